Source: an optimization exercise on an open RTL-to-GDS flow (aim: small area, a short achievable clock period and few clock cycles). Production flows keep margins and buffers that such runs may drop.
RTL that was checked went through simulation tests only; none was proved equivalent to the original.
Runs are listed by start time; runs that overlapped did not see each other's results, and the first one shown may already differ from the original design.
Not every run is shown, and edits may drop behaviour that the tests do not exercise.
For runs 3, 4, 8, 10, 11, 13, 15, 19 and 21, only the layout was checked, not whether the RTL still works.

==> flow/config.mk <==
export PLATFORM = sky130hd
export DESIGN_NAME = dec_unit
export DESIGN_NICKNAME = dec_unit
export VERILOG_FILES = /design/flow/design.v
export SDC_FILE = /design/flow/constraint.sdc
export NUM_CORES = 8
export LEC_CHECK = 0
export CAP_MARGIN = 20
export CORE_MARGIN = 2
export CORE_UTILIZATION = 40
export PLACE_DENSITY = 0.6
export SLEW_MARGIN = 20
==> flow/constraint.sdc <==
create_clock -name core_clock -period 80.0 [get_ports {clk}]
set_input_delay 16.0000 -clock core_clock [delete_from_list [all_inputs] [get_ports {clk}]]
set_output_delay 16.0000 -clock core_clock [all_outputs]
set_load 0.01 [all_outputs]
==> flow/design.v <==
module dec_unit (
    input  wire         clk,
    input  wire         rst,         
    input  wire         in_valid,
    output wire         in_ready,
    input  wire [2:0]   op,          
    input  wire [2:0]   size,        
    input  wire [2:0]   dmode,       
    input  wire [4:0]   digits,      
    input  wire [127:0] a,           
    input  wire [127:0] m,           
    output reg          out_valid,
    output reg  [127:0] result,
    output reg  [127:0] breakage,
    output reg          flag_n,
    output reg          flag_z,
    output reg          flag_c,
    output reg          flag_v,
    output reg          dov,
    output reg          ddata
);
    localparam OP_DAD  = 3'd0, OP_DSB  = 3'd1, OP_DMUL = 3'd2, OP_DRND = 3'd3,
               OP_DCMP = 3'd4, OP_DVAL = 3'd5, OP_DCVB = 3'd6, OP_BCVD = 3'd7;
    localparam DM_HALF_EVEN = 3'd0, DM_TOWARD_ZERO = 3'd1, DM_TOWARD_POS = 3'd2,
               DM_TOWARD_NEG = 3'd3, DM_HALF_AWAY = 3'd4;
    localparam S_IDLE   = 3'd0, S_DECODE = 3'd1, S_ADD  = 3'd2, S_MUL  = 3'd3,
               S_RND    = 3'd4, S_CVB    = 3'd5, S_BCVD = 3'd6, S_PACK = 3'd7;
    function [128:0] bcd_add;
        input [127:0] x;
        input [127:0] y;
        input         cin;
        integer k;
        reg [4:0] s;
        reg       c;
        reg [127:0] r;
        begin
            c = cin;
            r = 128'd0;
            for (k = 0; k < 32; k = k + 1) begin
                s = {1'b0, x[4*k +: 4]} + {1'b0, y[4*k +: 4]} + {4'd0, c};
                if (s > 5'd9) begin
                    s = s + 5'd6;
                    c = 1'b1;
                end else begin
                    c = 1'b0;
                end
                r[4*k +: 4] = s[3:0];
            end
            bcd_add = {c, r};
        end
    endfunction
    function [127:0] bcd_nines;
        input [127:0] x;
        integer k;
        begin
            for (k = 0; k < 32; k = k + 1)
                bcd_nines[4*k +: 4] = 4'd9 - x[4*k +: 4];
        end
    endfunction
    function [127:0] bcd_sub;
        input [127:0] x;
        input [127:0] y;
        reg [128:0] t;
        begin
            t = bcd_add(x, bcd_nines(y), 1'b1);
            bcd_sub = t[127:0];
        end
    endfunction
    function [5:0] ndigits;
        input [2:0] sz;
        begin
            case (sz)
                3'd0:    ndigits = 6'd1;
                3'd1:    ndigits = 6'd3;
                3'd2:    ndigits = 6'd7;
                3'd3:    ndigits = 6'd15;
                default: ndigits = 6'd31;
            endcase
        end
    endfunction
    function [123:0] digit_mask;
        input [5:0] n;
        integer k;
        begin
            for (k = 0; k < 31; k = k + 1)
                digit_mask[4*k +: 4] = (k < n) ? 4'hF : 4'h0;
        end
    endfunction
    reg [2:0]   state;
    reg [2:0]   op_r;
    reg [2:0]   dmode_r;
    reg [4:0]   digits_r;
    reg [5:0]   n_r;           
    reg         ext_r;
    reg [127:0] a_r;
    reg [127:0] m_r;
    assign in_ready = (state == S_IDLE);
    wire [5:0] n_in = (op == OP_BCVD) ? 6'd31 :
                      (op == OP_DCVB) ? ((size == 3'd4) ? 6'd31 : 6'd15) :
                      ndigits(size);
    wire [123:0] nmask = digit_mask(n_r);
    wire [123:0] a_mag = a_r[127:4] & nmask;
    wire [123:0] m_mag = m_r[127:4] & nmask;
    wire         a_neg = (a_r[3:0] == 4'hB) || (a_r[3:0] == 4'hD);
    wire         m_neg = (m_r[3:0] == 4'hB) || (m_r[3:0] == 4'hD);
    reg a_bad_digit, m_bad_digit;
    integer di;
    always @* begin
        a_bad_digit = 1'b0;
        m_bad_digit = 1'b0;
        for (di = 0; di < 31; di = di + 1) begin
            if (a_mag[4*di +: 4] > 4'd9) a_bad_digit = 1'b1;
            if (m_mag[4*di +: 4] > 4'd9) m_bad_digit = 1'b1;
        end
    end
    wire a_bad_sign = (a_r[3:0] < 4'hA);
    wire m_bad_sign = (m_r[3:0] < 4'hA);
    wire a_bad = a_bad_digit | a_bad_sign;
    wire m_bad = m_bad_digit | m_bad_sign;
    wire a_zero = (a_mag == 124'd0);
    wire m_zero = (m_mag == 124'd0);
    wire a_sneg = a_neg & ~a_zero;
    wire m_sneg = m_neg & ~m_zero;
    wire mag_gt = (a_mag > m_mag);
    wire mag_eq = (a_mag == m_mag);
    wire cmp_eq = (a_zero & m_zero) | ((a_sneg == m_sneg) & mag_eq);
    wire cmp_lt = ~cmp_eq & ((a_sneg & ~m_sneg) |
                             ((a_sneg == m_sneg) & (a_sneg ? mag_gt : ~mag_gt)));
    wire cmp_gt = ~cmp_eq & ~cmp_lt;
    reg [123:0] xa, xb;        
    reg         sa, sb;        
    reg [123:0] res_mag;       
    reg         res_carry;     
    reg         res_neg;
    reg [123:0] brk_mag;
    reg         brk_neg;
    reg [123:0] lo_prod;       
    reg [5:0]   cnt;
    reg [103:0] bin;           
    reg [63:0]  bsrc;          
    reg [79:0]  dd;            
    wire [128:0] add_ab = bcd_add({4'd0, xa}, {4'd0, xb}, 1'b0);
    wire [127:0] sub_ab = bcd_sub({4'd0, xa}, {4'd0, xb});
    wire [127:0] sub_ba = bcd_sub({4'd0, xb}, {4'd0, xa});
    wire         xa_ge_xb = (xa >= xb);
    wire         eff_sub = sa ^ sb ^ (op_r == OP_DSB);
    reg [127:0] pp_lo, pp_hi;
    reg [6:0]   dprod;
    integer pj;
    always @* begin
        pp_lo = 128'd0;
        pp_hi = 128'd0;
        for (pj = 0; pj < 31; pj = pj + 1) begin
            dprod = xa[4*pj +: 4] * xb[3:0];
            pp_lo[4*pj +: 4]     = dprod % 7'd10;
            pp_hi[4*pj + 4 +: 4] = dprod / 7'd10;
        end
    end
    wire [128:0] pp      = bcd_add(pp_lo, pp_hi, 1'b0);
    wire [128:0] mul_sum = bcd_add({4'd0, res_mag}, pp[127:0], 1'b0);
    reg [123:0] lo_aligned;
    always @* begin
        case (n_r)
            6'd1:    lo_aligned = lo_prod >> (4 * 30);
            6'd3:    lo_aligned = lo_prod >> (4 * 28);
            6'd7:    lo_aligned = lo_prod >> (4 * 24);
            6'd15:   lo_aligned = lo_prod >> (4 * 16);
            default: lo_aligned = lo_prod;
        endcase
    end
    wire [123:0] dmask   = digit_mask({1'b0, digits_r});
    wire [123:0] rem     = xa & dmask;
    wire [123:0] lo_mult = xa & ~dmask;
    wire [127:0] u_vec   = 128'd1 << (4 * digits_r);
    wire [127:0] half_vec = 128'd5 << (4 * (digits_r - 5'd1));
    wire         rem_nz  = (rem != 124'd0);
    wire         rem_gt  = ({4'd0, rem} > half_vec);
    wire         rem_eq  = ({4'd0, rem} == half_vec);
    wire [123:0] lo_shift = lo_mult >> (4 * digits_r);
    wire         lo_odd  = lo_shift[0];
    reg          rnd_up;
    always @* begin
        case (dmode_r)
            DM_TOWARD_ZERO: rnd_up = 1'b0;
            DM_TOWARD_POS:  rnd_up = ~sa & rem_nz;
            DM_TOWARD_NEG:  rnd_up = sa & rem_nz;
            DM_HALF_AWAY:   rnd_up = rem_gt | rem_eq;
            default:        rnd_up = rem_gt | (rem_eq & lo_odd);
        endcase
    end
    wire [128:0] rnd_hi  = bcd_add({4'd0, lo_mult}, u_vec, 1'b0);
    wire [127:0] rnd_cmp = bcd_sub(u_vec, {4'd0, rem});
    wire [123:0] res_trunc = res_mag & nmask;
    wire [127:0] res_wide  = {4'd0, res_mag};
    wire         res_over  = res_carry | (res_wide[4*n_r[4:0] +: 4] != 4'd0);
    wire         res_zero  = (res_trunc == 124'd0);
    wire [3:0]   res_sign  = (res_neg & ~res_zero) ? 4'hD : 4'hC;
    wire [3:0]   brk_sign  = (brk_neg & (brk_mag != 124'd0)) ? 4'hD : 4'hC;
    wire [63:0]  cvb_val  = sa ? (64'd0 - bin[63:0]) : bin[63:0];
    wire         cvb_over = ext_r & (sa ? (bin > {40'd0, 64'h8000_0000_0000_0000})
                                        : (bin >= {40'd0, 64'h8000_0000_0000_0000}));
    reg [79:0] dd_adj;
    integer bk;
    always @* begin
        for (bk = 0; bk < 20; bk = bk + 1)
            dd_adj[4*bk +: 4] = (dd[4*bk +: 4] >= 4'd5) ? dd[4*bk +: 4] + 4'd3
                                                         : dd[4*bk +: 4];
    end
    always @(posedge clk) begin
        if (rst) begin
            state     <= S_IDLE;
            out_valid <= 1'b0;
        end else begin
            out_valid <= 1'b0;
            case (state)
                S_IDLE: begin
                    if (in_valid) begin
                        op_r     <= op;
                        dmode_r  <= dmode;
                        digits_r <= digits;
                        n_r      <= n_in;
                        ext_r    <= (size == 3'd4);
                        a_r      <= a;
                        m_r      <= m;
                        state    <= S_DECODE;
                    end
                end
                S_DECODE: begin
                    xa        <= a_mag;
                    xb        <= m_mag;
                    sa        <= a_neg;
                    sb        <= m_neg;
                    res_mag   <= 124'd0;
                    res_carry <= 1'b0;
                    res_neg   <= 1'b0;
                    brk_mag   <= 124'd0;
                    brk_neg   <= 1'b0;
                    lo_prod   <= 124'd0;
                    bin       <= 104'd0;
                    dd        <= 80'd0;
                    cnt       <= n_r;
                    case (op_r)
                        OP_DAD, OP_DSB, OP_DMUL, OP_DCMP: begin
                            if (a_bad | m_bad) begin
                                ddata_finish();
                            end else if (op_r == OP_DCMP) begin
                                flags_finish(cmp_lt, cmp_eq, cmp_gt, 1'b0);
                            end else begin
                                state <= (op_r == OP_DMUL) ? S_MUL : S_ADD;
                            end
                        end
                        OP_DRND: begin
                            if (a_bad) ddata_finish();
                            else       state <= S_RND;
                        end
                        OP_DVAL: begin
                            flags_finish(~m_bad & m_neg & ~m_zero, ~m_bad,
                                         m_bad_digit, m_bad_sign);
                        end
                        OP_DCVB: begin
                            if (a_bad) begin
                                ddata_finish();
                            end else begin
                                xa    <= a_mag << (4 * (6'd31 - n_r));
                                state <= S_CVB;
                            end
                        end
                        default: begin  
                            sa    <= a_r[63];
                            bsrc  <= a_r[63] ? (64'd0 - a_r[63:0]) : a_r[63:0];
                            cnt   <= 6'd63;
                            state <= S_BCVD;
                        end
                    endcase
                end
                S_ADD: begin
                    if (!eff_sub) begin
                        res_mag   <= add_ab[123:0];
                        res_carry <= add_ab[124];
                        res_neg   <= sa;
                    end else if (xa_ge_xb) begin
                        res_mag   <= sub_ab[123:0];
                        res_neg   <= sa;
                    end else begin
                        res_mag   <= sub_ba[123:0];
                        res_neg   <= sb ^ (op_r == OP_DSB);
                    end
                    state <= S_PACK;
                end
                S_MUL: begin
                    lo_prod <= {mul_sum[3:0], lo_prod[123:4]};
                    res_mag <= mul_sum[127:4];
                    xb      <= xb >> 4;
                    cnt     <= cnt - 6'd1;
                    if (cnt == 6'd1)
                        state <= S_PACK;
                end
                S_RND: begin
                    if (digits_r == 5'd0) begin
                        res_mag <= xa;
                        res_neg <= sa;
                    end else if ({1'b0, digits_r} >= n_r) begin
                        brk_mag <= xa;
                        brk_neg <= sa;
                    end else if (rnd_up) begin
                        res_mag   <= rnd_hi[123:0];
                        res_carry <= rnd_hi[124];
                        res_neg   <= sa;
                        brk_mag   <= rnd_cmp[123:0];
                        brk_neg   <= ~sa;
                    end else begin
                        res_mag <= lo_mult;
                        res_neg <= sa;
                        brk_mag <= rem;
                        brk_neg <= sa;
                    end
                    state <= S_PACK;
                end
                S_CVB: begin
                    bin <= (bin << 3) + (bin << 1) + {100'd0, xa[123:120]};
                    xa  <= xa << 4;
                    cnt <= cnt - 6'd1;
                    if (cnt == 6'd1)
                        state <= S_PACK;
                end
                S_BCVD: begin
                    dd   <= {dd_adj[78:0], bsrc[63]};
                    bsrc <= bsrc << 1;
                    cnt  <= cnt - 6'd1;
                    if (cnt == 6'd0) begin
                        res_mag <= {44'd0, dd_adj[78:0], bsrc[63]};
                        res_neg <= sa;
                        state   <= S_PACK;
                    end
                end
                default: begin  
                    if (op_r == OP_DCVB) begin
                        result   <= {64'd0, cvb_val};
                        flag_n   <= cvb_val[63];
                        flag_z   <= (cvb_val == 64'd0);
                        flag_c   <= 1'b0;
                        flag_v   <= cvb_over;
                        dov      <= 1'b0;
                    end else begin
                        if (op_r == OP_DMUL) begin
                            result <= {lo_aligned, res_sign_mul(sa ^ sb, lo_aligned)};
                            flag_n <= (sa ^ sb) & (lo_aligned != 124'd0);
                            flag_z <= (lo_aligned == 124'd0);
                            flag_v <= (res_mag != 124'd0);
                            dov    <= (res_mag != 124'd0);
                        end else begin
                            result <= {res_trunc, res_sign};
                            flag_n <= (res_sign == 4'hD);
                            flag_z <= res_zero;
                            flag_v <= res_over;
                            dov    <= res_over;
                        end
                        breakage <= {brk_mag, brk_sign};
                        flag_c   <= 1'b0;
                    end
                    ddata     <= 1'b0;
                    out_valid <= 1'b1;
                    state     <= S_IDLE;
                end
            endcase
        end
    end
    function [3:0] res_sign_mul;
        input        neg;
        input [123:0] mag;
        begin
            res_sign_mul = (neg && mag != 124'd0) ? 4'hD : 4'hC;
        end
    endfunction
    task ddata_finish;
        begin
            ddata     <= 1'b1;
            out_valid <= 1'b1;
            state     <= S_IDLE;
        end
    endtask
    task flags_finish;
        input fn, fz, fc, fv;
        begin
            flag_n    <= fn;
            flag_z    <= fz;
            flag_c    <= fc;
            flag_v    <= fv;
            dov       <= 1'b0;
            ddata     <= 1'b0;
            out_valid <= 1'b1;
            state     <= S_IDLE;
        end
    endtask
endmodule
==> flow/run.sh <==
#!/bin/bash
# synth_recipe.tcl (not shown) runs the flow's synth.tcl, then flattens the netlist and writes it again
# the make line also repeats each setting of config.mk as NAME=value (left out here)
make -C /OpenROAD-flow-scripts/flow DESIGN_CONFIG=/design/flow/config.mk WORK_HOME=/design/flow/orfs CLKGATE_MAP_FILE= SYNTH_SCRIPT=/design/flow/synth_recipe.tcl finish
==> qor.txt, run 1 <==
status: timing/DRC/antenna clean
most frequent cells in the layout: ha_1 (1906), nand2_1 (1873), nor2_1 (1617), edfxtp_1 (1410), inv_1 (1391)
Worst Path Class, Setup: reg2reg
cts hold-fix bufs: 0
first-pass GRT wire length: 1040 mm
Max-Slew Margin vs Limit: 9.44%
largest stage delay on the critical path: 710 ps
maximum buffer depth of the clock tree: 4
nets: 20900
Max Used Layer: met5
Met1 Wirelength: 298 mm
DR DRC count: 0
post-synthesis cell type count: 101
initial cell density of the core: 40.2%
fraction of registers with async set/reset: 0%
critical-path maximum fanout: 44
core area: 389000 um^2
vias per cell: 6.28
post-cts gate resize count: 0
gr ovfl total: 0
FP Rows: 229
drt wl/cell: 32.1 um
H-Tree Depth: 4
Slew @ Worst Pin: 1350 ps
worst path required time: 80820 ps
share of cells above drive strength 1: 5.55%
DR vias: 148000
Slowest-stage cell, CP: buf_4
metal3 WL: 108 mm
root buffer cell: clkbuf_16
area of the multi-input gates: 106000 um^2
Worst Reg2Reg Path Length in Cells: 266
clock sink total: 1414
Synth Register Bits: 1414
initial antenna violation count: 93
Reg clk slew, reported paths: 70 ps
CTS tree: built
clock skew: 145 ps
Max Cap Viol: 0
Routed Antenna Nets: 0
TritonCTS Buffers: 185
Hold Fails Final Rpt: 0
startpoint types: register
FMAX: 15.0 MHz
Reg area: 42400 um^2
Syn Inst Count: 18000
Final Cycle Share: 83.5%
Worst Setup SP: xb[2]$_DFFE_PP_
setup TNS: 0 ps
Overall Global Routing Usage: 36.9%
RSZ-0062 raised after global routing: false
DP HPWL: 602 mm
Final setup viols: 0
drt initial violations: 20400
fin crit period: 66810 ps
crit end category: register
drt first pass iters: 9
Port Buf Inserts: 533
RR Endpoint: res_mag[123]$_DFFE_PP_
Setup Buffers After CTS: 0
yosys warns: 1
metal2 WL: 297 mm
Main synth FF type: edfxtp_1
total die area: 396000 um^2
CP endpoint: res_mag[123]$_DFFE_PP_
Reg-to-Reg Start: xb[2]$_DFFE_PP_
fin. max-slew vios: 0
Mapped Area: 156000 um^2
aggregate routed wire length: 759 mm
EDFF count, synth: 1410
IO Pins: 537
synthesis-to-finish area growth: 12.0%
Crit path arrival time: 67630 ps
Fillers: 38100
largest net degree at the start of global routing: 153
vias in the first global route: 136000
reg-to-reg slack, setup: 13190 ps
most common cell after layout, fill and taps aside: ha_1
Die W: 629 um
post-synthesis sequential area ratio: 27.2%
Worst-Skew Late Latency: 1040 ps
Hold Path Class: reg2reg
Die Y: 629 um
RePlAce Congestion: 1.07
Mean Syn Cell Area: 8.69 um^2
-- critical path, delay by kind of cell (launching register included) --
family	cells	cell delay (ps)
DFF	1	320
adders and majority gates	93	29690
AOI/OAI and AO/OA	64	15530
buffers and inverters	62	8130
xor gates and xnor gates	19	5690
and+or+nand+nor	28	7210
-- synthesized netlist by cell type (45+ instances only) --
cell,count,share of area (%)
a211o_1,48,0.27
a211oi_1,150,0.72
a21boi_0,73,0.35
a21o_1,430,2.1
a21oi_1,1187,3.8
a221o_1,54,0.35
a221oi_1,113,0.63
a22o_1,132,0.74
a22oi_1,79,0.38
a311oi_1,72,0.40
a31oi_1,123,0.49
a32oi_1,57,0.32
and2_1,165,0.66
and3_1,196,0.79
buf_1,100,0.24
clkbuf_1,742,1.8
edfxtp_1,1410,27
fa_1,490,6.3
ha_1,1906,15
inv_1,1397,3.4
mux2_2,93,0.67
mux2i_1,314,2.0
nand2_1,1876,4.5
nand2b_1,156,0.62
nand3_1,267,0.86
nand4_1,192,0.77
nor2_1,1632,3.9
nor2b_1,158,0.63
nor3_1,267,0.86
nor4_1,140,0.56
o211ai_1,184,0.88
o21a_1,111,0.53
o21ai_0,1174,3.8
o21bai_1,57,0.27
o221ai_1,59,0.33
o22ai_1,155,0.62
o31ai_1,88,0.42
o32ai_1,77,0.43
or2_2,45,0.18
or3_1,62,0.25
or4_1,60,0.29
xnor2_1,784,4.4
xor2_1,603,3.4
-- through the flow --
step           hold slack, ps  std cells  worst slack [ps]  cell area, um^2  util, %
3_3_place_gp              432      23200             14660           168000     43.3
4_1_cts                   432      23600             14150           175000     44.9
3_5_place_dp              437      23200             14270           168000     43.3
5_1_grt                   459      23600              7670           175000     45.0
6_report                  446      23600             13190           175000     45.0
2_1_floorplan             417      18000             22200           156000        -
-- metal layers --
layer,track usage [%],vias up
met5,0,-
met4,22.5,56
met3,14.2,1893
met2,51.1,9447
met1,48.1,71900
li1,-,65100
-- sequential cells by signal, indices dropped and copies added (netlist names), 4 cells and up --
| signal | flops |
|---|---|
| res_mag | 124 |
| bin | 104 |
| xa | 124 |
| lo_prod | 124 |
| cnt | 6 |
| xb | 124 |
| bsrc | 64 |
| brk_mag | 124 |
| result | 128 |
| a_r | 128 |
| dd | 80 |
| breakage | 125 |
| digits_r | 5 |
| n_r | 4 |
| m_r | 128 |
-- layout make-up --
cell class | count | area share [%]
timing repair buffer | 956 | 4.92
antenna | 48 | 0.0687
clock buffer | 201 | 2.68
tap | 5197 | 3.72
sequential | 1414 | 24.3
inverter | 1411 | 3.03
clock inverter | 134 | 0.918
multi-input combinational | 14300 | 60.4
-- worst min path at each step --
stage | slack (ps) | start | depth (start not counted) | endpoint
finish | 450 | bsrc[30]$_DFFE_PP_ | 2 | bsrc[31]$_DFFE_PP_
global placement | 430 | brk_mag[43]$_SDFFCE_PN0P_ | 0 | breakage[47]$_DFFE_PP_
detailed placement | 440 | brk_mag[10]$_SDFFCE_PN0P_ | 0 | breakage[14]$_DFFE_PP_
floorplan | 420 | brk_mag[89]$_SDFFCE_PN0P_ | 0 | breakage[93]$_DFFE_PP_
global route | 460 | brk_mag[79]$_SDFFCE_PN0P_ | 0 | breakage[83]$_DFFE_PP_
CTS | 430 | bsrc[30]$_DFFE_PP_ | 2 | bsrc[31]$_DFFE_PP_
-- cells by family after synthesis --
kind of cell	share of synthesized area, %
AO/OA/AOI/OAI	19.7
flip-flops	27.2
XOR/XNOR	7.79
AND/OR/NAND/NOR	15.3
adder cells (fa/ha/maj)	21.6
other	0.00481
buffers and inverters	5.53
multiplexers	2.90
Testbench counts, summed over its fixed seeds: cycles 32,488.
Power of run 1 is left out: the tool's default activity adds up to more than one toggle a clock period on the data nets, which glitch-free logic cannot reach.
==> run 2: changes to the inputs <==
==> flow/design.v (replaced) <==
module dec_unit (
    input  wire         clk,
    input  wire         rst,         
    input  wire         in_valid,
    output wire         in_ready,
    input  wire [2:0]   op,          
    input  wire [2:0]   size,        
    input  wire [2:0]   dmode,       
    input  wire [4:0]   digits,      
    input  wire [127:0] a,           
    input  wire [127:0] m,           
    output reg          out_valid,
    output reg  [127:0] result,
    output reg  [127:0] breakage,
    output reg          flag_n,
    output reg          flag_z,
    output reg          flag_c,
    output reg          flag_v,
    output reg          dov,
    output reg          ddata
);
    localparam OP_DAD  = 3'd0, OP_DSB  = 3'd1, OP_DMUL = 3'd2, OP_DRND = 3'd3,
               OP_DCMP = 3'd4, OP_DVAL = 3'd5, OP_DCVB = 3'd6, OP_BCVD = 3'd7;
    function [127:0] bcd_add;
        input [127:0] x;
        input [127:0] y;
        input         cin;
        integer k;
        reg [4:0]  t;
        reg [31:0] g, p;
        reg [32:0] c;
        reg [4:0]  u;
        begin
            for (k = 0; k < 32; k = k + 1) begin
                t    = x[4*k +: 4] + y[4*k +: 4];
                g[k] = (t >= 5'd10);
                p[k] = (t == 5'd9);
            end
            c = ({1'b0, g | p} + {1'b0, g} + {32'd0, cin}) ^ {1'b0, g | p} ^ {1'b0, g};
            for (k = 0; k < 32; k = k + 1) begin
                u = x[4*k +: 4] + y[4*k +: 4] + {4'd0, c[k]};
                bcd_add[4*k +: 4] = c[k+1] ? u[3:0] + 4'd6 : u[3:0];
            end
        end
    endfunction
    function [123:0] nines;
        input [123:0] x;
        integer k;
        begin
            for (k = 0; k < 31; k = k + 1)
                nines[4*k +: 4] = 4'd9 - x[4*k +: 4];
        end
    endfunction
    function [127:0] bcd_dbl;
        input [127:0] x;
        integer k;
        reg [4:0] t;
        reg c;
        begin
            c = 1'b0;
            for (k = 0; k < 32; k = k + 1) begin
                t = {x[4*k +: 4], 1'b0};
                bcd_dbl[4*k +: 4] = ((t >= 5'd10) ? t[3:0] + 4'd6 : t[3:0]) | {3'd0, c};
                c = (t >= 5'd10);
            end
        end
    endfunction
    function [127:0] bcd_x5;
        input [127:0] x;
        integer k;
        begin
            bcd_x5[3:0] = x[0] ? 4'd5 : 4'd0;
            for (k = 1; k < 32; k = k + 1)
                bcd_x5[4*k +: 4] = (x[4*k] ? 4'd5 : 4'd0) + {1'b0, x[4*k-1 -: 3]};
        end
    endfunction
    function [75:0] dabble;
        input [75:0] dd;
        input        b;
        integer k;
        reg [75:0] t;
        begin
            for (k = 0; k < 19; k = k + 1)
                t[4*k +: 4] = (dd[4*k +: 4] >= 4'd5) ? dd[4*k +: 4] + 4'd3 : dd[4*k +: 4];
            dabble = {t[74:0], b};
        end
    endfunction
    reg         v1;            
    reg         first;         
    reg         rdy;
    reg [2:0]   op1;
    reg [2:0]   sz1;
    reg [2:0]   dm1;
    reg [4:0]   dg1;
    reg [127:0] a1;
    reg [127:0] m1;
    reg [2:0]   ptr;           
    reg         a_lost;        
    assign in_ready = rdy;
    wire is_dad  = (op1 == OP_DAD);
    wire is_dsb  = (op1 == OP_DSB);
    wire is_mul  = (op1 == OP_DMUL);
    wire is_rnd  = (op1 == OP_DRND);
    wire is_cmp  = (op1 == OP_DCMP);
    wire is_val  = (op1 == OP_DVAL);
    wire is_cvb  = (op1 == OP_DCVB);
    wire is_bcvd = (op1 == OP_BCVD);
    wire ext  = (sz1 == 3'd4);
    wire n31  = is_bcvd | (is_cvb ? ext : (sz1 >= 3'd4));
    wire n15  = n31 | is_cvb | (sz1 == 3'd3);
    wire n7   = n15 | (sz1 == 3'd2);
    wire n3   = n7  | (sz1 == 3'd1);
    wire [30:0] dmaskn = {{16{n31}}, {8{n15}}, {4{n7}}, {2{n3}}, 1'b1};
    reg  [123:0] nmask;
    integer ki;
    always @* begin
        for (ki = 0; ki < 31; ki = ki + 1)
            nmask[4*ki +: 4] = {4{dmaskn[ki]}};
    end
    wire [123:0] A  = a1[127:4];
    wire [123:0] M  = m1[127:4];
    wire [123:0] Am = A & nmask;
    wire [123:0] Mm = M & nmask;
    wire a_neg = (a1[3:0] == 4'hB) || (a1[3:0] == 4'hD);
    wire m_neg = (m1[3:0] == 4'hB) || (m1[3:0] == 4'hD);
    reg a_bad_digit, m_bad_digit;
    reg [7:0] blk_a, blk_m;      
    integer di;
    always @* begin
        a_bad_digit = 1'b0;
        m_bad_digit = 1'b0;
        for (di = 0; di < 31; di = di + 1) begin
            if (Am[4*di+3] & (Am[4*di+2] | Am[4*di+1])) a_bad_digit = 1'b1;
            if (Mm[4*di+3] & (Mm[4*di+2] | Mm[4*di+1])) m_bad_digit = 1'b1;
        end
        for (di = 0; di < 7; di = di + 1) begin
            blk_a[di] = |Am[16*di +: 16];
            blk_m[di] = |Mm[16*di +: 16];
        end
        blk_a[7] = |Am[123:112];
        blk_m[7] = |Mm[123:112];
    end
    wire a_bad_sign = (a1[3:0] < 4'hA);
    wire m_bad_sign = (m1[3:0] < 4'hA);
    wire a_bad = a_bad_digit | a_bad_sign;
    wire m_bad = m_bad_digit | m_bad_sign;
    wire a_zero = ~|blk_a;
    wire m_zero = ~|blk_m;
    wire trap = first & (((is_dad | is_dsb | is_mul | is_cmp) & (a_bad | m_bad)) |
                         ((is_rnd | is_cvb) & a_bad));
    reg [7:0] sfx_a;
    integer si;
    always @* begin
        sfx_a[7] = blk_a[7];
        for (si = 6; si >= 0; si = si - 1)
            sfx_a[si] = sfx_a[si+1] | blk_a[si];
    end
    wire swap = first & is_mul & |(blk_m & ~sfx_a);
    wire [123:0] mk    = (first | ~is_mul) ? nmask : {124{1'b1}};
    wire [123:0] X     = (swap ? M : A) & mk;
    wire [123:0] Y     = (swap ? A : M) & mk;
    reg [30:0] dlow;             
    integer ri;
    always @* begin
        for (ri = 0; ri < 31; ri = ri + 1)
            dlow[ri] = (ri < dg1);
    end
    reg [123:0] dmask, dmask1;   
    reg [127:0] u_vec;
    always @* begin
        for (ri = 0; ri < 31; ri = ri + 1) begin
            dmask[4*ri +: 4]  = {4{dlow[ri]}};
            dmask1[4*ri +: 4] = {4{(ri < 30) ? dlow[ri+1] : 1'b0}};
        end
        u_vec = 128'd0;
        u_vec[{dg1, 2'b00}] = 1'b1;
    end
    wire [127:0] Xw      = {4'd0, X};
    wire [3:0]   g_dm1   = (dg1 == 5'd0) ? 4'd0 : Xw[{dg1 - 5'd1, 2'b00} +: 4];
    wire         lo_odd  = Xw[{dg1, 2'b00}];
    wire         below_nz = |(X & dmask1);
    wire         rem_nz  = |(X & dmask);
    wire         h_gt    = (g_dm1 > 4'd5) | ((g_dm1 == 4'd5) & below_nz);
    wire         h_eq    = (g_dm1 == 4'd5) & ~below_nz;
    wire         h_ge    = (g_dm1 >= 4'd5);
    wire [31:0]  dmaskx  = {1'b0, dmaskn};
    wire         d_lt_n  = dmaskx[dg1];         
    reg          up_m;
    always @* begin
        case (dm1)
            3'd1:    up_m = 1'b0;
            3'd2:    up_m = ~a_neg & rem_nz;
            3'd3:    up_m = a_neg & rem_nz;
            3'd4:    up_m = h_ge;
            default: up_m = h_gt | (h_eq & lo_odd);
        endcase
    end
    wire up = up_m & d_lt_n & is_rnd;
    wire [3:0]   dig  = Y[3:0];
    wire [127:0] x1   = {4'd0, X};
    wire [127:0] x2   = bcd_dbl(x1);
    wire [127:0] x4   = bcd_dbl(x2);
    wire [127:0] x5   = bcd_x5(x1);
    reg  [127:0] mp1, mp2;
    always @* begin
        case (dig)
            4'd1, 4'd3:       mp1 = x1;
            4'd4, 4'd6, 4'd8: mp1 = x4;
            4'd5, 4'd7, 4'd9: mp1 = x5;
            default:          mp1 = 128'd0;
        endcase
        case (dig)
            4'd2, 4'd3, 4'd6, 4'd7: mp2 = x2;
            4'd8, 4'd9:             mp2 = x4;
            default:                mp2 = 128'd0;
        endcase
    end
    wire addsub = is_dad | is_dsb | is_cmp;
    wire subm   = is_cmp | (a_neg ^ m_neg ^ is_dsb);
    wire [123:0] nX = nines(X);
    wire [123:0] nY = nines(Y);
    wire         bneg  = a1[63];
    wire [63:0]  bsrc  = a1[63:0] ^ {64{bneg}};
    reg  [7:0]   blk_b;
    integer bi;
    always @* begin
        for (bi = 0; bi < 8; bi = bi + 1)
            blk_b[bi] = |bsrc[8*bi +: 8];
    end
    wire [7:0] tb_in = is_bcvd ? blk_b : blk_a;
    reg  [2:0] top;
    integer ti;
    always @* begin
        top = 3'd0;
        for (ti = 1; ti < 8; ti = ti + 1)
            if (tb_in[ti]) top = ti[2:0];
    end
    wire [2:0] blk  = first ? top : ptr;
    wire       last = (blk == 3'd0);
    wire [7:0]  bbyte = bsrc[{blk, 3'b000} +: 8];
    wire [75:0] dd0   = first ? 76'd0 : result[79:4];
    wire [75:0] dd1 = dabble(dd0, bbyte[7]);
    wire [75:0] dd2 = dabble(dd1, bbyte[6]);
    wire [75:0] dd3 = dabble(dd2, bbyte[5]);
    wire [75:0] dd4 = dabble(dd3, bbyte[4]);
    wire [75:0] dd5 = dabble(dd4, bbyte[3]);
    wire [75:0] dd6 = dabble(dd5, bbyte[2]);
    wire [75:0] dd7 = dabble(dd6, bbyte[1]);
    wire [75:0] dd8 = dabble(dd7, bbyte[0]);
    wire [123:0] acc = first ? 124'd0 : result[127:4];
    wire [127:0] p2  = is_mul ? mp1 : {4'd0, nX & (is_rnd ? dmask : {124{1'b1}})};
    wire [127:0] q2  = is_mul ? mp2 : {4'd0, Y & {124{~is_rnd}}};
    wire [127:0] s2  = bcd_add(p2, q2, ~is_mul);
    wire [127:0] p1  = is_mul  ? {4'd0, acc} :
                       is_bcvd ? {52'd0, dd8} :
                                 {4'd0, X & (is_rnd ? ~dmask : {124{1'b1}})};
    wire [127:0] q1  = is_mul ? s2 :
                       (({128{addsub}} & {4'd0, subm ? nY : Y}) |
                        ({128{up}} & u_vec));
    wire         c1  = (addsub & subm) | (is_bcvd & bneg & last);
    wire [127:0] s1  = bcd_add(p1, q1, c1);
    wire [127:0] Xc    = {4'd0, X};
    wire [15:0]  chunk = Xc[{blk, 4'b0000} +: 16];
    wire [13:0]  cval  = chunk[3:0] + chunk[7:4] * 4'd10 + chunk[11:8] * 7'd100 +
                         chunk[15:12] * 10'd1000;
    wire [63:0]  bin0  = first ? 64'd0 : result[63:0];
    wire [63:0]  cs    = a_neg ? (64'd0 - {50'd0, cval}) : {50'd0, cval};
    wire [63:0]  bin1  = (bin0 << 13) + (bin0 << 11) - (bin0 << 8) + (bin0 << 4) + cs;
    wire         cv_hi = |X[123:76];
    wire         cv_gt = (X[75:0] > 76'h9223372036854775808);
    wire         cv_eq = (X[75:0] == 76'h9223372036854775808);
    wire         cv_v  = ext & (cv_hi | cv_gt | (cv_eq & ~a_neg));
    wire         ge      = s1[124];                   
    wire         use_s2  = addsub & subm & ~ge;
    wire [123:0] rmag    = (use_s2 ? s2[123:0] : s1[123:0]) & nmask;
    wire         rnz     = |rmag;
    wire         r_over  = ~(addsub & subm) & |(s1 & ~{4'd0, nmask});
    wire         rneg    = is_mul ? (a_neg ^ m_neg) :
                           is_bcvd ? bneg :
                           (addsub & subm & ~ge) ? (m_neg ^ is_dsb) : a_neg;
    wire [3:0]   rsign   = (rneg & rnz) ? 4'hD : 4'hC;
    wire [123:0] rem     = X & dmask;
    wire [123:0] bmag    = up ? s2[123:0] : rem;
    wire         bneg_r  = up ? ~a_neg : (a_neg & rem_nz);
    wire         mul_ovf = r_over | ((dig != 4'd0) & a_lost & ~first);
    wire         v_mul   = (flag_v & ~first) | mul_ovf;
    wire         a_sneg  = a_neg & ~a_zero;
    wire         m_sneg  = m_neg & ~m_zero;
    wire         mag_eq  = ~rnz;
    wire         cmp_eq  = (a_zero & m_zero) | ((a_sneg == m_sneg) & mag_eq);
    wire         cmp_lt  = ~cmp_eq & ((a_sneg & ~m_sneg) |
                                      ((a_sneg == m_sneg) & (a_sneg ? ge : ~ge)));
    wire         cmp_gt  = ~cmp_eq & ~cmp_lt;
    wire done      = trap | (is_mul ? ~|Y[123:4] : ((is_cvb | is_bcvd) ? last : 1'b1));
    wire done_next = is_mul ? ~|Y[123:8] : (blk == 3'd1);
    wire accept    = in_valid & rdy;
    wire multi_in  = (op == OP_DMUL) | (op == OP_DCVB) | (op == OP_BCVD);
    always @(posedge clk) begin
        if (rst) begin
            v1        <= 1'b0;
            rdy       <= 1'b1;
            out_valid <= 1'b0;
            first     <= 1'b0;
        end else begin
            out_valid <= v1 & done;
            first     <= accept;
            if (v1 & ~done) begin
                v1  <= 1'b1;
                rdy <= done_next;
            end else begin
                v1  <= accept;
                rdy <= ~(accept & multi_in);
            end
        end
    end
    always @(posedge clk) begin
        if (rdy) begin
            op1 <= op;
            sz1 <= size;
            dm1 <= dmode;
            dg1 <= digits;
            a1  <= a;
            m1  <= m;
        end else if (is_mul) begin
            a1[127:4] <= {X[119:0], 4'd0};
            m1[127:4] <= {4'd0, Y[123:4]};
        end
        ptr    <= blk - 3'd1;
        a_lost <= (a_lost & ~first) | (|X[123:120]);
    end
    always @(posedge clk) begin
        if (is_cvb)
            result <= {64'd0, bin1};
        else
            result <= {rmag, rsign};
        breakage <= {bmag, (bneg_r & |bmag) ? 4'hD : 4'hC};
        ddata    <= trap;
        case (op1)
            OP_DCMP: begin
                flag_n <= cmp_lt; flag_z <= cmp_eq; flag_c <= cmp_gt;
                flag_v <= 1'b0;   dov    <= 1'b0;
            end
            OP_DVAL: begin
                flag_n <= ~m_bad & m_neg & ~m_zero; flag_z <= ~m_bad;
                flag_c <= m_bad_digit;              flag_v <= m_bad_sign;
                dov    <= 1'b0;
            end
            OP_DCVB: begin
                flag_n <= bin1[63]; flag_z <= (bin1 == 64'd0); flag_c <= 1'b0;
                flag_v <= cv_v;     dov    <= 1'b0;
            end
            OP_BCVD: begin
                flag_n <= bneg; flag_z <= (a1[63:0] == 64'd0); flag_c <= 1'b0;
                flag_v <= 1'b0; dov    <= 1'b0;
            end
            OP_DMUL: begin
                flag_n <= rneg & rnz; flag_z <= ~rnz; flag_c <= 1'b0;
                flag_v <= v_mul;      dov    <= v_mul;
            end
            default: begin  
                flag_n <= rneg & rnz; flag_z <= ~rnz; flag_c <= 1'b0;
                flag_v <= r_over;     dov    <= r_over;
            end
        endcase
    end
endmodule
==> qor.txt, run 2 <==
post-cts gate resize count: 0 (unchanged)
TritonCTS Buffers: 75 (-59%)
worst path required time: 80600 ps (-220 ps)
Synth Register Bits: 537 (-62%)
DR vias: 105000 (-29%)
initial cell density of the core: 40.2% (+0.046 points)
Post-synth top cells: nand2_1 (1400), ha_1 (1227), o21ai_0 (987)
Final setup viols: 0 (unchanged)
Met1 Wirelength: 209 mm (-30%)
Syn Inst Count: 12400 (-31%)
Final Cycle Share: 30.9% (-53 points)
largest net degree at the start of global routing: 218 (+42%)
root buffer cell: clkbuf_16
share of cells above drive strength 1: 7.03% (+1.5 points)
Worst Path Class, Setup: reg2reg
clock skew: 59.4 ps (-85.5 ps)
Max Used Layer: met5
setup TNS: 0 ps (unchanged)
Die W: 488 um (-22%)
Reg clk slew, reported paths: 60 ps (about the same)
total die area: 238000 um^2 (-40%)
Max Cap Viol: 0 (unchanged)
RePlAce Congestion: 1.11 (+3.6%)
RSZ-0062 raised after global routing: false
largest cells by area after synthesis: ha_1 (16%), edfxtp_1 (8.7%), dfxtp_1 (5.7%)
Fillers: 23400 (-39%)
largest stage delay on the critical path: 1020 ps (+310 ps)
startpoint types: register
synthesis-to-finish area growth: 13.7%
cts hold-fix bufs: 0 (unchanged)
EDFF count, synth: 270 (-81%)
Reg area: 13500 um^2 (-68%)
Slew @ Worst Pin: 1370 ps (+18.7 ps)
first-pass GRT wire length: 784 mm (-25%)
crit end category: register
FP Rows: 177 (-23%)
most common cell in the synthesized netlist: nand2_1
metal3 WL: 60.5 mm (-44%)
Largest regs: a1 (128), m1 (128), result (128)
FMAX: 40.4 MHz (+170%)
DP HPWL: 458 mm (-24%)
Die Y: 488 um (-22%)
Hold Fails Final Rpt: 0 (unchanged)
post-synthesis cell type count: 114 (+13%)
fin. max-slew vios: 0 (unchanged)
initial antenna violation count: 64 (-31%)
fin crit period: 24750 ps (-42060 ps)
drt initial violations: 14000 (-32%)
post-synthesis sequential area ratio: 14.4% (-13 points)
CTS tree: built
Setup Buffers After CTS: 0 (unchanged)
Routed Antenna Nets: 0 (unchanged)
dpl cell area: 104000 um^2 (-38%)
worst hold slack: 465 ps (+18.4 ps)
Yosys top cell area share: 16.4% (-11 points)
Main synth FF type: edfxtp_1
maximum buffer depth of the clock tree: 3 (-1)
most frequent cells in the layout: nand2_1 (1392), ha_1 (1227), o21ai_0 (978), inv_1 (918), nor2_1 (873)
aggregate routed wire length: 573 mm (-24%)
final non-filler cell total: 15900 (-33%)
Mapped Area: 93500 um^2 (-40%)
fraction of registers with async set/reset: 0% (unchanged)
DR DRC count: 0 (unchanged)
Mean Syn Cell Area: 7.54 um^2 (-13%)
area leader, netlist: ha_1
status: timing/DRC/antenna clean
Worst-Skew Late Latency: 780 ps (-260 ps)
drt first pass iters: 7 (-2)
nets: 14500 (-31%)
Crit path arrival time: 25350 ps (-42280 ps)
most common cell after layout, fill and taps aside: nand2_1
clock sink total: 537 (-62%)
drt wl/cell: 36.0 um (+12%)
Design Area, Final: 106000 um^2 (-39%)
Max-Slew Margin vs Limit: 8.74% (-0.70 points)
Slowest-stage cell, CP: edfxtp_1
vias per cell: 6.60 (+5.1%)
critical path's most frequent cell: ha_1
Port Buf Inserts: 533 (unchanged)
IO Pins: 537 (unchanged)
area of the multi-input gates: 74500 um^2 (-30%)
metal2 WL: 241 mm (-19%)
gr ovfl total: 0 (unchanged)
yosys warns: 1 (unchanged)
core area: 233000 um^2 (-40%)
critical-path maximum fanout: 22 (-50%)
Overall Global Routing Usage: 46.5% (+9.6 points)
placed insts: 15800 (-32%)
vias in the first global route: 101000 (-26%)
H-Tree Depth: 3 (-1)
Hold Path Class: reg2reg
run 2: changes by cell type in the layout (fill, tap and decap cells not counted), moves of 208 or more:
cell and change:
edfxtp_1 -1140, nor2_1 -744, ha_1 -679, nand2_1 -481, inv_1 -473, a21oi_1 -363, xor2_1 -341, dfxtp_1 +262
fa_1 -253, xnor2_1 -208
run 2: layout make-up:
cell class                 count  share of cell area [%]
antenna                       33                  0.0777
clock buffer                  91                    1.95
clock inverter                45                   0.453
inverter                     987                    3.49
multi-input combinational  10300                    70.1
sequential                   537                    12.7
tap                         3043                    3.58
timing repair buffer         912                    7.73
run 2: through the flow:
stage          worst slack (ps)  utilization, %
3_3_place_gp              56920            44.5
4_1_cts                   56210            45.7
6_report                  55250            45.7
5_1_grt                   54310            45.7
2_1_floorplan             60870               -
3_5_place_dp              56300            44.6
run 2: path summary, 6_finish.rpt:
kind                                       start  depth (start not counted)              to  slack [ps]
worst max-delay path            op1[1]$_DFFE_PP_                         91  flag_n$_DFF_P_       55250
worst min-delay path              a_lost$_DFF_P_                          1  a_lost$_DFF_P_         460
worst max register to register  op1[1]$_DFFE_PP_                         91  flag_n$_DFF_P_       55250
worst min register to register    a_lost$_DFF_P_                          1  a_lost$_DFF_P_         460
run 2: routing by layer:
layer	up-vias	track usage (%)
li1	45200	-
met1	51000	53.6
met2	6878	70.5
met3	2034	12.9
met4	38	41.2
met5	-	0
run 2: kinds of logic (layout without fill, tap and decap cells):
kind of cell	after synthesis	in the layout	synth area share, %
other cells	2	36	0.00803
compound gates	3520	3520	23.5
flops	537	537	14.4
xor+xnor	842	842	8.00
mux	582	582	6.87
simple gates	3869	3869	19.3
fa+ha+maj	1464	1464	21.5
buf+inv	1589	2035	6.49
run 2: worst max-delay path: cells and delay by family, from the launching register on:
| kind | cells | cell delay (ps) |
|---|---|---|
| compound gates | 30 | 9350 |
| simple gates | 32 | 7480 |
| fa+ha+maj | 11 | 2610 |
| buf+inv | 11 | 2120 |
| xor+xnor | 6 | 1500 |
| flops | 1 | 1020 |
| mux | 1 | 400 |
Testbench counts for the RTL of run 2, summed over its fixed seeds: cycles 6,301.
Power of run 2 is left out for the same reason.
==> run 3: changes to the inputs <==
--- a/flow/design.v
+++ b/flow/design.v
@@ -23,2 +23,11 @@
                OP_DCMP = 3'd4, OP_DVAL = 3'd5, OP_DCVB = 3'd6, OP_BCVD = 3'd7;
+    function [3:0] m5;
+        input [3:0] d;
+        begin
+            m5[3] = d[3] | (d[2] & (d[1] | d[0]));
+            m5[2] = (d[2] & ~d[1] & ~d[0]) | (d[3] & d[0]);
+            m5[1] = (d[1] & d[0]) | (d[1] & ~d[2]) | (d[3] & ~d[0]);
+            m5[0] = (d[0] & ~d[2] & ~d[3]) | (d[2] & d[1] & ~d[0]) | (d[3] & ~d[0]);
+        end
+    endfunction
     function [127:0] bcd_add;
@@ -28,16 +37,31 @@
         integer k;
-        reg [4:0]  t;
+        reg [4:0]  z;
+        reg [3:0]  h, hm;
         reg [31:0] g, p;
         reg [32:0] c;
-        reg [4:0]  u;
+        reg        c1, c2, c3;
+        reg [127:0] zz;
+        reg [31:0]  zc;
         begin
             for (k = 0; k < 32; k = k + 1) begin
-                t    = x[4*k +: 4] + y[4*k +: 4];
-                g[k] = (t >= 5'd10);
-                p[k] = (t == 5'd9);
+                z[0] = x[4*k] ^ y[4*k];
+                c1   = x[4*k] & y[4*k];
+                z[1] = x[4*k+1] ^ y[4*k+1] ^ c1;
+                c2   = (x[4*k+1] & y[4*k+1]) | (c1 & (x[4*k+1] ^ y[4*k+1]));
+                z[2] = x[4*k+2] ^ y[4*k+2] ^ c2;
+                c3   = (x[4*k+2] & y[4*k+2]) | (c2 & (x[4*k+2] ^ y[4*k+2]));
+                z[3] = x[4*k+3] ^ y[4*k+3] ^ c3;
+                z[4] = (x[4*k+3] & y[4*k+3]) | (c3 & (x[4*k+3] ^ y[4*k+3]));
+                g[k] = z[4] | (z[3] & (z[2] | z[1]));
+                p[k] = z[3] & ~z[2] & ~z[1] & z[0];
+                zz[4*k +: 4] = z[4:1];
+                zc[k] = z[0];
             end
-            c = ({1'b0, g | p} + {1'b0, g} + {32'd0, cin}) ^ {1'b0, g | p} ^ {1'b0, g};
+            c[0] = cin;
+            for (k = 0; k < 32; k = k + 1)
+                c[k+1] = g[k] | (p[k] & c[k]);
             for (k = 0; k < 32; k = k + 1) begin
-                u = x[4*k +: 4] + y[4*k +: 4] + {4'd0, c[k]};
-                bcd_add[4*k +: 4] = c[k+1] ? u[3:0] + 4'd6 : u[3:0];
+                h  = zz[4*k +: 4] + {3'd0, zc[k] & c[k]};
+                hm = m5(h);
+                bcd_add[4*k +: 4] = {hm[2:0], zc[k] ^ c[k]};
             end
@@ -50,3 +74,4 @@
             for (k = 0; k < 31; k = k + 1)
-                nines[4*k +: 4] = 4'd9 - x[4*k +: 4];
+                nines[4*k +: 4] = {~(x[4*k+3] | x[4*k+2] | x[4*k+1]),
+                                   x[4*k+2] ^ x[4*k+1], x[4*k+1], ~x[4*k]};
         end
@@ -56,3 +81,3 @@
         integer k;
-        reg [4:0] t;
+        reg [3:0] t;
         reg c;
@@ -61,5 +86,5 @@
             for (k = 0; k < 32; k = k + 1) begin
-                t = {x[4*k +: 4], 1'b0};
-                bcd_dbl[4*k +: 4] = ((t >= 5'd10) ? t[3:0] + 4'd6 : t[3:0]) | {3'd0, c};
-                c = (t >= 5'd10);
+                t = m5(x[4*k +: 4]);
+                bcd_dbl[4*k +: 4] = {t[2:0], c};
+                c = t[3];
             end
@@ -67,2 +92,12 @@
     endfunction
+    function [3:0] h5;
+        input       o;
+        input [2:0] q;
+        begin
+            h5[3] = o & (q[2] | (q[1] & q[0]));
+            h5[2] = o ? ~(q[2] | (q[1] & q[0])) : q[2];
+            h5[1] = o ? (q[1] ^ q[0]) : q[1];
+            h5[0] = o ^ q[0];
+        end
+    endfunction
     function [127:0] bcd_x5;
@@ -71,5 +106,5 @@
         begin
-            bcd_x5[3:0] = x[0] ? 4'd5 : 4'd0;
+            bcd_x5[3:0] = {1'b0, x[0], 1'b0, x[0]};
             for (k = 1; k < 32; k = k + 1)
-                bcd_x5[4*k +: 4] = (x[4*k] ? 4'd5 : 4'd0) + {1'b0, x[4*k-1 -: 3]};
+                bcd_x5[4*k +: 4] = h5(x[4*k], x[4*k-1 -: 3]);
         end
@@ -80,7 +115,11 @@
         integer k;
-        reg [75:0] t;
+        reg [3:0] t;
+        reg c;
         begin
-            for (k = 0; k < 19; k = k + 1)
-                t[4*k +: 4] = (dd[4*k +: 4] >= 4'd5) ? dd[4*k +: 4] + 4'd3 : dd[4*k +: 4];
-            dabble = {t[74:0], b};
+            c = b;
+            for (k = 0; k < 19; k = k + 1) begin
+                t = m5(dd[4*k +: 4]);
+                dabble[4*k +: 4] = {t[2:0], c};
+                c = t[3];
+            end
         end
==> qor.txt, run 3 <==
status: timing/DRC/antenna clean
drt initial violations: 17400 (+25%)
fin. max-slew vios: 0 (unchanged)
Largest regs: a1 (128), m1 (128), result (128)
clock sink total: 537 (unchanged)
met2 usage: 73.5% (+3.0 points)
total die area: 222000 um^2 (-6.7%)
pre-CTS WS: 57640 ps (+1330 ps)
Worst Path Class, Setup: reg2reg
DP HPWL: 462 mm (+0.82%)
DR DRC count: 0 (unchanged)
area leader, netlist: edfxtp_1
Routed Antenna Nets: 0 (unchanged)
synthesis-to-finish area growth: 13.0%
Die Y: 471 um (-3.4%)
RePlAce Congestion: 1.12 (+0.47%)
vias in the first global route: 99400 (-1.6%)
most common cell in the synthesized netlist: nand2_1
drt first pass iters: 13 (+6)
Buf/Inv on CP: 11 (unchanged)
yosys warns: 1 (unchanged)
grt met3 use: 15.1% (+2.2 points)
Final setup viols: 0 (unchanged)
largest stage delay on the critical path: 900 ps (-120 ps)
vias per cell: 7.06 (+7.0%)
Post-synth top cells: nand2_1 (1485), nor2_1 (1282), o21ai_0 (1240)
Synth Register Bits: 537 (unchanged)
fraction of registers with async set/reset: 0% (unchanged)
H-Tree Depth: 3 (unchanged)
Design Area, Final: 98500 um^2 (-7.3%)
initial antenna violation count: 64 (unchanged)
crit end category: register
nets: 13400 (-7.9%)
RSZ-0062 raised after global routing: false
Reg clk slew, reported paths: 60 ps (about the same)
critical path's most frequent cell: o21ai_0
Crit path depth: 80 (-12%)
worst path required time: 80620 ps (+20 ps)
most common cell after layout, fill and taps aside: nand2_1
critical-path maximum fanout: 77 (+250%)
FP Rows: 171 (-3.4%)
initial cell density of the core: 40.2% (about the same)
Mapped Area: 87200 um^2 (-6.7%)
Hold Fails Final Rpt: 0 (unchanged)
RR Endpoint: flag_n$_DFF_P_
aggregate routed wire length: 580 mm (+1.2%)
Max-Slew Margin vs Limit: 4.34% (-4.4 points)
drt wl/cell: 38.2 um (+6.1%)
EDFF count, synth: 270 (unchanged)
dpl cell area: 95900 um^2 (-7.4%)
Yosys top cell area share: 9.30% (-7.1 points)
fin crit period: 23720 ps (-1020 ps)
Overall Global Routing Usage: 50.0% (+3.5 points)
largest net degree at the start of global routing: 108 (-50%)
reg-to-reg slack, setup: 56280 ps (+1020 ps)
GR peak layer: met2
CTS tree: built
Worst Setup SP: op1[0]$_DFFE_PP_
core area: 217000 um^2 (-6.7%)
IO Pins: 537 (unchanged)
PnR worst setup slack: 56280 ps (+1020 ps)
CP endpoint: flag_n$_DFF_P_
Largest delay share family, worst path: compound AO/OA/AOI/OAI gates
Die W: 471 um (-3.4%)
startpoint types: register
setup TNS: 0 ps (unchanged)
Mean Syn Cell Area: 7.22 um^2 (-4.3%)
Worst Reg2Reg Path Length in Cells: 80 (-12%)
TritonCTS Buffers: 71 (-5.3%)
Main synth FF type: edfxtp_1
most frequent cells in the layout: nand2_1 (1480), nor2_1 (1264), o21ai_0 (1223), a21oi_1 (827), inv_1 (582)
root buffer cell: clkbuf_16
Hold Path Class: reg2reg
Crit path arrival time: 24350 ps (-1000 ps)
post-cts gate resize count: 0 (unchanged)
Max Cap Viol: 0 (unchanged)
Worst-Skew Late Latency: 800 ps (+20 ps)
first-pass GRT wire length: 787 mm (+0.34%)
Reg-to-Reg Start: op1[0]$_DFFE_PP_
gr ovfl total: 0 (unchanged)
Final Cycle Share: 29.7% (-1.3 points)
post-synthesis sequential area ratio: 15.4% (+1.0 points)
cts hold-fix bufs: 0 (unchanged)
Setup Buffers After CTS: 0 (unchanged)
maximum buffer depth of the clock tree: 3 (unchanged)
share of cells above drive strength 1: 7.03% (about the same)
Slowest-stage cell, CP: a2111oi_0
Slew @ Worst Pin: 1430 ps (+60.8 ps)
Util after Layout: 45.4% (-0.30 points)
Syn Inst Count: 12100 (-2.6%)
post-synthesis cell type count: 120 (+5.3%)
DR vias: 107000 (+2.1%)
largest cells by area after synthesis: edfxtp_1 (9.3%), fa_1 (8.3%), ha_1 (7.1%)
FMAX: 42.2 MHz (+4.3%)
Port Buf Inserts: 533 (unchanged)
clock skew: 70.0 ps (+10.7 ps)
met1 Usage GRT: 57.0% (+3.3 points)
run 3: cell count changes in the layout (fill, tap and decap cells not counted), sizes merged, moves of 142 or more:
| cell | previous run | this run |
|---|---|---|
| a21o | 266 | 121 |
| ha | 1227 | 496 |
| inv | 956 | 596 |
| nand3 | 446 | 218 |
| nor2 | 890 | 1284 |
| nor3 | 146 | 322 |
| o21ai | 1054 | 1302 |
| or2 | 42 | 184 |
| xnor2 | 571 | 195 |
run 3: logic make-up after synthesis:
family / count (synthesis) / share of synthesized area, %
simple gates: 4272 / 22.3
xor+xnor: 355 / 3.56
buf+inv: 1412 / 6.41
mux: 441 / 5.73
compound gates: 4193 / 30.9
flops: 537 / 15.4
other cells: 2 / 0.00861
fa+ha+maj: 872 / 15.6
run 3: per-layer routing:
metal	part of all wire (%)	routed length, um
met3	12	69200
met1	35	201000
met4	12	70600
met2	41	239000
met5	0.038	219
run 3: area by class of cell:
| class | count | area, um^2 |
|---|---|---|
| Timing Repair Buffer | 891 | 8090 |
| Inverter | 609 | 2290 |
| Antenna cell | 41 | 103 |
| Clock buffer | 95 | 1970 |
| Multi-Input combinational cell | 10100 | 68600 |
| Fill cell | 21900 | 118000 |
| Tap cell | 2854 | 3570 |
| Clock inverter | 37 | 429 |
| Sequential cell | 537 | 13500 |
run 3: worst min path at each step:
stage / endpoint / start / cells past startpoint / slack [ps]
detailed placement: rdy$_SDFF_PP1_ / v1$_SDFF_PP0_ / 2 / 450
floorplan: a_lost$_DFF_P_ / a_lost$_DFF_P_ / 1 / 430
finish: rdy$_SDFF_PP1_ / v1$_SDFF_PP0_ / 2 / 460
global placement: rdy$_SDFF_PP1_ / v1$_SDFF_PP0_ / 2 / 460
CTS: rdy$_SDFF_PP1_ / v1$_SDFF_PP0_ / 2 / 470
global route: rdy$_SDFF_PP1_ / v1$_SDFF_PP0_ / 2 / 510
run 3: per-stage QoR:
step	cells	hold slack (ps)
floorplan	12100	430
global placement	15000	460
detailed placement	15000	452
CTS	15200	467
global route	15200	511
finish	15200	462
run 3: worst register-to-register path, delay by kind of cell (launching register included):
family	cells	cell delay, ps
buf+inv	11	4510
simple gates	19	5280
fa+ha+maj	11	3850
flops	1	750
compound gates	38	8880
xor+xnor	1	280
Power of run 3 is left out for the same reason.
==> run 4: changes to the inputs <==
--- a/flow/design.v
+++ b/flow/design.v
@@ -130,3 +130,4 @@
     reg [2:0]   op1;
-    reg [2:0]   sz1;
+    reg         is_dsb, is_mul, is_rnd, is_cmp, is_cvb, is_bcvd, addsub, ext;
+    reg         n3, n7, n15, n31;    
     reg [2:0]   dm1;
@@ -138,15 +139,8 @@
     assign in_ready = rdy;
-    wire is_dad  = (op1 == OP_DAD);
-    wire is_dsb  = (op1 == OP_DSB);
-    wire is_mul  = (op1 == OP_DMUL);
-    wire is_rnd  = (op1 == OP_DRND);
-    wire is_cmp  = (op1 == OP_DCMP);
-    wire is_val  = (op1 == OP_DVAL);
-    wire is_cvb  = (op1 == OP_DCVB);
-    wire is_bcvd = (op1 == OP_BCVD);
-    wire ext  = (sz1 == 3'd4);
-    wire n31  = is_bcvd | (is_cvb ? ext : (sz1 >= 3'd4));
-    wire n15  = n31 | is_cvb | (sz1 == 3'd3);
-    wire n7   = n15 | (sz1 == 3'd2);
-    wire n3   = n7  | (sz1 == 3'd1);
+    wire in_cvb  = (op == OP_DCVB);
+    wire in_bcvd = (op == OP_BCVD);
+    wire in_n31  = in_bcvd | (in_cvb ? (size == 3'd4) : (size >= 3'd4));
+    wire in_n15  = in_n31 | in_cvb | (size == 3'd3);
+    wire in_n7   = in_n15 | (size == 3'd2);
+    wire in_n3   = in_n7  | (size == 3'd1);
     wire [30:0] dmaskn = {{16{n31}}, {8{n15}}, {4{n7}}, {2{n3}}, 1'b1};
@@ -187,3 +181,3 @@
     wire m_zero = ~|blk_m;
-    wire trap = first & (((is_dad | is_dsb | is_mul | is_cmp) & (a_bad | m_bad)) |
+    wire trap = first & (((addsub | is_mul) & (a_bad | m_bad)) |
                          ((is_rnd | is_cvb) & a_bad));
@@ -198,4 +192,4 @@
     wire [123:0] mk    = (first | ~is_mul) ? nmask : {124{1'b1}};
-    wire [123:0] X     = (swap ? M : A) & mk;
-    wire [123:0] Y     = (swap ? A : M) & mk;
+    wire [123:0] X     = A & mk;
+    wire [123:0] Y     = M & mk;
     reg [30:0] dlow;             
@@ -256,3 +250,2 @@
     end
-    wire addsub = is_dad | is_dsb | is_cmp;
     wire subm   = is_cmp | (a_neg ^ m_neg ^ is_dsb);
@@ -261,3 +254,3 @@
     wire         bneg  = a1[63];
-    wire [63:0]  bsrc  = a1[63:0] ^ {64{bneg}};
+    wire [63:0]  bsrc  = bneg ? (64'd0 - a1[63:0]) : a1[63:0];
     reg  [7:0]   blk_b;
@@ -293,3 +286,2 @@
     wire [127:0] p1  = is_mul  ? {4'd0, acc} :
-                       is_bcvd ? {52'd0, dd8} :
                                  {4'd0, X & (is_rnd ? ~dmask : {124{1'b1}})};
@@ -298,3 +290,3 @@
                         ({128{up}} & u_vec));
-    wire         c1  = (addsub & subm) | (is_bcvd & bneg & last);
+    wire         c1  = addsub & subm;
     wire [127:0] s1  = bcd_add(p1, q1, c1);
@@ -305,4 +297,14 @@
     wire [63:0]  bin0  = first ? 64'd0 : result[63:0];
-    wire [63:0]  cs    = a_neg ? (64'd0 - {50'd0, cval}) : {50'd0, cval};
-    wire [63:0]  bin1  = (bin0 << 13) + (bin0 << 11) - (bin0 << 8) + (bin0 << 4) + cs;
+    wire [63:0]  t1    = (bin0 << 13) | 64'd256;
+    wire [63:0]  t2    = bin0 << 11;
+    wire [63:0]  t3    = (~bin0) << 8;
+    wire [63:0]  t4    = bin0 << 4;
+    wire [63:0]  t5    = {50'd0, cval} ^ {64{a_neg}};
+    wire [63:0]  u1s   = t1 ^ t2 ^ t3;
+    wire [63:0]  u1c   = ((t1 & t2) | (t1 & t3) | (t2 & t3)) << 1;
+    wire [63:0]  u2s   = u1s ^ u1c ^ t4;
+    wire [63:0]  u2c   = ((u1s & u1c) | (u1s & t4) | (u1c & t4)) << 1;
+    wire [63:0]  u3s   = u2s ^ u2c ^ t5;
+    wire [63:0]  u3c   = ((u2s & u2c) | (u2s & t5) | (u2c & t5)) << 1;
+    wire [63:0]  bin1  = u3s + u3c + {63'd0, a_neg};
     wire         cv_hi = |X[123:76];
@@ -311,9 +313,8 @@
     wire         cv_v  = ext & (cv_hi | cv_gt | (cv_eq & ~a_neg));
-    wire         ge      = s1[124];                   
+    wire         ge      = ({1'b0, X} >= {1'b0, Y});
     wire         use_s2  = addsub & subm & ~ge;
     wire [123:0] rmag    = (use_s2 ? s2[123:0] : s1[123:0]) & nmask;
-    wire         rnz     = |rmag;
+    wire         rnz     = use_s2 | |(s1[123:0] & nmask);
     wire         r_over  = ~(addsub & subm) & |(s1 & ~{4'd0, nmask});
     wire         rneg    = is_mul ? (a_neg ^ m_neg) :
-                           is_bcvd ? bneg :
                            (addsub & subm & ~ge) ? (m_neg ^ is_dsb) : a_neg;
@@ -332,4 +333,4 @@
     wire         cmp_gt  = ~cmp_eq & ~cmp_lt;
-    wire done      = trap | (is_mul ? ~|Y[123:4] : ((is_cvb | is_bcvd) ? last : 1'b1));
-    wire done_next = is_mul ? ~|Y[123:8] : (blk == 3'd1);
+    wire done      = trap | (is_mul ? (~swap & ~|Y[123:4]) : ((is_cvb | is_bcvd) ? last : 1'b1));
+    wire done_next = is_mul ? (swap ? ~|Am[123:4] : ~|Y[123:8]) : (blk == 3'd1);
     wire accept    = in_valid & rdy;
@@ -344,3 +345,3 @@
             out_valid <= v1 & done;
-            first     <= accept;
+            first     <= accept | (v1 & swap & ~trap);
             if (v1 & ~done) begin
@@ -356,4 +357,15 @@
         if (rdy) begin
-            op1 <= op;
-            sz1 <= size;
+            op1     <= op;
+            is_dsb  <= (op == OP_DSB);
+            is_mul  <= (op == OP_DMUL);
+            is_rnd  <= (op == OP_DRND);
+            is_cmp  <= (op == OP_DCMP);
+            is_cvb  <= in_cvb;
+            is_bcvd <= in_bcvd;
+            addsub  <= (op == OP_DAD) | (op == OP_DSB) | (op == OP_DCMP);
+            ext     <= (size == 3'd4);
+            n3      <= in_n3;
+            n7      <= in_n7;
+            n15     <= in_n15;
+            n31     <= in_n31;
             dm1 <= dmode;
@@ -362,2 +374,5 @@
             m1  <= m;
+        end else if (swap) begin
+            a1 <= {Mm, m1[3:0]};
+            m1 <= {Am, a1[3:0]};
         end else if (is_mul) begin
@@ -372,2 +387,4 @@
             result <= {64'd0, bin1};
+        else if (is_bcvd)
+            result <= {48'd0, dd8, bneg ? 4'hD : 4'hC};
         else
--- a/flow/config.mk
+++ b/flow/config.mk
@@ -7,2 +7,3 @@
 export LEC_CHECK = 0
+export ABC_AREA = 1
 export CAP_MARGIN = 20
==> qor.txt, run 4 <==
IO Pins: 537 (unchanged)
Reg clk slew, reported paths: 70 ps (about the same)
initial cell density of the core: 40.3% (+0.11 points)
Reg area: 13700 um^2 (+2.0%)
Fillers: 22800 (+4.3%)
largest stage delay on the critical path: 730 ps (-170 ps)
Final setup viols: 0 (unchanged)
Die Y: 464 um (-1.5%)
nets: 15000 (+12%)
Slew @ Worst Pin: 1410 ps (-16.0 ps)
largest net degree at the start of global routing: 199 (+84%)
FP Rows: 168 (-1.8%)
Hold Fails Final Rpt: 0 (unchanged)
fraction of registers with async set/reset: 0% (unchanged)
cts hold-fix bufs: 0 (unchanged)
Final Cycle Share: 22.7% (-6.9 points)
Mapped Area: 84600 um^2 (-3.0%)
aggregate routed wire length: 559 mm (-3.6%)
RSZ-0062 raised after global routing: false
post-synthesis sequential area ratio: 16.2% (+0.80 points)
reg-to-reg slack, setup: 62010 ps (+5730 ps)
vias in the first global route: 98900 (-0.51%)
Die W: 464 um (-1.5%)
Overall Global Routing Usage: 50.6% (+0.57 points)
Yosys top cell area share: 9.98% (+0.68 points)
most common cell after layout, fill and taps aside: nand2_1
most common cell in the synthesized netlist: nand2_1
EDFF count, synth: 279 (+3.3%)
drt wl/cell: 33.6 um (-12%)
critical-path maximum fanout: 26 (-66%)
Port Buf Inserts: 533 (unchanged)
Syn Inst Count: 13300 (+10%)
crit end category: output port
clock sink total: 546 (+1.7%)
Post-synth top cells: nand2_1 (2248), inv_1 (2110), nor2_1 (1663)
Setup Buffers After CTS: 0 (unchanged)
fin crit period: 18160 ps (-5560 ps)
Largest regs: a1 (128), m1 (128), result (128)
largest cells by area after synthesis: nand2_1 (10%), edfxtp_1 (9.9%), inv_1 (9.4%)
worst path required time: 64000 ps (-16620 ps)
drt first pass iters: 9 (-4)
Slowest-stage cell, CP: dfxtp_4
gr ovfl total: 0 (unchanged)
TritonCTS Buffers: 75 (+5.6%)
crit-path cells: clkdlybuf4s50_1
Worst-Skew Late Latency: 820 ps (+20 ps)
setup TNS: 0 ps (unchanged)
maximum buffer depth of the clock tree: 3 (unchanged)
CTS tree: built
Crit path arrival time: 2160 ps (-22190 ps)
Buf/Inv on CP: 1 (-10)
root buffer cell: clkbuf_16
core area: 210000 um^2 (-3.3%)
drt initial violations: 14800 (-15%)
Main synth FF type: edfxtp_1
yosys warns: 1 (unchanged)
initial antenna violation count: 69 (+7.8%)
FMAX: 55.1 MHz (+31%)
total die area: 215000 um^2 (-3.0%)
post-cts gate resize count: 0 (unchanged)
RePlAce Congestion: 1.14 (+2.4%)
Synth Register Bits: 546 (+1.7%)
fin. max-slew vios: 0 (unchanged)
Mean Syn Cell Area: 6.34 um^2 (-12%)
Max Cap Viol: 0 (unchanged)
Hold Path Class: reg2reg
post-synthesis cell type count: 79 (-34%)
DR DRC count: 0 (unchanged)
clock skew: 82.0 ps (+12.0 ps)
Largest delay share family, worst path: flip-flops
Routed Antenna Nets: 0 (unchanged)
area leader, netlist: nand2_1
first-pass GRT wire length: 768 mm (-2.3%)
most frequent cells in the layout: nand2_1 (2243), inv_1 (2104), nor2_1 (1640), o21ai_0 (1341), a21oi_1 (1014)
share of cells above drive strength 1: 5.48% (-1.5 points)
DP HPWL: 445 mm (-3.6%)
synthesis-to-finish area growth: 14.4%
Worst Path Class, Setup: reg2out
startpoint types: register
status: timing/DRC/antenna clean
area of the multi-input gates: 60900 um^2 (-11%)
H-Tree Depth: 3 (unchanged)
DR vias: 105000 (-1.8%)
Max-Slew Margin vs Limit: 4.27% (-0.072 points)
vias per cell: 6.33 (-10%)
-- run 4: cell count changes in the layout (fill, tap and decap cells not counted), sizes merged, moves of 115 or more --
cell | before | now
nand3 | 218 | 653
nor2 | 1284 | 1685
xnor2 | 195 | 60
nand2b | 124 | 0
nor3 | 322 | 198
a21oi | 835 | 1021
inv | 596 | 2157
a21o | 121 | 6
mux2i | 306 | 2
ha | 496 | 618
nand2 | 1486 | 2293
-- run 4: worst paths after layout --
kind              depth (start not counted)              to              from
setup / recovery                          1        in_ready    rdy$_SDFF_PP1_
hold reg to reg                           2  a_lost$_DFF_P_    a_lost$_DFF_P_
hold / removal                            2  a_lost$_DFF_P_    a_lost$_DFF_P_
setup reg to reg                        105  flag_n$_DFF_P_  is_mul$_DFFE_PP_
-- run 4: layout make-up --
type                            count  share of cell area [%]
Multi-Input combinational cell  10100                    62.9
Sequential cell                   546                    14.2
Inverter                         2160                    8.42
Timing Repair Buffer              862                    8.12
Tap cell                         2805                    3.63
Clock buffer                       90                    2.05
Clock inverter                     45                   0.464
Antenna cell                       75                   0.194
-- run 4: cells by family after synthesis --
kind of cell	Yosys count	share of synthesized area, %
AOI/OAI and AO/OA	3593	24.9
xor gates and xnor gates	276	2.86
adders and majority gates	979	17.7
buffers and inverters	2716	12.2
DFF	546	16.2
muxes	2	0.0237
other	2	0.00888
and+or+nand+nor	5222	26.1
-- run 4: layer usage --
metal / track usage (%) / share of wire (%)
met1: 53.9 / 34
met2: 76.0 / 42
met5: 0.0223 / 0.019
met4: 54.3 / 14
met3: 16.1 / 11
-- run 4: per-stage QoR --
step | util (%) | instance area, um^2 | setup WS (ps) | cells | hold slack [ps]
CTS | 45.9 | 96400 | 61840 | 16600 | 497
finish | 46.1 | 96700 | 61840 | 16700 | 501
floorplan | - | 84600 | 62870 | 13300 | 436
global placement | 44.8 | 93900 | 62110 | 16400 | 481
global route | 46.0 | 96500 | 61120 | 16600 | 520
detailed placement | 44.8 | 94000 | 62060 | 16400 | 487
Power of run 4 is left out for the same reason.
==> run 5: changes to the inputs <==
--- a/flow/design.v
+++ b/flow/design.v
@@ -154,4 +154,5 @@
     wire [123:0] M  = m1[127:4];
-    wire [123:0] Am = A & nmask;
-    wire [123:0] Mm = M & nmask;
+    wire [123:0] mk = (first | ~is_mul) ? nmask : {124{1'b1}};
+    wire [123:0] X  = A & mk;
+    wire [123:0] Y  = M & mk;
     wire a_neg = (a1[3:0] == 4'hB) || (a1[3:0] == 4'hD);
@@ -159,2 +160,3 @@
     reg a_bad_digit, m_bad_digit;
+    reg [30:0] nz_a, nz_m;       
     reg [7:0] blk_a, blk_m;      
@@ -165,11 +167,13 @@
         for (di = 0; di < 31; di = di + 1) begin
-            if (Am[4*di+3] & (Am[4*di+2] | Am[4*di+1])) a_bad_digit = 1'b1;
-            if (Mm[4*di+3] & (Mm[4*di+2] | Mm[4*di+1])) m_bad_digit = 1'b1;
+            if (X[4*di+3] & (X[4*di+2] | X[4*di+1])) a_bad_digit = 1'b1;
+            if (Y[4*di+3] & (Y[4*di+2] | Y[4*di+1])) m_bad_digit = 1'b1;
+            nz_a[di] = |X[4*di +: 4];
+            nz_m[di] = |Y[4*di +: 4];
         end
         for (di = 0; di < 7; di = di + 1) begin
-            blk_a[di] = |Am[16*di +: 16];
-            blk_m[di] = |Mm[16*di +: 16];
+            blk_a[di] = |nz_a[4*di +: 4];
+            blk_m[di] = |nz_m[4*di +: 4];
         end
-        blk_a[7] = |Am[123:112];
-        blk_m[7] = |Mm[123:112];
+        blk_a[7] = |nz_a[30:28];
+        blk_m[7] = |nz_m[30:28];
     end
@@ -191,5 +195,2 @@
     wire swap = first & is_mul & |(blk_m & ~sfx_a);
-    wire [123:0] mk    = (first | ~is_mul) ? nmask : {124{1'b1}};
-    wire [123:0] X     = A & mk;
-    wire [123:0] Y     = M & mk;
     reg [30:0] dlow;             
@@ -200,20 +201,27 @@
     end
-    reg [123:0] dmask, dmask1;   
+    reg [123:0] dmask;           
     reg [127:0] u_vec;
+    reg [31:0]  dsel;            
+    reg [30:0]  ge5, eq5, odd;   
     always @* begin
+        for (ri = 0; ri < 32; ri = ri + 1)
+            dsel[ri] = (dg1 == ri);
         for (ri = 0; ri < 31; ri = ri + 1) begin
-            dmask[4*ri +: 4]  = {4{dlow[ri]}};
-            dmask1[4*ri +: 4] = {4{(ri < 30) ? dlow[ri+1] : 1'b0}};
+            dmask[4*ri +: 4] = {4{dlow[ri]}};
+            ge5[ri] = X[4*ri+3] | (X[4*ri+2] & (X[4*ri+1] | X[4*ri]));
+            eq5[ri] = ~X[4*ri+3] & X[4*ri+2] & ~X[4*ri+1] & X[4*ri];
+            odd[ri] = X[4*ri];
         end
         u_vec = 128'd0;
-        u_vec[{dg1, 2'b00}] = 1'b1;
+        for (ri = 0; ri < 32; ri = ri + 1)
+            u_vec[4*ri] = dsel[ri];
     end
-    wire [127:0] Xw      = {4'd0, X};
-    wire [3:0]   g_dm1   = (dg1 == 5'd0) ? 4'd0 : Xw[{dg1 - 5'd1, 2'b00} +: 4];
-    wire         lo_odd  = Xw[{dg1, 2'b00}];
-    wire         below_nz = |(X & dmask1);
-    wire         rem_nz  = |(X & dmask);
-    wire         h_gt    = (g_dm1 > 4'd5) | ((g_dm1 == 4'd5) & below_nz);
-    wire         h_eq    = (g_dm1 == 4'd5) & ~below_nz;
-    wire         h_ge    = (g_dm1 >= 4'd5);
+    wire         below_nz = |(nz_a[29:0] & dlow[30:1]);
+    wire         rem_nz  = |(nz_a & dlow);
+    wire         g_ge    = |(ge5 & dsel[31:1]);      
+    wire         g_eq    = |(eq5 & dsel[31:1]);      
+    wire         lo_odd  = |(odd & dsel[30:0]);
+    wire         h_gt    = (g_ge & ~g_eq) | (g_eq & below_nz);
+    wire         h_eq    = g_eq & ~below_nz;
+    wire         h_ge    = g_ge;
     wire [31:0]  dmaskx  = {1'b0, dmaskn};
@@ -333,4 +341,4 @@
     wire         cmp_gt  = ~cmp_eq & ~cmp_lt;
-    wire done      = trap | (is_mul ? (~swap & ~|Y[123:4]) : ((is_cvb | is_bcvd) ? last : 1'b1));
-    wire done_next = is_mul ? (swap ? ~|Am[123:4] : ~|Y[123:8]) : (blk == 3'd1);
+    wire done      = trap | (is_mul ? (~swap & ~|nz_m[30:1]) : ((is_cvb | is_bcvd) ? last : 1'b1));
+    wire done_next = is_mul ? (swap ? ~|nz_a[30:1] : ~|nz_m[30:2]) : (blk == 3'd1);
     wire accept    = in_valid & rdy;
@@ -373,10 +381,13 @@
             a1  <= a;
-            m1  <= m;
         end else if (swap) begin
-            a1 <= {Mm, m1[3:0]};
-            m1 <= {Am, a1[3:0]};
+            a1 <= {Y, m1[3:0]};
         end else if (is_mul) begin
             a1[127:4] <= {X[119:0], 4'd0};
-            m1[127:4] <= {4'd0, Y[123:4]};
         end
+        if (rdy)
+            m1 <= m;
+        else if (swap)
+            m1 <= {X, a1[3:0]};
+        else
+            m1 <= {4'd0, Y[123:4], m1[3:0]};
         ptr    <= blk - 3'd1;
==> qor.txt, run 5 <==
share of cells above drive strength 1: 6.16% (+0.68 points)
RePlAce Congestion: 1.17 (+2.6%)
startpoint types: register
drt wl/cell: 35.2 um (+5.0%)
most common cell after layout, fill and taps aside: nand2_1
Setup Buffers After CTS: 0 (unchanged)
yosys warns: 1 (unchanged)
Largest regs: a1 (128), m1 (128), result (128)
largest cells by area after synthesis: ha_1 (10%), nand2_1 (9.6%), dfxtp_1 (9.6%)
EDFF count, synth: 155 (-44%)
Synth Register Bits: 546 (unchanged)
fin crit period: 18170 ps (+7.90 ps)
pre-CTS WS: 62170 ps (+112 ps)
Die W: 457 um (-1.6%)
Slowest-stage cell, CP: dfxtp_4
drt initial violations: 15800 (+6.5%)
total die area: 208000 um^2 (-3.1%)
largest net degree at the start of global routing: 202 (+1.5%)
critical-path maximum fanout: 27 (+3.8%)
Post-synth top cells: nand2_1 (2091), inv_1 (2052), nor2_1 (1711)
fraction of registers with async set/reset: 0% (unchanged)
DR DRC count: 0 (unchanged)
Syn Inst Count: 12900 (-3.2%)
Yosys top cell area share: 10.2% (+0.21 points)
Routed Antenna Nets: 0 (unchanged)
Max Cap Viol: 0 (unchanged)
first-pass GRT wire length: 784 mm (+2.1%)
synthesis-to-finish area growth: 14.9%
crit end category: output port
Worst-Skew Late Latency: 840 ps (+20 ps)
core area: 204000 um^2 (-2.7%)
setup TNS: 0 ps (unchanged)
TritonCTS Buffers: 73 (-2.7%)
Final Cycle Share: 22.7% (about the same)
Util after Layout: 46.1% (about the same)
Main synth FF type: dfxtp_1
IO Pins: 537 (unchanged)
aggregate routed wire length: 570 mm (+1.9%)
Hold Path Class: reg2reg
vias per cell: 6.52 (+3.0%)
Largest delay share family, worst path: flip-flops
H-Tree Depth: 3 (unchanged)
Port Buf Inserts: 533 (unchanged)
initial antenna violation count: 87 (+26%)
vias in the first global route: 101000 (+1.8%)
largest stage delay on the critical path: 700 ps (-30 ps)
crit-path cells: clkdlybuf4s50_1
clock sink total: 546 (unchanged)
Reg clk slew, reported paths: 60 ps (about the same)
Die Y: 457 um (-1.6%)
drt first pass iters: 10 (+1)
Mapped Area: 81900 um^2 (-3.1%)
post-cts gate resize count: 0 (unchanged)
nets: 14600 (-2.2%)
most frequent cells in the layout: nand2_1 (2086), inv_1 (2047), nor2_1 (1691), a21oi_1 (1094), o21ai_0 (946)
maximum buffer depth of the clock tree: 3 (unchanged)
FMAX: 55.0 MHz (about the same)
Slew @ Worst Pin: 1450 ps (+33.8 ps)
PnR worst setup slack: 61830 ps (-7.90 ps)
initial cell density of the core: 40.1% (-0.18 points)
Buf/Inv on CP: 1 (unchanged)
CTS tree: built
Fillers: 21300 (-7.0%)
Overall Global Routing Usage: 53.4% (+2.8 points)
worst path required time: 64000 ps (about the same)
most common cell in the synthesized netlist: nand2_1
post-synthesis cell type count: 87 (+10%)
Crit path arrival time: 2170 ps (about the same)
gr ovfl total: 0 (unchanged)
Reg area: 12500 um^2 (-9.0%)
clock skew: 58.5 ps (-23.5 ps)
FP Rows: 166 (-1.2%)
Worst Path Class, Setup: reg2out
cts hold-fix bufs: 0 (unchanged)
area of the multi-input gates: 59700 um^2 (-2.0%)
root buffer cell: clkbuf_16
DP HPWL: 447 mm (+0.29%)
Final setup viols: 0 (unchanged)
Hold Fails Final Rpt: 0 (unchanged)
RSZ-0062 raised after global routing: false
status: timing/DRC/antenna clean
Max-Slew Margin vs Limit: 2.49% (-1.8 points)
DR vias: 105000 (-0.039%)
fin. max-slew vios: 0 (unchanged)
Mean Syn Cell Area: 6.35 um^2 (+0.13%)
area leader, netlist: ha_1
post-synthesis sequential area ratio: 15.2% (-0.99 points)
-- run 5: changes by cell type after synthesis, moves of 49 or more --
cell      delta
clkbuf_1    -55
o21ai_0    -387
nand2_1    -157
dfxtp_1    +124
edfxtp_1   -124
o22ai_1     +60
a21oi_1     +80
ha_1        +49
inv_1       -58
-- run 5: metal layers --
metal  track usage, %  part of all wire, %  vias up
li1                 -                    -    44300
met1             52.9                   32    49400
met2             80.0                   42     8281
met3             21.7                   11     3340
met4             60.8                   15       36
met5             1.68                0.081        -
-- run 5: path summary, 6_finish.rpt --
| check | start | endpoint | slack [ps] | depth (start not counted) |
|---|---|---|---|---|
| min | v1$_SDFF_PP0_ | out_valid$_SDFF_PP0_ | 470 | 2 |
| max | rdy$_SDFF_PP1_ | in_ready | 61830 | 1 |
| max reg2reg | is_mul$_DFFE_PP_ | flag_z$_DFF_P_ | 62500 | 75 |
| min reg2reg | v1$_SDFF_PP0_ | out_valid$_SDFF_PP0_ | 470 | 2 |
-- run 5: cells by family after synthesis --
| kind of cell | Yosys count | share of synthesized area (%) |
|---|---|---|
| xor gates and xnor gates | 276 | 2.95 |
| and+or+nand+nor | 5093 | 26.4 |
| AOI/OAI and AO/OA | 3338 | 24.2 |
| DFF | 546 | 15.2 |
| buffers and inverters | 2621 | 12.2 |
| other | 2 | 0.00917 |
| adders and majority gates | 1028 | 19.0 |
-- run 5: cell type report --
cell class	instances	share of cell area, %
multi-input cells	9738	63.4
flip-flops and latches	546	13.3
inverters	2117	8.49
repair buffers	866	8.43
well taps	2688	3.57
clock buffers	93	2.10
clock inverters	41	0.542
diodes	80	0.213
-- run 5: stage by stage --
stage	hold slack (ps)	area (um^2)	std cells
2_1_floorplan	417	81900	12900
3_3_place_gp	440	91200	15900
3_5_place_dp	446	91200	15900
4_1_cts	450	93700	16100
5_1_grt	475	94000	16100
6_report	469	94100	16200
-- run 5: worst reg2reg max path, delay by kind of cell, from the launching register on --
kind	cells	cell delay [ps]
buffers and inverters	15	3880
adders and majority gates	8	3280
AOI/OAI and AO/OA	22	4070
and+or+nand+nor	26	5130
xor gates and xnor gates	4	690
DFF	1	370
Testbench counts for the RTL of run 5, summed over its fixed seeds: cycles 6,381.
Power of run 5 is left out for the same reason.
==> run 6: changes to the inputs <==
--- a/flow/design.v
+++ b/flow/design.v
@@ -41,2 +41,3 @@
         reg [32:0] c;
+        reg [7:0]  bg, bp;
         reg        c1, c2, c3;
@@ -59,5 +60,13 @@
             end
+            for (k = 0; k < 8; k = k + 1) begin
+                bp[k] = &p[4*k +: 4];
+                bg[k] = g[4*k+3] | (p[4*k+3] & (g[4*k+2] | (p[4*k+2] &
+                        (g[4*k+1] | (p[4*k+1] & g[4*k])))));
+            end
             c[0] = cin;
+            for (k = 0; k < 8; k = k + 1)
+                c[4*k+4] = bg[k] | (bp[k] & c[4*k]);
             for (k = 0; k < 32; k = k + 1)
-                c[k+1] = g[k] | (p[k] & c[k]);
+                if (k % 4 != 3)
+                    c[k+1] = g[k] | (p[k] & c[k]);
             for (k = 0; k < 32; k = k + 1) begin
@@ -132,2 +141,3 @@
     reg         n3, n7, n15, n31;    
+    reg         zm3, zm7, zm15, zm31;    
     reg [2:0]   dm1;
@@ -154,3 +164,8 @@
     wire [123:0] M  = m1[127:4];
-    wire [123:0] mk = (first | ~is_mul) ? nmask : {124{1'b1}};
+    wire [30:0]  mkd = {{16{zm31}}, {8{zm15}}, {4{zm7}}, {2{zm3}}, 1'b1};
+    reg  [123:0] mk;
+    always @* begin
+        for (ki = 0; ki < 31; ki = ki + 1)
+            mk[4*ki +: 4] = {4{mkd[ki]}};
+    end
     wire [123:0] X  = A & mk;
@@ -297,3 +312,3 @@
                        (({128{addsub}} & {4'd0, subm ? nY : Y}) |
-                        ({128{up}} & u_vec));
+                        ({128{is_rnd}} & u_vec));
     wire         c1  = addsub & subm;
@@ -323,5 +338,7 @@
     wire         use_s2  = addsub & subm & ~ge;
-    wire [123:0] rmag    = (use_s2 ? s2[123:0] : s1[123:0]) & nmask;
-    wire         rnz     = use_s2 | |(s1[123:0] & nmask);
-    wire         r_over  = ~(addsub & subm) & |(s1 & ~{4'd0, nmask});
+    wire         rnd_lo  = is_rnd & ~up;              
+    wire [123:0] rmag    = (use_s2 ? s2[123:0] : rnd_lo ? p1[123:0] : s1[123:0]) & nmask;
+    wire         nz_lo   = |(nz_a & ~dlow);
+    wire         rnz     = use_s2 | (rnd_lo ? nz_lo : |(s1[123:0] & nmask));
+    wire         r_over  = ~(addsub & subm) & ~rnd_lo & |(s1 & ~{4'd0, nmask});
     wire         rneg    = is_mul ? (a_neg ^ m_neg) :
@@ -378,2 +395,6 @@
             n31     <= in_n31;
+            zm3     <= in_n3;
+            zm7     <= in_n7;
+            zm15    <= in_n15;
+            zm31    <= in_n31;
             dm1 <= dmode;
@@ -386,2 +407,8 @@
         end
+        if (~rdy & is_mul) begin
+            zm3  <= 1'b1;
+            zm7  <= 1'b1;
+            zm15 <= 1'b1;
+            zm31 <= 1'b1;
+        end
         if (rdy)
==> qor.txt, run 6 <==
Setup Buffers After CTS: 0 (unchanged)
Port Buf Inserts: 533 (unchanged)
CTS tree: built
Yosys top cell area share: 11.1% (+0.91 points)
post-synthesis xor/xnor area fraction: 2.48% (-0.47 points)
drt initial violations: 16000 (+1.3%)
post-synthesis cell type count: 82 (-5.7%)
Die Y: 466 um (+2.0%)
Worst-Skew Late Latency: 820 ps (-20 ps)
Mapped Area: 85200 um^2 (+4.0%)
post-synthesis simple-gate area fraction: 27.3% (+0.91 points)
Hold Fails Final Rpt: 0 (unchanged)
cts hold-fix bufs: 0 (unchanged)
clock sink total: 550 (+0.73%)
Crit path arrival time: 18810 ps (+16640 ps)
RSZ-0062 raised after global routing: false
mux share of post-synthesis cell area: 0% (unchanged)
largest stage delay on the critical path: 990 ps (+290 ps)
drt first pass iters: 9 (-1)
DR DRC count: 0 (unchanged)
DP HPWL: 459 mm (+2.8%)
status: timing/DRC/antenna clean
startpoint types: register
Largest regs: a1 (128), m1 (128), result (128)
largest cells by area after synthesis: nand2_1 (11%), ha_1 (9.8%), inv_1 (9.6%)
critical-path maximum fanout: 25 (-7.4%)
post-synthesis adder-cell area fraction: 18.3% (-0.74 points)
share of cells above drive strength 1: 4.54% (-1.6 points)
Overall Global Routing Usage: 49.7% (-3.6 points)
Max-Slew Margin vs Limit: 8.34% (+5.9 points)
Mean Syn Cell Area: 6.23 um^2 (-1.9%)
Synth Register Bits: 550 (+0.73%)
worst hold start: v1$_SDFF_PP0_
H-Tree Depth: 3 (unchanged)
initial cell density of the core: 40.2% (+0.10 points)
Slew @ Worst Pin: 1360 ps (-83.0 ps)
most common cell after layout, fill and taps aside: nand2_1
maximum buffer depth of the clock tree: 3 (unchanged)
nets: 15300 (+4.5%)
Reg clk slew, reported paths: 60 ps (about the same)
most common cell in the synthesized netlist: nand2_1
RePlAce Congestion: 1.15 (-1.6%)
worst path required time: 80630 ps (+16630 ps)
Die W: 466 um (+2.0%)
vias per cell: 6.32 (-3.1%)
area leader, netlist: nand2_1
Worst Reg2Reg Path Length in Cells: 83 (+11%)
reg-to-reg slack, setup: 61820 ps (-680 ps)
clock skew: 90.6 ps (+32.1 ps)
first-pass GRT wire length: 763 mm (-2.7%)
Hold Path Class: reg2reg
Fillers: 22700 (+6.9%)
Syn Inst Count: 13700 (+6.0%)
Worst Setup SP: zm3$_SDFFE_PP1P_
setup TNS: 0 ps (unchanged)
Compound-Gate Fraction of Synth Area: 24.6% (+0.46 points)
drt wl/cell: 33.1 um (-5.9%)
Main synth FF type: dfxtp_1
DR vias: 107000 (+1.5%)
vias in the first global route: 97000 (-3.7%)
post-synthesis sequential area ratio: 14.7% (-0.50 points)
Final setup viols: 0 (unchanged)
post-cts gate resize count: 0 (unchanged)
RR Endpoint: flag_n$_DFF_P_
TritonCTS Buffers: 77 (+5.5%)
gr ovfl total: 0 (unchanged)
Final Cycle Share: 22.7% (about the same)
total die area: 217000 um^2 (+4.0%)
initial antenna violation count: 72 (-17%)
fin. max-slew vios: 0 (unchanged)
FMAX: 55.0 MHz (about the same)
Worst Path Class, Setup: reg2reg
Post-synth top cells: nand2_1 (2520), inv_1 (2169), nor2_1 (1685)
root buffer cell: clkbuf_16
fin crit period: 18180 ps (+8.30 ps)
yosys warns: 1 (unchanged)
IO Pins: 537 (unchanged)
critical path's most frequent cell: nand2_1
main combinational cell family by area after synthesis: simple AND/OR/NAND/NOR gates
aggregate routed wire length: 561 mm (-1.5%)
Reg-to-Reg Start: zm3$_SDFFE_PP1P_
Slowest-stage cell, CP: a21oi_1
FP Rows: 169 (+1.8%)
core area: 212000 um^2 (+3.8%)
CP endpoint: flag_n$_DFF_P_
crit end category: register
Max Cap Viol: 0 (unchanged)
Routed Antenna Nets: 0 (unchanged)
fraction of registers with async set/reset: 0% (unchanged)
most frequent cells in the layout: nand2_1 (2518), inv_1 (2159), nor2_1 (1673), a21oi_1 (1131), o21ai_0 (1036)
largest net degree at the start of global routing: 187 (-7.4%)
synthesis-to-finish area growth: 13.6%
EDFF count, synth: 155 (unchanged)
==> run 6: final cells by class <==
type	instances	area [um^2]	share of cell area [%]
Clock inverter	33	392	0.405
Inverter	2275	8580	8.86
Timing Repair Buffer	772	7200	7.44
Antenna cell	47	118	0.122
Clock buffer	108	2250	2.32
Multi-Input combinational cell	10300	62100	64.2
Sequential cell	550	12600	13.0
Tap cell	2821	3530	3.65
==> run 6: worst max-delay path: cells and delay by family (launching register included) <==
family	cells	cell delay, ps
simple gates	44	7160
compound gates	20	5950
fa+ha+maj	9	2840
buf+inv	9	1440
flops	1	310
xor+xnor	1	260
==> run 6: kinds of logic (layout without fill, tap and decap cells) <==
family                   after synthesis  count (layout)
adder cells (fa/ha/maj)             1028            1028
AND/OR/NAND/NOR                     5544            5544
flip-flops                           550             550
AO/OA/AOI/OAI                       3507            3507
other                                  2              50
XOR/XNOR                             241             241
buffers and inverters               2811            3188
==> run 6: worst min-delay path by stage <==
stage	end	slack (ps)	depth (start not counted)
after detailed placement	out_valid$_SDFF_PP0_	430	2
after floorplan	out_valid$_SDFF_PP0_	420	2
final	out_valid$_SDFF_PP0_	470	2
after global routing	a_lost$_DFF_P_	490	2
after CTS	out_valid$_SDFF_PP0_	460	2
after global placement	out_valid$_SDFF_PP0_	430	2
==> run 6: per-layer routing <==
metal,vias to the layer above,share of wire (%),global-route usage (%)
met3,1960,13,17.2
met4,24,9.8,40.3
li1,46600,-,-
met5,-,0.029,0
met1,50200,37,61.2
met2,8162,39,69.8
==> run 6: per-stage QoR <==
stage	area [um^2]	hold WS [ps]	setup slack, ps	instances	util (%)
global placement	94000	427	62400	16700	44.4
detailed placement	94000	428	62400	16700	44.4
CTS	96600	458	61990	16900	45.6
global route	96700	490	61190	16900	45.6
finish	96800	466	61820	16900	45.7
floorplan	85200	418	63150	13700	-
Testbench counts for the RTL of run 6, summed over its fixed seeds: cycles 6,381.
Power of run 6 is left out for the same reason.
==> run 7: changes to the inputs <==
==> flow/design.v: back to that of run 5 <==
==> flow/flow/run.sh (new file) <==
#!/bin/bash
# The standard layout (standard.sh, unchanged synthesis and steps), with
# one change: the port buffers that global placement inserts on every input and
# output are sky130_fd_sc_hd__buf_2 cells instead of the delay buffers
# (clkdlybuf4s50_1) that buffer_ports picks by default. The make output goes to
# standard.log; each ORFS step writes its own log under orfs/logs/.
set -euo pipefail
export BUFFER_PORTS_ARGS="-buffer_cell sky130_fd_sc_hd__buf_2"
bash standard.sh > standard.log 2>&1
==> flow/standard.sh (new file) <==
#!/bin/bash
# synth_recipe.tcl (not shown) runs the flow's synth.tcl, then flattens the netlist and writes it again
# the make line also repeats each setting of config.mk as NAME=value (left out here)
make -C /OpenROAD-flow-scripts/flow DESIGN_CONFIG=/design/flow/config.mk WORK_HOME=/design/flow/orfs CLKGATE_MAP_FILE= SYNTH_SCRIPT=/design/flow/synth_recipe.tcl "${@:-finish}"
removed: flow/run.sh
==> qor.txt, run 7 <==
status: finished with violations
Fail Reasons: max-capacitance violations
Worst Path Class, Setup: reg2out
Mean Syn Cell Area: 6.35 um^2 (+1.9%)
first-pass GRT wire length: 714 mm (-6.4%)
H-Tree Depth: 3 (unchanged)
critical-path maximum fanout: 35 (+40%)
largest cells by area after synthesis: ha_1 (10%), nand2_1 (9.6%), dfxtp_1 (9.6%)
vias per cell: 6.30 (-0.35%)
post-synthesis sequential area ratio: 15.2% (+0.50 points)
initial antenna violation count: 89 (+24%)
Die Y: 457 um (-1.9%)
RSZ-0062 raised after global routing: false
fin crit period: 17810 ps (-373 ps)
most frequent cells in the layout: nand2_1 (2088), inv_1 (2044), nor2_1 (1694), a21oi_1 (1093), o21ai_0 (942)
Util after Layout: 44.7% (-0.95 points)
Final Cycle Share: 22.3% (-0.47 points)
FP Rows: 166 (-1.8%)
RePlAce Congestion: 1.18 (+1.9%)
vias in the first global route: 94200 (-2.8%)
area leader, netlist: ha_1
Largest regs: a1 (128), m1 (128), result (128)
crit end category: output port
Synth Register Bits: 546 (-0.73%)
clock sink total: 546 (-0.73%)
Worst-Skew Late Latency: 800 ps (-20 ps)
Reg clk slew, reported paths: 60 ps (about the same)
most common cell in the synthesized netlist: nand2_1
crit-path cells: buf_2
initial cell density of the core: 40.1% (-0.10 points)
TritonCTS Buffers: 72 (-6.5%)
Buf/Inv on CP: 1 (-8)
IO Pins: 537 (unchanged)
Syn Inst Count: 12900 (-5.7%)
aggregate routed wire length: 510 mm (-9.0%)
Mapped Area: 81900 um^2 (-3.9%)
core area: 204000 um^2 (-3.6%)
Final setup viols: 0 (unchanged)
root buffer cell: clkbuf_16
DR DRC count: 0 (unchanged)
Max Cap Viol: 1 (+1)
setup TNS: 0 ps (unchanged)
DR vias: 102000 (-5.1%)
Routed Antenna Nets: 0 (unchanged)
largest stage delay on the critical path: 800 ps (-190 ps)
Die W: 457 um (-1.9%)
Yosys top cell area share: 10.2% (-0.91 points)
Setup Buffers After CTS: 0 (unchanged)
drt wl/cell: 31.6 um (-4.5%)
largest net degree at the start of global routing: 186 (-0.53%)
clock skew: 69.3 ps (-21.3 ps)
Main synth FF type: dfxtp_1
Hold Path Class: reg2reg
nets: 14600 (-4.6%)
Slowest-stage cell, CP: dfxtp_4
drt first pass iters: 13 (+4)
Port Buf Inserts: 533 (unchanged)
most common cell after layout, fill and taps aside: nand2_1
drt initial violations: 14100 (-12%)
Overall Global Routing Usage: 48.3% (-1.4 points)
EDFF count, synth: 155 (unchanged)
Crit path arrival time: 1810 ps (-17000 ps)
worst path required time: 64000 ps (-16630 ps)
Slew @ Worst Pin: 1490 ps (+130 ps)
Largest delay share family, worst path: flip-flops
startpoint types: register
gr ovfl total: 0 (unchanged)
Post-synth top cells: nand2_1 (2091), inv_1 (2052), nor2_1 (1711)
post-cts gate resize count: 0 (unchanged)
Fillers: 22200 (-2.1%)
cts hold-fix bufs: 0 (unchanged)
Hold Fails Final Rpt: 0 (unchanged)
total die area: 208000 um^2 (-3.8%)
share of cells above drive strength 1: 9.85% (+5.3 points)
fraction of registers with async set/reset: 0% (unchanged)
DP HPWL: 390 mm (-15%)
Max-Slew Margin vs Limit: -0.389% (-8.7 points)
maximum buffer depth of the clock tree: 3 (unchanged)
synthesis-to-finish area growth: 11.5%
FMAX: 56.2 MHz (+2.1%)
fin. max-slew vios: 1 (+1)
yosys warns: 1 (unchanged)
post-synthesis cell type count: 87 (+6.1%)
CTS tree: built
[run 7: changes by cell type after synthesis, sizes merged, moves of 78 or more]
cell | previous run | this run
o211ai | 249 | 132
o21ai | 1093 | 1015
inv | 2225 | 2092
nand2 | 2572 | 2183
nand3 | 746 | 625
o22ai | 224 | 315
[run 7: through the flow]
stage	hold slack [ps]	instance area, um^2	std cells	worst slack, ps
after global placement	488	88200	15900	62600
after floorplan	417	81900	12900	62870
after CTS	500	90700	16000	62190
final	494	91300	16100	62190
after detailed placement	493	88200	15900	62640
after global routing	528	91200	16100	61920
[run 7: cell type report]
type                            count  area (um^2)  area share [%]
Multi-Input combinational cell   9738        59800            65.5
Sequential cell                   546        12500            13.7
Inverter                         2117         7990            8.75
Timing Repair Buffer              824         5040            5.52
Tap cell                         2688         3360            3.68
Clock buffer                      100         2020            2.21
Clock inverter                     34          438           0.480
Antenna cell                       82          205           0.225
[run 7: path summary, 6_finish.rpt]
| path | endpoint | slack (ps) | from | depth (start not counted) |
|---|---|---|---|---|
| worst max-delay path | in_ready | 62190 | rdy$_SDFF_PP1_ | 1 |
| worst min-delay path | m1[113]$_DFF_P_ | 490 | m1[117]$_DFF_P_ | 2 |
| worst max register to register | flag_z$_DFF_P_ | 62410 | is_mul$_DFFE_PP_ | 73 |
| worst min register to register | m1[113]$_DFF_P_ | 490 | m1[117]$_DFF_P_ | 2 |
[run 7: metal layers]
metal	global-route usage (%)	vias up	part of all wire, %	wire (um)
met4	51.1	70	13	67300
li1	-	44200	-	-
met5	5.81	-	0.32	1630
met3	25.8	2982	13	66700
met2	69.7	7393	41	211000
met1	47.3	46800	32	164000
[run 7: cell families after synthesis]
group                      Yosys count  synth area share, %
adders and majority gates         1028                 19.0
other                                2              0.00917
AOI/OAI and AO/OA                 3338                 24.2
xor gates and xnor gates           276                 2.95
buffers and inverters             2621                 12.2
DFF                                546                 15.2
and+or+nand+nor                   5093                 26.4
[run 7: worst reg2reg max path, delay by kind of cell, from the launching register on]
kind | cells | cell delay [ps]
AOI/OAI and AO/OA | 24 | 5040
DFF | 1 | 350
adders and majority gates | 8 | 3270
buffers and inverters | 16 | 4220
and+or+nand+nor | 22 | 4080
xor gates and xnor gates | 3 | 560
Testbench counts for the RTL of run 7, summed over its fixed seeds: cycles 6,381.
Power of run 7 is left out for the same reason.
==> run 8: changes to the inputs <==
--- a/flow/design.v
+++ b/flow/design.v
@@ -41,2 +41,3 @@
         reg [32:0] c;
+        reg [31:0] gg, pp;
         reg        c1, c2, c3;
@@ -59,5 +60,64 @@
             end
+            gg = g;
+            pp = p;
+            gg[1] = gg[1] | (pp[1] & gg[0]); pp[1] = pp[1] & pp[0];
+            gg[3] = gg[3] | (pp[3] & gg[2]); pp[3] = pp[3] & pp[2];
+            gg[5] = gg[5] | (pp[5] & gg[4]); pp[5] = pp[5] & pp[4];
+            gg[7] = gg[7] | (pp[7] & gg[6]); pp[7] = pp[7] & pp[6];
+            gg[9] = gg[9] | (pp[9] & gg[8]); pp[9] = pp[9] & pp[8];
+            gg[11] = gg[11] | (pp[11] & gg[10]); pp[11] = pp[11] & pp[10];
+            gg[13] = gg[13] | (pp[13] & gg[12]); pp[13] = pp[13] & pp[12];
+            gg[15] = gg[15] | (pp[15] & gg[14]); pp[15] = pp[15] & pp[14];
+            gg[17] = gg[17] | (pp[17] & gg[16]); pp[17] = pp[17] & pp[16];
+            gg[19] = gg[19] | (pp[19] & gg[18]); pp[19] = pp[19] & pp[18];
+            gg[21] = gg[21] | (pp[21] & gg[20]); pp[21] = pp[21] & pp[20];
+            gg[23] = gg[23] | (pp[23] & gg[22]); pp[23] = pp[23] & pp[22];
+            gg[25] = gg[25] | (pp[25] & gg[24]); pp[25] = pp[25] & pp[24];
+            gg[27] = gg[27] | (pp[27] & gg[26]); pp[27] = pp[27] & pp[26];
+            gg[29] = gg[29] | (pp[29] & gg[28]); pp[29] = pp[29] & pp[28];
+            gg[31] = gg[31] | (pp[31] & gg[30]); pp[31] = pp[31] & pp[30];
+            gg[3] = gg[3] | (pp[3] & gg[1]); pp[3] = pp[3] & pp[1];
+            gg[7] = gg[7] | (pp[7] & gg[5]); pp[7] = pp[7] & pp[5];
+            gg[11] = gg[11] | (pp[11] & gg[9]); pp[11] = pp[11] & pp[9];
+            gg[15] = gg[15] | (pp[15] & gg[13]); pp[15] = pp[15] & pp[13];
+            gg[19] = gg[19] | (pp[19] & gg[17]); pp[19] = pp[19] & pp[17];
+            gg[23] = gg[23] | (pp[23] & gg[21]); pp[23] = pp[23] & pp[21];
+            gg[27] = gg[27] | (pp[27] & gg[25]); pp[27] = pp[27] & pp[25];
+            gg[31] = gg[31] | (pp[31] & gg[29]); pp[31] = pp[31] & pp[29];
+            gg[7] = gg[7] | (pp[7] & gg[3]); pp[7] = pp[7] & pp[3];
+            gg[15] = gg[15] | (pp[15] & gg[11]); pp[15] = pp[15] & pp[11];
+            gg[23] = gg[23] | (pp[23] & gg[19]); pp[23] = pp[23] & pp[19];
+            gg[31] = gg[31] | (pp[31] & gg[27]); pp[31] = pp[31] & pp[27];
+            gg[15] = gg[15] | (pp[15] & gg[7]); pp[15] = pp[15] & pp[7];
+            gg[31] = gg[31] | (pp[31] & gg[23]); pp[31] = pp[31] & pp[23];
+            gg[31] = gg[31] | (pp[31] & gg[15]); pp[31] = pp[31] & pp[15];
+            gg[23] = gg[23] | (pp[23] & gg[15]); pp[23] = pp[23] & pp[15];
+            gg[11] = gg[11] | (pp[11] & gg[7]); pp[11] = pp[11] & pp[7];
+            gg[19] = gg[19] | (pp[19] & gg[15]); pp[19] = pp[19] & pp[15];
+            gg[27] = gg[27] | (pp[27] & gg[23]); pp[27] = pp[27] & pp[23];
+            gg[5] = gg[5] | (pp[5] & gg[3]); pp[5] = pp[5] & pp[3];
+            gg[9] = gg[9] | (pp[9] & gg[7]); pp[9] = pp[9] & pp[7];
+            gg[13] = gg[13] | (pp[13] & gg[11]); pp[13] = pp[13] & pp[11];
+            gg[17] = gg[17] | (pp[17] & gg[15]); pp[17] = pp[17] & pp[15];
+            gg[21] = gg[21] | (pp[21] & gg[19]); pp[21] = pp[21] & pp[19];
+            gg[25] = gg[25] | (pp[25] & gg[23]); pp[25] = pp[25] & pp[23];
+            gg[29] = gg[29] | (pp[29] & gg[27]); pp[29] = pp[29] & pp[27];
+            gg[2] = gg[2] | (pp[2] & gg[1]); pp[2] = pp[2] & pp[1];
+            gg[4] = gg[4] | (pp[4] & gg[3]); pp[4] = pp[4] & pp[3];
+            gg[6] = gg[6] | (pp[6] & gg[5]); pp[6] = pp[6] & pp[5];
+            gg[8] = gg[8] | (pp[8] & gg[7]); pp[8] = pp[8] & pp[7];
+            gg[10] = gg[10] | (pp[10] & gg[9]); pp[10] = pp[10] & pp[9];
+            gg[12] = gg[12] | (pp[12] & gg[11]); pp[12] = pp[12] & pp[11];
+            gg[14] = gg[14] | (pp[14] & gg[13]); pp[14] = pp[14] & pp[13];
+            gg[16] = gg[16] | (pp[16] & gg[15]); pp[16] = pp[16] & pp[15];
+            gg[18] = gg[18] | (pp[18] & gg[17]); pp[18] = pp[18] & pp[17];
+            gg[20] = gg[20] | (pp[20] & gg[19]); pp[20] = pp[20] & pp[19];
+            gg[22] = gg[22] | (pp[22] & gg[21]); pp[22] = pp[22] & pp[21];
+            gg[24] = gg[24] | (pp[24] & gg[23]); pp[24] = pp[24] & pp[23];
+            gg[26] = gg[26] | (pp[26] & gg[25]); pp[26] = pp[26] & pp[25];
+            gg[28] = gg[28] | (pp[28] & gg[27]); pp[28] = pp[28] & pp[27];
+            gg[30] = gg[30] | (pp[30] & gg[29]); pp[30] = pp[30] & pp[29];
             c[0] = cin;
             for (k = 0; k < 32; k = k + 1)
-                c[k+1] = g[k] | (p[k] & c[k]);
+                c[k+1] = gg[k] | (pp[k] & cin);
             for (k = 0; k < 32; k = k + 1) begin
@@ -128,2 +188,3 @@
     reg         first;         
+    reg         first_mul, first_cvb, first_bcvd;   
     reg         rdy;
@@ -138,2 +199,3 @@
     reg         a_lost;        
+    reg         sw_r;          
     assign in_ready = rdy;
@@ -145,2 +207,13 @@
     wire in_n3   = in_n7  | (size == 3'd1);
+    wire [30:0] sz_zone = {{16{size >= 3'd4}}, {8{size >= 3'd3}}, {4{size >= 3'd2}},
+                           {2{size != 3'd0}}, 1'b1};
+    wire [30:0] a_zone  = sz_zone | {16'd0, {15{in_cvb}}} | {31{in_bcvd}};
+    reg  [123:0] m_mask, a_mask;
+    integer zi;
+    always @* begin
+        for (zi = 0; zi < 31; zi = zi + 1) begin
+            m_mask[4*zi +: 4] = {4{sz_zone[zi]}};
+            a_mask[4*zi +: 4] = {4{a_zone[zi]}};
+        end
+    end
     wire [30:0] dmaskn = {{16{n31}}, {8{n15}}, {4{n7}}, {2{n3}}, 1'b1};
@@ -154,5 +227,5 @@
     wire [123:0] M  = m1[127:4];
-    wire [123:0] mk = (first | ~is_mul) ? nmask : {124{1'b1}};
-    wire [123:0] X  = A & mk;
-    wire [123:0] Y  = M & mk;
+    wire         sw1 = first_mul & sw_r;
+    wire [123:0] X  = sw1 ? M : A;
+    wire [123:0] Y  = sw1 ? A : M;
     wire a_neg = (a1[3:0] == 4'hB) || (a1[3:0] == 4'hD);
@@ -161,3 +234,2 @@
     reg [30:0] nz_a, nz_m;       
-    reg [7:0] blk_a, blk_m;      
     integer di;
@@ -172,8 +244,2 @@
         end
-        for (di = 0; di < 7; di = di + 1) begin
-            blk_a[di] = |nz_a[4*di +: 4];
-            blk_m[di] = |nz_m[4*di +: 4];
-        end
-        blk_a[7] = |nz_a[30:28];
-        blk_m[7] = |nz_m[30:28];
     end
@@ -183,14 +249,41 @@
     wire m_bad = m_bad_digit | m_bad_sign;
-    wire a_zero = ~|blk_a;
-    wire m_zero = ~|blk_m;
+    wire a_zero = ~|nz_a;
+    wire m_zero = ~|nz_m;
     wire trap = first & (((addsub | is_mul) & (a_bad | m_bad)) |
                          ((is_rnd | is_cvb) & a_bad));
-    reg [7:0] sfx_a;
+    reg  [30:0] in_nz_a, in_nz_m;
     integer si;
     always @* begin
-        sfx_a[7] = blk_a[7];
-        for (si = 6; si >= 0; si = si - 1)
-            sfx_a[si] = sfx_a[si+1] | blk_a[si];
+        for (si = 0; si < 31; si = si + 1) begin
+            in_nz_a[si] = |a[4*si+4 +: 4];
+            in_nz_m[si] = |m[4*si+4 +: 4];
+        end
     end
-    wire swap = first & is_mul & |(blk_m & ~sfx_a);
+    wire [30:0] mz_a = in_nz_a & sz_zone;
+    wire [30:0] mz_m = in_nz_m & sz_zone;
+    wire [7:0]  in_blk_a = {|mz_a[30:28], |mz_a[27:24], |mz_a[23:20], |mz_a[19:16],
+                            |mz_a[15:12], |mz_a[11:8], |mz_a[7:4], |mz_a[3:0]};
+    wire [7:0]  in_blk_m = {|mz_m[30:28], |mz_m[27:24], |mz_m[23:20], |mz_m[19:16],
+                            |mz_m[15:12], |mz_m[11:8], |mz_m[7:4], |mz_m[3:0]};
+    reg in_swap;
+    integer sj;
+    always @* begin
+        in_swap = 1'b0;
+        for (si = 0; si < 8; si = si + 1) begin
+            if (in_blk_m[si] & ~|(in_blk_a >> si))
+                in_swap = 1'b1;
+        end
+    end
+    wire mul_short  = ~|mz_m[30:1] | (~|mz_a[30:1] & (|mz_m[30:4] | ~mz_a[0]));
+    wire [30:0] cz_a = in_nz_a & {{16{size == 3'd4}}, 15'h7fff};
+    wire [7:0]  cvb_blk = {|cz_a[30:28], |cz_a[27:24], |cz_a[23:20], |cz_a[19:16],
+                           |cz_a[15:12], |cz_a[11:8], |cz_a[7:4], |cz_a[3:0]};
+    wire [2:0]  cvb_top = cvb_blk[7] ? 3'd7 : cvb_blk[6] ? 3'd6 : cvb_blk[5] ? 3'd5 :
+                          cvb_blk[4] ? 3'd4 : cvb_blk[3] ? 3'd3 : cvb_blk[2] ? 3'd2 :
+                          cvb_blk[1] ? 3'd1 : 3'd0;
+    wire cvb_short  = ~|cvb_blk[7:1];
+    wire bcvd_short = a[63] ? (&a[63:8] & |a[7:0]) : ~|a[63:8];
+    wire in_short   = (op == OP_DMUL) ? mul_short :
+                      (op == OP_DCVB) ? cvb_short :
+                      (op == OP_BCVD) ? bcvd_short : 1'b1;
     reg [30:0] dlow;             
@@ -269,3 +362,2 @@
     end
-    wire [7:0] tb_in = is_bcvd ? blk_b : blk_a;
     reg  [2:0] top;
@@ -275,8 +367,8 @@
         for (ti = 1; ti < 8; ti = ti + 1)
-            if (tb_in[ti]) top = ti[2:0];
+            if (blk_b[ti]) top = ti[2:0];
     end
-    wire [2:0] blk  = first ? top : ptr;
+    wire [2:0] blk  = first_bcvd ? top : ptr;
     wire       last = (blk == 3'd0);
     wire [7:0]  bbyte = bsrc[{blk, 3'b000} +: 8];
-    wire [75:0] dd0   = first ? 76'd0 : result[79:4];
+    wire [75:0] dd0   = first_bcvd ? 76'd0 : result[79:4];
     wire [75:0] dd1 = dabble(dd0, bbyte[7]);
@@ -289,3 +381,3 @@
     wire [75:0] dd8 = dabble(dd7, bbyte[0]);
-    wire [123:0] acc = first ? 124'd0 : result[127:4];
+    wire [123:0] acc = first_mul ? 124'd0 : result[127:4];
     wire [127:0] p2  = is_mul ? mp1 : {4'd0, nX & (is_rnd ? dmask : {124{1'b1}})};
@@ -304,3 +396,3 @@
                          chunk[15:12] * 10'd1000;
-    wire [63:0]  bin0  = first ? 64'd0 : result[63:0];
+    wire [63:0]  bin0  = first_cvb ? 64'd0 : result[63:0];
     wire [63:0]  t1    = (bin0 << 13) | 64'd256;
@@ -321,3 +413,3 @@
     wire         cv_v  = ext & (cv_hi | cv_gt | (cv_eq & ~a_neg));
-    wire         ge      = ({1'b0, X} >= {1'b0, Y});
+    wire         ge      = s1[124];                   
     wire         use_s2  = addsub & subm & ~ge;
@@ -332,4 +424,4 @@
     wire         bneg_r  = up ? ~a_neg : (a_neg & rem_nz);
-    wire         mul_ovf = r_over | ((dig != 4'd0) & a_lost & ~first);
-    wire         v_mul   = (flag_v & ~first) | mul_ovf;
+    wire         mul_ovf = r_over | ((dig != 4'd0) & a_lost & ~first_mul);
+    wire         v_mul   = (flag_v & ~first_mul) | mul_ovf;
     wire         a_sneg  = a_neg & ~a_zero;
@@ -341,6 +433,5 @@
     wire         cmp_gt  = ~cmp_eq & ~cmp_lt;
-    wire done      = trap | (is_mul ? (~swap & ~|nz_m[30:1]) : ((is_cvb | is_bcvd) ? last : 1'b1));
-    wire done_next = is_mul ? (swap ? ~|nz_a[30:1] : ~|nz_m[30:2]) : (blk == 3'd1);
+    wire done      = trap | (is_mul ? ~|nz_m[30:1] : ((is_cvb | is_bcvd) ? last : 1'b1));
+    wire done_next = is_mul ? ~|nz_m[30:2] : (blk == 3'd1);
     wire accept    = in_valid & rdy;
-    wire multi_in  = (op == OP_DMUL) | (op == OP_DCVB) | (op == OP_BCVD);
     always @(posedge clk) begin
@@ -351,5 +442,11 @@
             first     <= 1'b0;
+            first_mul <= 1'b0;
+            first_cvb <= 1'b0;
+            first_bcvd <= 1'b0;
         end else begin
             out_valid <= v1 & done;
-            first     <= accept | (v1 & swap & ~trap);
+            first     <= accept;
+            first_mul <= accept & (op == OP_DMUL);
+            first_cvb <= accept & in_cvb;
+            first_bcvd <= accept & in_bcvd;
             if (v1 & ~done) begin
@@ -359,3 +456,3 @@
                 v1  <= accept;
-                rdy <= ~(accept & multi_in);
+                rdy <= ~accept | in_short;
             end
@@ -380,5 +477,4 @@
             dg1 <= digits;
-            a1  <= a;
-        end else if (swap) begin
-            a1 <= {Y, m1[3:0]};
+            a1  <= {a[127:4] & a_mask, a[3:0]};
+            sw_r <= (op == OP_DMUL) & in_swap;
         end else if (is_mul) begin
@@ -387,9 +483,7 @@
         if (rdy)
-            m1 <= m;
-        else if (swap)
-            m1 <= {X, a1[3:0]};
+            m1 <= {m[127:4] & m_mask, m[3:0]};
         else
             m1 <= {4'd0, Y[123:4], m1[3:0]};
-        ptr    <= blk - 3'd1;
-        a_lost <= (a_lost & ~first) | (|X[123:120]);
+        ptr    <= rdy ? cvb_top : blk - 3'd1;
+        a_lost <= (a_lost & ~first_mul) | (|X[123:120]);
     end
--- a/flow/config.mk
+++ b/flow/config.mk
@@ -8,3 +8,3 @@
 export ABC_AREA = 1
-export CAP_MARGIN = 20
+export CAP_MARGIN = 30
 export CORE_MARGIN = 2
@@ -12,2 +12,2 @@
 export PLACE_DENSITY = 0.6
-export SLEW_MARGIN = 20
+export SLEW_MARGIN = 30
==> qor.txt, run 8 <==
status: timing/DRC/antenna clean
IO Pins: 537 (unchanged)
DR DRC count: 0 (unchanged)
Worst Reg2Reg Path Length in Cells: 70 (-4.1%)
H-Tree Depth: 3 (unchanged)
drt wl/cell: 30.9 um (-2.4%)
share of cells above drive strength 1: 9.00% (-0.85 points)
vias in the first global route: 91600 (-2.7%)
worst path required time: 80630 ps (+16630 ps)
CTS tree: built
Worst-Skew Late Latency: 820 ps (+20 ps)
Slowest-stage cell, CP: buf_4
cts hold-fix bufs: 0 (unchanged)
reg-to-reg slack, setup: 60300 ps (-2110 ps)
clock sink total: 550 (+0.73%)
Die W: 458 um (+0.23%)
Max-Slew Margin vs Limit: 15.7% (+16 points)
critical-path maximum fanout: 117 (+230%)
TritonCTS Buffers: 73 (+1.4%)
most frequent cells in the layout: inv_1 (2446), nand2_1 (2048), nor2_1 (1589), o21ai_0 (1149), nand3_1 (913)
initial cell density of the core: 40.2% (+0.11 points)
Mean Syn Cell Area: 6.22 um^2 (-2.1%)
Main synth FF type: dfxtp_1
drt initial violations: 15100 (+7.3%)
post-synthesis sequential area ratio: 15.3% (+0.038 points)
Hold Path Class: reg2reg
Synth Register Bits: 550 (+0.73%)
FMAX: 50.8 MHz (-9.6%)
Reg-to-Reg Start: sw_r$_DFFE_PP_
fin. max-slew vios: 0 (-1)
fin crit period: 19700 ps (+1890 ps)
initial antenna violation count: 65 (-27%)
Largest regs: a1 (128), m1 (128), result (128)
RSZ-0062 raised after global routing: false
post-cts gate resize count: 0 (unchanged)
area leader, netlist: inv_1
largest cells by area after synthesis: inv_1 (11%), dfxtp_1 (9.6%), nand2_1 (9.4%)
Util after Layout: 44.8% (+0.059 points)
yosys warns: 1 (unchanged)
nets: 14800 (+1.4%)
area of the multi-input gates: 58700 um^2 (-1.8%)
Reg clk slew, reported paths: 60 ps (about the same)
drt first pass iters: 7 (-6)
RePlAce Congestion: 1.15 (-1.9%)
DR vias: 102000 (+0.31%)
largest stage delay on the critical path: 850 ps (+50 ps)
EDFF count, synth: 156 (+0.65%)
aggregate routed wire length: 508 mm (-0.40%)
hold depth: 2 (unchanged)
Setup Buffers After CTS: 0 (unchanged)
pre-CTS WS: 60790 ps (-1850 ps)
Max Cap Viol: 0 (-1)
Hold Fails Final Rpt: 0 (unchanged)
Routed Antenna Nets: 0 (unchanged)
Mapped Area: 82300 um^2 (+0.47%)
worst hold start: v1$_SDFF_PP0_
Slew @ Worst Pin: 1260 ps (-235 ps)
Worst Path Class, Setup: reg2reg
largest net degree at the start of global routing: 220 (+18%)
most common cell after layout, fill and taps aside: inv_1
Reg area: 12600 um^2 (+0.73%)
FP Rows: 166 (unchanged)
root buffer cell: clkbuf_16
Yosys top cell area share: 11.2% (+1.0 points)
startpoint types: register
DP HPWL: 417 mm (+7.0%)
clock skew: 85.5 ps (+16.2 ps)
first-pass GRT wire length: 697 mm (-2.4%)
Syn Inst Count: 13200 (+2.6%)
Port Buf Inserts: 533 (unchanged)
hold path endpoint: out_valid$_SDFF_PP0_
synthesis-to-finish area growth: 11.3%
setup TNS: 0 ps (unchanged)
worst hold slack: 444 ps (-49.7 ps)
Die Y: 458 um (+0.23%)
PnR worst setup slack: 60300 ps (-1890 ps)
Overall Global Routing Usage: 46.6% (-1.7 points)
Final Cycle Share: 24.6% (+2.4 points)
Post-synth top cells: inv_1 (2454), nand2_1 (2054), nor2_1 (1600)
Crit path arrival time: 20330 ps (+18520 ps)
fraction of registers with async set/reset: 0% (unchanged)
Final setup viols: 0 (unchanged)
Fillers: 22400 (+0.87%)
gr ovfl total: 0 (unchanged)
vias per cell: 6.19 (-1.7%)
crit end category: register
total die area: 209000 um^2 (+0.46%)
core area: 205000 um^2 (+0.20%)
most common cell in the synthesized netlist: inv_1
post-synthesis cell type count: 86 (-1.1%)
critical path's most frequent cell: inv_1
maximum buffer depth of the clock tree: 3 (unchanged)
RR Endpoint: flag_n$_DFF_P_
[run 8: cell families after synthesis]
kind of cell	Yosys count	share of synthesized area, %
AO/OA/AOI/OAI	3320	24.0
XOR/XNOR	256	2.72
multiplexers	2	0.0243
other	2	0.00912
AND/OR/NAND/NOR	5237	27.3
adder cells (fa/ha/maj)	878	16.6
buffers and inverters	2999	13.9
flip-flops	550	15.3
[run 8: how the worst max path moves through the flow]
stage | startpoint | to | slack, ps | cells past startpoint
global placement | size[2] | sw_r$_DFFE_PP_ | 60960 | 9
CTS | sw_r$_DFFE_PP_ | flag_n$_DFF_P_ | 61080 | 70
detailed placement | size[2] | sw_r$_DFFE_PP_ | 60790 | 9
floorplan | m[88] | rdy$_SDFF_PP1_ | 62380 | 11
global route | sw_r$_DFFE_PP_ | flag_n$_DFF_P_ | 59690 | 70
finish | sw_r$_DFFE_PP_ | flag_n$_DFF_P_ | 60300 | 70
[run 8: metrics by stage]
| stage | cell area [um^2] | cells |
|---|---|---|
| floorplan | 82300 | 13200 |
| global placement | 88900 | 16300 |
| global route | 91500 | 16400 |
| CTS | 91400 | 16400 |
| detailed placement | 89000 | 16300 |
| finish | 91600 | 16500 |
[run 8: cell type report]
class	count	area share, %
Multi-Input combinational cell	9696	64.1
Sequential cell	550	13.7
Inverter	2502	10.3
Timing Repair Buffer	835	5.47
Tap cell	2688	3.67
Clock buffer	109	2.30
Clock inverter	26	0.330
Antenna cell	53	0.145
[run 8: metal layers]
layer	track usage [%]	routed length, um	up-vias
li1	-	-	45300
met1	56.6	189000	48000
met2	67.9	207000	6804
met3	14.1	62400	1791
met4	37.9	50100	40
met5	0	360	-
[run 8: worst max-delay path, delay by kind of cell (launching register included)]
kind | cells | cell delay (ps)
flip-flops | 1 | 490
AO/OA/AOI/OAI | 16 | 5160
buffers and inverters | 16 | 5060
adder cells (fa/ha/maj) | 12 | 3420
XOR/XNOR | 2 | 990
AND/OR/NAND/NOR | 24 | 4280
Power of run 8 is left out for the same reason.
==> run 9: changes to the inputs <==
==> flow/design.v: back to that of run 5 <==
==> qor.txt, run 9 <==
metal3 WL: 67.2 mm (+7.8%)
maximum buffer depth of the clock tree: 3 (unchanged)
Slowest-stage cell, CP: dfxtp_4
Mapped Area: 81900 um^2 (-0.47%)
Main synth FF type: dfxtp_1
Buf/Inv on CP: 1 (-15)
Yosys top cell area share: 10.2% (-1.0 points)
post-synthesis cell type count: 87 (+1.2%)
H-Tree Depth: 3 (unchanged)
clock sink total: 546 (-0.73%)
Final setup viols: 0 (unchanged)
first-pass GRT wire length: 718 mm (+3.1%)
largest stage delay on the critical path: 800 ps (-50 ps)
fin crit period: 17810 ps (-1880 ps)
Routed Antenna Nets: 0 (unchanged)
Worst Reg2Reg Path Length in Cells: 73 (+4.3%)
initial cell density of the core: 40.1% (-0.11 points)
Setup Buffers After CTS: 0 (unchanged)
cts hold-fix bufs: 0 (unchanged)
TritonCTS Buffers: 72 (-1.4%)
most common cell in the synthesized netlist: nand2_1
Reg clk slew, reported paths: 60 ps (about the same)
worst path required time: 64000 ps (-16630 ps)
Worst-Skew Late Latency: 810 ps (about the same)
crit-path cells: buf_2
Max Used Layer: met5
RePlAce Congestion: 1.18 (+1.9%)
FMAX: 56.1 MHz (+11%)
core area: 204000 um^2 (-0.20%)
share of cells above drive strength 1: 10.1% (+1.1 points)
area leader, netlist: ha_1
Die Y: 457 um (-0.23%)
most frequent cells in the layout: nand2_1 (2084), inv_1 (2045), nor2_1 (1687), a21oi_1 (1093), o21ai_0 (928)
most common cell after layout, fill and taps aside: nand2_1
RR Endpoint: flag_z$_DFF_P_
Max Cap Viol: 0 (unchanged)
nets: 14600 (-1.4%)
hold path endpoint: m1[33]$_DFF_P_
worst hold start: m1[37]$_DFF_P_
Mean Syn Cell Area: 6.35 um^2 (+2.2%)
initial antenna violation count: 104 (+60%)
vias per cell: 6.31 (+2.0%)
Largest regs: a1 (128), m1 (128), result (128)
Slew @ Worst Pin: 1250 ps (-11.6 ps)
yosys warns: 1 (unchanged)
startpoint types: register
Synth Register Bits: 546 (-0.73%)
largest cells by area after synthesis: ha_1 (10%), nand2_1 (9.6%), dfxtp_1 (9.6%)
total die area: 208000 um^2 (-0.46%)
Final Cycle Share: 22.3% (-2.4 points)
Port Buf Inserts: 533 (unchanged)
Largest delay share family, worst path: flip-flops
Met1 Wirelength: 163 mm (-14%)
reg-to-reg slack, setup: 62430 ps (+2130 ps)
Post-synth top cells: nand2_1 (2091), inv_1 (2052), nor2_1 (1711)
Crit path arrival time: 1810 ps (-18520 ps)
Worst Path Class, Setup: reg2out
RSZ-0062 raised after global routing: false
DP HPWL: 390 mm (-6.5%)
fraction of registers with async set/reset: 0% (unchanged)
synthesis-to-finish area growth: 11.8%
IO Pins: 537 (unchanged)
clock skew: 93.8 ps (+8.23 ps)
metal2 WL: 210 mm (+1.5%)
EDFF count, synth: 155 (-0.64%)
root buffer cell: clkbuf_16
post-cts gate resize count: 0 (unchanged)
Reg-to-Reg Start: is_mul$_DFFE_PP_
drt wl/cell: 31.6 um (+2.4%)
critical-path maximum fanout: 35 (-70%)
Hold Fails Final Rpt: 0 (unchanged)
DR DRC count: 0 (unchanged)
largest net degree at the start of global routing: 186 (-15%)
setup TNS: 0 ps (unchanged)
vias in the first global route: 94600 (+3.3%)
drt initial violations: 14300 (-5.5%)
status: timing/DRC/antenna clean
post-synthesis sequential area ratio: 15.2% (-0.038 points)
Overall Global Routing Usage: 48.4% (+1.8 points)
FP Rows: 166 (unchanged)
hold depth: 2 (unchanged)
Hold Path Class: reg2reg
gr ovfl total: 0 (unchanged)
Die W: 457 um (-0.23%)
aggregate routed wire length: 510 mm (+0.35%)
Max-Slew Margin vs Limit: 15.9% (+0.21 points)
crit end category: output port
drt first pass iters: 10 (+3)
CTS tree: built
Util after Layout: 44.9% (+0.089 points)
Syn Inst Count: 12900 (-2.6%)
DR vias: 102000 (unchanged)
fin. max-slew vios: 0 (unchanged)
-- run 9: cell types whose count changed after synthesis, moves of 76 or more --
cell / delta
ha_1: +150
nand3_1: -312
or2_2: +76
o21ai_1: -107
nor2_1: +111
inv_1: -402
o21ai_0: -230
a21oi_1: +364
-- run 9: kinds of logic (layout without fill, tap and decap cells) --
kind of cell / Yosys count / after routing / share of synthesized area, %
and+or+nand+nor: 5093 / 5093 / 26.4
AOI/OAI and AO/OA: 3338 / 3338 / 24.2
buffers and inverters: 2621 / 3080 / 12.2
adders and majority gates: 1028 / 1028 / 19.0
DFF: 546 / 546 / 15.2
xor gates and xnor gates: 276 / 276 / 2.95
other: 2 / 82 / 0.00917
-- run 9: cell type report --
| type | instances | area [um^2] |
|---|---|---|
| clock buffers | 103 | 2110 |
| well taps | 2688 | 3360 |
| repair buffers | 832 | 5170 |
| fillers | 22100 | 113000 |
| inverters | 2117 | 7990 |
| clock inverters | 28 | 362 |
| multi-input cells | 9738 | 59900 |
| diodes | 79 | 198 |
| flip-flops and latches | 546 | 12500 |
-- run 9: how the worst max path moves through the flow --
stage	depth (start not counted)	from	to	slack (ps)
3_3_place_gp	9	op[0]	n15$_DFFE_PP_	62600
4_1_cts	1	rdy$_SDFF_PP1_	in_ready	62190
3_5_place_dp	9	op[0]	n15$_DFFE_PP_	62630
2_1_floorplan	8	op[0]	n15$_DFFE_PP_	62870
6_report	1	rdy$_SDFF_PP1_	in_ready	62190
5_1_grt	77	is_mul$_DFFE_PP_	flag_z$_DFF_P_	61850
-- run 9: routing by layer --
metal  up-vias  track usage (%)
met5         -             6.61
li1      44300                -
met2      7476             70.0
met1     46900             47.5
met4        70             50.4
met3      3129             26.1
-- run 9: stage by stage --
stage          hold slack (ps)  worst slack (ps)  cell area, um^2  cells
2_1_floorplan              417             62870            81900  12900
3_3_place_gp               488             62600            88200  15900
3_5_place_dp               493             62630            88200  15900
4_1_cts                    470             62190            90700  16000
5_1_grt                    499             61850            91500  16100
6_report                   454             62190            91600  16100
Testbench counts for the RTL of run 9, summed over its fixed seeds: cycles 6,381.
Power of run 9 is left out for the same reason.
==> run 10: changes to the inputs <==
--- a/flow/design.v
+++ b/flow/design.v
@@ -111,2 +111,139 @@
     endfunction
+    function [63:0] add64;
+        input [63:0] x;
+        input [63:0] y;
+        input        cin;
+        reg [63:0] gg, pp, hs;
+        reg [64:0] c;
+        integer k;
+        begin
+            hs = x ^ y;
+            gg = x & y;
+            pp = hs;
+            gg[1] = gg[1] | (pp[1] & gg[0]); pp[1] = pp[1] & pp[0];
+            gg[3] = gg[3] | (pp[3] & gg[2]); pp[3] = pp[3] & pp[2];
+            gg[5] = gg[5] | (pp[5] & gg[4]); pp[5] = pp[5] & pp[4];
+            gg[7] = gg[7] | (pp[7] & gg[6]); pp[7] = pp[7] & pp[6];
+            gg[9] = gg[9] | (pp[9] & gg[8]); pp[9] = pp[9] & pp[8];
+            gg[11] = gg[11] | (pp[11] & gg[10]); pp[11] = pp[11] & pp[10];
+            gg[13] = gg[13] | (pp[13] & gg[12]); pp[13] = pp[13] & pp[12];
+            gg[15] = gg[15] | (pp[15] & gg[14]); pp[15] = pp[15] & pp[14];
+            gg[17] = gg[17] | (pp[17] & gg[16]); pp[17] = pp[17] & pp[16];
+            gg[19] = gg[19] | (pp[19] & gg[18]); pp[19] = pp[19] & pp[18];
+            gg[21] = gg[21] | (pp[21] & gg[20]); pp[21] = pp[21] & pp[20];
+            gg[23] = gg[23] | (pp[23] & gg[22]); pp[23] = pp[23] & pp[22];
+            gg[25] = gg[25] | (pp[25] & gg[24]); pp[25] = pp[25] & pp[24];
+            gg[27] = gg[27] | (pp[27] & gg[26]); pp[27] = pp[27] & pp[26];
+            gg[29] = gg[29] | (pp[29] & gg[28]); pp[29] = pp[29] & pp[28];
+            gg[31] = gg[31] | (pp[31] & gg[30]); pp[31] = pp[31] & pp[30];
+            gg[33] = gg[33] | (pp[33] & gg[32]); pp[33] = pp[33] & pp[32];
+            gg[35] = gg[35] | (pp[35] & gg[34]); pp[35] = pp[35] & pp[34];
+            gg[37] = gg[37] | (pp[37] & gg[36]); pp[37] = pp[37] & pp[36];
+            gg[39] = gg[39] | (pp[39] & gg[38]); pp[39] = pp[39] & pp[38];
+            gg[41] = gg[41] | (pp[41] & gg[40]); pp[41] = pp[41] & pp[40];
+            gg[43] = gg[43] | (pp[43] & gg[42]); pp[43] = pp[43] & pp[42];
+            gg[45] = gg[45] | (pp[45] & gg[44]); pp[45] = pp[45] & pp[44];
+            gg[47] = gg[47] | (pp[47] & gg[46]); pp[47] = pp[47] & pp[46];
+            gg[49] = gg[49] | (pp[49] & gg[48]); pp[49] = pp[49] & pp[48];
+            gg[51] = gg[51] | (pp[51] & gg[50]); pp[51] = pp[51] & pp[50];
+            gg[53] = gg[53] | (pp[53] & gg[52]); pp[53] = pp[53] & pp[52];
+            gg[55] = gg[55] | (pp[55] & gg[54]); pp[55] = pp[55] & pp[54];
+            gg[57] = gg[57] | (pp[57] & gg[56]); pp[57] = pp[57] & pp[56];
+            gg[59] = gg[59] | (pp[59] & gg[58]); pp[59] = pp[59] & pp[58];
+            gg[61] = gg[61] | (pp[61] & gg[60]); pp[61] = pp[61] & pp[60];
+            gg[63] = gg[63] | (pp[63] & gg[62]); pp[63] = pp[63] & pp[62];
+            gg[3] = gg[3] | (pp[3] & gg[1]); pp[3] = pp[3] & pp[1];
+            gg[7] = gg[7] | (pp[7] & gg[5]); pp[7] = pp[7] & pp[5];
+            gg[11] = gg[11] | (pp[11] & gg[9]); pp[11] = pp[11] & pp[9];
+            gg[15] = gg[15] | (pp[15] & gg[13]); pp[15] = pp[15] & pp[13];
+            gg[19] = gg[19] | (pp[19] & gg[17]); pp[19] = pp[19] & pp[17];
+            gg[23] = gg[23] | (pp[23] & gg[21]); pp[23] = pp[23] & pp[21];
+            gg[27] = gg[27] | (pp[27] & gg[25]); pp[27] = pp[27] & pp[25];
+            gg[31] = gg[31] | (pp[31] & gg[29]); pp[31] = pp[31] & pp[29];
+            gg[35] = gg[35] | (pp[35] & gg[33]); pp[35] = pp[35] & pp[33];
+            gg[39] = gg[39] | (pp[39] & gg[37]); pp[39] = pp[39] & pp[37];
+            gg[43] = gg[43] | (pp[43] & gg[41]); pp[43] = pp[43] & pp[41];
+            gg[47] = gg[47] | (pp[47] & gg[45]); pp[47] = pp[47] & pp[45];
+            gg[51] = gg[51] | (pp[51] & gg[49]); pp[51] = pp[51] & pp[49];
+            gg[55] = gg[55] | (pp[55] & gg[53]); pp[55] = pp[55] & pp[53];
+            gg[59] = gg[59] | (pp[59] & gg[57]); pp[59] = pp[59] & pp[57];
+            gg[63] = gg[63] | (pp[63] & gg[61]); pp[63] = pp[63] & pp[61];
+            gg[7] = gg[7] | (pp[7] & gg[3]); pp[7] = pp[7] & pp[3];
+            gg[15] = gg[15] | (pp[15] & gg[11]); pp[15] = pp[15] & pp[11];
+            gg[23] = gg[23] | (pp[23] & gg[19]); pp[23] = pp[23] & pp[19];
+            gg[31] = gg[31] | (pp[31] & gg[27]); pp[31] = pp[31] & pp[27];
+            gg[39] = gg[39] | (pp[39] & gg[35]); pp[39] = pp[39] & pp[35];
+            gg[47] = gg[47] | (pp[47] & gg[43]); pp[47] = pp[47] & pp[43];
+            gg[55] = gg[55] | (pp[55] & gg[51]); pp[55] = pp[55] & pp[51];
+            gg[63] = gg[63] | (pp[63] & gg[59]); pp[63] = pp[63] & pp[59];
+            gg[15] = gg[15] | (pp[15] & gg[7]); pp[15] = pp[15] & pp[7];
+            gg[31] = gg[31] | (pp[31] & gg[23]); pp[31] = pp[31] & pp[23];
+            gg[47] = gg[47] | (pp[47] & gg[39]); pp[47] = pp[47] & pp[39];
+            gg[63] = gg[63] | (pp[63] & gg[55]); pp[63] = pp[63] & pp[55];
+            gg[31] = gg[31] | (pp[31] & gg[15]); pp[31] = pp[31] & pp[15];
+            gg[63] = gg[63] | (pp[63] & gg[47]); pp[63] = pp[63] & pp[47];
+            gg[63] = gg[63] | (pp[63] & gg[31]); pp[63] = pp[63] & pp[31];
+            gg[47] = gg[47] | (pp[47] & gg[31]); pp[47] = pp[47] & pp[31];
+            gg[23] = gg[23] | (pp[23] & gg[15]); pp[23] = pp[23] & pp[15];
+            gg[39] = gg[39] | (pp[39] & gg[31]); pp[39] = pp[39] & pp[31];
+            gg[55] = gg[55] | (pp[55] & gg[47]); pp[55] = pp[55] & pp[47];
+            gg[11] = gg[11] | (pp[11] & gg[7]); pp[11] = pp[11] & pp[7];
+            gg[19] = gg[19] | (pp[19] & gg[15]); pp[19] = pp[19] & pp[15];
+            gg[27] = gg[27] | (pp[27] & gg[23]); pp[27] = pp[27] & pp[23];
+            gg[35] = gg[35] | (pp[35] & gg[31]); pp[35] = pp[35] & pp[31];
+            gg[43] = gg[43] | (pp[43] & gg[39]); pp[43] = pp[43] & pp[39];
+            gg[51] = gg[51] | (pp[51] & gg[47]); pp[51] = pp[51] & pp[47];
+            gg[59] = gg[59] | (pp[59] & gg[55]); pp[59] = pp[59] & pp[55];
+            gg[5] = gg[5] | (pp[5] & gg[3]); pp[5] = pp[5] & pp[3];
+            gg[9] = gg[9] | (pp[9] & gg[7]); pp[9] = pp[9] & pp[7];
+            gg[13] = gg[13] | (pp[13] & gg[11]); pp[13] = pp[13] & pp[11];
+            gg[17] = gg[17] | (pp[17] & gg[15]); pp[17] = pp[17] & pp[15];
+            gg[21] = gg[21] | (pp[21] & gg[19]); pp[21] = pp[21] & pp[19];
+            gg[25] = gg[25] | (pp[25] & gg[23]); pp[25] = pp[25] & pp[23];
+            gg[29] = gg[29] | (pp[29] & gg[27]); pp[29] = pp[29] & pp[27];
+            gg[33] = gg[33] | (pp[33] & gg[31]); pp[33] = pp[33] & pp[31];
+            gg[37] = gg[37] | (pp[37] & gg[35]); pp[37] = pp[37] & pp[35];
+            gg[41] = gg[41] | (pp[41] & gg[39]); pp[41] = pp[41] & pp[39];
+            gg[45] = gg[45] | (pp[45] & gg[43]); pp[45] = pp[45] & pp[43];
+            gg[49] = gg[49] | (pp[49] & gg[47]); pp[49] = pp[49] & pp[47];
+            gg[53] = gg[53] | (pp[53] & gg[51]); pp[53] = pp[53] & pp[51];
+            gg[57] = gg[57] | (pp[57] & gg[55]); pp[57] = pp[57] & pp[55];
+            gg[61] = gg[61] | (pp[61] & gg[59]); pp[61] = pp[61] & pp[59];
+            gg[2] = gg[2] | (pp[2] & gg[1]); pp[2] = pp[2] & pp[1];
+            gg[4] = gg[4] | (pp[4] & gg[3]); pp[4] = pp[4] & pp[3];
+            gg[6] = gg[6] | (pp[6] & gg[5]); pp[6] = pp[6] & pp[5];
+            gg[8] = gg[8] | (pp[8] & gg[7]); pp[8] = pp[8] & pp[7];
+            gg[10] = gg[10] | (pp[10] & gg[9]); pp[10] = pp[10] & pp[9];
+            gg[12] = gg[12] | (pp[12] & gg[11]); pp[12] = pp[12] & pp[11];
+            gg[14] = gg[14] | (pp[14] & gg[13]); pp[14] = pp[14] & pp[13];
+            gg[16] = gg[16] | (pp[16] & gg[15]); pp[16] = pp[16] & pp[15];
+            gg[18] = gg[18] | (pp[18] & gg[17]); pp[18] = pp[18] & pp[17];
+            gg[20] = gg[20] | (pp[20] & gg[19]); pp[20] = pp[20] & pp[19];
+            gg[22] = gg[22] | (pp[22] & gg[21]); pp[22] = pp[22] & pp[21];
+            gg[24] = gg[24] | (pp[24] & gg[23]); pp[24] = pp[24] & pp[23];
+            gg[26] = gg[26] | (pp[26] & gg[25]); pp[26] = pp[26] & pp[25];
+            gg[28] = gg[28] | (pp[28] & gg[27]); pp[28] = pp[28] & pp[27];
+            gg[30] = gg[30] | (pp[30] & gg[29]); pp[30] = pp[30] & pp[29];
+            gg[32] = gg[32] | (pp[32] & gg[31]); pp[32] = pp[32] & pp[31];
+            gg[34] = gg[34] | (pp[34] & gg[33]); pp[34] = pp[34] & pp[33];
+            gg[36] = gg[36] | (pp[36] & gg[35]); pp[36] = pp[36] & pp[35];
+            gg[38] = gg[38] | (pp[38] & gg[37]); pp[38] = pp[38] & pp[37];
+            gg[40] = gg[40] | (pp[40] & gg[39]); pp[40] = pp[40] & pp[39];
+            gg[42] = gg[42] | (pp[42] & gg[41]); pp[42] = pp[42] & pp[41];
+            gg[44] = gg[44] | (pp[44] & gg[43]); pp[44] = pp[44] & pp[43];
+            gg[46] = gg[46] | (pp[46] & gg[45]); pp[46] = pp[46] & pp[45];
+            gg[48] = gg[48] | (pp[48] & gg[47]); pp[48] = pp[48] & pp[47];
+            gg[50] = gg[50] | (pp[50] & gg[49]); pp[50] = pp[50] & pp[49];
+            gg[52] = gg[52] | (pp[52] & gg[51]); pp[52] = pp[52] & pp[51];
+            gg[54] = gg[54] | (pp[54] & gg[53]); pp[54] = pp[54] & pp[53];
+            gg[56] = gg[56] | (pp[56] & gg[55]); pp[56] = pp[56] & pp[55];
+            gg[58] = gg[58] | (pp[58] & gg[57]); pp[58] = pp[58] & pp[57];
+            gg[60] = gg[60] | (pp[60] & gg[59]); pp[60] = pp[60] & pp[59];
+            gg[62] = gg[62] | (pp[62] & gg[61]); pp[62] = pp[62] & pp[61];
+            c[0] = cin;
+            for (k = 0; k < 64; k = k + 1)
+                c[k+1] = gg[k] | (pp[k] & cin);
+            add64 = hs ^ c[63:0];
+        end
+    endfunction
     function [75:0] dabble;
@@ -262,3 +399,12 @@
     wire         bneg  = a1[63];
-    wire [63:0]  bsrc  = bneg ? (64'd0 - a1[63:0]) : a1[63:0];
+    reg  [63:0]  bsrc;
+    reg          bseen;
+    integer bk;
+    always @* begin
+        bseen = 1'b0;
+        for (bk = 0; bk < 64; bk = bk + 1) begin
+            bsrc[bk] = a1[bk] ^ (bneg & bseen);
+            bseen    = bseen | a1[bk];
+        end
+    end
     reg  [7:0]   blk_b;
@@ -316,3 +462,3 @@
     wire [63:0]  u3c   = ((u2s & u2c) | (u2s & t5) | (u2c & t5)) << 1;
-    wire [63:0]  bin1  = u3s + u3c + {63'd0, a_neg};
+    wire [63:0]  bin1  = add64(u3s, u3c, a_neg);
     wire         cv_hi = |X[123:76];
@@ -321,3 +467,3 @@
     wire         cv_v  = ext & (cv_hi | cv_gt | (cv_eq & ~a_neg));
-    wire         ge      = ({1'b0, X} >= {1'b0, Y});
+    wire         ge      = s1[124];                   
     wire         use_s2  = addsub & subm & ~ge;
==> qor.txt, run 10 <==
total die area: 198000 um^2 (-4.8%)
DP HPWL: 338 mm (-13%)
largest stage delay on the critical path: 720 ps (-80 ps)
Largest regs: a1 (128), m1 (128), result (128)
Max Cap Viol: 0 (unchanged)
worst path required time: 80690 ps (+16690 ps)
Worst-Skew Late Latency: 810 ps (about the same)
share of cells above drive strength 1: 8.41% (-1.7 points)
Final setup viols: 0 (unchanged)
most common cell after layout, fill and taps aside: inv_1
Reg clk slew, reported paths: 60 ps (about the same)
fin. max-slew vios: 0 (unchanged)
vias per cell: 6.10 (-3.3%)
H-Tree Depth: 3 (unchanged)
clock skew: 80.3 ps (-13.4 ps)
Largest delay share family, worst path: simple AND/OR/NAND/NOR gates
drt first pass iters: 14 (+4)
maximum buffer depth of the clock tree: 3 (unchanged)
Crit path arrival time: 21010 ps (+19200 ps)
critical-path maximum fanout: 79 (+130%)
Slew @ Worst Pin: 1240 ps (-5.53 ps)
aggregate routed wire length: 431 mm (-16%)
Slowest-stage cell, CP: o21ai_0
status: timing/DRC/antenna clean
CTS tree: built
Worst Reg2Reg Path Length in Cells: 80 (+9.6%)
Yosys top cell area share: 10.0% (-0.15 points)
most frequent cells in the layout: inv_1 (2077), nand2_1 (2015), nor2_1 (1657), o21ai_0 (1080), a21oi_1 (970)
Routed Antenna Nets: 0 (unchanged)
IO Pins: 537 (unchanged)
FP Rows: 162 (-2.4%)
initial cell density of the core: 40.1% (about the same)
Die W: 446 um (-2.4%)
Post-synth top cells: inv_1 (2081), nand2_1 (2019), nor2_1 (1674)
area leader, netlist: dfxtp_1
post-synthesis cell type count: 79 (-9.2%)
Mapped Area: 78000 um^2 (-4.8%)
initial antenna violation count: 27 (-74%)
core area: 194000 um^2 (-4.8%)
Port Buf Inserts: 533 (unchanged)
setup TNS: 0 ps (unchanged)
Hold Fails Final Rpt: 0 (unchanged)
startpoint types: register
crit end category: register
Syn Inst Count: 12400 (-4.2%)
drt wl/cell: 28.2 um (-11%)
critical path's most frequent cell: nand2_1
EDFF count, synth: 155 (unchanged)
post-synthesis sequential area ratio: 16.0% (+0.77 points)
RSZ-0062 raised after global routing: false
Max-Slew Margin vs Limit: 16.4% (+0.48 points)
root buffer cell: clkbuf_16
vias in the first global route: 88200 (-6.8%)
nets: 13900 (-5.1%)
synthesis-to-finish area growth: 10.9%
hold depth: 2 (unchanged)
fraction of registers with async set/reset: 0% (unchanged)
cts hold-fix bufs: 0 (unchanged)
Fillers: 20500 (-7.3%)
DR DRC count: 0 (unchanged)
fin crit period: 20310 ps (+2500 ps)
FMAX: 49.2 MHz (-12%)
largest net degree at the start of global routing: 135 (-27%)
Mean Syn Cell Area: 6.31 um^2 (-0.66%)
clock sink total: 546 (unchanged)
Overall Global Routing Usage: 41.9% (-6.6 points)
post-cts gate resize count: 0 (unchanged)
Buf/Inv on CP: 19 (+18)
most common cell in the synthesized netlist: inv_1
Setup Buffers After CTS: 0 (unchanged)
Final Cycle Share: 25.4% (+3.1 points)
gr ovfl total: 0 (unchanged)
TritonCTS Buffers: 79 (+9.7%)
first-pass GRT wire length: 610 mm (-15%)
largest cells by area after synthesis: dfxtp_1 (10%), inv_1 (10%), nand2_1 (9.7%)
Crit path depth: 80 (+79)
drt initial violations: 12100 (-15%)
Synth Register Bits: 546 (unchanged)
Die Y: 446 um (-2.4%)
DR vias: 93400 (-8.3%)
Hold Path Class: reg2reg
RePlAce Congestion: 1.09 (-7.3%)
Worst Path Class, Setup: reg2reg
Main synth FF type: dfxtp_1
yosys warns: 1 (unchanged)
[run 10: cell count changes after synthesis, moves of 48 or more]
cell     before   now
o21ai_0     965  1090
a21oi_1    1096   972
ha_1        667   543
nand3_1     602   521
nand2_1    2091  2019
or2_2        93    23
nand2_2      84    36
[run 10: kinds of logic after synthesis]
| logic type | Yosys count | share of synthesized area [%] |
|---|---|---|
| AO/OA/AOI/OAI | 3254 | 24.7 |
| AND/OR/NAND/NOR | 4740 | 25.4 |
| adder cells (fa/ha/maj) | 904 | 18.0 |
| XOR/XNOR | 284 | 3.20 |
| flip-flops | 546 | 16.0 |
| buffers and inverters | 2634 | 12.8 |
| other | 2 | 0.00963 |
[run 10: path summary, 6_finish.rpt]
path | from | endpoint | slack (ps)
min reg2reg | v1$_SDFF_PP0_ | out_valid$_SDFF_PP0_ | 480
max reg2reg | is_mul$_DFFE_PP_ | flag_z$_DFF_P_ | 59690
max | is_mul$_DFFE_PP_ | flag_z$_DFF_P_ | 59690
min | v1$_SDFF_PP0_ | out_valid$_SDFF_PP0_ | 480
[run 10: final cells by class]
cell class | instances | area, um^2 | area share, %
Antenna cell | 9 | 22.5 | 0.0260
Clock buffer | 104 | 2300 | 2.66
Clock inverter | 41 | 438 | 0.506
Inverter | 2135 | 8040 | 9.30
Multi-Input combinational cell | 9185 | 55800 | 64.5
Sequential cell | 546 | 12500 | 14.4
Tap cell | 2542 | 3180 | 3.68
Timing Repair Buffer | 732 | 4250 | 4.91
[run 10: worst reg2reg max path, delay by kind of cell, from the launching register on]
kind	cells	cell delay, ps
simple gates	31	6580
compound gates	18	4740
buf+inv	19	4440
fa+ha+maj	8	2850
xor+xnor	4	1130
flops	1	520
[run 10: metal layers]
layer	GRT usage (%)	part of all wire, %	vias to the layer above
li1	-	-	41800
met1	51.4	38	44300
met2	63.2	42	5827
met3	10.2	11	1405
met4	31.6	9.1	20
met5	0.147	0.036	-
[run 10: per-stage QoR]
step	util, %	hold slack [ps]	area [um^2]	std cells	setup slack [ps]
floorplan	-	436	78000	12400	62900
global placement	43.0	454	83600	15100	60200
detailed placement	43.0	466	83700	15100	60570
CTS	44.5	474	86400	15300	60460
global route	44.5	511	86500	15300	58800
finish	44.5	476	86500	15300	59690
Power of run 10 is left out for the same reason.
==> run 11: changes to the inputs <==
--- a/flow/design.v
+++ b/flow/design.v
@@ -415,3 +415,12 @@
     end
-    wire [7:0] tb_in = is_bcvd ? blk_b : blk_a;
+    wire [123:0] Ac = {A[123:64], A[63:60] & {4{ext}}, A[59:0]};
+    reg  [7:0]   blk_c;
+    integer ci;
+    always @* begin
+        for (ci = 0; ci < 7; ci = ci + 1)
+            blk_c[ci] = |Ac[16*ci +: 16];
+        blk_c[7] = |Ac[123:112];
+        blk_c[7:4] = blk_c[7:4] & {4{ext}};
+    end
+    wire [7:0] tb_in = is_bcvd ? blk_b : blk_c;
     reg  [2:0] top;
@@ -446,6 +455,7 @@
     wire [127:0] s1  = bcd_add(p1, q1, c1);
-    wire [127:0] Xc    = {4'd0, X};
+    wire [127:0] Xc    = {4'd0, Ac};
     wire [15:0]  chunk = Xc[{blk, 4'b0000} +: 16];
-    wire [13:0]  cval  = chunk[3:0] + chunk[7:4] * 4'd10 + chunk[11:8] * 7'd100 +
-                         chunk[15:12] * 10'd1000;
+    wire [6:0]   c_lo  = {3'd0, chunk[3:0]} + {chunk[7:4], 3'd0} + {2'd0, chunk[7:4], 1'b0};
+    wire [6:0]   c_hi  = {3'd0, chunk[11:8]} + {chunk[15:12], 3'd0} + {2'd0, chunk[15:12], 1'b0};
+    wire [13:0]  cval  = {c_hi, 6'd0} + {1'b0, c_hi, 5'd0} + {5'd0, c_hi, 2'd0} + {7'd0, c_lo};
     wire [63:0]  bin0  = first ? 64'd0 : result[63:0];
@@ -463,5 +473,5 @@
     wire [63:0]  bin1  = add64(u3s, u3c, a_neg);
-    wire         cv_hi = |X[123:76];
-    wire         cv_gt = (X[75:0] > 76'h9223372036854775808);
-    wire         cv_eq = (X[75:0] == 76'h9223372036854775808);
+    wire         cv_hi = |A[123:76];
+    wire         cv_gt = (A[75:0] > 76'h9223372036854775808);
+    wire         cv_eq = (A[75:0] == 76'h9223372036854775808);
     wire         cv_v  = ext & (cv_hi | cv_gt | (cv_eq & ~a_neg));
@@ -488,3 +498,5 @@
     wire done      = trap | (is_mul ? (~swap & ~|nz_m[30:1]) : ((is_cvb | is_bcvd) ? last : 1'b1));
-    wire done_next = is_mul ? (swap ? ~|nz_a[30:1] : ~|nz_m[30:2]) : (blk == 3'd1);
+    wire skip      = ~nz_m[1];
+    wire done_next = is_mul ? (swap ? ~|nz_a[30:1] : skip ? ~|nz_m[30:3] : ~|nz_m[30:2]) :
+                              (blk == 3'd1);
     wire accept    = in_valid & rdy;
@@ -530,3 +542,3 @@
         end else if (is_mul) begin
-            a1[127:4] <= {X[119:0], 4'd0};
+            a1[127:4] <= skip ? {X[115:0], 8'd0} : {X[119:0], 4'd0};
         end
@@ -537,5 +549,5 @@
         else
-            m1 <= {4'd0, Y[123:4], m1[3:0]};
+            m1 <= skip ? {8'd0, Y[123:8], m1[3:0]} : {4'd0, Y[123:4], m1[3:0]};
         ptr    <= blk - 3'd1;
-        a_lost <= (a_lost & ~first) | (|X[123:120]);
+        a_lost <= (a_lost & ~first) | (|X[123:120]) | (skip & |X[119:116]);
     end
==> qor.txt, run 11 <==
metal3 WL: 54.4 mm (+19%)
startpoint types: register
Met1 Wirelength: 175 mm (+6.5%)
Reg clk slew, reported paths: 60 ps (about the same)
largest cells by area after synthesis: nand2_1 (11%), dfxtp_1 (9.8%), inv_1 (9.8%)
drt first pass iters: 10 (-4)
Routed Antenna Nets: 0 (unchanged)
DR vias: 96900 (+3.8%)
Mean Syn Cell Area: 6.34 um^2 (+0.46%)
largest net degree at the start of global routing: 154 (+14%)
worst path required time: 80630 ps (-60 ps)
maximum buffer depth of the clock tree: 3 (unchanged)
clock sink total: 546 (unchanged)
Reg area: 12500 um^2 (unchanged)
gr ovfl total: 0 (unchanged)
initial antenna violation count: 30 (+11%)
clock skew: 41.6 ps (-38.7 ps)
total die area: 203000 um^2 (+2.0%)
synthesis-to-finish area growth: 10.7%
Final setup viols: 0 (unchanged)
Max Used Layer: met5
post-synthesis cell type count: 81 (+2.5%)
critical path's most frequent cell: nand2_1
aggregate routed wire length: 467 mm (+8.4%)
Mapped Area: 79600 um^2 (+2.0%)
Hold Fails Final Rpt: 0 (unchanged)
fraction of registers with async set/reset: 0% (unchanged)
core area: 197000 um^2 (+1.6%)
Synth Register Bits: 546 (unchanged)
fin crit period: 18730 ps (-1580 ps)
largest stage delay on the critical path: 650 ps (-70 ps)
Hold Path Class: reg2reg
IO Pins: 537 (unchanged)
post-synthesis sequential area ratio: 15.7% (-0.32 points)
Worst Path Class, Setup: reg2reg
yosys warns: 1 (unchanged)
setup TNS: 0 ps (unchanged)
FMAX: 53.4 MHz (+8.5%)
Slew @ Worst Pin: 1210 ps (-31.3 ps)
Fillers: 21200 (+3.3%)
H-Tree Depth: 3 (unchanged)
crit end category: register
Max-Slew Margin vs Limit: 18.4% (+2.0 points)
cts hold-fix bufs: 0 (unchanged)
fin. max-slew vios: 0 (unchanged)
drt wl/cell: 30.0 um (+6.4%)
Largest delay share family, worst path: simple AND/OR/NAND/NOR gates
Buf/Inv on CP: 10 (-9)
root buffer cell: clkbuf_16
Syn Inst Count: 12600 (+1.6%)
most common cell after layout, fill and taps aside: nand2_1
Final Cycle Share: 23.4% (-2.0 points)
DP HPWL: 376 mm (+11%)
Die W: 450 um (+1.0%)
drt initial violations: 12800 (+6.1%)
EDFF count, synth: 155 (unchanged)
most common cell in the synthesized netlist: nand2_1
Port Buf Inserts: 533 (unchanged)
initial cell density of the core: 40.3% (+0.19 points)
post-cts gate resize count: 0 (unchanged)
Largest regs: a1 (128), m1 (128), result (128)
metal2 WL: 193 mm (+6.7%)
CTS tree: built
RePlAce Congestion: 1.11 (+2.1%)
Slowest-stage cell, CP: a22oi_1
critical-path maximum fanout: 58 (-27%)
DR DRC count: 0 (unchanged)
first-pass GRT wire length: 655 mm (+7.4%)
area of the multi-input gates: 57200 um^2 (+2.5%)
Crit path arrival time: 19360 ps (-1650 ps)
share of cells above drive strength 1: 8.59% (+0.18 points)
TritonCTS Buffers: 78 (-1.3%)
FP Rows: 163 (+0.62%)
status: timing/DRC/antenna clean
Max Cap Viol: 0 (unchanged)
vias per cell: 6.22 (+1.9%)
Main synth FF type: dfxtp_1
Setup Buffers After CTS: 0 (unchanged)
Die Y: 450 um (+1.0%)
vias in the first global route: 91100 (+3.3%)
Post-synth top cells: nand2_1 (2334), inv_1 (2085), nor2_1 (1519)
Worst-Skew Late Latency: 780 ps (-30 ps)
nets: 14000 (+1.2%)
Overall Global Routing Usage: 44.3% (+2.4 points)
most frequent cells in the layout: nand2_1 (2329), inv_1 (2078), nor2_1 (1502), o21ai_0 (1011), a21oi_1 (726)
RSZ-0062 raised after global routing: false
Yosys top cell area share: 11.0% (+0.97 points)
area leader, netlist: nand2_1
## run 11: through the flow
stage	hold slack (ps)	utilization [%]	cells	setup slack (ps)	area, um^2
6_report	464	44.6	15600	61270	88100
5_1_grt	484	44.6	15600	60400	88000
4_1_cts	461	44.6	15600	61970	88000
3_5_place_dp	446	43.2	15400	62050	85400
3_3_place_gp	439	43.2	15400	62390	85300
2_1_floorplan	417	-	12600	62880	79600
## run 11: worst paths after layout
check	startpoint	end	slack, ps	cells after the start
min reg2reg	v1$_SDFF_PP0_	out_valid$_SDFF_PP0_	460	2
max	is_mul$_DFFE_PP_	flag_n$_DFF_P_	61270	107
max reg2reg	is_mul$_DFFE_PP_	flag_n$_DFF_P_	61270	107
min	v1$_SDFF_PP0_	out_valid$_SDFF_PP0_	460	2
## run 11: final cells by class
cell class | count | share of cell area (%)
Sequential cell | 546 | 14.2
Timing Repair Buffer | 740 | 4.89
Clock buffer | 100 | 2.54
Multi-Input combinational cell | 9332 | 64.9
Clock inverter | 44 | 0.402
Antenna cell | 12 | 0.0341
Tap cell | 2640 | 3.75
Inverter | 2166 | 9.27
## run 11: worst reg2reg max path, delay by kind of cell, from the launching register on
kind                       cells  cell delay [ps]
DFF                            1              320
and+or+nand+nor               69             8310
buffers and inverters         10             2140
adders and majority gates     12             3740
xor gates and xnor gates       2              380
AOI/OAI and AO/OA             14             3670
## run 11: cells by family after synthesis
kind of cell / count (synthesis) / share of synthesized area, %
AND/OR/NAND/NOR: 4927 / 26.0
flip-flops: 546 / 15.7
other: 2 / 0.00944
AO/OA/AOI/OAI: 3237 / 25.2
adder cells (fa/ha/maj): 886 / 17.3
XOR/XNOR: 279 / 3.07
buffers and inverters: 2683 / 12.8
## run 11: per-layer routing
| metal | up-vias | GRT usage (%) |
|---|---|---|
| met4 | 38 | 35.0 |
| met2 | 6339 | 65.1 |
| li1 | 42900 | - |
| met5 | - | 0 |
| met1 | 46200 | 54.2 |
| met3 | 1488 | 12.4 |
Power of run 11 is left out for the same reason.
==> run 12: changes to the inputs <==
--- a/flow/design.v
+++ b/flow/design.v
@@ -415,12 +415,3 @@
     end
-    wire [123:0] Ac = {A[123:64], A[63:60] & {4{ext}}, A[59:0]};
-    reg  [7:0]   blk_c;
-    integer ci;
-    always @* begin
-        for (ci = 0; ci < 7; ci = ci + 1)
-            blk_c[ci] = |Ac[16*ci +: 16];
-        blk_c[7] = |Ac[123:112];
-        blk_c[7:4] = blk_c[7:4] & {4{ext}};
-    end
-    wire [7:0] tb_in = is_bcvd ? blk_b : blk_c;
+    wire [7:0] tb_in = is_bcvd ? blk_b : blk_a;
     reg  [2:0] top;
@@ -455,7 +446,6 @@
     wire [127:0] s1  = bcd_add(p1, q1, c1);
-    wire [127:0] Xc    = {4'd0, Ac};
+    wire [127:0] Xc    = {4'd0, X};
     wire [15:0]  chunk = Xc[{blk, 4'b0000} +: 16];
-    wire [6:0]   c_lo  = {3'd0, chunk[3:0]} + {chunk[7:4], 3'd0} + {2'd0, chunk[7:4], 1'b0};
-    wire [6:0]   c_hi  = {3'd0, chunk[11:8]} + {chunk[15:12], 3'd0} + {2'd0, chunk[15:12], 1'b0};
-    wire [13:0]  cval  = {c_hi, 6'd0} + {1'b0, c_hi, 5'd0} + {5'd0, c_hi, 2'd0} + {7'd0, c_lo};
+    wire [13:0]  cval  = chunk[3:0] + chunk[7:4] * 4'd10 + chunk[11:8] * 7'd100 +
+                         chunk[15:12] * 10'd1000;
     wire [63:0]  bin0  = first ? 64'd0 : result[63:0];
@@ -473,5 +463,5 @@
     wire [63:0]  bin1  = add64(u3s, u3c, a_neg);
-    wire         cv_hi = |A[123:76];
-    wire         cv_gt = (A[75:0] > 76'h9223372036854775808);
-    wire         cv_eq = (A[75:0] == 76'h9223372036854775808);
+    wire         cv_hi = |X[123:76];
+    wire         cv_gt = (X[75:0] > 76'h9223372036854775808);
+    wire         cv_eq = (X[75:0] == 76'h9223372036854775808);
     wire         cv_v  = ext & (cv_hi | cv_gt | (cv_eq & ~a_neg));
==> qor.txt, run 12 <==
drt wl/cell: 35.8 um (+19%)
drt first pass iters: 10 (unchanged)
Reg-to-Reg Start: is_mul$_DFFE_PP_
synthesis-to-finish area growth: 12.3%
TritonCTS Buffers: 74 (-5.1%)
fraction of registers with async set/reset: 0% (unchanged)
reg-to-reg slack, setup: 61790 ps (+520 ps)
Reg clk slew, reported paths: 80 ps (+20 ps)
most common cell after layout, fill and taps aside: nand2_1
critical path's most frequent cell: nand2_1
area leader, netlist: nand2_1
drt initial violations: 15900 (+24%)
worst hold start: v1$_SDFF_PP0_
Max-Slew Margin vs Limit: 15.3% (-3.1 points)
Mapped Area: 80300 um^2 (+0.97%)
clock sink total: 546 (unchanged)
hold path endpoint: out_valid$_SDFF_PP0_
Hold Fails Final Rpt: 0 (unchanged)
most common cell in the synthesized netlist: nand2_1
largest net degree at the start of global routing: 190 (+23%)
Final setup viols: 0 (unchanged)
fin. max-slew vios: 0 (unchanged)
Setup Buffers After CTS: 0 (unchanged)
crit end category: register
DR vias: 105000 (+8.2%)
maximum buffer depth of the clock tree: 3 (unchanged)
Slowest-stage cell, CP: o21ai_0
core area: 200000 um^2 (+1.1%)
root buffer cell: clkbuf_16
EDFF count, synth: 155 (unchanged)
FP Rows: 164 (+0.61%)
Main synth FF type: dfxtp_1
Overall Global Routing Usage: 55.1% (+11 points)
cts hold-fix bufs: 0 (unchanged)
Largest regs: a1 (128), m1 (128), result (128)
RePlAce Congestion: 1.17 (+4.8%)
Synth Register Bits: 546 (unchanged)
pre-CTS WS: 62580 ps (+537 ps)
share of cells above drive strength 1: 9.30% (+0.71 points)
worst path required time: 80700 ps (+70 ps)
Hold Path Class: reg2reg
PnR worst setup slack: 61790 ps (+519 ps)
aggregate routed wire length: 573 mm (+23%)
largest stage delay on the critical path: 920 ps (+270 ps)
RR Endpoint: flag_n$_DFF_P_
vias per cell: 6.55 (+5.4%)
RSZ-0062 raised after global routing: false
clock skew: 95.8 ps (+54.1 ps)
status: timing/DRC/antenna clean
area of the multi-input gates: 57800 um^2 (+1.1%)
Die Y: 452 um (+0.48%)
first-pass GRT wire length: 790 mm (+21%)
DP HPWL: 445 mm (+18%)
IO Pins: 537 (unchanged)
yosys warns: 1 (unchanged)
DR DRC count: 0 (unchanged)
Worst Path Class, Setup: reg2reg
Routed Antenna Nets: 0 (unchanged)
initial cell density of the core: 40.2% (-0.065 points)
Crit path arrival time: 18910 ps (-450 ps)
nets: 14400 (+2.6%)
Reg area: 12500 um^2 (unchanged)
post-synthesis sequential area ratio: 15.5% (-0.15 points)
Fillers: 21200 (+0.080%)
Post-synth top cells: nand2_1 (2198), inv_1 (2152), nor2_1 (1556)
post-synthesis cell type count: 77 (-4.9%)
Mean Syn Cell Area: 6.28 um^2 (-0.95%)
largest cells by area after synthesis: nand2_1 (10%), inv_1 (10%), dfxtp_1 (9.7%)
Slew @ Worst Pin: 1270 ps (+59.6 ps)
gr ovfl total: 0 (unchanged)
startpoint types: register
fin crit period: 18210 ps (-519 ps)
total die area: 204000 um^2 (+0.96%)
Worst Reg2Reg Path Length in Cells: 75 (-30%)
CTS tree: built
Syn Inst Count: 12800 (+1.9%)
most frequent cells in the layout: nand2_1 (2191), inv_1 (2145), nor2_1 (1525), o21ai_0 (1308), a21oi_1 (700)
Max Cap Viol: 0 (unchanged)
Yosys top cell area share: 10.3% (-0.74 points)
post-cts gate resize count: 0 (unchanged)
Die W: 452 um (+0.48%)
critical-path maximum fanout: 101 (+74%)
Final Cycle Share: 22.8% (-0.65 points)
FMAX: 54.9 MHz (+2.8%)
H-Tree Depth: 3 (unchanged)
setup TNS: 0 ps (unchanged)
hold depth: 2 (unchanged)
Port Buf Inserts: 533 (unchanged)
vias in the first global route: 99700 (+9.4%)
initial antenna violation count: 77 (+160%)
Worst-Skew Late Latency: 850 ps (+70 ps)
[run 12: changes by cell type after synthesis, moves of 37 or more]
cell      delta
o21ai_0    +319
nand2_1    -136
o221ai_1   -124
clkbuf_1    +77
inv_1       +67
nand3_1     +45
nor2_1      +37
[run 12: layer usage]
layer | GRT usage, % | vias up | share of wire, %
li1 | - | 43800 | -
met1 | 55.0 | 49100 | 32
met2 | 81.2 | 8480 | 42
met3 | 24.5 | 3450 | 12
met4 | 60.2 | 40 | 14
met5 | 3.06 | - | 0.12
[run 12: cell families (layout without fill, tap and decap cells)]
logic type / Yosys count / in the layout / synth area share (%)
compound gates: 3431 / 3431 / 25.6
xor+xnor: 282 / 282 / 3.07
simple gates: 4854 / 4854 / 25.2
fa+ha+maj: 905 / 905 / 17.5
buf+inv: 2783 / 3244 / 13.1
flops: 546 / 546 / 15.5
other cells: 2 / 85 / 0.00935
[run 12: cell type report]
cell class	count	area share (%)
clock buffer	92	2.24
antenna	82	0.227
tap	2656	3.68
timing repair buffer	883	5.97
sequential	546	13.8
multi-input combinational	9475	64.1
clock inverter	43	0.677
inverter	2226	9.29
[run 12: critical path: cells and delay by family (launching register included)]
family          cells  cell delay (ps)
simple gates       22             3120
compound gates     24             5760
xor+xnor            4              770
fa+ha+maj           8             2980
buf+inv            17             4790
flops               1              330
[run 12: how the worst max path moves through the flow]
| stage | start | endpoint | slack [ps] |
|---|---|---|---|
| 3_5_place_dp | op[0] | n15$_DFFE_PP_ | 62580 |
| 6_report | is_mul$_DFFE_PP_ | flag_n$_DFF_P_ | 61790 |
| 4_1_cts | rdy$_SDFF_PP1_ | in_ready | 62280 |
| 5_1_grt | is_mul$_DFFE_PP_ | flag_n$_DFF_P_ | 60930 |
| 2_1_floorplan | op[0] | n15$_DFFE_PP_ | 62870 |
| 3_3_place_gp | op[0] | n15$_DFFE_PP_ | 62660 |
[run 12: per-stage QoR]
stage	utilization (%)	area (um^2)	hold WS, ps	instances
finish	45.2	90200	539	16000
global route	45.1	90100	512	15900
CTS	45.0	89800	497	15900
detailed placement	43.6	87100	487	15800
global placement	43.6	87000	470	15800
floorplan	-	80400	417	12800
Testbench counts for the RTL of run 12, summed over its fixed seeds: cycles 6,086.
Power of run 12 is left out for the same reason.
==> run 13: changes to the inputs <==
--- a/flow/design.v
+++ b/flow/design.v
@@ -32,3 +32,3 @@
     endfunction
-    function [127:0] bcd_add;
+    function [159:0] bcd_add;    
         input [127:0] x;
@@ -41,2 +41,3 @@
         reg [32:0] c;
+        reg [31:0] gg, pp;
         reg        c1, c2, c3;
@@ -59,5 +60,64 @@
             end
+            gg = g;
+            pp = p;
+            gg[1] = gg[1] | (pp[1] & gg[0]); pp[1] = pp[1] & pp[0];
+            gg[3] = gg[3] | (pp[3] & gg[2]); pp[3] = pp[3] & pp[2];
+            gg[5] = gg[5] | (pp[5] & gg[4]); pp[5] = pp[5] & pp[4];
+            gg[7] = gg[7] | (pp[7] & gg[6]); pp[7] = pp[7] & pp[6];
+            gg[9] = gg[9] | (pp[9] & gg[8]); pp[9] = pp[9] & pp[8];
+            gg[11] = gg[11] | (pp[11] & gg[10]); pp[11] = pp[11] & pp[10];
+            gg[13] = gg[13] | (pp[13] & gg[12]); pp[13] = pp[13] & pp[12];
+            gg[15] = gg[15] | (pp[15] & gg[14]); pp[15] = pp[15] & pp[14];
+            gg[17] = gg[17] | (pp[17] & gg[16]); pp[17] = pp[17] & pp[16];
+            gg[19] = gg[19] | (pp[19] & gg[18]); pp[19] = pp[19] & pp[18];
+            gg[21] = gg[21] | (pp[21] & gg[20]); pp[21] = pp[21] & pp[20];
+            gg[23] = gg[23] | (pp[23] & gg[22]); pp[23] = pp[23] & pp[22];
+            gg[25] = gg[25] | (pp[25] & gg[24]); pp[25] = pp[25] & pp[24];
+            gg[27] = gg[27] | (pp[27] & gg[26]); pp[27] = pp[27] & pp[26];
+            gg[29] = gg[29] | (pp[29] & gg[28]); pp[29] = pp[29] & pp[28];
+            gg[31] = gg[31] | (pp[31] & gg[30]); pp[31] = pp[31] & pp[30];
+            gg[3] = gg[3] | (pp[3] & gg[1]); pp[3] = pp[3] & pp[1];
+            gg[7] = gg[7] | (pp[7] & gg[5]); pp[7] = pp[7] & pp[5];
+            gg[11] = gg[11] | (pp[11] & gg[9]); pp[11] = pp[11] & pp[9];
+            gg[15] = gg[15] | (pp[15] & gg[13]); pp[15] = pp[15] & pp[13];
+            gg[19] = gg[19] | (pp[19] & gg[17]); pp[19] = pp[19] & pp[17];
+            gg[23] = gg[23] | (pp[23] & gg[21]); pp[23] = pp[23] & pp[21];
+            gg[27] = gg[27] | (pp[27] & gg[25]); pp[27] = pp[27] & pp[25];
+            gg[31] = gg[31] | (pp[31] & gg[29]); pp[31] = pp[31] & pp[29];
+            gg[7] = gg[7] | (pp[7] & gg[3]); pp[7] = pp[7] & pp[3];
+            gg[15] = gg[15] | (pp[15] & gg[11]); pp[15] = pp[15] & pp[11];
+            gg[23] = gg[23] | (pp[23] & gg[19]); pp[23] = pp[23] & pp[19];
+            gg[31] = gg[31] | (pp[31] & gg[27]); pp[31] = pp[31] & pp[27];
+            gg[15] = gg[15] | (pp[15] & gg[7]); pp[15] = pp[15] & pp[7];
+            gg[31] = gg[31] | (pp[31] & gg[23]); pp[31] = pp[31] & pp[23];
+            gg[31] = gg[31] | (pp[31] & gg[15]); pp[31] = pp[31] & pp[15];
+            gg[23] = gg[23] | (pp[23] & gg[15]); pp[23] = pp[23] & pp[15];
+            gg[11] = gg[11] | (pp[11] & gg[7]); pp[11] = pp[11] & pp[7];
+            gg[19] = gg[19] | (pp[19] & gg[15]); pp[19] = pp[19] & pp[15];
+            gg[27] = gg[27] | (pp[27] & gg[23]); pp[27] = pp[27] & pp[23];
+            gg[5] = gg[5] | (pp[5] & gg[3]); pp[5] = pp[5] & pp[3];
+            gg[9] = gg[9] | (pp[9] & gg[7]); pp[9] = pp[9] & pp[7];
+            gg[13] = gg[13] | (pp[13] & gg[11]); pp[13] = pp[13] & pp[11];
+            gg[17] = gg[17] | (pp[17] & gg[15]); pp[17] = pp[17] & pp[15];
+            gg[21] = gg[21] | (pp[21] & gg[19]); pp[21] = pp[21] & pp[19];
+            gg[25] = gg[25] | (pp[25] & gg[23]); pp[25] = pp[25] & pp[23];
+            gg[29] = gg[29] | (pp[29] & gg[27]); pp[29] = pp[29] & pp[27];
+            gg[2] = gg[2] | (pp[2] & gg[1]); pp[2] = pp[2] & pp[1];
+            gg[4] = gg[4] | (pp[4] & gg[3]); pp[4] = pp[4] & pp[3];
+            gg[6] = gg[6] | (pp[6] & gg[5]); pp[6] = pp[6] & pp[5];
+            gg[8] = gg[8] | (pp[8] & gg[7]); pp[8] = pp[8] & pp[7];
+            gg[10] = gg[10] | (pp[10] & gg[9]); pp[10] = pp[10] & pp[9];
+            gg[12] = gg[12] | (pp[12] & gg[11]); pp[12] = pp[12] & pp[11];
+            gg[14] = gg[14] | (pp[14] & gg[13]); pp[14] = pp[14] & pp[13];
+            gg[16] = gg[16] | (pp[16] & gg[15]); pp[16] = pp[16] & pp[15];
+            gg[18] = gg[18] | (pp[18] & gg[17]); pp[18] = pp[18] & pp[17];
+            gg[20] = gg[20] | (pp[20] & gg[19]); pp[20] = pp[20] & pp[19];
+            gg[22] = gg[22] | (pp[22] & gg[21]); pp[22] = pp[22] & pp[21];
+            gg[24] = gg[24] | (pp[24] & gg[23]); pp[24] = pp[24] & pp[23];
+            gg[26] = gg[26] | (pp[26] & gg[25]); pp[26] = pp[26] & pp[25];
+            gg[28] = gg[28] | (pp[28] & gg[27]); pp[28] = pp[28] & pp[27];
+            gg[30] = gg[30] | (pp[30] & gg[29]); pp[30] = pp[30] & pp[29];
             c[0] = cin;
             for (k = 0; k < 32; k = k + 1)
-                c[k+1] = g[k] | (p[k] & c[k]);
+                c[k+1] = gg[k] | (pp[k] & cin);
             for (k = 0; k < 32; k = k + 1) begin
@@ -66,2 +126,4 @@
                 bcd_add[4*k +: 4] = {hm[2:0], zc[k] ^ c[k]};
+                bcd_add[128 + k] = c[k] ? p[k] : ((zz[4*k +: 4] == 4'd0) & ~zc[k]) |
+                                                 ((zz[4*k +: 4] == 4'd5) & ~zc[k]);
             end
@@ -274,2 +336,3 @@
     reg [2:0]   ptr;           
+    reg         zm3, zm7, zm15, zm31;    
     reg         a_lost;        
@@ -291,3 +354,8 @@
     wire [123:0] M  = m1[127:4];
-    wire [123:0] mk = (first | ~is_mul) ? nmask : {124{1'b1}};
+    wire [30:0]  mkd = {{16{zm31}}, {8{zm15}}, {4{zm7}}, {2{zm3}}, 1'b1};
+    reg  [123:0] mk;
+    always @* begin
+        for (ki = 0; ki < 31; ki = ki + 1)
+            mk[4*ki +: 4] = {4{mkd[ki]}};
+    end
     wire [123:0] X  = A & mk;
@@ -415,3 +483,12 @@
     end
-    wire [7:0] tb_in = is_bcvd ? blk_b : blk_a;
+    wire [123:0] Ac = {A[123:64], A[63:60] & {4{ext}}, A[59:0]};
+    reg  [7:0]   blk_c;
+    integer ci;
+    always @* begin
+        for (ci = 0; ci < 7; ci = ci + 1)
+            blk_c[ci] = |Ac[16*ci +: 16];
+        blk_c[7] = |Ac[123:112];
+        blk_c[7:4] = blk_c[7:4] & {4{ext}};
+    end
+    wire [7:0] tb_in = is_bcvd ? blk_b : blk_c;
     reg  [2:0] top;
@@ -438,3 +515,4 @@
     wire [127:0] q2  = is_mul ? mp2 : {4'd0, Y & {124{~is_rnd}}};
-    wire [127:0] s2  = bcd_add(p2, q2, ~is_mul);
+    wire [159:0] s2x = bcd_add(p2, q2, ~is_mul);
+    wire [127:0] s2  = s2x[127:0];
     wire [127:0] p1  = is_mul  ? {4'd0, acc} :
@@ -445,7 +523,10 @@
     wire         c1  = addsub & subm;
-    wire [127:0] s1  = bcd_add(p1, q1, c1);
-    wire [127:0] Xc    = {4'd0, X};
+    wire [159:0] s1x = bcd_add(p1, q1, c1);
+    wire [127:0] s1  = s1x[127:0];
+    wire [31:0]  s1z = s1x[159:128];                 
+    wire [127:0] Xc    = {4'd0, Ac};
     wire [15:0]  chunk = Xc[{blk, 4'b0000} +: 16];
-    wire [13:0]  cval  = chunk[3:0] + chunk[7:4] * 4'd10 + chunk[11:8] * 7'd100 +
-                         chunk[15:12] * 10'd1000;
+    wire [6:0]   c_lo  = {3'd0, chunk[3:0]} + {chunk[7:4], 3'd0} + {2'd0, chunk[7:4], 1'b0};
+    wire [6:0]   c_hi  = {3'd0, chunk[11:8]} + {chunk[15:12], 3'd0} + {2'd0, chunk[15:12], 1'b0};
+    wire [13:0]  cval  = {c_hi, 6'd0} + {1'b0, c_hi, 5'd0} + {5'd0, c_hi, 2'd0} + {7'd0, c_lo};
     wire [63:0]  bin0  = first ? 64'd0 : result[63:0];
@@ -463,5 +544,5 @@
     wire [63:0]  bin1  = add64(u3s, u3c, a_neg);
-    wire         cv_hi = |X[123:76];
-    wire         cv_gt = (X[75:0] > 76'h9223372036854775808);
-    wire         cv_eq = (X[75:0] == 76'h9223372036854775808);
+    wire         cv_hi = |A[123:76];
+    wire         cv_gt = (A[75:0] > 76'h9223372036854775808);
+    wire         cv_eq = (A[75:0] == 76'h9223372036854775808);
     wire         cv_v  = ext & (cv_hi | cv_gt | (cv_eq & ~a_neg));
@@ -470,4 +551,4 @@
     wire [123:0] rmag    = (use_s2 ? s2[123:0] : s1[123:0]) & nmask;
-    wire         rnz     = use_s2 | |(s1[123:0] & nmask);
-    wire         r_over  = ~(addsub & subm) & |(s1 & ~{4'd0, nmask});
+    wire         rnz     = use_s2 | |(~s1z[30:0] & dmaskn);
+    wire         r_over  = ~(addsub & subm) & |(~s1z & ~{1'b0, dmaskn});
     wire         rneg    = is_mul ? (a_neg ^ m_neg) :
@@ -526,2 +607,6 @@
             n31     <= in_n31;
+            zm3     <= in_n3;
+            zm7     <= in_n7;
+            zm15    <= in_n15;
+            zm31    <= in_n31;
             dm1 <= dmode;
@@ -541,2 +626,8 @@
         ptr    <= blk - 3'd1;
+        if (~rdy & is_mul & ~swap) begin
+            zm3  <= 1'b1;
+            zm7  <= 1'b1;
+            zm15 <= 1'b1;
+            zm31 <= 1'b1;
+        end
         a_lost <= (a_lost & ~first) | (|X[123:120]) | (skip & |X[119:116]);
==> qor.txt, run 13 <==
largest cells by area after synthesis: nand2_1 (11%), inv_1 (11%), dfxtp_1 (9.7%)
drt initial violations: 14700 (-7.4%)
Crit path arrival time: 1960 ps (-16950 ps)
startpoint types: register
Largest delay share family, worst path: flip-flops
DR DRC count: 0 (unchanged)
H-Tree Depth: 3 (unchanged)
Max-Slew Margin vs Limit: 19.9% (+4.6 points)
post-synthesis sequential area ratio: 15.4% (-0.17 points)
first-pass GRT wire length: 648 mm (-18%)
Slew @ Worst Pin: 1190 ps (-78.5 ps)
Final setup viols: 0 (unchanged)
Hold Path Class: reg2reg
Setup Buffers After CTS: 0 (unchanged)
Util after Layout: 44.2% (-0.94 points)
clock skew: 55.1 ps (-40.7 ps)
Reg area: 12600 um^2 (+0.68%)
Slowest-stage cell, CP: dfxtp_4
FP Rows: 165 (+0.61%)
CTS tree: built
post-synthesis cell type count: 82 (+6.5%)
RSZ-0062 raised after global routing: false
crit end category: output port
vias in the first global route: 89000 (-11%)
total die area: 208000 um^2 (+1.7%)
Mapped Area: 81800 um^2 (+1.7%)
Reg clk slew, reported paths: 60 ps (-20 ps)
Worst-Skew Late Latency: 790 ps (-60 ps)
Post-synth top cells: nand2_1 (2407), inv_1 (2298), nor2_1 (1461)
Largest regs: a1 (128), m1 (128), result (128)
gr ovfl total: 0 (unchanged)
Fillers: 22200 (+4.8%)
DR vias: 98400 (-6.2%)
Buf/Inv on CP: 1 (-16)
FMAX: 55.7 MHz (+1.4%)
clock sink total: 550 (+0.73%)
most common cell in the synthesized netlist: nand2_1
Mean Syn Cell Area: 6.24 um^2 (-0.56%)
nets: 14500 (+0.62%)
fraction of registers with async set/reset: 0% (unchanged)
crit-path cells: buf_2
drt first pass iters: 7 (-3)
initial antenna violation count: 40 (-48%)
DP HPWL: 370 mm (-17%)
setup TNS: 0 ps (unchanged)
maximum buffer depth of the clock tree: 3 (unchanged)
fin. max-slew vios: 0 (unchanged)
cts hold-fix bufs: 0 (unchanged)
Synth Register Bits: 550 (+0.73%)
fin crit period: 17960 ps (-255 ps)
aggregate routed wire length: 463 mm (-19%)
Max Cap Viol: 0 (unchanged)
area of the multi-input gates: 58400 um^2 (+0.96%)
largest stage delay on the critical path: 920 ps (about the same)
root buffer cell: clkbuf_16
RePlAce Congestion: 1.10 (-5.8%)
most common cell after layout, fill and taps aside: nand2_1
worst path required time: 64000 ps (-16700 ps)
Die Y: 456 um (+0.86%)
area leader, netlist: nand2_1
Syn Inst Count: 13100 (+2.3%)
Final Cycle Share: 22.4% (-0.32 points)
Port Buf Inserts: 533 (unchanged)
initial cell density of the core: 40.3% (+0.083 points)
synthesis-to-finish area growth: 9.72%
vias per cell: 6.12 (-6.6%)
status: timing/DRC/antenna clean
Yosys top cell area share: 11.1% (+0.78 points)
TritonCTS Buffers: 76 (+2.7%)
Overall Global Routing Usage: 42.5% (-13 points)
Hold Fails Final Rpt: 0 (unchanged)
share of cells above drive strength 1: 7.80% (-1.5 points)
drt wl/cell: 28.8 um (-20%)
core area: 203000 um^2 (+1.5%)
Main synth FF type: dfxtp_1
most frequent cells in the layout: nand2_1 (2402), inv_1 (2291), nor2_1 (1447), o21ai_0 (1269), nand3_1 (708)
EDFF count, synth: 155 (unchanged)
IO Pins: 537 (unchanged)
largest net degree at the start of global routing: 185 (-2.6%)
Worst Path Class, Setup: reg2out
Routed Antenna Nets: 0 (unchanged)
post-cts gate resize count: 0 (unchanged)
yosys warns: 1 (unchanged)
Die W: 456 um (+0.86%)
critical-path maximum fanout: 80 (-21%)
-- run 13: changes by cell type after synthesis, sizes merged, moves of 55 or more --
cell,delta
a22oi,+55
buf,+66
clkbuf,-68
inv,+139
nand2,+224
nand3,+177
nor2,-92
o211ai,-100
o221ai,+102
o22ai,-88
-- run 13: layer usage --
layer | GRT usage, % | up-vias | share of wire (%)
met5 | 0 | - | 0.055
met2 | 59.3 | 6383 | 39
met1 | 55.7 | 46300 | 39
met3 | 13.6 | 1352 | 13
li1 | - | 44300 | -
met4 | 28.6 | 40 | 8.0
-- run 13: cell type report --
class	instances	share of cell area, %
clock buffers	98	2.37
repair buffers	692	4.39
well taps	2672	3.73
inverters	2347	9.85
diodes	20	0.0558
multi-input cells	9649	65.1
flip-flops and latches	550	14.0
clock inverters	44	0.536
-- run 13: final timing paths --
check        cells after the start             start  slack (ps)                    end
max                              1    rdy$_SDFF_PP1_       62040               in_ready
min                              2     v1$_SDFF_PP0_         490   out_valid$_SDFF_PP0_
max reg2reg                     57  a1[14]$_DFFE_PP_       62400  result[79]$_SDFF_PP0_
min reg2reg                      2     v1$_SDFF_PP0_         490   out_valid$_SDFF_PP0_
-- run 13: metrics by stage --
stage                     hold WS [ps]  instances  setup slack, ps  cell area (um^2)
after floorplan                    430      13100            63140             81800
after global routing               509      16100            61920             89700
final                              493      16100            62040             89700
after global placement             463      15900            62860             87000
after detailed placement           480      15900            62850             87000
after CTS                          491      16100            62020             89600
-- run 13: logic make-up (layout without fill, tap and decap cells) --
group	Yosys count	in the layout	share of synthesized area, %
simple gates	5153	5153	26.5
flops	550	550	15.4
compound gates	3347	3347	25.1
fa+ha+maj	883	883	16.8
buf+inv	2902	3181	13.5
xor+xnor	263	263	2.82
other cells	2	23	0.00919
Power of run 13 is left out for the same reason.
==> run 14: changes to the inputs <==
--- a/flow/design.v
+++ b/flow/design.v
@@ -32,3 +32,3 @@
     endfunction
-    function [159:0] bcd_add;    
+    function [127:0] bcd_add;
         input [127:0] x;
@@ -126,4 +126,2 @@
                 bcd_add[4*k +: 4] = {hm[2:0], zc[k] ^ c[k]};
-                bcd_add[128 + k] = c[k] ? p[k] : ((zz[4*k +: 4] == 4'd0) & ~zc[k]) |
-                                                 ((zz[4*k +: 4] == 4'd5) & ~zc[k]);
             end
@@ -515,4 +513,3 @@
     wire [127:0] q2  = is_mul ? mp2 : {4'd0, Y & {124{~is_rnd}}};
-    wire [159:0] s2x = bcd_add(p2, q2, ~is_mul);
-    wire [127:0] s2  = s2x[127:0];
+    wire [127:0] s2  = bcd_add(p2, q2, ~is_mul);
     wire [127:0] p1  = is_mul  ? {4'd0, acc} :
@@ -523,5 +520,3 @@
     wire         c1  = addsub & subm;
-    wire [159:0] s1x = bcd_add(p1, q1, c1);
-    wire [127:0] s1  = s1x[127:0];
-    wire [31:0]  s1z = s1x[159:128];                 
+    wire [127:0] s1  = bcd_add(p1, q1, c1);
     wire [127:0] Xc    = {4'd0, Ac};
@@ -551,4 +546,4 @@
     wire [123:0] rmag    = (use_s2 ? s2[123:0] : s1[123:0]) & nmask;
-    wire         rnz     = use_s2 | |(~s1z[30:0] & dmaskn);
-    wire         r_over  = ~(addsub & subm) & |(~s1z & ~{1'b0, dmaskn});
+    wire         rnz     = use_s2 | |(s1[123:0] & nmask);
+    wire         r_over  = ~(addsub & subm) & |(s1 & ~{4'd0, nmask});
     wire         rneg    = is_mul ? (a_neg ^ m_neg) :
==> qor.txt, run 14 <==
Syn Inst Count: 13000 (-0.81%)
FP Rows: 165 (unchanged)
critical-path maximum fanout: 32 (-60%)
initial antenna violation count: 61 (+53%)
Post-synth top cells: inv_1 (2357), nand2_1 (2279), nor2_1 (1467)
Crit path arrival time: 1650 ps (-310 ps)
RePlAce Congestion: 1.16 (+5.8%)
hold depth: 2 (unchanged)
root buffer cell: clkbuf_16
DP HPWL: 401 mm (+8.3%)
total die area: 207000 um^2 (-0.50%)
Overall Global Routing Usage: 45.9% (+3.4 points)
gr ovfl total: 0 (unchanged)
largest stage delay on the critical path: 640 ps (-280 ps)
Compound-Gate Fraction of Synth Area: 25.1% (+0.093 points)
H-Tree Depth: 3 (unchanged)
most frequent cells in the layout: inv_1 (2351), nand2_1 (2275), nor2_1 (1450), o21ai_0 (1206), nand3_1 (670)
Slowest-stage cell, CP: dfxtp_4
Crit path depth: 1 (unchanged)
vias in the first global route: 88800 (-0.22%)
vias per cell: 6.25 (+2.0%)
PnR worst setup slack: 62350 ps (+307 ps)
CTS tree: built
Largest regs: a1 (128), m1 (128), result (128)
TritonCTS Buffers: 75 (-1.3%)
synthesis-to-finish area growth: 10.6%
status: timing/DRC/antenna clean
drt first pass iters: 11 (+4)
area of the multi-input gates: 58000 um^2 (-0.52%)
core area: 202000 um^2 (-0.31%)
DR DRC count: 0 (unchanged)
Met1 Wirelength: 188 mm (+3.2%)
most common cell after layout, fill and taps aside: inv_1
FMAX: 56.7 MHz (+1.7%)
fin. max-slew vios: 0 (unchanged)
Synth Register Bits: 550 (unchanged)
Hold Path Class: reg2reg
Yosys top cell area share: 10.9% (-0.17 points)
Mapped Area: 81300 um^2 (-0.50%)
area leader, netlist: inv_1
Final Cycle Share: 22.1% (-0.38 points)
worst hold slack: 463 ps (-30.6 ps)
Worst Reg2Reg Path Length in Cells: 66 (+16%)
mux share of post-synthesis cell area: 0.0123% (+0.012 points)
Max Cap Viol: 0 (unchanged)
Final setup viols: 0 (unchanged)
largest cells by area after synthesis: inv_1 (11%), nand2_1 (11%), dfxtp_1 (9.7%)
DR vias: 99900 (+1.5%)
post-synthesis adder-cell area fraction: 16.9% (+0.13 points)
fraction of registers with async set/reset: 0% (unchanged)
Worst-Skew Late Latency: 810 ps (+20 ps)
share of cells above drive strength 1: 8.32% (+0.52 points)
Reg clk slew, reported paths: 60 ps (about the same)
post-synthesis sequential area ratio: 15.4% (+0.078 points)
fin crit period: 17650 ps (-307 ps)
Die Y: 455 um (-0.25%)
cts hold-fix bufs: 0 (unchanged)
drt wl/cell: 31.0 um (+7.7%)
crit-path cells: buf_2
post-synthesis simple-gate area fraction: 26.1% (-0.37 points)
clock sink total: 550 (unchanged)
nets: 14400 (-0.58%)
metal2 WL: 184 mm (+1.4%)
Worst Path Class, Setup: reg2out
Max-Slew Margin vs Limit: 18.2% (-1.7 points)
IO Pins: 537 (unchanged)
EDFF count, synth: 155 (unchanged)
Mean Syn Cell Area: 6.26 um^2 (+0.31%)
Max Used Layer: met5
Slew @ Worst Pin: 1220 ps (+23.1 ps)
pre-CTS WS: 62840 ps (-5.20 ps)
clock skew: 73.0 ps (+18.0 ps)
drt initial violations: 17100 (+17%)
initial cell density of the core: 40.2% (-0.079 points)
metal3 WL: 78.4 mm (+29%)
Port Buf Inserts: 533 (unchanged)
worst path required time: 64000 ps (about the same)
Buf/Inv on CP: 1 (unchanged)
post-cts gate resize count: 0 (unchanged)
largest net degree at the start of global routing: 103 (-44%)
startpoint types: register
Fillers: 21800 (-2.0%)
first-pass GRT wire length: 677 mm (+4.5%)
aggregate routed wire length: 496 mm (+7.1%)
setup TNS: 0 ps (unchanged)
crit end category: output port
RSZ-0062 raised after global routing: false
Die W: 455 um (-0.25%)
Setup Buffers After CTS: 0 (unchanged)
post-synthesis cell type count: 84 (+2.4%)
most common cell in the synthesized netlist: inv_1
Largest delay share family, worst path: flip-flops
Main synth FF type: dfxtp_1
Routed Antenna Nets: 0 (unchanged)
Hold Fails Final Rpt: 0 (unchanged)
Reg area: 12600 um^2 (unchanged)
post-synthesis xor/xnor area fraction: 2.65% (-0.17 points)
maximum buffer depth of the clock tree: 3 (unchanged)
yosys warns: 1 (unchanged)
main combinational cell family by area after synthesis: simple AND/OR/NAND/NOR gates
==> run 14: cell count changes in the layout (fill, tap and decap cells not counted), sizes merged, moves of 15 or more <==
| cell | previous run | this run |
|---|---|---|
| or2 | 43 | 28 |
| o221ai | 218 | 248 |
| nand4 | 118 | 139 |
| o211ai | 224 | 195 |
| a31oi | 66 | 95 |
| inv | 2342 | 2393 |
| a211oi | 93 | 108 |
| buf | 692 | 720 |
| nand3 | 727 | 694 |
| nand2 | 2449 | 2327 |
| o22ai | 227 | 254 |
| o2111ai | 32 | 15 |
| o21ai | 1320 | 1265 |
| a21oi | 696 | 677 |
==> run 14: cell families after synthesis <==
| family | after synthesis |
|---|---|
| fa+ha+maj | 886 |
| simple gates | 5028 |
| xor+xnor | 245 |
| other cells | 2 |
| buf+inv | 2955 |
| compound gates | 3327 |
| flops | 550 |
| mux | 1 |
==> run 14: per-layer routing <==
metal,up-vias,track usage (%)
li1,44000,-
met1,46500,58.2
met2,7509,60.7
met3,1727,20.9
met4,66,32.4
met5,-,1.13
==> run 14: worst paths after layout <==
path              slack, ps                    to            start
hold / removal          460  out_valid$_SDFF_PP0_    v1$_SDFF_PP0_
setup reg to reg      62590        flag_z$_DFF_P_  a1[4]$_DFFE_PP_
hold reg to reg         460  out_valid$_SDFF_PP0_    v1$_SDFF_PP0_
setup / recovery      62350              in_ready   rdy$_SDFF_PP1_
==> run 14: worst reg2reg max path, delay by kind of cell (launching register included) <==
kind | cells | cell delay [ps]
AND/OR/NAND/NOR | 37 | 8250
AO/OA/AOI/OAI | 15 | 3580
adder cells (fa/ha/maj) | 7 | 3300
buffers and inverters | 4 | 780
XOR/XNOR | 3 | 760
flip-flops | 1 | 710
==> run 14: metrics by stage <==
stage | utilization (%) | instance area (um^2) | instances
floorplan | - | 81300 | 13000
global placement | 42.9 | 86800 | 15800
detailed placement | 43.1 | 87000 | 15800
CTS | 44.4 | 89800 | 16000
global route | 44.5 | 89900 | 16000
finish | 44.5 | 90000 | 16000
==> run 14: layout make-up <==
| class | count | share of cell area, % |
|---|---|---|
| diodes | 28 | 0.0779 |
| multi-input cells | 9490 | 64.5 |
| flip-flops and latches | 550 | 14.0 |
| clock buffers | 89 | 2.27 |
| well taps | 2672 | 3.71 |
| inverters | 2392 | 10.0 |
| clock inverters | 51 | 0.859 |
| repair buffers | 720 | 4.61 |
Testbench counts for the RTL of run 14, summed over its fixed seeds: cycles 6,086.
Power of run 14 is left out for the same reason.
==> run 15: changes to the inputs <==
--- a/flow/design.v
+++ b/flow/design.v
@@ -32,3 +32,3 @@
     endfunction
-    function [127:0] bcd_add;
+    function [159:0] bcd_add;    
         input [127:0] x;
@@ -126,2 +126,4 @@
                 bcd_add[4*k +: 4] = {hm[2:0], zc[k] ^ c[k]};
+                bcd_add[128 + k] = c[k] ? p[k] : ((zz[4*k +: 4] == 4'd0) & ~zc[k]) |
+                                                 ((zz[4*k +: 4] == 4'd5) & ~zc[k]);
             end
@@ -513,3 +515,4 @@
     wire [127:0] q2  = is_mul ? mp2 : {4'd0, Y & {124{~is_rnd}}};
-    wire [127:0] s2  = bcd_add(p2, q2, ~is_mul);
+    wire [159:0] s2x = bcd_add(p2, q2, ~is_mul);
+    wire [127:0] s2  = s2x[127:0];
     wire [127:0] p1  = is_mul  ? {4'd0, acc} :
@@ -520,3 +523,5 @@
     wire         c1  = addsub & subm;
-    wire [127:0] s1  = bcd_add(p1, q1, c1);
+    wire [159:0] s1x = bcd_add(p1, q1, c1);
+    wire [127:0] s1  = s1x[127:0];
+    wire [31:0]  s1z = s1x[159:128];                 
     wire [127:0] Xc    = {4'd0, Ac};
@@ -546,4 +551,4 @@
     wire [123:0] rmag    = (use_s2 ? s2[123:0] : s1[123:0]) & nmask;
-    wire         rnz     = use_s2 | |(s1[123:0] & nmask);
-    wire         r_over  = ~(addsub & subm) & |(s1 & ~{4'd0, nmask});
+    wire         rnz     = use_s2 | |(~s1z[30:0] & dmaskn);
+    wire         r_over  = ~(addsub & subm) & |(~s1z & ~{1'b0, dmaskn});
     wire         rneg    = is_mul ? (a_neg ^ m_neg) :
@@ -569,2 +574,16 @@
     wire multi_in  = (op == OP_DMUL) | (op == OP_DCVB) | (op == OP_BCVD);
+    reg  [30:0] pnz_a, pnz_m;
+    integer pi;
+    always @* begin
+        for (pi = 0; pi < 31; pi = pi + 1) begin
+            pnz_a[pi] = |a[4*pi+4 +: 4];
+            pnz_m[pi] = |m[4*pi+4 +: 4];
+        end
+    end
+    wire [30:0] psz = {{16{size >= 3'd4}}, {8{size >= 3'd3}}, {4{size >= 3'd2}},
+                       {2{size != 3'd0}}, 1'b1};
+    wire p_mul  = ~|(pnz_m[30:1] & psz[30:1]) & (|(pnz_a & psz) | ~pnz_m[0]);
+    wire p_cvb  = ~|pnz_a[14:4] & ~((size == 3'd4) & |pnz_a[30:15]);
+    wire p_bcvd = a[63] ? (&a[63:8] & |a[7:0]) : ~|a[63:8];
+    wire short_in = (op == OP_DMUL) ? p_mul : (op == OP_DCVB) ? p_cvb : p_bcvd;
     always @(posedge clk) begin
@@ -583,3 +602,3 @@
                 v1  <= accept;
-                rdy <= ~(accept & multi_in);
+                rdy <= ~(accept & multi_in & ~short_in);
             end
==> qor.txt, run 15 <==
status: timing/DRC/antenna clean
post-synthesis xor/xnor area fraction: 2.80% (+0.15 points)
setup TNS: 0 ps (unchanged)
nets: 14700 (+2.1%)
Port Buf Inserts: 533 (unchanged)
clock skew: 114 ps (+41.0 ps)
critical-path maximum fanout: 2 (-94%)
pre-CTS WS: 61250 ps (-1590 ps)
PnR worst setup slack: 61820 ps (-534 ps)
Reg-to-Reg Start: is_rnd$_DFFE_PP_
Worst Reg2Reg Path Length in Cells: 75 (+14%)
Fillers: 22500 (+3.2%)
largest net degree at the start of global routing: 229 (+120%)
maximum buffer depth of the clock tree: 3 (unchanged)
most common cell in the synthesized netlist: nand2_1
main combinational cell family by area after synthesis: simple AND/OR/NAND/NOR gates
hold depth: 2 (unchanged)
post-synthesis cell type count: 82 (-2.4%)
placed insts: 16100 (+2.0%)
fin crit period: 18180 ps (+534 ps)
IO Pins: 537 (unchanged)
crit end category: register
FP Rows: 166 (+0.61%)
CTS tree: built
FMAX: 55.0 MHz (-2.9%)
Setup Buffers After CTS: 0 (unchanged)
Syn Inst Count: 13300 (+2.1%)
area leader, netlist: nand2_1
initial antenna violation count: 31 (-49%)
H-Tree Depth: 3 (unchanged)
Max Cap Viol: 0 (unchanged)
Final Cycle Share: 22.7% (+0.67 points)
root buffer cell: clkbuf_16
fraction of registers with async set/reset: 0% (unchanged)
synthesis-to-finish area growth: 10.3%
Post-synth top cells: nand2_1 (2406), inv_1 (2364), nor2_1 (1485)
Worst Path Class, Setup: in2reg
Hold Fails Final Rpt: 0 (unchanged)
post-cts gate resize count: 0 (unchanged)
dpl cell area: 88300 um^2 (+1.5%)
Die Y: 458 um (+0.74%)
Hold Path Class: reg2reg
worst path required time: 80730 ps (+16730 ps)
cts hold-fix bufs: 0 (unchanged)
mux share of post-synthesis cell area: 0.0121% (-0.00018 points)
most common cell after layout, fill and taps aside: nand2_1
post-synthesis sequential area ratio: 15.2% (-0.23 points)
startpoint types: primary input
Worst-Skew Late Latency: 830 ps (+20 ps)
final non-filler cell total: 16300 (+2.0%)
share of cells above drive strength 1: 7.97% (-0.35 points)
reg-to-reg slack, setup: 62160 ps (-430 ps)
Worst Setup SP: m[65]
gr ovfl total: 0 (unchanged)
Final setup viols: 0 (unchanged)
vias per cell: 6.28 (+0.59%)
TritonCTS Buffers: 77 (+2.7%)
first-pass GRT wire length: 695 mm (+2.6%)
fin. max-slew vios: 0 (unchanged)
Die W: 458 um (+0.74%)
post-synthesis simple-gate area fraction: 26.9% (+0.82 points)
drt wl/cell: 31.5 um (+1.5%)
DP HPWL: 420 mm (+4.8%)
most frequent cells in the layout: nand2_1 (2401), inv_1 (2354), nor2_1 (1470), o21ai_0 (1256), nand3_1 (684)
initial cell density of the core: 40.3% (about the same)
Slew @ Worst Pin: 1210 ps (-9.82 ps)
clock sink total: 550 (unchanged)
Reg clk slew, reported paths: 60 ps (about the same)
Routed Antenna Nets: 0 (unchanged)
DR DRC count: 0 (unchanged)
worst hold start: v1$_SDFF_PP0_
Design Area, Final: 91000 um^2 (+1.2%)
Overall Global Routing Usage: 46.6% (+0.66 points)
Crit path arrival time: 18920 ps (+17270 ps)
drt first pass iters: 8 (-3)
Max-Slew Margin vs Limit: 19.0% (+0.78 points)
RePlAce Congestion: 1.17 (+1.0%)
drt initial violations: 18000 (+5.0%)
Synth Register Bits: 550 (unchanged)
RR Endpoint: result[4]$_DFF_P_
aggregate routed wire length: 513 mm (+3.5%)
RSZ-0062 raised after global routing: false
Mapped Area: 82600 um^2 (+1.5%)
Compound-Gate Fraction of Synth Area: 24.9% (-0.26 points)
post-synthesis adder-cell area fraction: 16.6% (-0.30 points)
Main synth FF type: dfxtp_1
Largest regs: a1 (128), m1 (128), result (128)
hold path endpoint: out_valid$_SDFF_PP0_
core area: 205000 um^2 (+1.4%)
DR vias: 102000 (+2.6%)
Mean Syn Cell Area: 6.23 um^2 (-0.54%)
yosys warns: 1 (unchanged)
Yosys top cell area share: 10.9% (+0.061 points)
vias in the first global route: 89500 (+0.79%)
largest cells by area after synthesis: nand2_1 (11%), inv_1 (11%), dfxtp_1 (9.6%)
total die area: 210000 um^2 (+1.5%)
EDFF count, synth: 155 (unchanged)
-- run 15: cell count changes after synthesis, moves of 31 or more --
cell      delta
nand2_1    +127
o21ai_0     +38
o211ai_1    +64
o221ai_1    -51
nor4_1      +46
o22ai_1     -31
-- run 15: routing by layer --
metal / routed length (um) / global-route usage [%]
met4: 33500 / 24.9
met5: 134 / 0
met1: 208000 / 64.2
met3: 90700 / 23.6
met2: 180000 / 57.3
-- run 15: how the worst max path moves through the flow --
stage	end	slack (ps)	depth (start not counted)
global placement	rdy$_SDFF_PP1_	60170	11
detailed placement	rdy$_SDFF_PP1_	61250	10
floorplan	rdy$_SDFF_PP1_	62480	9
finish	rdy$_SDFF_PP1_	61820	10
CTS	rdy$_SDFF_PP1_	62060	10
global route	result[10]$_DFF_P_	61710	78
-- run 15: worst max-delay path, cell delays in order --
cell       delay (ps)
buf_2             100
inv_1              70
nand4_1           500
o21ai_0          1060
nand3_1           160
nand2_1           110
a41oi_1           410
o2111ai_1         350
nand2_1            80
o211ai_1           70
-- run 15: layout make-up --
type / count / area, um^2 / area share (%)
Multi-Input combinational cell: 9762 / 59100 / 64.9
Clock inverter: 44 / 541 / 0.594
Sequential cell: 550 / 12600 / 13.8
Inverter: 2403 / 9040 / 9.93
Antenna cell: 22 / 55.1 / 0.0605
Tap cell: 2688 / 3360 / 3.69
Timing Repair Buffer: 743 / 4290 / 4.71
Clock buffer: 97 / 2100 / 2.31
-- run 15: kinds of logic after synthesis --
family,count (synthesis)
AND/OR/NAND/NOR,5262
multiplexers,1
buffers and inverters,2951
flip-flops,550
adder cells (fa/ha/maj),883
other,2
XOR/XNOR,262
AO/OA/AOI/OAI,3351
-- run 15: through the flow --
stage	util [%]	hold WS [ps]
after global placement	43.0	477
after global routing	44.4	504
final	44.4	485
after floorplan	-	430
after detailed placement	43.1	476
after CTS	44.4	482
Power of run 15 is left out for the same reason.
==> run 16: changes to the inputs <==
--- a/flow/design.v
+++ b/flow/design.v
@@ -447,17 +447,26 @@
     wire [127:0] x2   = bcd_dbl(x1);
-    wire [127:0] x4   = bcd_dbl(x2);
     wire [127:0] x5   = bcd_x5(x1);
-    reg  [127:0] mp1, mp2;
+    wire [127:0] x10  = {X, 4'd0};
+    reg  [127:0] mp1, mpm;
+    reg          mneg;
+    integer ni;
     always @* begin
         case (dig)
-            4'd1, 4'd3:       mp1 = x1;
-            4'd4, 4'd6, 4'd8: mp1 = x4;
-            4'd5, 4'd7, 4'd9: mp1 = x5;
-            default:          mp1 = 128'd0;
+            4'd3, 4'd4, 4'd5, 4'd6, 4'd7: mp1 = x5;
+            4'd8, 4'd9:                   mp1 = x10;
+            default:                      mp1 = 128'd0;
         endcase
         case (dig)
-            4'd2, 4'd3, 4'd6, 4'd7: mp2 = x2;
-            4'd8, 4'd9:             mp2 = x4;
-            default:                mp2 = 128'd0;
+            4'd1, 4'd4, 4'd6, 4'd9: mpm = x1;
+            4'd2, 4'd3, 4'd7, 4'd8: mpm = x2;
+            default:                mpm = 128'd0;
         endcase
+        mneg = (dig == 4'd3) | (dig == 4'd4) | (dig == 4'd8) | (dig == 4'd9);
+    end
+    reg  [127:0] mp2;
+    always @* begin
+        for (ni = 0; ni < 32; ni = ni + 1)
+            mp2[4*ni +: 4] = mneg ? {~(mpm[4*ni+3] | mpm[4*ni+2] | mpm[4*ni+1]),
+                                     mpm[4*ni+2] ^ mpm[4*ni+1], mpm[4*ni+1], ~mpm[4*ni]}
+                                  : mpm[4*ni +: 4];
     end
@@ -515,3 +524,3 @@
     wire [127:0] q2  = is_mul ? mp2 : {4'd0, Y & {124{~is_rnd}}};
-    wire [159:0] s2x = bcd_add(p2, q2, ~is_mul);
+    wire [159:0] s2x = bcd_add(p2, q2, is_mul ? mneg : 1'b1);
     wire [127:0] s2  = s2x[127:0];
--- a/flow/config.mk
+++ b/flow/config.mk
@@ -10,4 +10,4 @@
 export CORE_MARGIN = 2
-export CORE_UTILIZATION = 40
-export PLACE_DENSITY = 0.6
+export CORE_UTILIZATION = 60
+export PLACE_DENSITY = 0.72
 export SLEW_MARGIN = 30
==> qor.txt, run 16 <==
status: timing/DRC/antenna clean
clock skew: 63.6 ps (-50.5 ps)
Largest delay share family, worst path: simple AND/OR/NAND/NOR gates
fraction of registers with async set/reset: 0% (unchanged)
area leader, netlist: inv_1
Buf/Inv on CP: 10 (+8)
largest net degree at the start of global routing: 181 (-21%)
Hold Path Class: reg2reg
clock sink total: 550 (unchanged)
most frequent cells in the layout: inv_1 (2263), nand2_1 (2185), nor2_1 (1341), o21ai_0 (1311), nand3_1 (667)
first-pass GRT wire length: 640 mm (-7.9%)
drt initial violations: 24800 (+38%)
Routed Antenna Nets: 0 (unchanged)
Slew @ Worst Pin: 1300 ps (+98.7 ps)
total die area: 139000 um^2 (-34%)
IO Pins: 537 (unchanged)
Main synth FF type: dfxtp_1
drt first pass iters: 22 (+14)
Reg clk slew, reported paths: 70 ps (about the same)
Final setup viols: 0 (unchanged)
Hold Fails Final Rpt: 0 (unchanged)
CTS tree: built
DR DRC count: 0 (unchanged)
Post-synth top cells: inv_1 (2270), nand2_1 (2192), nor2_1 (1352)
share of cells above drive strength 1: 7.60% (-0.37 points)
RR Endpoint: flag_v$_DFF_P_
synthesis-to-finish area growth: 8.36%
vias in the first global route: 97400 (+8.8%)
TritonCTS Buffers: 73 (-5.2%)
core area: 135000 um^2 (-34%)
final non-filler cell total: 15100 (-7.7%)
Design Area, Final: 88500 um^2 (-2.8%)
setup TNS: 0 ps (unchanged)
fin crit period: 18730 ps (+544 ps)
Worst Reg2Reg Path Length in Cells: 63 (-16%)
Mapped Area: 81700 um^2 (-1.1%)
Setup Buffers After CTS: 0 (unchanged)
Util after Layout: 65.4% (+21 points)
Reg-to-Reg Start: dg1[1]$_DFFE_PP_
Worst Path Class, Setup: reg2reg
Die W: 373 um (-19%)
largest stage delay on the critical path: 900 ps (-160 ps)
Max-Slew Margin vs Limit: 12.7% (-6.3 points)
RSZ-0062 raised after global routing: false
post-synthesis sequential area ratio: 15.4% (+0.16 points)
CP endpoint: flag_v$_DFF_P_
fin. max-slew vios: 0 (unchanged)
yosys warns: 1 (unchanged)
Slowest-stage cell, CP: nor2_1
root buffer cell: clkbuf_16
Die Y: 373 um (-19%)
Crit path depth: 63 (+53)
crit end category: register
Worst Setup SP: dg1[1]$_DFFE_PP_
dpl cell area: 85800 um^2 (-2.9%)
RePlAce Congestion: 1.24 (+5.3%)
Final Cycle Share: 23.4% (+0.68 points)
H-Tree Depth: 3 (unchanged)
Port Buf Inserts: 533 (unchanged)
Max Cap Viol: 0 (unchanged)
Syn Inst Count: 13000 (-2.3%)
Worst-Skew Late Latency: 790 ps (-40 ps)
most common cell after layout, fill and taps aside: inv_1
Crit path arrival time: 19350 ps (+430 ps)
initial cell density of the core: 60.4% (+20 points)
placed insts: 14800 (-8.1%)
worst path required time: 80620 ps (-110 ps)
most common cell in the synthesized netlist: inv_1
initial antenna violation count: 66 (+110%)
post-cts gate resize count: 0 (unchanged)
post-synthesis cell type count: 83 (+1.2%)
vias per cell: 7.18 (+14%)
FP Rows: 135 (-19%)
EDFF count, synth: 155 (unchanged)
Synth Register Bits: 550 (unchanged)
drt wl/cell: 30.1 um (-4.2%)
aggregate routed wire length: 454 mm (-12%)
Mean Syn Cell Area: 6.30 um^2 (+1.3%)
DP HPWL: 348 mm (-17%)
Largest regs: a1 (128), m1 (128), result (128)
Yosys top cell area share: 10.4% (-0.51 points)
critical-path maximum fanout: 8 (+6)
critical path's most frequent cell: nand2_1
FMAX: 53.4 MHz (-2.9%)
DR vias: 108000 (+5.5%)
gr ovfl total: 0 (unchanged)
largest cells by area after synthesis: inv_1 (10%), nand2_1 (10%), dfxtp_1 (9.7%)
nets: 14300 (-2.8%)
reg-to-reg slack, setup: 61270 ps (-890 ps)
cts hold-fix bufs: 0 (unchanged)
Overall Global Routing Usage: 61.8% (+15 points)
maximum buffer depth of the clock tree: 3 (unchanged)
startpoint types: register
[run 16: logic make-up (layout without fill, tap and decap cells)]
| group | count (synthesis) | after routing | share of synthesized area (%) |
|---|---|---|---|
| buffers and inverters | 2899 | 3129 | 13.4 |
| adder cells (fa/ha/maj) | 884 | 884 | 16.8 |
| other | 2 | 87 | 0.00919 |
| XOR/XNOR | 292 | 292 | 3.14 |
| AND/OR/NAND/NOR | 4939 | 4939 | 25.8 |
| flip-flops | 550 | 550 | 15.4 |
| AO/OA/AOI/OAI | 3394 | 3394 | 25.5 |
[run 16: how the worst min path moves through the flow]
stage | slack [ps] | startpoint | end | depth (start not counted)
after floorplan | 430 | v1$_SDFF_PP0_ | out_valid$_SDFF_PP0_ | 2
after global placement | 450 | v1$_SDFF_PP0_ | out_valid$_SDFF_PP0_ | 2
after detailed placement | 460 | v1$_SDFF_PP0_ | out_valid$_SDFF_PP0_ | 2
after CTS | 470 | v1$_SDFF_PP0_ | out_valid$_SDFF_PP0_ | 2
after global routing | 490 | v1$_SDFF_PP0_ | out_valid$_SDFF_PP0_ | 2
final | 470 | v1$_SDFF_PP0_ | out_valid$_SDFF_PP0_ | 2
[run 16: routing by layer]
metal / share of wire, % / global-route usage (%)
met1: 33 / 70.5
met2: 35 / 79.0
met3: 20 / 40.4
met4: 11 / 47.6
met5: 0.56 / 12.9
[run 16: final cells by class]
type / count / area [um^2]
antenna: 84 / 210
clock buffer: 92 / 1980
multi-input combinational: 9512 / 58400
clock inverter: 44 / 539
sequential: 550 / 12600
fill: 12400 / 46800
inverter: 2316 / 8720
timing repair buffer: 677 / 3830
tap: 1781 / 2230
[run 16: tightest hold or removal path, delay by kind of cell, from the launching register on]
family	cells	cell delay, ps
flops	1	320
simple gates	2	110
[run 16: stage by stage]
stage                     hold slack, ps  worst slack [ps]
final                                472             61270
after global routing                 492             61930
after CTS                            467             62020
after detailed placement             460             61290
after global placement               449             61330
after floorplan                      430             62550
Testbench counts for the RTL of run 16, summed over its fixed seeds: cycles 5,902.
Power of run 16 is left out for the same reason.
==> run 17: changes to the inputs <==
--- a/flow/config.mk
+++ b/flow/config.mk
@@ -10,4 +10,4 @@
 export CORE_MARGIN = 2
-export CORE_UTILIZATION = 60
-export PLACE_DENSITY = 0.72
+export CORE_UTILIZATION = 40
+export PLACE_DENSITY = 0.6
 export SLEW_MARGIN = 30
==> qor.txt, run 17 <==
Worst Path Class, Setup: in2reg
Hold Path Class: reg2reg
IO Pins: 537 (unchanged)
clock skew: 90.7 ps (+27.1 ps)
Main synth FF type: dfxtp_1
fraction of registers with async set/reset: 0% (unchanged)
crit-path cells: buf_2 > inv_1 > nand4_1 > nor4_2 > nand3_1 > nand2_1 > a41oi_1 > a21oi_1 > nand3_1 > nand4_1 > nand2_1 > o211ai_1
post-synthesis xor/xnor area fraction: 3.14% (unchanged)
largest net degree at the start of global routing: 161 (-11%)
Final setup viols: 0 (unchanged)
vias per cell: 6.25 (-13%)
RSZ-0062 raised after global routing: false
DP HPWL: 375 mm (+7.8%)
TritonCTS Buffers: 78 (+6.8%)
initial antenna violation count: 72 (+9.1%)
hold path endpoint: out_valid$_SDFF_PP0_
fin crit period: 18080 ps (-645 ps)
main combinational cell family by area after synthesis: simple AND/OR/NAND/NOR gates
root buffer cell: clkbuf_16
FMAX: 55.3 MHz (+3.6%)
Reg area: 12600 um^2 (about the same)
area leader, netlist: inv_1
post-synthesis sequential area ratio: 15.4% (unchanged)
Mapped Area: 81700 um^2 (unchanged)
FP Rows: 165 (+22%)
Max-Slew Margin vs Limit: 22.0% (+9.3 points)
most frequent cells in the layout: inv_1 (2259), nand2_1 (2186), nor2_1 (1341), o21ai_0 (1300), nand3_1 (667)
Yosys top cell area share: 10.4% (unchanged)
crit end category: register
Worst Reg2Reg Path Length in Cells: 66 (+4.8%)
status: timing/DRC/antenna clean
Largest regs: a1 (128), m1 (128), result (128)
first-pass GRT wire length: 657 mm (+2.7%)
largest cells by area after synthesis: inv_1 (10%), nand2_1 (10%), dfxtp_1 (9.7%)
Synth Register Bits: 550 (unchanged)
Reg clk slew, reported paths: 70 ps (about the same)
area of the multi-input gates: 58500 um^2 (+0.15%)
maximum buffer depth of the clock tree: 3 (unchanged)
Port Buf Inserts: 533 (unchanged)
clock sink total: 550 (unchanged)
gr ovfl total: 0 (unchanged)
Worst-Skew Late Latency: 830 ps (+40 ps)
Buf/Inv on CP: 2 (-8)
hold depth: 2 (unchanged)
post-synthesis cell type count: 83 (unchanged)
Fillers: 22100 (+79%)
cts hold-fix bufs: 0 (unchanged)
Die Y: 456 um (+22%)
worst path required time: 80710 ps (+90 ps)
startpoint types: primary input
Hold Fails Final Rpt: 0 (unchanged)
Routed Antenna Nets: 0 (unchanged)
share of cells above drive strength 1: 7.98% (+0.38 points)
Reg-to-Reg Start: a1[12]$_DFFE_PP_
Max Cap Viol: 0 (unchanged)
core area: 203000 um^2 (+50%)
post-synthesis adder-cell area fraction: 16.8% (unchanged)
synthesis-to-finish area growth: 10.1%
setup TNS: 0 ps (unchanged)
reg-to-reg slack, setup: 62320 ps (+1050 ps)
nets: 14300 (+0.22%)
Slowest-stage cell, CP: nor4_2
Crit path arrival time: 18790 ps (-560 ps)
most common cell in the synthesized netlist: inv_1
Post-synth top cells: inv_1 (2270), nand2_1 (2192), nor2_1 (1352)
post-cts gate resize count: 0 (unchanged)
Final Cycle Share: 22.6% (-0.81 points)
Setup Buffers After CTS: 0 (unchanged)
critical-path maximum fanout: 2 (-6)
Largest delay share family, worst path: simple AND/OR/NAND/NOR gates
drt wl/cell: 29.5 um (-2.1%)
largest stage delay on the critical path: 800 ps (-100 ps)
CTS tree: built
worst hold start: v1$_SDFF_PP0_
Syn Inst Count: 13000 (unchanged)
DR DRC count: 0 (unchanged)
Overall Global Routing Usage: 43.3% (-18 points)
Crit path depth: 12 (-81%)
Mean Syn Cell Area: 6.30 um^2 (unchanged)
post-synthesis simple-gate area fraction: 25.8% (unchanged)
most common cell after layout, fill and taps aside: inv_1
Compound-Gate Fraction of Synth Area: 25.5% (unchanged)
Slew @ Worst Pin: 1160 ps (-142 ps)
H-Tree Depth: 3 (unchanged)
fin. max-slew vios: 0 (unchanged)
aggregate routed wire length: 471 mm (+3.7%)
EDFF count, synth: 155 (unchanged)
initial cell density of the core: 40.3% (-20 points)
RR Endpoint: flag_z$_DFF_P_
Die W: 456 um (+22%)
mux share of post-synthesis cell area: 0% (unchanged)
RePlAce Congestion: 1.13 (-8.9%)
total die area: 208000 um^2 (+49%)
DR vias: 99700 (-7.8%)
drt initial violations: 15600 (-37%)
drt first pass iters: 11 (-50%)
vias in the first global route: 89900 (-7.7%)
yosys warns: 1 (unchanged)
run 17: worst min-delay path, delay by kind of cell, from the launching register on:
kind / cells / cell delay [ps]
flip-flops: 1 / 320
AND/OR/NAND/NOR: 2 / 130
run 17: cell families after synthesis:
group,count (synthesis)
flops,550
fa+ha+maj,884
xor+xnor,292
simple gates,4939
buf+inv,2899
compound gates,3394
other cells,2
run 17: layer usage:
layer | routed length, um | global-route usage, % | share of wire, %
met5 | 668 | 0 | 0.14
met4 | 36700 | 28.3 | 7.8
met3 | 73300 | 17.9 | 16
met2 | 179000 | 58.7 | 38
met1 | 180000 | 55.8 | 38
run 17: layout make-up:
type	count	share of cell area, %
multi-input combinational	9512	65.0
clock buffer	94	2.35
antenna	46	0.128
sequential	550	14.0
timing repair buffer	703	4.47
tap	2672	3.71
inverter	2316	9.69
clock inverter	51	0.628
run 17: worst max-delay path by stage:
stage          start              to  slack (ps)
6_report       m[60]  rdy$_SDFF_PP1_       61920
5_1_grt        m[47]  rdy$_SDFF_PP1_       61840
4_1_cts        m[45]  rdy$_SDFF_PP1_       62010
3_5_place_dp   m[45]  rdy$_SDFF_PP1_       61200
3_3_place_gp   m[60]  rdy$_SDFF_PP1_       61080
2_1_floorplan  a[80]  rdy$_SDFF_PP1_       62550
run 17: stage by stage:
| stage | cell area, um^2 | std cells | worst slack [ps] | utilization, % | hold WS (ps) |
|---|---|---|---|---|---|
| 3_5_place_dp | 87100 | 15700 | 61200 | 43.0 | 488 |
| 4_1_cts | 89800 | 15900 | 62010 | 44.3 | 491 |
| 2_1_floorplan | 81700 | 13000 | 62550 | - | 430 |
| 6_report | 90000 | 15900 | 61920 | 44.4 | 490 |
| 5_1_grt | 89900 | 15900 | 61840 | 44.4 | 516 |
| 3_3_place_gp | 87000 | 15700 | 61080 | 43.0 | 480 |
Power of run 17 is left out for the same reason.
==> run 18: changes to the inputs <==
==> flow/flow/run.sh (replaced) <==
#!/bin/bash
# The standard layout (standard.sh, unchanged synthesis and steps), with
# one change: the port buffers that global placement inserts on every input and
# output are sky130_fd_sc_hd__buf_1 cells instead of the delay buffers
# (clkdlybuf4s50_1) that buffer_ports picks by default. The make output goes to
# standard.log; each ORFS step writes its own log under orfs/logs/.
set -euo pipefail
export BUFFER_PORTS_ARGS="-buffer_cell sky130_fd_sc_hd__buf_1"
bash standard.sh > standard.log 2>&1
==> qor.txt, run 18 <==
Die W: 456 um (unchanged)
Max-Slew Margin vs Limit: 17.3% (-4.8 points)
crit end category: register
Worst Setup SP: m[44]
FP Rows: 165 (unchanged)
Syn Inst Count: 13000 (unchanged)
largest net degree at the start of global routing: 135 (-16%)
TritonCTS Buffers: 75 (-3.8%)
share of cells above drive strength 1: 3.78% (-4.2 points)
most common cell in the synthesized netlist: inv_1
EDFF count, synth: 155 (unchanged)
startpoint types: primary input
most frequent cells in the layout: inv_1 (2260), nand2_1 (2186), nor2_1 (1341), o21ai_0 (1305), nand3_1 (667)
post-synthesis sequential area ratio: 15.4% (unchanged)
IO Pins: 537 (unchanged)
clock sink total: 550 (unchanged)
CTS tree: built
Final Cycle Share: 23.2% (+0.62 points)
Setup Buffers After CTS: 0 (unchanged)
total die area: 208000 um^2 (unchanged)
drt wl/cell: 29.0 um (-1.6%)
Worst Reg2Reg Path Length in Cells: 61 (-7.6%)
hold path endpoint: out_valid$_SDFF_PP0_
vias per cell: 6.30 (+0.71%)
RePlAce Congestion: 1.13 (+0.14%)
vias in the first global route: 88700 (-1.3%)
Port Buf Inserts: 533 (unchanged)
Routed Antenna Nets: 0 (unchanged)
FMAX: 53.8 MHz (-2.7%)
Die Y: 456 um (unchanged)
worst path required time: 80700 ps (about the same)
cts hold-fix bufs: 0 (unchanged)
fin. max-slew vios: 0 (unchanged)
yosys warns: 1 (unchanged)
first-pass GRT wire length: 645 mm (-1.8%)
Mean Syn Cell Area: 6.30 um^2 (unchanged)
Fillers: 22300 (+0.83%)
Design Area, Final: 89100 um^2 (-1.0%)
maximum buffer depth of the clock tree: 3 (unchanged)
Synth Register Bits: 550 (unchanged)
Main synth FF type: dfxtp_1
DR DRC count: 0 (unchanged)
drt initial violations: 15500 (-0.76%)
initial cell density of the core: 40.3% (unchanged)
Slew @ Worst Pin: 1230 ps (+66.2 ps)
Hold Path Class: reg2reg
PnR worst setup slack: 61420 ps (-498 ps)
DP HPWL: 366 mm (-2.4%)
Yosys top cell area share: 10.4% (unchanged)
H-Tree Depth: 3 (unchanged)
Mapped Area: 81700 um^2 (unchanged)
Reg-to-Reg Start: dg1[1]$_DFFE_PP_
gr ovfl total: 0 (unchanged)
core area: 203000 um^2 (unchanged)
Final setup viols: 0 (unchanged)
fin crit period: 18580 ps (+498 ps)
largest cells by area after synthesis: inv_1 (10%), nand2_1 (10%), dfxtp_1 (9.7%)
fraction of registers with async set/reset: 0% (unchanged)
pre-CTS WS: 60800 ps (-403 ps)
root buffer cell: clkbuf_16
status: timing/DRC/antenna clean
nets: 14300 (-0.091%)
most common cell after layout, fill and taps aside: inv_1
critical-path maximum fanout: 2 (unchanged)
hold depth: 2 (unchanged)
Crit path arrival time: 19280 ps (+490 ps)
Reg clk slew, reported paths: 60 ps (about the same)
Overall Global Routing Usage: 42.4% (-0.94 points)
area leader, netlist: inv_1
clock skew: 56.4 ps (-34.3 ps)
worst hold start: v1$_SDFF_PP0_
RSZ-0062 raised after global routing: false
Largest regs: a1 (128), m1 (128), result (128)
setup TNS: 0 ps (unchanged)
reg-to-reg slack, setup: 61740 ps (-580 ps)
aggregate routed wire length: 462 mm (-1.9%)
Post-synth top cells: inv_1 (2270), nand2_1 (2192), nor2_1 (1352)
post-cts gate resize count: 0 (unchanged)
Max Cap Viol: 0 (unchanged)
post-synthesis cell type count: 83 (unchanged)
drt first pass iters: 10 (-1)
DR vias: 100000 (+0.45%)
initial antenna violation count: 58 (-19%)
dpl cell area: 86300 um^2 (-0.88%)
Worst Path Class, Setup: in2reg
synthesis-to-finish area growth: 9.00%
RR Endpoint: flag_n$_DFF_P_
Hold Fails Final Rpt: 0 (unchanged)
Worst-Skew Late Latency: 800 ps (-30 ps)
## run 18: through the flow
step / util (%) / hold slack (ps) / std cells
2_1_floorplan: - / 430 / 13000
3_3_place_gp: 42.6 / 485 / 15700
3_5_place_dp: 42.6 / 476 / 15700
4_1_cts: 43.9 / 488 / 15900
5_1_grt: 43.9 / 514 / 15900
6_report: 44.0 / 488 / 15900
## run 18: critical path: stages
cell      delay [ps]
buf_1             70
inv_1             60
nand4_1          420
nor4_2           960
nand3_1          580
nand2_1          180
a41oi_1          160
a21oi_1          470
nand3_1          140
nand4_1           90
nand2_1           50
o211ai_1          70
## run 18: final cells by class
| class | instances | area (um^2) | share of cell area, % |
|---|---|---|---|
| multi-input combinational | 9512 | 58500 | 65.7 |
| sequential | 550 | 12600 | 14.1 |
| inverter | 2316 | 8720 | 9.79 |
| tap | 2672 | 3340 | 3.75 |
| timing repair buffer | 693 | 3260 | 3.66 |
| clock buffer | 93 | 2010 | 2.25 |
| clock inverter | 41 | 554 | 0.622 |
| antenna | 26 | 65.1 | 0.0731 |
## run 18: cells by family (layout without fill, tap and decap cells)
kind of cell | Yosys count | in the layout | share of synthesized area [%]
AND/OR/NAND/NOR | 4939 | 4939 | 25.8
AO/OA/AOI/OAI | 3394 | 3394 | 25.5
buffers and inverters | 2899 | 3143 | 13.4
adder cells (fa/ha/maj) | 884 | 884 | 16.8
flip-flops | 550 | 550 | 15.4
XOR/XNOR | 292 | 292 | 3.14
other | 2 | 29 | 0.00919
## run 18: worst max path at each step
stage	endpoint	slack, ps	cells after the start
final	rdy$_SDFF_PP1_	61420	12
after global routing	rdy$_SDFF_PP1_	61420	12
after CTS	rdy$_SDFF_PP1_	61600	12
after detailed placement	rdy$_SDFF_PP1_	60800	12
after global placement	rdy$_SDFF_PP1_	60780	12
after floorplan	rdy$_SDFF_PP1_	62550	9
## run 18: routing by layer
layer	GRT usage, %	routed length [um]
met5	0.896	663
met4	27.1	36700
met3	18.6	72800
met2	57.8	177000
met1	53.8	175000
Power of run 18 is left out for the same reason.
==> run 19: changes to the inputs <==
--- a/flow/design.v
+++ b/flow/design.v
@@ -328,2 +328,3 @@
     reg         rdy;
+    reg         nrdy;          
     reg [2:0]   op1;
@@ -338,3 +339,3 @@
     reg         a_lost;        
-    assign in_ready = rdy;
+    assign in_ready = ~nrdy;
     wire in_cvb  = (op == OP_DCVB);
@@ -501,3 +502,3 @@
     end
-    wire [7:0] tb_in = is_bcvd ? blk_b : blk_c;
+    wire [7:0] tb_in = blk_b;
     reg  [2:0] top;
@@ -509,3 +510,3 @@
     end
-    wire [2:0] blk  = first ? top : ptr;
+    wire [2:0] blk  = (first & is_bcvd) ? top : ptr;    
     wire       last = (blk == 3'd0);
@@ -594,3 +595,9 @@
     wire p_mul  = ~|(pnz_m[30:1] & psz[30:1]) & (|(pnz_a & psz) | ~pnz_m[0]);
-    wire p_cvb  = ~|pnz_a[14:4] & ~((size == 3'd4) & |pnz_a[30:15]);
+    wire [30:0] cz_a = pnz_a & {{16{size == 3'd4}}, 15'h7fff};
+    wire [7:0]  cvb_blk = {|cz_a[30:28], |cz_a[27:24], |cz_a[23:20], |cz_a[19:16],
+                           |cz_a[15:12], |cz_a[11:8], |cz_a[7:4], |cz_a[3:0]};
+    wire [2:0]  cvb_top = cvb_blk[7] ? 3'd7 : cvb_blk[6] ? 3'd6 : cvb_blk[5] ? 3'd5 :
+                          cvb_blk[4] ? 3'd4 : cvb_blk[3] ? 3'd3 : cvb_blk[2] ? 3'd2 :
+                          cvb_blk[1] ? 3'd1 : 3'd0;
+    wire p_cvb  = ~|cvb_blk[7:1];
     wire p_bcvd = a[63] ? (&a[63:8] & |a[7:0]) : ~|a[63:8];
@@ -601,2 +608,3 @@
             rdy       <= 1'b1;
+            nrdy      <= 1'b0;
             out_valid <= 1'b0;
@@ -608,6 +616,8 @@
                 v1  <= 1'b1;
-                rdy <= done_next;
+                rdy  <= done_next;
+                nrdy <= ~done_next;
             end else begin
                 v1  <= accept;
-                rdy <= ~(accept & multi_in & ~short_in);
+                rdy  <= ~(accept & multi_in & ~short_in);
+                nrdy <= accept & multi_in & ~short_in;
             end
@@ -648,3 +658,3 @@
             m1 <= skip ? {8'd0, Y[123:8], m1[3:0]} : {4'd0, Y[123:4], m1[3:0]};
-        ptr    <= blk - 3'd1;
+        ptr    <= rdy ? cvb_top : blk - 3'd1;
         if (~rdy & is_mul & ~swap) begin
==> flow/flow/run.sh (replaced) <==
#!/bin/bash
# The standard layout (standard.sh, unchanged synthesis and steps), with
# one change: the port buffers that global placement inserts on every input and
# output are sky130_fd_sc_hd__buf_2 cells instead of the delay buffers
# (clkdlybuf4s50_1) that buffer_ports picks by default. The make output goes to
# standard.log; each ORFS step writes its own log under orfs/logs/.
set -euo pipefail
export BUFFER_PORTS_ARGS="-buffer_cell sky130_fd_sc_hd__buf_2"
bash standard.sh > standard.log 2>&1
==> qor.txt, run 19 <==
status: timing/DRC/antenna clean
aggregate routed wire length: 474 mm (+2.7%)
DP HPWL: 381 mm (+4.1%)
Yosys top cell area share: 10.4% (-0.065 points)
CTS tree: built
root buffer cell: clkbuf_16
RSZ-0062 raised after global routing: false
Overall Global Routing Usage: 43.5% (+1.1 points)
Max-Slew Margin vs Limit: 19.0% (+1.7 points)
Slew @ Worst Pin: 1200 ps (-25.2 ps)
yosys warns: 1 (unchanged)
Die Y: 456 um (about the same)
fraction of registers with async set/reset: 0% (unchanged)
Setup Buffers After CTS: 0 (unchanged)
Max Cap Viol: 0 (unchanged)
Die W: 456 um (about the same)
drt initial violations: 15900 (+2.8%)
post-cts gate resize count: 0 (unchanged)
largest cells by area after synthesis: inv_1 (10%), nand2_1 (10%), dfxtp_1 (9.7%)
maximum buffer depth of the clock tree: 3 (unchanged)
critical-path maximum fanout: 2 (unchanged)
most common cell in the synthesized netlist: inv_1
post-synthesis adder-cell area fraction: 16.8% (-0.024 points)
H-Tree Depth: 3 (unchanged)
post-synthesis simple-gate area fraction: 25.9% (+0.12 points)
drt first pass iters: 11 (+1)
crit end category: register
most common cell after layout, fill and taps aside: inv_1
Largest regs: a1 (128), m1 (128), result (128)
EDFF count, synth: 155 (unchanged)
Synth Register Bits: 551 (+0.18%)
Crit path arrival time: 19210 ps (-70 ps)
Post-synth top cells: inv_1 (2259), nand2_1 (2209), nor2_1 (1352)
Worst-Skew Late Latency: 790 ps (about the same)
share of cells above drive strength 1: 8.29% (+4.5 points)
TritonCTS Buffers: 77 (+2.7%)
FP Rows: 166 (+0.61%)
mux share of post-synthesis cell area: 0% (unchanged)
initial antenna violation count: 43 (-26%)
most frequent cells in the layout: inv_1 (2251), nand2_1 (2204), nor2_1 (1338), o21ai_0 (1327), nand3_1 (636)
post-synthesis sequential area ratio: 15.4% (about the same)
Final Cycle Share: 23.2% (-0.041 points)
Main synth FF type: dfxtp_1
drt wl/cell: 29.7 um (+2.3%)
startpoint types: primary input
Final setup viols: 0 (unchanged)
fin crit period: 18550 ps (-32.9 ps)
post-synthesis xor/xnor area fraction: 3.02% (-0.12 points)
Routed Antenna Nets: 0 (unchanged)
RePlAce Congestion: 1.10 (-2.8%)
fin. max-slew vios: 0 (unchanged)
Reg clk slew, reported paths: 70 ps (about the same)
synthesis-to-finish area growth: 10.2%
vias per cell: 6.24 (-0.88%)
vias in the first global route: 88800 (+0.13%)
first-pass GRT wire length: 658 mm (+2.1%)
gr ovfl total: 0 (unchanged)
main combinational cell family by area after synthesis: simple AND/OR/NAND/NOR gates
Hold Path Class: reg2reg
core area: 204000 um^2 (+0.71%)
Mapped Area: 81800 um^2 (+0.14%)
DR DRC count: 0 (unchanged)
initial cell density of the core: 40.1% (-0.23 points)
post-synthesis cell type count: 80 (-3.6%)
Worst Path Class, Setup: in2reg
area leader, netlist: inv_1
clock sink total: 551 (+0.18%)
IO Pins: 537 (unchanged)
total die area: 208000 um^2 (+0.14%)
cts hold-fix bufs: 0 (unchanged)
Hold Fails Final Rpt: 0 (unchanged)
DR vias: 99700 (-0.46%)
largest net degree at the start of global routing: 174 (+29%)
Port Buf Inserts: 533 (unchanged)
nets: 14400 (+0.37%)
Syn Inst Count: 13000 (+0.093%)
Compound-Gate Fraction of Synth Area: 25.6% (+0.11 points)
clock skew: 64.2 ps (+7.77 ps)
worst path required time: 80660 ps (-40 ps)
Mean Syn Cell Area: 6.31 um^2 (about the same)
FMAX: 53.9 MHz (+0.18%)
setup TNS: 0 ps (unchanged)
## run 19: logic make-up after synthesis
kind of cell	count (synthesis)
and+or+nand+nor	4959
adders and majority gates	884
AOI/OAI and AO/OA	3417
xor gates and xnor gates	282
other	2
buffers and inverters	2877
DFF	551
## run 19: final cells by class
class                   instances  area [um^2]
diodes                         21         52.6
clock buffers                  93         2150
clock inverters                47          500
fillers                     22500       114000
inverters                    2303         8670
multi-input cells            9545        58600
flip-flops and latches        551        12600
well taps                    2688         3360
repair buffers                723         4200
## run 19: final timing paths
path | startpoint | to | slack (ps) | cells past startpoint
hold reg to reg | v1$_SDFF_PP0_ | out_valid$_SDFF_PP0_ | 490 | 2
setup reg to reg | m1[7]$_DFF_P_ | flag_v$_DFF_P_ | 62240 | 76
setup / recovery | m[46] | nrdy$_SDFF_PP0_ | 61450 | 12
hold / removal | v1$_SDFF_PP0_ | out_valid$_SDFF_PP0_ | 490 | 2
## run 19: metal layers
metal	up-vias	routed length (um)	GRT usage [%]	part of all wire, %
met2	7033	187000	61.2	39
met1	46900	188000	57.7	40
met5	-	257	0	0.054
li1	44300	-	-	-
met3	1352	66400	14.9	14
met4	38	32500	24.0	6.8
## run 19: critical path, cell delays in order
cell       delay (ps)
buf_2             100
inv_1              70
nand4_1           410
nor4_1            610
a31o_2            450
a41oi_1           280
nor3_2            740
o2111ai_1         180
o2111ai_1         140
nand2_1            80
nand3_1            90
inv_1              40
## run 19: per-stage QoR
step | setup slack [ps] | hold slack, ps | cells | cell area [um^2] | utilization [%]
3_5_place_dp | 60850 | 485 | 15800 | 87300 | 42.8
5_1_grt | 61480 | 508 | 16000 | 90100 | 44.2
2_1_floorplan | 62650 | 433 | 13000 | 81800 | -
6_report | 61450 | 489 | 16000 | 90200 | 44.2
3_3_place_gp | 60500 | 486 | 15800 | 87300 | 42.8
4_1_cts | 61660 | 485 | 15900 | 90000 | 44.1
Power of run 19 is left out for the same reason.
==> run 20: changes to the inputs <==
--- a/flow/design.v
+++ b/flow/design.v
@@ -328,3 +328,2 @@
     reg         rdy;
-    reg         nrdy;          
     reg [2:0]   op1;
@@ -339,3 +338,3 @@
     reg         a_lost;        
-    assign in_ready = ~nrdy;
+    assign in_ready = rdy;
     wire in_cvb  = (op == OP_DCVB);
@@ -502,3 +501,3 @@
     end
-    wire [7:0] tb_in = blk_b;
+    wire [7:0] tb_in = is_bcvd ? blk_b : blk_c;
     reg  [2:0] top;
@@ -510,3 +509,3 @@
     end
-    wire [2:0] blk  = (first & is_bcvd) ? top : ptr;    
+    wire [2:0] blk  = first ? top : ptr;
     wire       last = (blk == 3'd0);
@@ -595,9 +594,3 @@
     wire p_mul  = ~|(pnz_m[30:1] & psz[30:1]) & (|(pnz_a & psz) | ~pnz_m[0]);
-    wire [30:0] cz_a = pnz_a & {{16{size == 3'd4}}, 15'h7fff};
-    wire [7:0]  cvb_blk = {|cz_a[30:28], |cz_a[27:24], |cz_a[23:20], |cz_a[19:16],
-                           |cz_a[15:12], |cz_a[11:8], |cz_a[7:4], |cz_a[3:0]};
-    wire [2:0]  cvb_top = cvb_blk[7] ? 3'd7 : cvb_blk[6] ? 3'd6 : cvb_blk[5] ? 3'd5 :
-                          cvb_blk[4] ? 3'd4 : cvb_blk[3] ? 3'd3 : cvb_blk[2] ? 3'd2 :
-                          cvb_blk[1] ? 3'd1 : 3'd0;
-    wire p_cvb  = ~|cvb_blk[7:1];
+    wire p_cvb  = ~|pnz_a[14:4] & ~((size == 3'd4) & |pnz_a[30:15]);
     wire p_bcvd = a[63] ? (&a[63:8] & |a[7:0]) : ~|a[63:8];
@@ -608,3 +601,2 @@
             rdy       <= 1'b1;
-            nrdy      <= 1'b0;
             out_valid <= 1'b0;
@@ -616,8 +608,6 @@
                 v1  <= 1'b1;
-                rdy  <= done_next;
-                nrdy <= ~done_next;
+                rdy <= done_next;
             end else begin
                 v1  <= accept;
-                rdy  <= ~(accept & multi_in & ~short_in);
-                nrdy <= accept & multi_in & ~short_in;
+                rdy <= ~(accept & multi_in & ~short_in);
             end
@@ -658,3 +648,3 @@
             m1 <= skip ? {8'd0, Y[123:8], m1[3:0]} : {4'd0, Y[123:4], m1[3:0]};
-        ptr    <= rdy ? cvb_top : blk - 3'd1;
+        ptr    <= blk - 3'd1;
         if (~rdy & is_mul & ~swap) begin
--- a/flow/config.mk
+++ b/flow/config.mk
@@ -8,3 +8,3 @@
 export ABC_AREA = 1
-export CAP_MARGIN = 30
+export CAP_MARGIN = 20
 export CORE_MARGIN = 2
@@ -12,2 +12,2 @@
 export PLACE_DENSITY = 0.6
-export SLEW_MARGIN = 30
+export SLEW_MARGIN = 20
==> qor.txt, run 20 <==
clock sink total: 550 (-0.18%)
Buf/Inv on CP: 2 (-1)
Crit path arrival time: 19000 ps (-210 ps)
cts hold-fix bufs: 0 (unchanged)
Slowest-stage cell, CP: nor4_1
Die Y: 456 um (about the same)
largest net degree at the start of global routing: 161 (-7.5%)
Yosys top cell area share: 10.4% (+0.065 points)
maximum buffer depth of the clock tree: 3 (unchanged)
H-Tree Depth: 3 (unchanged)
Largest delay share family, worst path: simple AND/OR/NAND/NOR gates
root buffer cell: clkbuf_16
DR DRC count: 0 (unchanged)
worst path required time: 80700 ps (+40 ps)
Synth Register Bits: 550 (-0.18%)
Util after Layout: 44.3% (+0.14 points)
CTS tree: built
post-synthesis adder-cell area fraction: 16.8% (+0.024 points)
most common cell after layout, fill and taps aside: inv_1
drt wl/cell: 29.6 um (-0.48%)
Setup Buffers After CTS: 0 (unchanged)
TritonCTS Buffers: 76 (-1.3%)
Syn Inst Count: 13000 (-0.093%)
post-synthesis simple-gate area fraction: 25.8% (-0.12 points)
aggregate routed wire length: 471 mm (-0.78%)
Main synth FF type: dfxtp_1
Reg clk slew, reported paths: 60 ps (about the same)
crit end category: register
critical path's most frequent cell: nand4_1
Mean Syn Cell Area: 6.30 um^2 (about the same)
initial cell density of the core: 40.3% (+0.23 points)
Hold Path Class: reg2reg
EDFF count, synth: 155 (unchanged)
DP HPWL: 375 mm (-1.6%)
Max-Slew Margin vs Limit: -7.47% (-26 points)
FP Rows: 165 (-0.60%)
most common cell in the synthesized netlist: inv_1
Hold Fails Final Rpt: 0 (unchanged)
met2 usage: 58.9% (-2.3 points)
FMAX: 54.6 MHz (+1.3%)
Worst Path Class, Setup: in2reg
drt first pass iters: 12 (+1)
first-pass GRT wire length: 657 mm (-0.22%)
post-synthesis cell type count: 83 (+3.8%)
status: finished with violations
grt met3 use: 17.2% (+2.3 points)
fraction of registers with async set/reset: 0% (unchanged)
Worst-Skew Late Latency: 810 ps (+20 ps)
GR peak layer: met2
RePlAce Congestion: 1.13 (+2.7%)
yosys warns: 1 (unchanged)
core area: 203000 um^2 (-0.70%)
Fail Reasons: max-capacitance violations, max-slew violations
critical-path maximum fanout: 2 (unchanged)
Max Cap Viol: 1 (+1)
Compound-Gate Fraction of Synth Area: 25.5% (-0.11 points)
Slew @ Worst Pin: 1610 ps (+405 ps)
initial antenna violation count: 62 (+44%)
Post-synth top cells: inv_1 (2270), nand2_1 (2192), nor2_1 (1352)
Die W: 456 um (about the same)
share of cells above drive strength 1: 7.82% (-0.46 points)
largest cells by area after synthesis: inv_1 (10%), nand2_1 (10%), dfxtp_1 (9.7%)
post-cts gate resize count: 0 (unchanged)
RSZ-0062 raised after global routing: false
Largest regs: a1 (128), m1 (128), result (128)
post-synthesis sequential area ratio: 15.4% (about the same)
vias in the first global route: 90000 (+1.3%)
Final Cycle Share: 22.9% (-0.31 points)
Routed Antenna Nets: 0 (unchanged)
Mapped Area: 81700 um^2 (-0.14%)
IO Pins: 537 (unchanged)
fin. max-slew vios: 2 (+2)
Final setup viols: 0 (unchanged)
largest stage delay on the critical path: 990 ps (+250 ps)
mux share of post-synthesis cell area: 0% (unchanged)
setup TNS: 0 ps (unchanged)
synthesis-to-finish area growth: 9.91%
area leader, netlist: inv_1
drt initial violations: 15800 (-1.2%)
Overall Global Routing Usage: 43.3% (-0.14 points)
gr ovfl total: 0 (unchanged)
nets: 14300 (-0.32%)
fin crit period: 18300 ps (-247 ps)
clock skew: 90.0 ps (+25.8 ps)
met1 Usage GRT: 56.1% (-1.5 points)
startpoint types: primary input
vias per cell: 6.26 (+0.40%)
main combinational cell family by area after synthesis: simple AND/OR/NAND/NOR gates
total die area: 208000 um^2 (-0.14%)
most frequent cells in the layout: inv_1 (2260), nand2_1 (2186), nor2_1 (1342), o21ai_0 (1307), nand3_1 (667)
DR vias: 99800 (+0.10%)
crit-path cells: buf_2 > inv_1 > nand4_1 > nor4_1 > nand4_1 > a21oi_1 > nand3_1 > nand4_1 > nand2_1 > o211ai_1
post-synthesis xor/xnor area fraction: 3.14% (+0.12 points)
Port Buf Inserts: 533 (unchanged)
## run 20: worst paths after layout
path / end / slack (ps) / cells after the start / startpoint
worst max-delay path: rdy$_SDFF_PP1_ / 61700 / 10 / m[87]
worst min-delay path: out_valid$_SDFF_PP0_ / 490 / 2 / v1$_SDFF_PP0_
worst max register to register: flag_z$_DFF_P_ / 61940 / 66 / a1[12]$_DFFE_PP_
worst min register to register: out_valid$_SDFF_PP0_ / 490 / 2 / v1$_SDFF_PP0_
## run 20: routing by layer
metal	wire, um	vias up
met4	36700	70
li1	-	44200
met3	71600	1503
met5	836	-
met2	180000	7108
met1	181000	46900
## run 20: cell families (layout without fill, tap and decap cells)
kind of cell / after synthesis / after routing
XOR/XNOR: 292 / 292
buffers and inverters: 2899 / 3153
flip-flops: 550 / 550
AND/OR/NAND/NOR: 4939 / 4939
AO/OA/AOI/OAI: 3394 / 3394
other: 2 / 39
adder cells (fa/ha/maj): 884 / 884
## run 20: area by class of cell
type,count,area [um^2]
fill,22200,113000
clock inverter,47,597
sequential,550,12600
inverter,2316,8720
antenna,36,90.1
clock buffer,91,2040
tap,2672,3340
timing repair buffer,699,3970
multi-input combinational,9512,58500
## run 20: stage by stage
stage,instance area [um^2],cells,hold WS (ps),setup slack (ps)
2_1_floorplan,81700,13000,430,62550
3_3_place_gp,87000,15700,480,61080
3_5_place_dp,87000,15700,485,61070
4_1_cts,89700,15900,489,61880
5_1_grt,89700,15900,512,61620
6_report,89800,15900,493,61700
## run 20: worst register-to-register path: cells and delay by family, from the launching register on
family	cells	cell delay (ps)
AOI/OAI and AO/OA	16	5420
xor gates and xnor gates	3	800
adders and majority gates	8	3110
buffers and inverters	6	1170
DFF	1	610
and+or+nand+nor	33	6890
Testbench counts for the RTL of run 20, summed over its fixed seeds: cycles 5,902.
Power of run 20 is left out for the same reason.
==> run 21: changes to the inputs <==
--- a/flow/design.v
+++ b/flow/design.v
@@ -328,2 +328,3 @@
     reg         rdy;
+    reg         nrdy;          
     reg [2:0]   op1;
@@ -338,3 +339,3 @@
     reg         a_lost;        
-    assign in_ready = rdy;
+    assign in_ready = ~nrdy;
     wire in_cvb  = (op == OP_DCVB);
@@ -593,3 +594,9 @@
                        {2{size != 3'd0}}, 1'b1};
-    wire p_mul  = ~|(pnz_m[30:1] & psz[30:1]) & (|(pnz_a & psz) | ~pnz_m[0]);
+    wire zm_1  = |pnz_m[2:1],  za_1 = |pnz_a[2:1];
+    wire zm_2  = |pnz_m[6:3],  za_2 = |pnz_a[6:3];
+    wire zm_3  = |pnz_m[14:7], za_3 = |pnz_a[14:7];
+    wire zm_4  = |pnz_m[30:15], za_4 = |pnz_a[30:15];
+    wire m_hi  = (psz[1] & zm_1) | (psz[3] & zm_2) | (psz[7] & zm_3) | (psz[15] & zm_4);
+    wire a_any = pnz_a[0] | (psz[1] & za_1) | (psz[3] & za_2) | (psz[7] & za_3) | (psz[15] & za_4);
+    wire p_mul  = ~m_hi & (a_any | ~pnz_m[0]);
     wire p_cvb  = ~|pnz_a[14:4] & ~((size == 3'd4) & |pnz_a[30:15]);
@@ -601,2 +608,3 @@
             rdy       <= 1'b1;
+            nrdy      <= 1'b0;
             out_valid <= 1'b0;
@@ -608,6 +616,8 @@
                 v1  <= 1'b1;
-                rdy <= done_next;
+                rdy  <= done_next;
+                nrdy <= ~done_next;
             end else begin
                 v1  <= accept;
-                rdy <= ~(accept & multi_in & ~short_in);
+                rdy  <= ~(accept & multi_in & ~short_in);
+                nrdy <= accept & multi_in & ~short_in;
             end
--- a/flow/config.mk
+++ b/flow/config.mk
@@ -8,3 +8,3 @@
 export ABC_AREA = 1
-export CAP_MARGIN = 20
+export CAP_MARGIN = 30
 export CORE_MARGIN = 2
@@ -12,2 +12,2 @@
 export PLACE_DENSITY = 0.6
-export SLEW_MARGIN = 20
+export SLEW_MARGIN = 30
==> qor.txt, run 21 <==
aggregate routed wire length: 465 mm (-1.2%)
clock sink total: 551 (+0.18%)
IO Pins: 537 (unchanged)
root buffer cell: clkbuf_16
worst path required time: 80650 ps (-50 ps)
Post-synth top cells: nand2_1 (2265), inv_1 (2252), o21ai_0 (1350)
total die area: 207000 um^2 (-0.21%)
initial antenna violation count: 59 (-4.8%)
EDFF count, synth: 155 (unchanged)
critical-path maximum fanout: 41 (+39)
initial cell density of the core: 40.3% (-0.044 points)
RR Endpoint: flag_n$_DFF_P_
Die W: 455 um (-0.11%)
status: timing/DRC/antenna clean
largest stage delay on the critical path: 980 ps (about the same)
DP HPWL: 371 mm (-1.1%)
Worst Path Class, Setup: reg2reg
clock skew: 61.3 ps (-28.7 ps)
post-cts gate resize count: 0 (unchanged)
drt wl/cell: 29.2 um (-1.0%)
FMAX: 52.7 MHz (-3.6%)
Final setup viols: 0 (unchanged)
CTS tree: built
DR vias: 99200 (-0.56%)
post-synthesis cell type count: 84 (+1.2%)
Slew @ Worst Pin: 1160 ps (-443 ps)
drt initial violations: 15400 (-2.2%)
gr ovfl total: 0 (unchanged)
Worst Reg2Reg Path Length in Cells: 73 (+11%)
largest net degree at the start of global routing: 180 (+12%)
fin crit period: 18980 ps (+676 ps)
share of cells above drive strength 1: 7.68% (-0.15 points)
H-Tree Depth: 3 (unchanged)
fin. max-slew vios: 0 (-2)
RSZ-0062 raised after global routing: false
Max-Slew Margin vs Limit: 21.6% (+29 points)
TritonCTS Buffers: 76 (unchanged)
Final Cycle Share: 23.7% (+0.84 points)
Synth Register Bits: 551 (+0.18%)
cts hold-fix bufs: 0 (unchanged)
first-pass GRT wire length: 650 mm (-1.1%)
Mapped Area: 81500 um^2 (-0.21%)
vias per cell: 6.24 (-0.43%)
post-synthesis sequential area ratio: 15.4% (+0.057 points)
reg-to-reg slack, setup: 61020 ps (-920 ps)
maximum buffer depth of the clock tree: 3 (unchanged)
worst hold start: v1$_SDFF_PP0_
Routed Antenna Nets: 0 (unchanged)
most common cell after layout, fill and taps aside: nand2_1
Die Y: 455 um (-0.11%)
Slowest-stage cell, CP: nor4b_2
critical path's most frequent cell: nand2_1
most frequent cells in the layout: nand2_1 (2259), inv_1 (2242), o21ai_0 (1337), nor2_1 (1297), nand3_1 (708)
Syn Inst Count: 13000 (+0.062%)
Hold Fails Final Rpt: 0 (unchanged)
FP Rows: 165 (unchanged)
hold path endpoint: out_valid$_SDFF_PP0_
area leader, netlist: nand2_1
Port Buf Inserts: 533 (unchanged)
Setup Buffers After CTS: 0 (unchanged)
Mean Syn Cell Area: 6.29 um^2 (-0.27%)
drt first pass iters: 7 (-5)
nets: 14300 (-0.070%)
core area: 202000 um^2 (-0.10%)
yosys warns: 1 (unchanged)
crit end category: register
synthesis-to-finish area growth: 9.88% (about the same)
Crit path arrival time: 19630 ps (+630 ps)
most common cell in the synthesized netlist: nand2_1
RePlAce Congestion: 1.09 (-3.0%)
Reg-to-Reg Start: m1[6]$_DFF_P_
Max Cap Viol: 0 (-1)
Hold Path Class: reg2reg
Reg clk slew, reported paths: 70 ps (about the same)
Worst-Skew Late Latency: 790 ps (-20 ps)
Yosys top cell area share: 10.4% (about the same)
vias in the first global route: 89200 (-0.84%)
DR DRC count: 0 (unchanged)
largest cells by area after synthesis: nand2_1 (10%), inv_1 (10%), dfxtp_1 (9.7%)
setup TNS: 0 ps (unchanged)
Overall Global Routing Usage: 42.8% (-0.49 points)
Main synth FF type: dfxtp_1
Largest regs: a1 (128), m1 (128), result (128)
startpoint types: register
fraction of registers with async set/reset: 0% (unchanged)
hold depth: 2 (unchanged)
[run 21: cell types whose count changed after synthesis, sizes merged, moves of 11 or more]
| cell | previous run | this run |
|---|---|---|
| a21oi | 583 | 572 |
| a221oi | 35 | 51 |
| a22oi | 99 | 87 |
| buf | 92 | 72 |
| clkbuf | 491 | 513 |
| inv | 2290 | 2263 |
| nand2 | 2221 | 2297 |
| nand3 | 680 | 717 |
| nor2 | 1369 | 1325 |
| o2111ai | 55 | 43 |
| o211ai | 477 | 452 |
| o21ai | 1348 | 1379 |
| xor2 | 220 | 207 |
[run 21: how the worst max path moves through the flow]
stage	startpoint	to	slack, ps
finish	m1[6]$_DFF_P_	flag_n$_DFF_P_	61020
global route	m1[6]$_DFF_P_	result[77]$_SDFF_PP0_	60680
CTS	a[55]	nrdy$_SDFF_PP0_	61630
detailed placement	a[55]	nrdy$_SDFF_PP0_	60850
global placement	a[55]	nrdy$_SDFF_PP0_	60820
floorplan	a[72]	nrdy$_SDFF_PP0_	62310
[run 21: critical path, delay by kind of cell (launching register included)]
kind	cells	cell delay, ps
compound gates	16	5150
xor+xnor	1	220
fa+ha+maj	10	3440
buf+inv	12	2160
flops	1	490
simple gates	34	7190
[run 21: routing by layer]
| layer | global-route usage (%) | vias up | wire length, um | part of all wire, % |
|---|---|---|---|---|
| met2 | 60.3 | 6854 | 183000 | 39 |
| met3 | 14.9 | 1500 | 65900 | 14 |
| li1 | - | 44300 | - | - |
| met1 | 54.9 | 46500 | 179000 | 38 |
| met5 | 0 | - | 236 | 0.051 |
| met4 | 28.4 | 38 | 37200 | 8.0 |
[run 21: area by class of cell]
| type | count | area (um^2) |
|---|---|---|
| Fill cell | 22200 | 113000 |
| Multi-Input combinational cell | 9547 | 58400 |
| Sequential cell | 551 | 12600 |
| Inverter | 2286 | 8610 |
| Timing Repair Buffer | 683 | 3930 |
| Tap cell | 2672 | 3340 |
| Clock buffer | 88 | 2100 |
| Clock inverter | 51 | 503 |
| Antenna cell | 23 | 57.6 |
[run 21: logic make-up after synthesis]
family | count (synthesis) | synth area share (%)
and+or+nand+nor | 5012 | 26.2
other | 2 | 0.00921
xor gates and xnor gates | 270 | 2.90
muxes | 1 | 0.0138
AOI/OAI and AO/OA | 3377 | 25.3
DFF | 551 | 15.4
adders and majority gates | 884 | 16.8
buffers and inverters | 2871 | 13.3
[run 21: metrics by stage]
stage / cell area (um^2) / util (%) / hold WS [ps] / setup WS [ps] / cells
floorplan: 81500 / - / 433 / 62310 / 13000
global placement: 86800 / 42.9 / 465 / 60820 / 15700
detailed placement: 86800 / 42.9 / 473 / 60850 / 15700
CTS: 89400 / 44.2 / 479 / 61630 / 15900
global route: 89500 / 44.3 / 521 / 60680 / 15900
finish: 89600 / 44.3 / 485 / 61020 / 15900
Power of run 21 is left out for the same reason.

==> static timing again, ports no longer ideal <==
No port has a modelled driver above. Below, the same layouts with a new extraction and two added sets of constraints. Step 1: set_driving_cell puts a clkbuf_16 on clk and a buf_2 on each other input, an assumption about the parent block. Step 2 adds t to the input delays and takes it off the output delays; t is the mean of the earliest and latest rising clock arrival at the registers after step 1. Input paths then give back, and output paths get back, about the clock's delay inside the block. a / b / c = ideal / step 1 / step 2; a / b = the first two.
| run | t, ns | slack for setup (ns) | hold slack, ns | clock arrival spread, ns | pins driven straight from the clock port |
|---|---|---|---|---|---|
| run 1 | 1.083 | 13.189 / 13.189 / 13.189 | 0.446 / 0.446 / 0.446 | 0.145 / 0.145 | 1 |
| run 2 | 0.859 | 55.253 / 55.253 / 55.253 | 0.465 / 0.465 / 0.465 | 0.060 / 0.059 | 1 |
| run 3 | 0.866 | 56.277 / 56.277 / 56.277 | 0.462 / 0.462 / 0.462 | 0.070 / 0.070 | 1 |
| run 4 | 0.877 | 61.836 / 61.734 / 62.008 | 0.501 / 0.501 / 0.501 | 0.082 / 0.082 | 1 |
| run 5 | 0.914 | 61.828 / 61.721 / 61.816 | 0.469 / 0.469 / 0.469 | 0.059 / 0.058 | 1 |
| run 6 | 0.885 | 61.820 / 61.820 / 61.820 | 0.466 / 0.466 / 0.466 | 0.090 / 0.091 | 1 |
| run 7 | 0.865 | 62.193 / 62.093 / 62.407 | 0.494 / 0.494 / 0.494 | 0.069 / 0.070 | 1 |
| run 8 | 0.889 | 60.304 / 60.304 / 60.304 | 0.444 / 0.444 / 0.444 | 0.086 / 0.086 | 1 |
| run 9 | 0.873 | 62.189 / 62.083 / 62.427 | 0.454 / 0.454 / 0.454 | 0.094 / 0.093 | 1 |
| run 10 | 0.869 | 59.685 / 59.685 / 59.685 | 0.476 / 0.476 / 0.476 | 0.081 / 0.080 | 1 |
| run 11 | 0.873 | 61.270 / 61.270 / 61.270 | 0.464 / 0.464 / 0.464 | 0.042 / 0.042 | 1 |
| run 12 | 0.907 | 61.789 / 61.789 / 61.789 | 0.539 / 0.539 / 0.539 | 0.095 / 0.096 | 1 |
| run 13 | 0.861 | 62.044 / 61.950 / 62.404 | 0.493 / 0.493 / 0.493 | 0.056 / 0.055 | 1 |
| run 14 | 0.881 | 62.351 / 62.248 / 62.593 | 0.463 / 0.463 / 0.463 | 0.073 / 0.073 | 1 |
| run 15 | 0.865 | 61.817 / 61.894 / 61.029 | 0.485 / 0.485 / 0.485 | 0.114 / 0.114 | 1 |
| run 16 | 0.847 | 61.274 / 61.274 / 61.034 | 0.472 / 0.472 / 0.472 | 0.064 / 0.064 | 1 |
| run 17 | 0.887 | 61.918 / 61.970 / 61.115 | 0.490 / 0.490 / 0.490 | 0.091 / 0.091 | 1 |
| run 18 | 0.871 | 61.420 / 61.492 / 60.621 | 0.488 / 0.488 / 0.488 | 0.057 / 0.056 | 1 |
| run 19 | 0.857 | 61.453 / 61.536 / 60.679 | 0.489 / 0.489 / 0.489 | 0.064 / 0.064 | 1 |
| run 20 | 0.869 | 61.700 / 61.782 / 60.913 | 0.493 / 0.493 / 0.493 | 0.090 / 0.090 | 1 |
| run 21 | 0.851 | 61.024 / 61.024 / 60.698 | 0.485 / 0.485 / 0.485 | 0.062 / 0.061 | 1 |
For run 17, which loses most, drivers alone change the setup slack by +0.052 ns; drivers and shift together by -0.803 ns.
